Source: an optimization exercise on an open RTL-to-GDS flow (aim: small area, a short achievable clock period and few clock cycles). Production flows keep margins and buffers that such runs may drop.
The RTL was checked by simulation tests, not by an equivalence proof against the original design.
Runs are listed by start time; runs that overlapped did not see each other's results, and the first one shown may already differ from the original design.
The series may have gaps, and a smaller design here may also do less where the tests do not look.
Power and IR drop assume default switching activity.

==> design/flow/design.v <==
module srv_lead_loop (
    input  wire               clk,
    input  wire               rst,         
    input  wire               start,
    input  wire               clear,       
    input  wire signed [15:0] sa,
    input  wire signed [15:0] sb,
    input  wire signed [15:0] sc,
    input  wire signed [15:0] sd,
    input  wire        [23:0] gray,        
    input  wire        [23:0] tgt_trk,
    input  wire signed [15:0] tgt_ofs,
    input  wire signed [17:0] ml,          
    input  wire signed [15:0] ff,
    input  wire signed [15:0] inj,
    input  wire        [17:0] amin,
    input  wire        [3:0]  gs,          
    input  wire        [23:0] intlim,
    input  wire signed [15:0] kds,
    output reg         [5:0]  tbl_addr,
    input  wire        [47:0] tbl_rdata,   
    output reg                done,
    output reg                fail,
    output reg  signed [15:0] pes,
    output reg  signed [48:0] pos,
    output reg  signed [24:0] err,
    output reg  signed [24:0] integ,
    output reg  signed [15:0] u
);
    localparam S_IDLE = 4'd0, S_DIV = 4'd1, S_POS = 4'd2, S_ADDR = 4'd3,
               S_RD0  = 4'd4, S_RD1 = 4'd5, S_GAIN = 4'd6, S_INT = 4'd7,
               S_OUT  = 4'd8;
    reg [3:0] state;
    reg [5:0] cnt;
    reg signed [24:0] i_acc;      
    reg signed [24:0] e_prev;
    reg               first;      
    wire signed [16:0] n_val = sa - sc;
    wire signed [16:0] q_val = sb - sd;
    wire        [16:0] n_abs = n_val[16] ? -n_val : n_val;
    wire        [16:0] q_abs = q_val[16] ? -q_val : q_val;
    wire        [17:0] amp   = n_abs + q_abs;
    wire               par   = q_val[16];             
    wire               amp_bad = (amp == 18'd0) || (amp < amin);
    wire               neg_q = par ? (n_val > 0) : n_val[16];
    reg  [31:0] dividend;
    reg  [31:0] quot;
    reg  [17:0] rem;
    wire [18:0] rem_sh  = {rem, dividend[31]};
    wire [18:0] rem_sub = rem_sh - {1'b0, amp};
    wire signed [32:0] pes_full = neg_q ? -$signed({1'b0, quot}) : $signed({1'b0, quot});
    wire signed [15:0] pes_sat  = (pes_full > 33'sd32767) ? 16'sd32767 : pes_full[15:0];
    reg [23:0] bin_trk;
    integer k;
    always @(*) begin
        bin_trk[23] = gray[23];
        for (k = 22; k >= 0; k = k - 1)
            bin_trk[k] = bin_trk[k+1] ^ gray[k];
    end
    wire [31:0] trk_c = (bin_trk[0] != par) ? (pes_sat[15] ? {8'd0, bin_trk} + 32'd1
                                                           : {8'd0, bin_trk} - 32'd1)
                                            : {8'd0, bin_trk};
    wire signed [49:0] pos_full = $signed({2'b00, trk_c, 16'd0}) + pes_sat;
    wire signed [49:0] tgt_full = $signed({2'b00, tgt_trk, 16'd0}) + tgt_ofs;
    wire signed [49:0] e_full   = tgt_full - pos_full;
    wire signed [24:0] e_sat    = (e_full > 50'sd8388608)  ?  25'sd8388608 :
                                  (e_full < -50'sd8388608) ? -25'sd8388608 : e_full[24:0];
    reg  signed [24:0] e_r;
    reg  signed [48:0] pos_r;
    reg  signed [15:0] pes_r;
    wire        [23:0] m_abs = e_r[24] ? -e_r : e_r;    
    wire        [23:0] idx   = m_abs >> gs;
    wire        [11:0] frac  = m_abs & ((24'd1 << gs) - 24'd1);
    wire               top   = (idx >= 24'd63);
    wire        [5:0]  a0    = top ? 6'd63 : idx[5:0];
    wire        [5:0]  a1    = top ? 6'd63 : idx[5:0] + 6'd1;
    reg  signed [15:0] t0_kp, t0_ki, t0_kd;
    wire signed [15:0] t1_kp = tbl_rdata[15:0];
    wire signed [15:0] t1_ki = tbl_rdata[31:16];
    wire signed [15:0] t1_kd = tbl_rdata[47:32];
    function signed [16:0] interp;
        input signed [15:0] lo;
        input signed [15:0] hi;
        input        [11:0] f;
        input        [3:0]  sh;
        input               at_top;
        reg   signed [31:0] prod;
        reg   signed [31:0] step;
        begin
            prod   = (hi - lo) * $signed({1'b0, f});
            step   = prod >>> sh;
            interp = at_top ? lo : lo + $signed(step[16:0]);
        end
    endfunction
    reg signed [16:0] kp_r, ki_r, kd_r;
    wire signed [41:0] ki_prod = ki_r * e_r;
    wire signed [27:0] i_inc   = ki_prod >>> 14;
    wire signed [28:0] i_sum   = i_acc + i_inc;
    wire signed [28:0] lim_p   = $signed({5'd0, intlim});
    wire signed [28:0] lim_n   = -$signed({5'd0, intlim});
    wire signed [24:0] i_new   = (i_sum > lim_p) ? lim_p[24:0] :
                                 (i_sum < lim_n) ? lim_n[24:0] : i_sum[24:0];
    wire signed [25:0] de      = first ? 26'sd0 : (e_r - e_prev);
    wire signed [41:0] kp_prod = kp_r * e_r;
    wire signed [42:0] kd_prod = kd_r * de;
    wire signed [33:0] ds_prod = kds * ml;
    wire signed [35:0] u_sum   = (kp_prod >>> 14) + i_acc + (kd_prod >>> 14)
                               + (ds_prod >>> 14) + ff + inj;
    wire signed [15:0] u_sat   = (u_sum > 36'sd32767)  ? 16'sd32767 :
                                 (u_sum < -36'sd32768) ? -16'sd32768 : u_sum[15:0];
    always @(posedge clk) begin
        if (rst) begin
            state    <= S_IDLE;
            cnt      <= 6'd0;
            i_acc    <= 25'sd0;
            e_prev   <= 25'sd0;
            first    <= 1'b1;
            tbl_addr <= 6'd0;
            done     <= 1'b0;
            fail     <= 1'b0;
            pes      <= 16'sd0;
            pos      <= 49'sd0;
            err      <= 25'sd0;
            integ    <= 25'sd0;
            u        <= 16'sd0;
        end else begin
            done <= 1'b0;
            case (state)
                S_IDLE: if (start) begin
                    if (clear) begin
                        i_acc <= 25'sd0;
                        first <= 1'b1;
                    end
                    if (amp_bad) begin
                        done  <= 1'b1;
                        fail  <= 1'b1;
                    end else begin
                        dividend <= {n_abs[16:0], 15'd0};
                        quot     <= 32'd0;
                        rem      <= 18'd0;
                        cnt      <= 6'd0;
                        state    <= S_DIV;
                    end
                end
                S_DIV: begin
                    if (rem_sub[18]) begin
                        rem  <= rem_sh[17:0];
                        quot <= {quot[30:0], 1'b0};
                    end else begin
                        rem  <= rem_sub[17:0];
                        quot <= {quot[30:0], 1'b1};
                    end
                    dividend <= {dividend[30:0], 1'b0};
                    cnt <= cnt + 6'd1;
                    if (cnt == 6'd31) state <= S_POS;
                end
                S_POS: begin
                    pes_r <= pes_sat;
                    pos_r <= pos_full[48:0];
                    e_r   <= e_sat;
                    state <= S_ADDR;
                end
                S_ADDR: begin
                    tbl_addr <= a0;
                    state    <= S_RD0;
                end
                S_RD0: begin
                    tbl_addr <= a1;
                    state    <= S_RD1;
                end
                S_RD1: begin
                    t0_kp <= t1_kp;
                    t0_ki <= t1_ki;
                    t0_kd <= t1_kd;
                    state <= S_GAIN;
                end
                S_GAIN: begin
                    kp_r  <= interp(t0_kp, t1_kp, frac, gs, top);
                    ki_r  <= interp(t0_ki, t1_ki, frac, gs, top);
                    kd_r  <= interp(t0_kd, t1_kd, frac, gs, top);
                    state <= S_INT;
                end
                S_INT: begin
                    i_acc <= i_new;
                    state <= S_OUT;
                end
                S_OUT: begin
                    pes    <= pes_r;
                    pos    <= pos_r;
                    err    <= e_r;
                    integ  <= i_acc;
                    u      <= u_sat;
                    fail   <= 1'b0;
                    done   <= 1'b1;
                    e_prev <= e_r;
                    first  <= 1'b0;
                    state  <= S_IDLE;
                end
                default: state <= S_IDLE;
            endcase
        end
    end
endmodule
==> design/flow/run.sh <==
#!/bin/bash
# synth_recipe.tcl (not shown) runs the flow's synth.tcl, then flattens the netlist and writes it again
# the make line also repeats each setting of config.mk as NAME=value (left out here)
make -C /OpenROAD-flow-scripts/flow DESIGN_CONFIG=/design/flow/config.mk WORK_HOME=/design/flow/orfs CLKGATE_MAP_FILE= SYNTH_SCRIPT=/design/flow/synth_recipe.tcl finish
==> design/flow/config.mk <==
export PLATFORM = sky130hd
export DESIGN_NAME = srv_lead_loop
export DESIGN_NICKNAME = srv_lead_loop
export VERILOG_FILES = /design/flow/design.v
export SDC_FILE = /design/flow/constraint.sdc
export NUM_CORES = 4
export LEC_CHECK = 0
export CAP_MARGIN = 20
export CORE_MARGIN = 2
export CORE_UTILIZATION = 40
export SLEW_MARGIN = 20
==> design/flow/constraint.sdc <==
create_clock -name core_clock -period 20.0 [get_ports {clk}]
set_input_delay 4.0000 -clock core_clock [delete_from_list [all_inputs] [get_ports {clk}]]
set_output_delay 4.0000 -clock core_clock [all_outputs]
set_load 0.01 [all_outputs]
==> results of run 1 <==
[registers in the layout, indices dropped and copies added, names as in the netlist, 18 cells and up]
register,flops
e_r,25
err,25
i_acc,25
integ,25
pos,49
pos_r,34
quot,32
rem,18
[worst max-delay path, delay by kind of cell]
family | cells | cell delay [ns]
adders and majority gates | 26 | 8.16
AOI/OAI and AO/OA | 12 | 2.30
xor gates and xnor gates | 2 | 0.32
buffers and inverters | 25 | 2.01
and+or+nand+nor | 14 | 2.64
[per-stage QoR]
step	setup slack, ns	utilization [%]	hold WS [ns]
after detailed placement	-0.105	43.0	0.447
after global placement	0.0593	43.0	0.444
after global routing	0.00147	43.7	0.473
final	1.06	43.7	0.453
after CTS	0.693	43.7	0.455
after floorplan	1.09	-	0.447
[kinds of logic (layout without fill, tap and decap cells)]
group | count (synthesis) | in the layout | share of synthesized area [%]
simple gates | 4177 | 4177 | 16.0
xor+xnor | 591 | 591 | 4.26
buf+inv | 3307 | 3451 | 10.3
fa+ha+maj | 3323 | 3323 | 48.2
compound gates | 1914 | 1914 | 10.4
mux | 249 | 249 | 2.31
other cells | 0 | 12 | 0
flops | 399 | 399 | 8.55
[cells in the mapped netlist (all sizes together), types with 74 or more instances]
library cell,n,area share (%)
inv,2692,8.3
fa,2263,37
nand2,1726,5.3
ha,1060,11
nor2,864,2.7
and2,661,3.4
a21oi,540,2.3
clkbuf,510,1.6
xnor2,404,2.9
o21ai,363,1.5
edfxtp,240,5.9
xor2,187,1.3
nor3,184,0.77
a21o,183,1.1
mux2i,180,1.5
dfxtp,159,2.6
nand2b,153,0.79
nand3,139,0.57
o21a,106,0.65
buf,103,0.41
a31oi,102,0.53
a211oi,96,0.60
nor2b,86,0.44
and3,74,0.39
[worst max-delay path by stage]
stage	start	to	slack (ns)	cells past startpoint
after CTS	gray[22]	e_r[23]	0.69	78
after global placement	gray[22]	e_r[23]	0.06	78
final	gray[22]	e_r[23]	1.06	79
after floorplan	gray[22]	e_r[23]	1.09	79
after global routing	gray[23]	e_r[23]	0.001	79
after detailed placement	gray[22]	e_r[23]	-0.10	78
[timing repair]
action	4_1_cts	5_1_grt
hold buffers	0	0
gates resized for setup	0	21
setup endpoints to repair	0	24
hold endpoints to repair	0	0
setup buffers	0	2
[final cells by class]
cell class,instances,area [sq um]
fill,29900,170000
multi-input combinational,10300,98800
sequential,399,10400
inverter,2694,10100
timing repair buffer,646,5920
tap,3978,4980
clock buffer,68,1550
clock inverter,43,477
antenna,12,30.0
[routing by layer]
| metal | part of all wire [%] | track usage, % | vias to the layer above |
|---|---|---|---|
| met5 | 0.045 | 0 | - |
| met4 | 3.0 | 6.71 | 28 |
| met3 | 6.1 | 3.26 | 481 |
| met2 | 46 | 40.4 | 2872 |
| met1 | 44 | 33.7 | 48200 |
| li1 | - | - | 44200 |
==> qor.yml, run 1 <==
setup_path:
  cpMaxStageDelayCell: "or4_1"
  crit_top_cell: "ha_1"
  reg2reg_to: "u[14]"
  reg2regPathDepth: 53
  start_kind: "input port"
  rr_startpoint: "e_r[0]"
  crit_path_max_fanout: 24
  cp.required_ns: 20.52
  cp.arrival_ns: 19.46
  r2r_setup_slack_ns: 4.35
  endpoint_kind: "register"
  critPathKind: "input port to register"
  critPathMaxStageDelay_ns: 0.53
floorplanning:
  rows: 202
  io_pins: 431
  die_x_um: 555
  die_area_sq_um: 308000
  start_util_pct: 40.2
  core_sq_um: 303000
  fp.dieH_um: 555
yosys:
  synth_cell_types: 100
  ys_warn_count: 1
  synth_area_sq_um: 121000
  synth_edf_count: 240
  synth_nets: 17600
  synth_cells: 14000
  synthArstFlopShare_pct: 0
  synth_seq_cells: 399
  ys_seq_area_share_pct: 8.55
  synthFlopType: "edfxtp_1"
  synth.avg_cell_area_sq_um: 8.70
sta:
  max_freq_ghz: 0.0528
  maxSlewViolCount: 0
  final.setup.tns_ns: 0
  relSlewSlack_pct: 23.0
  worst_clock_skew_ns: 0.0406
  worst_pin_slew_ns: 1.16
  hold_viol: 0
  final-setup-viol-count: 0
  finalCritPeriodShare_pct: 94.7
  min_period_ns: 18.94
  grt_setup_unrepaired: "false"
cts:
  clk_latency_ns: 0.77
  cts_buffer_depth: 3
  cts_sinks: 399
  cts_buffers: 59
  htreeDepth: 2
  path_clk_slew_ns: 0.06
  cts_root_buf: "clkbuf_16"
  cts_tree: "done"
place:
  dp_cells: 18000
  port_buffers: 430
  hpwl_mm: 303
  gp_congestion: 0.918
  place_area_sq_um: 130000
hold_path:
  worstHoldStart: "integ[10]"
  min_to: "integ[10]"
  min_path_type: "register to register"
  holdPathStages: 2
status:
  status: "complete, no violations"
job:
  maxCapViolations: 0
grt:
  grt_pass1_vias: 98400
  grt_max_degree: 83
  grt_pass1_wl_mm: 587
  grt-ovfl-total: 0
  antenna_found_initial: 42
  grt.total_usage_pct: 24.5
drt:
  drt-total-wl_mm: 374
  drc: 0
  wl_per_cell_um: 20.7
  ant_nets: 0
  route.vias.total: 95800
  first_iter_violations: 6618
  dr.pass1.iters: 6
  viasPerCell: 5.29
layout:
  layout_commonest_cell: "inv_1"
  final_cells: 18100
  final_cell_mix: "inv_1 (2688), fa_1 (2263), nand2_1 (1724)"
  fin_area_sq_um: 132000
  drive_above_1_share_pct: 3.88
  nNetsFinal: 17700
  area_growth_pct: 8.90
Testbench counts, summed over its fixed seeds: cycles 93,036.
Power of run 1 is not shown: default switching activity piles up to over one toggle a cycle in this logic, so the estimate is an artifact.
==> run 2: changes to the inputs <==
==> design/flow/design.v (replaced) <==
module srv_lead_loop (
    input  wire               clk,
    input  wire               rst,         
    input  wire               start,
    input  wire               clear,
    input  wire signed [15:0] sa,
    input  wire signed [15:0] sb,
    input  wire signed [15:0] sc,
    input  wire signed [15:0] sd,
    input  wire        [23:0] gray,
    input  wire        [23:0] tgt_trk,
    input  wire signed [15:0] tgt_ofs,
    input  wire signed [17:0] ml,
    input  wire signed [15:0] ff,
    input  wire signed [15:0] inj,
    input  wire        [17:0] amin,
    input  wire        [3:0]  gs,
    input  wire        [23:0] intlim,
    input  wire signed [15:0] kds,
    output reg         [5:0]  tbl_addr,
    input  wire        [47:0] tbl_rdata,
    output reg                done,
    output reg                fail,
    output wire signed [15:0] pes,
    output wire signed [48:0] pos,
    output reg  signed [24:0] err,
    output reg  signed [24:0] integ,
    output wire signed [15:0] u
);
    localparam S_IDLE = 4'd0, S_AMP = 4'd1, S_DIV = 4'd2, S_E1 = 4'd3,
               S_MEM  = 4'd4, S_LO  = 4'd5, S_HI  = 4'd6, S_INT = 4'd7,
               S_PROD = 4'd8, S_FIN = 4'd9;
    reg [3:0] state;
    reg [2:0] cnt;
    reg       first;                  
    reg [15:0] pes_r;
    reg [23:0] y_r;                   
    reg        m1_r;                  
    reg        b48_r;                 
    reg [15:0] u_r;
    reg [3:0]  bhi_r;                 
    assign pes = pes_r;
    assign u   = u_r;
    assign pos = {b48_r, {8{m1_r}}, y_r, pes_r};
    reg [17:0] rem;                   
    reg [17:0] amp_r;                 
    reg        qz, neg, mism, gz;
    reg signed [9:0] ac;              
    reg signed [25:0] de_r;           
    reg [11:0] f_r;                   
    reg [1:0]  nc;                    
    reg        top;
    reg [5:0]  a0_r;
    reg signed [16:0] g0, g1, g2;
    reg signed [26:0] acc0, acc1, acc2;
    reg [1:0]  ext0, ext1, ext2;
    reg [23:0] bin;
    integer k;
    always @(*) begin
        bin[23] = gray[23];
        for (k = 22; k >= 0; k = k - 1)
            bin[k] = bin[k+1] ^ gray[k];
    end
    function signed [29:0] lane_v;
        input signed [26:0] acc;
        input signed [25:0] m;
        input [4:0] b;                
        reg signed [27:0] mag0, mag1;
        reg n0, n1;
        reg signed [29:0] p0, p1;
        begin
            n0   = b[2];
            n1   = b[4];
            mag0 = (b[2:0] == 3'b001 || b[2:0] == 3'b010 || b[2:0] == 3'b101 || b[2:0] == 3'b110) ? {{2{m[25]}}, m} :
                   (b[2:0] == 3'b011 || b[2:0] == 3'b100) ? {m[25], m, 1'b0} : 28'sd0;
            mag1 = (b[4:2] == 3'b001 || b[4:2] == 3'b010 || b[4:2] == 3'b101 || b[4:2] == 3'b110) ? {{2{m[25]}}, m} :
                   (b[4:2] == 3'b011 || b[4:2] == 3'b100) ? {m[25], m, 1'b0} : 28'sd0;
            p0 = n0 ? ~{{2{mag0[27]}}, mag0} : {{2{mag0[27]}}, mag0};
            p1 = n1 ? ~{mag1, 2'b11} : {mag1, 2'b00};
            lane_v = {{3{acc[26]}}, acc} + p0 + p1 + {28'd0, n0} + {27'd0, n1, 2'b00};
        end
    endfunction
    wire [4:0] fwin = (cnt[1:0] == 2'd0) ? {f_r[3:0], 1'b0} :
                      (cnt[1:0] == 2'd1) ? f_r[7:3] : f_r[11:7];
    function [4:0] gwin;
        input [16:0] g;
        input [1:0] c;
        begin
            case (c)
                2'd0: gwin = {g[3:0], 1'b0};
                2'd1: gwin = g[7:3];
                2'd2: gwin = g[11:7];
                default: gwin = g[15:11];
            endcase
        end
    endfunction
    wire interp = (state == S_INT);
    wire signed [25:0] ee = {err[24], err};
    wire signed [29:0] v0 = lane_v(acc0, interp ? {{9{g0[16]}}, g0} : ee,
                                   interp ? fwin : gwin(g0, cnt[1:0]));
    wire signed [29:0] v1 = lane_v(acc1, interp ? {{9{g1[16]}}, g1} : ee,
                                   interp ? fwin : gwin(g1, cnt[1:0]));
    wire signed [29:0] v2 = lane_v(acc2, interp ? {{9{g2[16]}}, g2} : de_r,
                                   interp ? fwin : gwin(g2, cnt[1:0]));
    wire signed [25:0] v0s = v0[29:4];
    wire signed [25:0] v1s = v1[29:4];
    wire signed [25:0] v2s = v2[29:4];
    wire signed [15:0] t_kp = tbl_rdata[15:0];
    wire signed [15:0] t_ki = tbl_rdata[31:16];
    wire signed [15:0] t_kd = tbl_rdata[47:32];
    wire ftop = (nc == 2'd1) ? f_r[3] : (nc == 2'd2) ? f_r[7] : f_r[11];
    wire [16:0] nabs = rem[17]   ? -rem[16:0]   : rem[16:0];
    wire [16:0] qabs = amp_r[17] ? -amp_r[16:0] : amp_r[16:0];
    wire [17:0] amp  = nabs + qabs;
    wire        amp_bad = (amp == 18'd0) || (amp < amin);
    reg [17:0] r1, r2, r3;
    reg        q2b, q1b, q0b;
    reg [18:0] t;
    always @(*) begin
        t = {rem, 1'b0} - {1'b0, amp_r};
        q2b = ~t[18]; r1 = q2b ? t[17:0] : {rem[16:0], 1'b0};
        t = {r1, 1'b0} - {1'b0, amp_r};
        q1b = ~t[18]; r2 = q1b ? t[17:0] : {r1[16:0], 1'b0};
        t = {r2, 1'b0} - {1'b0, amp_r};
        q0b = ~t[18]; r3 = q0b ? t[17:0] : {r2[16:0], 1'b0};
    end
    wire [15:0] q16     = qz ? 16'h8000 : {1'b0, pes_r[14:0]};
    wire        pes_neg = neg & (q16 != 16'd0);
    wire signed [15:0] pes_v = neg ? -q16 : (qz ? 16'sh7fff : q16);
    wire signed [15:0] tofs  = acc0[15:0];
    wire signed [16:0] lv  = tofs - pes_v;             
    wire signed [16:0] lnv = pes_v - tofs;             
    wire signed [10:0] hbase = ac - (mism ? (pes_neg ? 11'sd1 : -11'sd1) : 11'sd0);
    wire signed [10:0] hs = hbase - (lv[16] ? 11'sd1 : 11'sd0);
    wire signed [10:0] hn = -hbase - (lnv[16] ? 11'sd1 : 11'sd0);
    wire        wrap   = mism & ~pes_neg & gz;
    wire        sat_p  = ~wrap & (hs > 11'sd127);
    wire        sat_n  = wrap | (hs < -11'sd128);
    wire signed [24:0] e_v = sat_p ? 25'sd8388608 : sat_n ? -25'sd8388608 :
                             {hs[7], hs[7:0], lv[15:0]};
    wire [23:0] eabs = (sat_p | sat_n) ? 24'h800000 :
                       hs[10] ? {hn[7:0], lnv[15:0]} : {hs[7:0], lv[15:0]};
    wire [23:0] idx  = eabs >> gs;
    wire        top_v = (idx >= 24'd63);
    wire [5:0]  a0_v  = top_v ? 6'd63 : idx[5:0];
    wire [11:0] fmask = ~(12'hfff << gs);
    wire [11:0] fraw  = eabs[11:0] & fmask;
    wire [1:0]  sh    = 2'd0 - gs[1:0];               
    wire [11:0] f_v   = fraw << sh;
    wire [1:0]  nc_v  = (gs <= 4'd4) ? 2'd1 : (gs <= 4'd8) ? 2'd2 : 2'd3;
    wire        tpos  = mism ^ pes_neg;               
    wire [23:0] y_v   = bin - {23'd0, tpos};
    wire signed [25:0] de_v = first ? 26'sd0 : ({e_v[24], e_v} - {err[24], err});
    wire signed [24:0] dtrk = {1'b0, tgt_trk} - {1'b0, bin};
    wire signed [9:0]  ac_v = (dtrk > 25'sd300) ? 10'sd300 : (dtrk < -25'sd300) ? -10'sd300 : dtrk[9:0];
    wire signed [26:0] p_kp = {acc0[24:0], ext0};
    wire signed [26:0] p_ki = {acc1[24:0], ext1};
    wire signed [26:0] p_kd = {acc2[24:0], ext2};
    wire signed [24:0] i_eff = first ? 25'sd0 : integ;
    wire signed [27:0] isum  = i_eff + p_ki;
    wire signed [27:0] lim   = {4'd0, amp_r[5:0], rem};
    wire signed [24:0] i_new = (isum > lim) ? lim[24:0] : (isum < -lim) ? -lim[24:0] : isum[24:0];
    wire signed [19:0] base  = {bhi_r, u_r};
    wire signed [28:0] usum  = p_kp + p_kd + base + i_new;
    wire signed [15:0] u_v   = (usum > 29'sd32767) ? 16'sh7fff : (usum < -29'sd32768) ? 16'sh8000 : usum[15:0];
    wire signed [26:0] ds = {acc2[24:0], ext2};
    wire signed [19:0] base_v = $signed(ds[19:0]) + ff + inj;
    always @(posedge clk) begin
        if (rst) begin
            state    <= S_IDLE;
            cnt      <= 3'd0;
            first    <= 1'b1;
            done     <= 1'b0;
            fail     <= 1'b0;
            tbl_addr <= 6'd0;
            pes_r    <= 16'd0;
            y_r      <= 24'd0;
            m1_r     <= 1'b0;
            b48_r    <= 1'b0;
            err      <= 25'sd0;
            integ    <= 25'sd0;
            u_r      <= 16'd0;
        end else begin
            done <= 1'b0;
            case (state)
                S_IDLE: if (start) begin
                    if (clear) first <= 1'b1;
                    rem   <= sa - sc;
                    amp_r <= sb - sd;
                    cnt   <= 3'd0;
                    mism  <= bin[0] ^ (sb < sd);
                    gz    <= (gray == 24'd0);
                    ac    <= ac_v;
                    g2    <= {kds[15], kds};
                    de_r  <= {{8{ml[17]}}, ml};
                    acc0  <= {{11{tgt_ofs[15]}}, tgt_ofs};
                    acc2  <= 27'sd0;
                    state <= S_AMP;
                end
                S_AMP: begin
                    acc2 <= v2s; ext2 <= v2[3:2];
                    if (amp_bad) begin
                        done  <= 1'b1;
                        fail  <= 1'b1;
                        state <= S_IDLE;
                    end else begin
                        qz    <= (qabs == 17'd0);
                        neg   <= amp_r[17] ? (rem[17] == 1'b0 && rem[16:0] != 17'd0) : rem[17];
                        rem   <= {1'b0, nabs};
                        amp_r <= amp;
                        cnt   <= 3'd1;
                        state <= S_DIV;
                    end
                end
                S_DIV: begin
                    rem   <= r3;
                    pes_r <= {pes_r[12:0], q2b, q1b, q0b};
                    cnt   <= cnt + 3'd1;
                    if (cnt <= 3'd3) begin
                        acc2 <= v2s; ext2 <= v2[3:2];
                    end
                    if (cnt == 3'd4) {bhi_r, u_r} <= base_v;
                    if (cnt == 3'd5) state <= S_E1;
                end
                S_E1: begin
                    pes_r    <= pes_v;
                    y_r      <= y_v;
                    m1_r     <= gz & tpos;
                    b48_r    <= gz & tpos & ~mism;
                    err      <= e_v;
                    de_r     <= de_v;
                    tbl_addr <= a0_v;
                    a0_r     <= a0_v;
                    top      <= top_v;
                    f_r      <= f_v;
                    nc       <= nc_v;
                    {amp_r[5:0], rem} <= intlim;
                    state    <= S_MEM;
                end
                S_MEM: begin
                    if (!top) tbl_addr <= a0_r + 6'd1;
                    state <= S_LO;
                end
                S_LO: begin
                    tbl_addr <= a0_r;
                    g0 <= {t_kp[15], t_kp};
                    g1 <= {t_ki[15], t_ki};
                    g2 <= {t_kd[15], t_kd};
                    acc0 <= 27'sd0; acc1 <= 27'sd0; acc2 <= 27'sd0;
                    cnt <= 3'd0;
                    state <= top ? S_PROD : S_HI;
                end
                S_HI: begin
                    g0 <= {t_kp[15], t_kp} - g0;
                    g1 <= {t_ki[15], t_ki} - g1;
                    g2 <= {t_kd[15], t_kd} - g2;
                    cnt <= 3'd0;
                    state <= S_INT;
                end
                S_INT: begin
                    cnt <= cnt + 3'd1;
                    if (cnt[1:0] == nc - 2'd1) begin
                        g0 <= {t_kp[15], t_kp} + v0s[16:0] + (ftop ? g0 : 17'sd0);
                        g1 <= {t_ki[15], t_ki} + v1s[16:0] + (ftop ? g1 : 17'sd0);
                        g2 <= {t_kd[15], t_kd} + v2s[16:0] + (ftop ? g2 : 17'sd0);
                        acc0 <= 27'sd0; acc1 <= 27'sd0; acc2 <= 27'sd0;
                        cnt <= 3'd0;
                        state <= S_PROD;
                    end else begin
                        acc0 <= v0s; acc1 <= v1s; acc2 <= v2s;
                    end
                end
                S_PROD: begin
                    acc0 <= v0s; acc1 <= v1s; acc2 <= v2s;
                    ext0 <= v0[3:2]; ext1 <= v1[3:2]; ext2 <= v2[3:2];
                    cnt <= cnt + 3'd1;
                    if (cnt == 3'd3) state <= S_FIN;
                end
                S_FIN: begin
                    integ <= i_new;
                    u_r   <= u_v;
                    first <= 1'b0;
                    fail  <= 1'b0;
                    done  <= 1'b1;
                    state <= S_IDLE;
                end
                default: state <= S_IDLE;
            endcase
        end
    end
endmodule
==> qor.yml, run 2 <==
status:
  status: "complete, no violations"
yosys:
  synth.most_common_cell: "inv_1"
  synth_seq_cells: 360
  ys_seq_area_share_pct: 17.3
  synth_nets: 8320
  synthArstFlopShare_pct: 0
  synth_top_area_cell: "ha_1"
  synth.avg_cell_area_sq_um: 7.74
  synth_cells: 7160
  yosysTopAreaCellShare_pct: 14.5
  synth_cell_types: 110
  yosys-top-cells-area: "ha_1 (15%), edfxtp_1 (13%), fa_1 (8.1%)"
  ys_warn_count: 1
  synthTopCellsByCount: "inv_1 (783), ha_1 (644), a21oi_1 (618)"
  synthFlopType: "edfxtp_1"
  synth_edf_count: 236
  synth_area_sq_um: 55400
sta:
  final-setup-viol-count: 0
  grt_setup_unrepaired: "false"
  worst_pin_slew_ns: 1.24
  relSlewSlack_pct: 16.7
  final.setup.tns_ns: 0
  min_period_ns: 15.95
  maxSlewViolCount: 0
  max_freq_ghz: 0.0627
  hold_viol: 0
  worst_clock_skew_ns: 0.0370
  finalCritPeriodShare_pct: 79.8
floorplanning:
  io_pins: 431
  core_sq_um: 137000
  start_util_pct: 40.3
  die_x_um: 376
  fp.dieH_um: 376
  rows: 136
  die_area_sq_um: 141000
drt:
  route.vias.total: 55200
  dr.pass1.iters: 8
  drt-total-wl_mm: 225
  drc: 0
  viasPerCell: 6.00
  wl_per_cell_um: 24.4
  first_iter_violations: 5876
  ant_nets: 0
layout:
  multiInputGateArea_sq_um: 41500
  nNetsFinal: 8520
  regArea_sq_um: 9570
  area_growth_pct: 13.9
  final_cell_mix: "inv_1 (783), ha_1 (644), a21oi_1 (612)"
  drive_above_1_share_pct: 4.21
  layout_commonest_cell: "inv_1"
  fillCellCount: 13700
grt:
  grt-ovfl-total: 0
  grt_pass1_vias: 52000
  grt.total_usage_pct: 30.9
  grt_max_degree: 69
  grt_pass1_wl_mm: 333
  antenna_found_initial: 20
job:
  maxCapViolations: 0
cts:
  cts_root_buf: "clkbuf_16"
  cts_buffer_depth: 3
  cts_sinks: 360
  clk_latency_ns: 0.68
  path_clk_slew_ns: 0.06
  ctsResizeCount: 0
  cts_tree: "done"
  ctsHoldBuffers: 0
  cts_buffers: 51
  post_cts_buffers: 0
  htreeDepth: 2
place:
  port_buffers: 430
  hpwl_mm: 181
  gp_congestion: 1.03
setup_path:
  crit_top_cell: "ha_1"
  critPathKind: "input port to register"
  cp.arrival_ns: 16.36
  critPathMaxStageDelay_ns: 0.53
  worst-path-buf-inv: 23
  start_kind: "input port"
  cp.required_ns: 20.41
  crit_path_max_fanout: 4
  path_delay_family: "adder cells"
  cpMaxStageDelayCell: "o41ai_1"
  endpoint_kind: "register"
hold_path:
  min_path_type: "register to register"
run 2: cell count changes after synthesis, sizes merged, moves of 278 or more:
cell / before / now
nor2: 864 / 586
fa: 2263 / 224
ha: 1060 / 644
inv: 2692 / 786
nand2: 1726 / 613
and2: 661 / 29
run 2: cell families (layout without fill, tap and decap cells):
| kind of cell | count (synthesis) | in the layout | synth area share, % |
|---|---|---|---|
| compound gates | 2205 | 2205 | 25.3 |
| simple gates | 1958 | 1958 | 16.4 |
| fa+ha+maj | 914 | 914 | 23.5 |
| buf+inv | 1167 | 1410 | 8.28 |
| flops | 360 | 360 | 17.3 |
| xor+xnor | 449 | 449 | 7.14 |
| other cells | 0 | 3 | 0 |
| mux | 107 | 107 | 2.14 |
run 2: cell type report:
class / count / area share, %
clock inverter: 30 / 0.521
inverter: 790 / 4.70
multi-input combinational: 5633 / 65.7
timing repair buffer: 524 / 7.98
clock buffer: 66 / 2.36
antenna: 3 / 0.0119
tap: 1794 / 3.56
sequential: 360 / 15.2
run 2: worst paths after layout:
path	startpoint	endpoint	slack (ns)	cells after the start
max	gray[23]	ac[2]	4.05	62
min	fail	fail	0.46	2
min reg2reg	fail	fail	0.46	2
max reg2reg	rem[0]	u_r[15]	7.56	38
run 2: metal layers:
layer  GRT usage, %  routed length, um  vias up  part of all wire (%)
met5              0                 98        -                 0.044
met4           11.9               9820       14                   4.4
met3           5.81              20700      385                   9.2
met2           47.9              97000     2488                    43
met1           42.3              96900    26400                    43
li1               -                  -    25900                     -
run 2: per-stage QoR:
step	utilization [%]	instances	cell area [sq um]	setup WS [ns]	hold WS [ns]
CTS	45.8	9194	63000	4.06	0.458
finish	45.9	9200	63100	4.05	0.456
global route	45.9	9198	63100	2.77	0.503
detailed placement	44.5	9098	61200	3.34	0.449
floorplan	-	7160	55400	5.06	0.458
global placement	44.5	9098	61200	3.48	0.445
run 2: worst reg2reg max path: cells and delay by family, from the launching register on:
family                   cells  cell delay (ns)
AND/OR/NAND/NOR             18             5.96
AO/OA/AOI/OAI               13             3.41
XOR/XNOR                     2             0.66
buffers and inverters        1             0.26
flip-flops                   1             0.56
adder cells (fa/ha/maj)      4             1.50
Testbench counts for the RTL of run 2, summed over its fixed seeds: cycles 39,956.
Power of run 2 is left out for the same reason.
==> run 3: changes to the inputs <==
==> design/flow/design.v (replaced) <==
module srv_bkadd #(parameter W = 8) (
    input  wire [W-1:0] a,
    input  wire [W-1:0] b,
    input  wire         ci,
    output wire [W-1:0] s,
    output wire         co
);
    function integer lg2;
        input integer n;
        integer v;
        begin
            lg2 = 0;
            for (v = 1; v < n; v = v * 2) lg2 = lg2 + 1;
        end
    endfunction
    localparam L = (W <= 2) ? 1 : lg2(W);
    localparam NS = 2 * L;
    wire [W-1:0] p = a ^ b;
    wire [W-1:0] gg [0:NS];
    wire [W-1:0] pp [0:NS];
    assign gg[0] = (a & b) | {{(W-1){1'b0}}, p[0] & ci};
    assign pp[0] = p;
    genvar j, i;
    generate
        for (j = 0; j < NS; j = j + 1) begin : g_lv
            for (i = 0; i < W; i = i + 1) begin : g_b
                if (j < L && (i % (2 << j)) == (2 << j) - 1) begin : g_up
                    assign gg[j+1][i] = gg[j][i] | (pp[j][i] & gg[j][i-(1<<j)]);
                    assign pp[j+1][i] = pp[j][i] & pp[j][i-(1<<j)];
                end else if (j >= L && j <= 2*L-2 &&
                             i >= 3*(1 << (2*L-2-j)) - 1 &&
                             ((i - (3*(1 << (2*L-2-j)) - 1)) % (2 << (2*L-2-j))) == 0) begin : g_dn
                    assign gg[j+1][i] = gg[j][i] | (pp[j][i] & gg[j][i-(1<<(2*L-2-j))]);
                    assign pp[j+1][i] = pp[j][i] & pp[j][i-(1<<(2*L-2-j))];
                end else begin : g_pass
                    assign gg[j+1][i] = gg[j][i];
                    assign pp[j+1][i] = pp[j][i];
                end
            end
        end
        if (W > 1) begin : g_s
            assign s = p ^ {gg[NS][W-2:0], ci};
        end else begin : g_s1
            assign s = p ^ ci;
        end
    endgenerate
    assign co = gg[NS][W-1];
endmodule
module srv_incr #(parameter W = 8) (
    input  wire [W-1:0] a,
    input  wire         ci,
    output wire [W-1:0] s
);
    function integer lg2;
        input integer n;
        integer v;
        begin
            lg2 = 0;
            for (v = 1; v < n; v = v * 2) lg2 = lg2 + 1;
        end
    endfunction
    localparam L = (W <= 2) ? 1 : lg2(W);
    wire [W-1:0] tt [0:L];
    assign tt[0] = a;
    genvar j, i;
    generate
        for (j = 0; j < L; j = j + 1) begin : g_lv
            for (i = 0; i < W; i = i + 1) begin : g_b
                if (i >= (1 << j)) begin : g_and
                    assign tt[j+1][i] = tt[j][i] & tt[j][i-(1<<j)];
                end else begin : g_pass
                    assign tt[j+1][i] = tt[j][i];
                end
            end
        end
    endgenerate
    assign s = a ^ ({tt[L][W-2:0], 1'b1} & {W{ci}});
endmodule
module srv_g2b #(parameter W = 24) (
    input  wire [W-1:0] g,
    output wire [W-1:0] b
);
    function integer lg2;
        input integer n;
        integer v;
        begin
            lg2 = 0;
            for (v = 1; v < n; v = v * 2) lg2 = lg2 + 1;
        end
    endfunction
    localparam L = lg2(W);
    wire [W-1:0] tt [0:L];
    assign tt[0] = g;
    genvar j, i;
    generate
        for (j = 0; j < L; j = j + 1) begin : g_lv
            for (i = 0; i < W; i = i + 1) begin : g_b
                if (i + (1 << j) < W) begin : g_x
                    assign tt[j+1][i] = tt[j][i] ^ tt[j][i+(1<<j)];
                end else begin : g_pass
                    assign tt[j+1][i] = tt[j][i];
                end
            end
        end
    endgenerate
    assign b = tt[L];
endmodule
module srv_lane (
    input  wire [26:0] acc,
    input  wire [25:0] m,
    input  wire [4:0]  b,         
    input  wire [26:0] xv,        
    input  wire        cf,        
    output wire [29:0] v
);
    wire n0 = b[2], n1 = b[4];
    wire one0 = b[1] ^ b[0];
    wire two0 = (b[2] & ~b[1] & ~b[0]) | (~b[2] & b[1] & b[0]);
    wire one1 = b[3] ^ b[2];
    wire two1 = (b[4] & ~b[3] & ~b[2]) | (~b[4] & b[3] & b[2]);
    wire [27:0] me = {{2{m[25]}}, m};
    wire [27:0] m2 = {m[25], m, 1'b0};
    wire [27:0] mag0 = ({28{one0}} & me) | ({28{two0}} & m2);
    wire [27:0] mag1 = ({28{one1}} & me) | ({28{two1}} & m2);
    wire [29:0] p0 = {{2{mag0[27] ^ n0}}, mag0 ^ {28{n0}}};
    wire [29:0] p1 = {mag1 ^ {28{n1}}, n1, n1};
    wire [29:0] a0 = {{3{acc[26]}}, acc};
    wire [29:0] x0 = {{3{xv[26]}}, xv};
    wire [29:0] s1 = a0 ^ p0 ^ p1;
    wire [29:0] c1 = {((a0 & p0) | (a0 & p1) | (p0 & p1)), n0} ;
    wire [29:0] s2 = s1 ^ c1 ^ x0;
    wire [29:0] c2 = {((s1 & c1) | (s1 & x0) | (c1 & x0)), 1'b0};
    wire co;
    srv_bkadd #(30) u_add (.a(s2), .b(c2), .ci(n1 | cf), .s(v), .co(co));
endmodule
module srv_lead_loop (
    input  wire               clk,
    input  wire               rst,         
    input  wire               start,
    input  wire               clear,
    input  wire signed [15:0] sa,
    input  wire signed [15:0] sb,
    input  wire signed [15:0] sc,
    input  wire signed [15:0] sd,
    input  wire        [23:0] gray,
    input  wire        [23:0] tgt_trk,
    input  wire signed [15:0] tgt_ofs,
    input  wire signed [17:0] ml,
    input  wire signed [15:0] ff,
    input  wire signed [15:0] inj,
    input  wire        [17:0] amin,
    input  wire        [3:0]  gs,
    input  wire        [23:0] intlim,
    input  wire signed [15:0] kds,
    output reg         [5:0]  tbl_addr,
    input  wire        [47:0] tbl_rdata,
    output reg                done,
    output reg                fail,
    output wire signed [15:0] pes,
    output wire signed [48:0] pos,
    output reg  signed [24:0] err,
    output reg  signed [24:0] integ,
    output wire signed [15:0] u
);
    localparam S_IDLE = 4'd0, S_AMP = 4'd1, S_DIV = 4'd2, S_E1 = 4'd3,
               S_MEM  = 4'd4, S_LO  = 4'd5, S_HI  = 4'd6, S_INT = 4'd7,
               S_PROD = 4'd8, S_FIN = 4'd9;
    reg [3:0] state;
    reg [2:0] cnt;
    reg       first;                  
    reg [15:0] pes_r;
    reg [23:0] y_r;                   
    reg        m1_r;                  
    reg        b48_r;                 
    reg [15:0] u_r;
    reg [3:0]  bhi_r;                 
    assign pes = pes_r;
    assign u   = u_r;
    assign pos = {b48_r, {8{m1_r}}, y_r, pes_r};
    reg [17:0] rem;                   
    reg [17:0] amp_r;                 
    reg        qz, neg, mism, gz;
    reg [8:0]  ac;                    
    reg [25:0] de_r;                  
    reg [11:0] f_r;                   
    reg [1:0]  nc;                    
    reg        top;
    reg [5:0]  a0_r;
    reg [16:0] g0, g1, g2;
    reg [26:0] acc0, acc1, acc2;
    reg [1:0]  ext0, ext1, ext2;
    wire [23:0] bin;
    srv_g2b #(24) u_g2b (.g(gray), .b(bin));
    wire [16:0] n17, q17;
    wire        nco, qco;
    srv_bkadd #(17) u_n (.a({sa[15], sa}), .b(~{sc[15], sc}), .ci(1'b1), .s(n17), .co(nco));
    srv_bkadd #(17) u_q (.a({sb[15], sb}), .b(~{sd[15], sd}), .ci(1'b1), .s(q17), .co(qco));
    wire        sn = rem[17], sq = amp_r[17];
    wire [16:0] nabs;
    srv_incr #(17) u_nabs (.a(rem[16:0] ^ {17{sn}}), .ci(sn), .s(nabs));
    wire [17:0] amp;
    wire        ampco;
    srv_bkadd #(18) u_amp (.a({1'b0, nabs}), .b({1'b0, amp_r[16:0] ^ {17{sq}}}), .ci(sq),
                           .s(amp), .co(ampco));
    wire [17:0] amd;
    wire        amge;
    srv_bkadd #(18) u_amin (.a(amp), .b(~amin), .ci(1'b1), .s(amd), .co(amge));
    wire        nz = (rem != 18'd0);
    wire        amp_bad = (~nz & (amp_r == 18'd0)) | ~amge;
    wire [24:0] dtrk;
    wire        dco;
    srv_bkadd #(25) u_dt (.a({1'b0, tgt_trk}), .b(~{1'b0, acc1[23:0]}), .ci(1'b1), .s(dtrk), .co(dco));
    wire dt_in = (dtrk[24:8] == 17'd0) | (dtrk[24:8] == 17'h1ffff);
    wire [8:0] ac_v = dt_in ? dtrk[8:0] : (dtrk[24] ? 9'h100 : 9'h0ff);
    wire [18:0] t0, t1, t2;
    wire        c0_, c1_, c2_;
    wire [17:0] r1, r2, r3;
    srv_bkadd #(19) u_d0 (.a({rem, 1'b0}), .b(~{1'b0, amp_r}), .ci(1'b1), .s(t0), .co(c0_));
    assign r1 = t0[18] ? {rem[16:0], 1'b0} : t0[17:0];
    srv_bkadd #(19) u_d1 (.a({r1, 1'b0}), .b(~{1'b0, amp_r}), .ci(1'b1), .s(t1), .co(c1_));
    assign r2 = t1[18] ? {r1[16:0], 1'b0} : t1[17:0];
    srv_bkadd #(19) u_d2 (.a({r2, 1'b0}), .b(~{1'b0, amp_r}), .ci(1'b1), .s(t2), .co(c2_));
    assign r3 = t2[18] ? {r2[16:0], 1'b0} : t2[17:0];
    wire [15:0] q16     = qz ? 16'h8000 : {1'b0, pes_r[14:0]};
    wire        qnz     = qz | (pes_r[14:0] != 15'd0);
    wire        pes_neg = neg & qnz;
    wire [15:0] qneg;
    srv_incr #(16) u_pn (.a(~q16), .ci(1'b1), .s(qneg));
    wire [15:0] pes_v = neg ? qneg : (qz ? 16'h7fff : q16);
    wire [15:0] qp  = qz ? 16'h7fff : q16;
    wire [16:0] lopd = neg ? {1'b0, q16} : ~{1'b0, qp};
    wire [16:0] lv;
    wire        lco;
    srv_bkadd #(17) u_l (.a({acc0[15], acc0[15:0]}), .b(lopd), .ci(~neg), .s(lv), .co(lco));
    wire signed [9:0] hoff = (mism ? (pes_neg ? -10'sd1 : 10'sd1) : 10'sd0) - (lv[16] ? 10'sd1 : 10'sd0);
    wire [9:0] hs;
    wire       hco;
    srv_bkadd #(10) u_h (.a({ac[8], ac}), .b(hoff), .ci(1'b0), .s(hs), .co(hco));
    wire        wrap  = mism & ~pes_neg & gz;
    wire        hbig  = ~hs[9] & (hs[8:7] != 2'b00);             
    wire        hsml  = hs[9] & (hs[8:7] != 2'b11);              
    wire        sat_p = ~wrap & hbig;
    wire        sat_n = wrap | hsml;
    wire [24:0] e_v = sat_p ? 25'h0800000 : sat_n ? 25'h1800000 :
                      {hs[7], hs[7:0], lv[15:0]};
    wire [23:0] eneg;
    srv_incr #(24) u_en (.a(~{hs[7:0], lv[15:0]}), .ci(1'b1), .s(eneg));
    wire [23:0] eabs = (sat_p | sat_n) ? 24'h800000 : (hs[9] ? eneg : {hs[7:0], lv[15:0]});
    wire [23:0] idx  = eabs >> gs;
    wire        top_v = (idx[23:6] != 18'd0) | (idx[5:0] == 6'd63);
    wire [5:0]  a0_v  = top_v ? 6'd63 : idx[5:0];
    wire [11:0] fmask = ~(12'hfff << gs);
    wire [11:0] fraw  = eabs[11:0] & fmask;
    wire [1:0]  sh    = 2'd0 - gs[1:0];               
    wire [11:0] f_v   = fraw << sh;
    wire [1:0]  nc_v  = (gs <= 4'd4) ? 2'd1 : (gs <= 4'd8) ? 2'd2 : 2'd3;
    wire        tpos  = mism ^ pes_neg;               
    wire [23:0] ydec;
    srv_incr #(24) u_y (.a(~acc1[23:0]), .ci(tpos), .s(ydec));
    wire [23:0] y_v = ~ydec;
    wire interp = (state == S_INT);
    wire ilast  = interp & (cnt[1:0] == nc - 2'd1);
    wire plast  = (state == S_PROD) & (cnt[1:0] == 2'd3);
    wire ftop   = (nc == 2'd1) ? f_r[3] : (nc == 2'd2) ? f_r[7] : f_r[11];
    wire [4:0] fwin = (cnt[1:0] == 2'd0) ? {f_r[3:0], 1'b0} :
                      (cnt[1:0] == 2'd1) ? f_r[7:3] : f_r[11:7];
    function [4:0] gwin;
        input [16:0] g;
        input [1:0] c;
        begin
            case (c)
                2'd0: gwin = {g[3:0], 1'b0};
                2'd1: gwin = g[7:3];
                2'd2: gwin = g[11:7];
                default: gwin = g[15:11];
            endcase
        end
    endfunction
    wire [15:0] t_kp = tbl_rdata[15:0];
    wire [15:0] t_ki = tbl_rdata[31:16];
    wire [15:0] t_kd = tbl_rdata[47:32];
    wire hi_st  = (state == S_HI);
    wire mem_st = (state == S_MEM);
    wire [25:0] m0 = interp ? {{9{g0[16]}}, g0} : hi_st ? {{10{t_kp[15]}}, t_kp} : {err[24], err};
    wire [25:0] m1 = interp ? {{9{g1[16]}}, g1} : hi_st ? {{10{t_ki[15]}}, t_ki} : {err[24], err};
    wire [25:0] m2 = interp ? {{9{g2[16]}}, g2} : hi_st ? {{10{t_kd[15]}}, t_kd} : de_r;
    wire [4:0]  b0 = interp ? fwin : hi_st ? 5'b00010 : gwin(g0, cnt[1:0]);
    wire [4:0]  b1 = interp ? fwin : hi_st ? 5'b00010 : gwin(g1, cnt[1:0]);
    wire [4:0]  b2 = interp ? fwin : hi_st ? 5'b00010 : mem_st ? 5'b11110 : gwin(g2, cnt[1:0]);
    wire [24:0] i_eff = first ? 25'd0 : integ;
    wire [26:0] x0 = ilast ? {{7{t_kp[15]}}, t_kp, 4'd0} : plast ? {{9{ff[15]}}, ff, 2'd0} : 27'd0;
    wire [26:0] x1 = ilast ? {{7{t_ki[15]}}, t_ki, 4'd0} : plast ? {i_eff, 2'd0} : 27'd0;
    wire [26:0] x2 = ilast ? {{7{t_kd[15]}}, t_kd, 4'd0} : plast ? {{9{inj[15]}}, inj, 2'd0} : 27'd0;
    wire [29:0] v0, v1, v2;
    srv_lane u_l0 (.acc(acc0), .m(m0), .b(b0), .xv(x0), .cf(hi_st), .v(v0));
    srv_lane u_l1 (.acc(acc1), .m(m1), .b(b1), .xv(x1), .cf(hi_st), .v(v1));
    srv_lane u_l2 (.acc(acc2), .m(m2), .b(b2), .xv(x2), .cf(hi_st), .v(v2));
    wire [25:0] v0s = v0[29:4];
    wire [25:0] v1s = v1[29:4];
    wire [25:0] v2s = v2[29:4];
    wire [26:0] p_kp = {acc0[24:0], ext0};     
    wire [26:0] p_ki = {acc1[24:0], ext1};     
    wire [26:0] p_kd = {acc2[24:0], ext2};     
    wire [27:0] isum = {p_ki[26], p_ki};
    wire [27:0] lim  = {4'd0, amp_r[5:0], rem};
    wire [27:0] dgt, dlt;
    wire        cgt, clt;
    srv_bkadd #(28) u_gt (.a(lim), .b(~isum), .ci(1'b1), .s(dgt), .co(cgt));    
    srv_bkadd #(28) u_lt (.a(isum), .b(lim), .ci(1'b0), .s(dlt), .co(clt));     
    wire        i_gt = dgt[27];
    wire        i_lt = dlt[27];
    wire [24:0] nlim;
    srv_incr #(25) u_nl (.a(~lim[24:0]), .ci(1'b1), .s(nlim));
    wire [24:0] i_new = i_gt ? lim[24:0] : i_lt ? nlim : isum[24:0];
    wire [28:0] ua = {{2{p_kp[26]}}, p_kp};
    wire [28:0] ub = {{2{p_kd[26]}}, p_kd};
    wire [28:0] uc = {{4{i_new[24]}}, i_new};
    wire [28:0] ud = {{9{bhi_r[3]}}, bhi_r, u_r};
    wire [28:0] us1 = ua ^ ub ^ uc;
    wire [28:0] uc1 = {(ua & ub) | (ua & uc) | (ub & uc), 1'b0};
    wire [28:0] us2 = us1 ^ uc1 ^ ud;
    wire [28:0] uc2 = {(us1 & uc1) | (us1 & ud) | (uc1 & ud), 1'b0};
    wire [28:0] usum;
    wire        uco;
    srv_bkadd #(29) u_u (.a(us2), .b(uc2), .ci(1'b0), .s(usum), .co(uco));
    wire u_hi = ~usum[28] & (usum[27:15] != 13'd0);
    wire u_lo = usum[28] & (usum[27:15] != 13'h1fff);
    wire [15:0] u_v = u_hi ? 16'h7fff : u_lo ? 16'h8000 : usum[15:0];
    always @(posedge clk) begin
        if (rst) begin
            state    <= S_IDLE;
            cnt      <= 3'd0;
            first    <= 1'b1;
            done     <= 1'b0;
            fail     <= 1'b0;
            tbl_addr <= 6'd0;
            pes_r    <= 16'd0;
            y_r      <= 24'd0;
            m1_r     <= 1'b0;
            b48_r    <= 1'b0;
            err      <= 25'sd0;
            integ    <= 25'sd0;
            u_r      <= 16'd0;
        end else begin
            done <= 1'b0;
            case (state)
                S_IDLE: if (start) begin
                    if (clear) first <= 1'b1;
                    rem   <= {n17[16], n17};
                    amp_r <= {q17[16], q17};
                    mism  <= bin[0] ^ q17[16];
                    gz    <= (gray == 24'd0);
                    acc1  <= {3'd0, bin};
                    acc0  <= {{11{tgt_ofs[15]}}, tgt_ofs};
                    g2    <= {kds[15], kds};
                    de_r  <= {{8{ml[17]}}, ml};
                    acc2  <= 27'd0;
                    cnt   <= 3'd0;
                    state <= S_AMP;
                end
                S_AMP: begin
                    acc2 <= {v2s[25], v2s}; ext2 <= v2[3:2];
                    ac   <= ac_v;
                    if (amp_bad) begin
                        done  <= 1'b1;
                        fail  <= 1'b1;
                        state <= S_IDLE;
                    end else begin
                        qz    <= (amp_r[16:0] == 17'd0);
                        neg   <= sq ? (~sn & nz) : sn;
                        rem   <= {1'b0, nabs};
                        amp_r <= amp;
                        cnt   <= 3'd1;
                        state <= S_DIV;
                    end
                end
                S_DIV: begin
                    rem   <= r3;
                    pes_r <= {pes_r[12:0], ~t0[18], ~t1[18], ~t2[18]};
                    cnt   <= cnt + 3'd1;
                    if (cnt <= 3'd3) begin
                        acc2 <= {v2s[25], v2s}; ext2 <= v2[3:2];
                    end
                    if (cnt == 3'd4) {bhi_r, u_r} <= {acc2[17:0], ext2};
                    if (cnt == 3'd5) state <= S_E1;
                end
                S_E1: begin
                    pes_r    <= pes_v;
                    y_r      <= y_v;
                    m1_r     <= gz & tpos;
                    b48_r    <= gz & tpos & ~mism;
                    err      <= e_v;
                    de_r     <= {err[24], err};
                    acc2     <= {{2{e_v[24]}}, e_v};
                    tbl_addr <= a0_v;
                    a0_r     <= a0_v;
                    top      <= top_v;
                    f_r      <= f_v;
                    nc       <= nc_v;
                    {amp_r[5:0], rem} <= intlim;
                    state    <= S_MEM;
                end
                S_MEM: begin
                    de_r <= first ? 26'd0 : v2[25:0];
                    if (!top) tbl_addr <= a0_r + 6'd1;
                    state <= S_LO;
                end
                S_LO: begin
                    tbl_addr <= ftop ? a0_r + 6'd1 : a0_r;
                    g0 <= {t_kp[15], t_kp};
                    g1 <= {t_ki[15], t_ki};
                    g2 <= {t_kd[15], t_kd};
                    if (top) begin
                        acc0 <= 27'd0; acc1 <= 27'd0; acc2 <= 27'd0;
                    end else begin
                        acc0 <= ~{{11{t_kp[15]}}, t_kp};
                        acc1 <= ~{{11{t_ki[15]}}, t_ki};
                        acc2 <= ~{{11{t_kd[15]}}, t_kd};
                    end
                    cnt <= 3'd0;
                    state <= top ? S_PROD : S_HI;
                end
                S_HI: begin
                    tbl_addr <= ftop ? a0_r + 6'd1 : a0_r;
                    g0 <= v0[16:0];
                    g1 <= v1[16:0];
                    g2 <= v2[16:0];
                    acc0 <= 27'd0; acc1 <= 27'd0; acc2 <= 27'd0;
                    cnt <= 3'd0;
                    state <= S_INT;
                end
                S_INT: begin
                    tbl_addr <= ftop ? a0_r + 6'd1 : a0_r;
                    cnt <= cnt + 3'd1;
                    if (ilast) begin
                        g0 <= v0s[16:0];
                        g1 <= v1s[16:0];
                        g2 <= v2s[16:0];
                        acc0 <= 27'd0; acc1 <= 27'd0; acc2 <= 27'd0;
                        cnt <= 3'd0;
                        state <= S_PROD;
                    end else begin
                        acc0 <= {v0s[25], v0s}; acc1 <= {v1s[25], v1s}; acc2 <= {v2s[25], v2s};
                    end
                end
                S_PROD: begin
                    acc0 <= {v0s[25], v0s}; acc1 <= {v1s[25], v1s}; acc2 <= {v2s[25], v2s};
                    ext0 <= v0[3:2]; ext1 <= v1[3:2]; ext2 <= v2[3:2];
                    cnt <= cnt + 3'd1;
                    if (cnt == 3'd3) state <= S_FIN;
                end
                S_FIN: begin
                    integ <= i_new;
                    u_r   <= u_v;
                    first <= 1'b0;
                    fail  <= 1'b0;
                    done  <= 1'b1;
                    state <= S_IDLE;
                end
                default: state <= S_IDLE;
            endcase
        end
    end
endmodule
==> qor.yml, run 3 <==
setup_path:
  crit_top_cell: "o21ai_0"
  cp.arrival_ns: 11.75
  endpoint_kind: "register"
  critPathKind: "register to register"
  crit_path_max_fanout: 20
  rr_startpoint: "amp_r[0]"
  crit_start: "amp_r[0]"
  cp.required_ns: 20.36
  cpMaxStageDelayCell: "a2111oi_1"
  critPathMaxStageDelay_ns: 0.75
  start_kind: "register"
floorplanning:
  die_x_um: 347
  rows: 126
  fp.dieH_um: 347
  die_area_sq_um: 121000
  core_sq_um: 118000
  io_pins: 431
  start_util_pct: 40.1
yosys:
  synthTopCellsByCount: "inv_1 (566), nor2_1 (420), a21oi_1 (399)"
  synth_top_area_cell: "fa_1"
  synthArstFlopShare_pct: 0
  synth_nets: 6603
  synth_cell_types: 84
  yosysTopAreaCellShare_pct: 15.0
  synth_seq_cells: 359
  synth_cells: 5610
  synth_area_sq_um: 47200
  synth.avg_cell_area_sq_um: 8.41
  yosys-top-cells-area: "fa_1 (15%), edfxtp_1 (15%), ha_1 (9.2%)"
  synth_edf_count: 235
  synth.most_common_cell: "inv_1"
  ys_seq_area_share_pct: 20.2
  synthFlopType: "edfxtp_1"
  ys_warn_count: 14
grt:
  grt-ovfl-total: 0
  grt_pass1_wl_mm: 296
  grt_max_degree: 97
  antenna_found_initial: 15
  grt.total_usage_pct: 32.4
  grt_pass1_vias: 44600
place:
  gp_congestion: 0.990
  port_buffers: 430
  hpwl_mm: 155
sta:
  final-setup-viol-count: 0
  hold_slack_ns: 0.488
  hold_viol: 0
  max_freq_ghz: 0.0878
  grt_setup_unrepaired: "false"
  finalCritPeriodShare_pct: 57.0
  final.setup.tns_ns: 0
  worst_clock_skew_ns: 0.0476
  relSlewSlack_pct: 17.9
  worst_pin_slew_ns: 1.22
  min_period_ns: 11.40
  maxSlewViolCount: 0
drt:
  detailroute.wirelength.met3_mm: 23.4
  drc: 0
  wl_per_cell_um: 27.2
  ant_nets: 0
  top_layer: "met5"
  drt-total-wl_mm: 201
  dr.pass1.iters: 8
  met2_wirelength_mm: 85.9
  met1Wirelength_mm: 80.5
  first_iter_violations: 5781
  route.vias.total: 46400
  viasPerCell: 6.28
cts:
  cts_buffers: 49
  ctsResizeCount: 0
  htreeDepth: 2
  cts_root_buf: "clkbuf_16"
  path_clk_slew_ns: 0.07
  cts_tree: "done"
  cts_sinks: 359
  clk_latency_ns: 0.67
  ctsHoldBuffers: 0
  cts_buffer_depth: 3
  post_cts_buffers: 0
hold_path:
  min_path_type: "register to register"
  worstHoldStart: "b48_r"
job:
  maxCapViolations: 0
layout:
  drive_above_1_share_pct: 5.16
  layout_commonest_cell: "inv_1"
  area_growth_pct: 15.7
  final_cell_mix: "inv_1 (564), clkdlybuf4s50_1 (429), nor2_1 (414)"
  nNetsFinal: 6807
status:
  status: "complete, no violations"
[run 3: cell type report]
type	instances	area (sq um)
fill	11500	63000
multi-input combinational	4289	34100
sequential	359	9550
timing repair buffer	543	5160
inverter	572	2150
tap	1536	1920
clock buffer	67	1480
clock inverter	24	175
antenna	7	17.5
[run 3: final timing paths]
| check | endpoint | slack (ns) | cells past startpoint |
|---|---|---|---|
| setup reg to reg | rem[15] | 8.60 | 33 |
| setup / recovery | rem[15] | 8.60 | 33 |
| hold / removal | b48_r | 0.49 | 2 |
| hold reg to reg | b48_r | 0.49 | 2 |
[run 3: metal layers]
layer | vias up | GRT usage (%)
met5 | - | 0
met4 | 6 | 15.6
met3 | 469 | 8.06
met2 | 2754 | 48.9
met1 | 22600 | 43.3
li1 | 20600 | -
[run 3: worst max-delay path, delay by kind of cell, from the launching register on]
family,cells,cell delay (ns)
AOI/OAI and AO/OA,16,5.88
xor gates and xnor gates,2,0.61
adders and majority gates,3,1.11
buffers and inverters,2,0.14
DFF,1,0.68
muxes,2,0.63
and+or+nand+nor,8,2.02
[run 3: through the flow]
stage / utilization, % / area, sq um / setup slack [ns] / instances
final: 46.4 / 54600 / 8.60 / 7397
after floorplan: - / 47200 / 10.16 / 5610
after CTS: 46.4 / 54500 / 8.56 / 7388
after global placement: 45.0 / 52900 / 8.54 / 7297
after detailed placement: 45.0 / 52900 / 8.49 / 7297
after global routing: 46.4 / 54600 / 7.66 / 7393
[run 3: logic make-up after synthesis]
logic type / after synthesis / share of synthesized area [%]
AOI/OAI and AO/OA: 1718 / 23.7
xor gates and xnor gates: 265 / 5.01
adders and majority gates: 784 / 26.0
buffers and inverters: 962 / 7.86
DFF: 359 / 20.2
muxes: 168 / 3.64
and+or+nand+nor: 1354 / 13.6
Testbench counts for the RTL of run 3, summed over its fixed seeds: cycles 39,956.
Power of run 3 is left out for the same reason.
==> run 4: changes to the inputs <==
--- a/design/flow/design.v
+++ b/design/flow/design.v
@@ -181,3 +181,4 @@
     reg [17:0] amp_r;                 
-    reg        qz, neg, mism, gz;
+    reg        qz, neg, mism, gz, failr;
+    reg [3:0]  gs_r;
     reg [8:0]  ac;                    
@@ -209,18 +210,33 @@
     wire        amp_bad = (~nz & (amp_r == 18'd0)) | ~amge;
-    wire [24:0] dtrk;
-    wire        dco;
-    srv_bkadd #(25) u_dt (.a({1'b0, tgt_trk}), .b(~{1'b0, acc1[23:0]}), .ci(1'b1), .s(dtrk), .co(dco));
+    wire [11:0] dlo;
+    wire        dloc;
+    srv_bkadd #(12) u_dl (.a(tgt_trk[11:0]), .b(~acc1[11:0]), .ci(1'b1), .s(dlo), .co(dloc));
+    wire [12:0] dhi;
+    wire        dhic;
+    srv_bkadd #(13) u_dh (.a({1'b0, tgt_trk[23:12]}), .b(~{1'b0, acc1[23:12]}), .ci(~top), .s(dhi), .co(dhic));
+    wire [24:0] dtrk = {dhi, f_r};
     wire dt_in = (dtrk[24:8] == 17'd0) | (dtrk[24:8] == 17'h1ffff);
     wire [8:0] ac_v = dt_in ? dtrk[8:0] : (dtrk[24] ? 9'h100 : 9'h0ff);
-    wire [18:0] t0, t1, t2;
-    wire        c0_, c1_, c2_;
-    wire [17:0] r1, r2, r3;
-    srv_bkadd #(19) u_d0 (.a({rem, 1'b0}), .b(~{1'b0, amp_r}), .ci(1'b1), .s(t0), .co(c0_));
-    assign r1 = t0[18] ? {rem[16:0], 1'b0} : t0[17:0];
-    srv_bkadd #(19) u_d1 (.a({r1, 1'b0}), .b(~{1'b0, amp_r}), .ci(1'b1), .s(t1), .co(c1_));
-    assign r2 = t1[18] ? {r1[16:0], 1'b0} : t1[17:0];
-    srv_bkadd #(19) u_d2 (.a({r2, 1'b0}), .b(~{1'b0, amp_r}), .ci(1'b1), .s(t2), .co(c2_));
-    assign r3 = t2[18] ? {r2[16:0], 1'b0} : t2[17:0];
-    wire [15:0] q16     = qz ? 16'h8000 : {1'b0, pes_r[14:0]};
-    wire        qnz     = qz | (pes_r[14:0] != 15'd0);
+    wire [19:0] amp1 = {2'b00, amp_r};
+    wire [19:0] amp2 = {1'b0, amp_r, 1'b0};
+    wire [19:0] amp3 = {g1[2:0], g0};
+    wire [19:0] ra = {rem[17:0], 2'b00};
+    wire [19:0] ta1, ta2, ta3, tb1, tb2, tb3;
+    wire        ca1, ca2, ca3, cb1, cb2, cb3;
+    srv_bkadd #(20) u_a1 (.a(ra), .b(~amp1), .ci(1'b1), .s(ta1), .co(ca1));
+    srv_bkadd #(20) u_a2 (.a(ra), .b(~amp2), .ci(1'b1), .s(ta2), .co(ca2));
+    srv_bkadd #(20) u_a3 (.a(ra), .b(~amp3), .ci(1'b1), .s(ta3), .co(ca3));
+    wire [1:0]  qa = ca3 ? 2'd3 : ca2 ? 2'd2 : ca1 ? 2'd1 : 2'd0;
+    wire [17:0] r1 = ca3 ? ta3[17:0] : ca2 ? ta2[17:0] : ca1 ? ta1[17:0] : ra[17:0];
+    wire [19:0] rb = {r1, 2'b00};
+    srv_bkadd #(20) u_b1 (.a(rb), .b(~amp1), .ci(1'b1), .s(tb1), .co(cb1));
+    srv_bkadd #(20) u_b2 (.a(rb), .b(~amp2), .ci(1'b1), .s(tb2), .co(cb2));
+    srv_bkadd #(20) u_b3 (.a(rb), .b(~amp3), .ci(1'b1), .s(tb3), .co(cb3));
+    wire [1:0]  qb = cb3 ? 2'd3 : cb2 ? 2'd2 : cb1 ? 2'd1 : 2'd0;
+    wire [17:0] r3 = cb3 ? tb3[17:0] : cb2 ? tb2[17:0] : cb1 ? tb1[17:0] : rb[17:0];
+    wire [19:0] a3v;
+    wire        a3co;
+    srv_bkadd #(20) u_a3v (.a({2'b00, amp}), .b({1'b0, amp, 1'b0}), .ci(1'b0), .s(a3v), .co(a3co));
+    wire [15:0] q16     = qz ? 16'h8000 : {1'b0, pes_r[15:1]};
+    wire        qnz     = qz | (pes_r[15:1] != 15'd0);
     wire        pes_neg = neg & qnz;
@@ -234,6 +250,9 @@
     srv_bkadd #(17) u_l (.a({acc0[15], acc0[15:0]}), .b(lopd), .ci(~neg), .s(lv), .co(lco));
-    wire signed [9:0] hoff = (mism ? (pes_neg ? -10'sd1 : 10'sd1) : 10'sd0) - (lv[16] ? 10'sd1 : 10'sd0);
-    wire [9:0] hs;
-    wire       hco;
-    srv_bkadd #(10) u_h (.a({ac[8], ac}), .b(hoff), .ci(1'b0), .s(hs), .co(hco));
+    wire [9:0] hb  = mism ? (pes_neg ? 10'h3ff : 10'h001) : 10'h000;
+    wire [9:0] hb1 = mism ? (pes_neg ? 10'h3fe : 10'h000) : 10'h3ff;
+    wire [9:0] ha, hm;
+    wire       hco, hmco;
+    srv_bkadd #(10) u_h  (.a({ac[8], ac}), .b(hb),  .ci(1'b0), .s(ha), .co(hco));
+    srv_bkadd #(10) u_hm (.a({ac[8], ac}), .b(hb1), .ci(1'b0), .s(hm), .co(hmco));
+    wire [9:0] hs = lv[16] ? hm : ha;
     wire        wrap  = mism & ~pes_neg & gz;
@@ -245,13 +264,15 @@
                       {hs[7], hs[7:0], lv[15:0]};
-    wire [23:0] eneg;
-    srv_incr #(24) u_en (.a(~{hs[7:0], lv[15:0]}), .ci(1'b1), .s(eneg));
-    wire [23:0] eabs = (sat_p | sat_n) ? 24'h800000 : (hs[9] ? eneg : {hs[7:0], lv[15:0]});
-    wire [23:0] idx  = eabs >> gs;
+    wire [15:0] lnv;
+    srv_incr #(16) u_ln (.a(~lv[15:0]), .ci(1'b1), .s(lnv));
+    wire [7:0]  ehn;
+    srv_incr #(8) u_eh (.a(~hs[7:0]), .ci(lv[15:0] == 16'd0), .s(ehn));
+    wire [23:0] eabs = (sat_p | sat_n) ? 24'h800000 : (hs[9] ? {ehn, lnv} : {hs[7:0], lv[15:0]});
+    wire [23:0] idx  = eabs >> gs_r;
     wire        top_v = (idx[23:6] != 18'd0) | (idx[5:0] == 6'd63);
     wire [5:0]  a0_v  = top_v ? 6'd63 : idx[5:0];
-    wire [11:0] fmask = ~(12'hfff << gs);
+    wire [11:0] fmask = ~(12'hfff << gs_r);
     wire [11:0] fraw  = eabs[11:0] & fmask;
-    wire [1:0]  sh    = 2'd0 - gs[1:0];               
+    wire [1:0]  sh    = 2'd0 - gs_r[1:0];               
     wire [11:0] f_v   = fraw << sh;
-    wire [1:0]  nc_v  = (gs <= 4'd4) ? 2'd1 : (gs <= 4'd8) ? 2'd2 : 2'd3;
+    wire [1:0]  nc_v  = (gs_r <= 4'd4) ? 2'd1 : (gs_r <= 4'd8) ? 2'd2 : 2'd3;
     wire        tpos  = mism ^ pes_neg;               
@@ -283,12 +304,12 @@
     wire mem_st = (state == S_MEM);
-    wire [25:0] m0 = interp ? {{9{g0[16]}}, g0} : hi_st ? {{10{t_kp[15]}}, t_kp} : {err[24], err};
-    wire [25:0] m1 = interp ? {{9{g1[16]}}, g1} : hi_st ? {{10{t_ki[15]}}, t_ki} : {err[24], err};
-    wire [25:0] m2 = interp ? {{9{g2[16]}}, g2} : hi_st ? {{10{t_kd[15]}}, t_kd} : de_r;
-    wire [4:0]  b0 = interp ? fwin : hi_st ? 5'b00010 : gwin(g0, cnt[1:0]);
-    wire [4:0]  b1 = interp ? fwin : hi_st ? 5'b00010 : gwin(g1, cnt[1:0]);
-    wire [4:0]  b2 = interp ? fwin : hi_st ? 5'b00010 : mem_st ? 5'b11110 : gwin(g2, cnt[1:0]);
+    wire [25:0] m0 = interp ? {{9{g0[16]}}, g0} : {err[24], err};
+    wire [25:0] m1 = interp ? {{9{g1[16]}}, g1} : {err[24], err};
+    wire [25:0] m2 = interp ? {{9{g2[16]}}, g2} : de_r;
+    wire [4:0]  b0 = interp ? fwin : hi_st ? 5'b00000 : gwin(g0, cnt[1:0]);
+    wire [4:0]  b1 = interp ? fwin : hi_st ? 5'b00000 : gwin(g1, cnt[1:0]);
+    wire [4:0]  b2 = interp ? fwin : hi_st ? 5'b00000 : mem_st ? 5'b11110 : gwin(g2, cnt[1:0]);
     wire [24:0] i_eff = first ? 25'd0 : integ;
-    wire [26:0] x0 = ilast ? {{7{t_kp[15]}}, t_kp, 4'd0} : plast ? {{9{ff[15]}}, ff, 2'd0} : 27'd0;
-    wire [26:0] x1 = ilast ? {{7{t_ki[15]}}, t_ki, 4'd0} : plast ? {i_eff, 2'd0} : 27'd0;
-    wire [26:0] x2 = ilast ? {{7{t_kd[15]}}, t_kd, 4'd0} : plast ? {{9{inj[15]}}, inj, 2'd0} : 27'd0;
+    wire [26:0] x0 = (ilast | hi_st) ? {{7{t_kp[15]}}, t_kp, 4'd0} : plast ? {{9{ff[15]}}, ff, 2'd0} : 27'd0;
+    wire [26:0] x1 = (ilast | hi_st) ? {{7{t_ki[15]}}, t_ki, 4'd0} : plast ? {i_eff, 2'd0} : 27'd0;
+    wire [26:0] x2 = (ilast | hi_st) ? {{7{t_kd[15]}}, t_kd, 4'd0} : plast ? {{9{inj[15]}}, inj, 2'd0} : 27'd0;
     wire [29:0] v0, v1, v2;
@@ -305,8 +326,8 @@
     wire [27:0] lim  = {4'd0, amp_r[5:0], rem};
-    wire [27:0] dgt, dlt;
-    wire        cgt, clt;
-    srv_bkadd #(28) u_gt (.a(lim), .b(~isum), .ci(1'b1), .s(dgt), .co(cgt));    
-    srv_bkadd #(28) u_lt (.a(isum), .b(lim), .ci(1'b0), .s(dlt), .co(clt));     
-    wire        i_gt = dgt[27];
-    wire        i_lt = dlt[27];
+    wire        ineg = isum[27];
+    wire [27:0] dcl;
+    wire        ccl;
+    srv_bkadd #(28) u_cl (.a(lim), .b(ineg ? isum : ~isum), .ci(~ineg), .s(dcl), .co(ccl));
+    wire        i_gt = dcl[27] & ~ineg;
+    wire        i_lt = dcl[27] & ineg;
     wire [24:0] nlim;
@@ -318,6 +339,6 @@
     wire [28:0] ud = {{9{bhi_r[3]}}, bhi_r, u_r};
-    wire [28:0] us1 = ua ^ ub ^ uc;
-    wire [28:0] uc1 = {(ua & ub) | (ua & uc) | (ub & uc), 1'b0};
-    wire [28:0] us2 = us1 ^ uc1 ^ ud;
-    wire [28:0] uc2 = {(us1 & uc1) | (us1 & ud) | (uc1 & ud), 1'b0};
+    wire [28:0] us1 = ua ^ ub ^ ud;
+    wire [28:0] uc1 = {(ua & ub) | (ua & ud) | (ub & ud), 1'b0};
+    wire [28:0] us2 = us1 ^ uc1 ^ uc;
+    wire [28:0] uc2 = {(us1 & uc1) | (us1 & uc) | (uc1 & uc), 1'b0};
     wire [28:0] usum;
@@ -352,2 +373,3 @@
                     gz    <= (gray == 24'd0);
+                    gs_r  <= gs;
                     acc1  <= {3'd0, bin};
@@ -362,19 +384,21 @@
                     acc2 <= {v2s[25], v2s}; ext2 <= v2[3:2];
-                    ac   <= ac_v;
-                    if (amp_bad) begin
-                        done  <= 1'b1;
-                        fail  <= 1'b1;
-                        state <= S_IDLE;
-                    end else begin
-                        qz    <= (amp_r[16:0] == 17'd0);
-                        neg   <= sq ? (~sn & nz) : sn;
-                        rem   <= {1'b0, nabs};
-                        amp_r <= amp;
-                        cnt   <= 3'd1;
-                        state <= S_DIV;
-                    end
+                    f_r  <= dlo;
+                    top  <= ~dloc;
+                    failr <= amp_bad;
+                    qz    <= (amp_r[16:0] == 17'd0);
+                    neg   <= sq ? (~sn & nz) : sn;
+                    rem   <= {1'b0, nabs};
+                    amp_r <= amp;
+                    {g1[2:0], g0} <= a3v;
+                    cnt   <= 3'd1;
+                    state <= S_DIV;
                 end
-                S_DIV: begin
+                S_DIV: if (failr) begin
+                    done  <= 1'b1;
+                    fail  <= 1'b1;
+                    state <= S_IDLE;
+                end else begin
                     rem   <= r3;
-                    pes_r <= {pes_r[12:0], ~t0[18], ~t1[18], ~t2[18]};
+                    if (cnt == 3'd1) ac <= ac_v;
+                    pes_r <= {pes_r[11:0], qa, qb};
                     cnt   <= cnt + 3'd1;
@@ -384,3 +408,3 @@
                     if (cnt == 3'd4) {bhi_r, u_r} <= {acc2[17:0], ext2};
-                    if (cnt == 3'd5) state <= S_E1;
+                    if (cnt == 3'd4) state <= S_E1;
                 end
@@ -415,5 +439,5 @@
                     end else begin
-                        acc0 <= ~{{11{t_kp[15]}}, t_kp};
-                        acc1 <= ~{{11{t_ki[15]}}, t_ki};
-                        acc2 <= ~{{11{t_kd[15]}}, t_kd};
+                        acc0 <= ~{{7{t_kp[15]}}, t_kp, 4'd0};
+                        acc1 <= ~{{7{t_ki[15]}}, t_ki, 4'd0};
+                        acc2 <= ~{{7{t_kd[15]}}, t_kd, 4'd0};
                     end
@@ -424,5 +448,5 @@
                     tbl_addr <= ftop ? a0_r + 6'd1 : a0_r;
-                    g0 <= v0[16:0];
-                    g1 <= v1[16:0];
-                    g2 <= v2[16:0];
+                    g0 <= v0[20:4];
+                    g1 <= v1[20:4];
+                    g2 <= v2[20:4];
                     acc0 <= 27'd0; acc1 <= 27'd0; acc2 <= 27'd0;
==> qor.yml, run 4 <==
cts:
  cts_sinks: 364
  cts_tree: "done"
  cts_root_buf: "clkbuf_16"
  cts_buffer_depth: 3
  htreeDepth: 2
  cts_buffers: 50
  clk_latency_ns: 0.69
  post_cts_buffers: 0
  ctsHoldBuffers: 0
  path_clk_slew_ns: 0.06
  ctsResizeCount: 0
sta:
  grt_setup_unrepaired: "false"
  worst_pin_slew_ns: 1.19
  maxSlewViolCount: 0
  final-setup-viol-count: 0
  relSlewSlack_pct: 18.4
  min_period_ns: 9.95
  worst_clock_skew_ns: 0.0449
  max_freq_ghz: 0.100
  finalWorstSetupSlack_ns: 10.05
  hold_slack_ns: 0.494
  hold_viol: 0
  final.setup.tns_ns: 0
  finalCritPeriodShare_pct: 49.8
hold_path:
  min_path_type: "register to register"
yosys:
  ys_warn_count: 16
  ys_seq_area_share_pct: 19.2
  synthTopCellsByCount: "inv_1 (550), a21oi_1 (495), nand2_1 (486)"
  synth.avg_cell_area_sq_um: 8.45
  synth_edf_count: 240
  synth_seq_cells: 364
  yosysTopAreaCellShare_pct: 15.4
  synthFlopType: "edfxtp_1"
  synth_top_area_cell: "fa_1"
  synth.most_common_cell: "inv_1"
  synth_cells: 5978
  synth_nets: 7063
  synth_cell_types: 113
  synthArstFlopShare_pct: 0
  yosys-top-cells-area: "fa_1 (15%), edfxtp_1 (14%), ha_1 (10%)"
  synth_area_sq_um: 50500
grt:
  antenna_found_initial: 14
  grt-ovfl-total: 0
  grt.total_usage_pct: 35.2
  grt_pass1_vias: 47300
  grt_pass1_wl_mm: 337
  grt_max_degree: 93
floorplanning:
  core_sq_um: 125000
  rows: 130
  die_area_sq_um: 129000
  start_util_pct: 40.3
  io_pins: 431
  die_x_um: 359
  fp.dieH_um: 359
layout:
  layout_commonest_cell: "inv_1"
  fillCellCount: 12200
  nNetsFinal: 7282
  final_cells: 7893
  multiInputGateArea_sq_um: 37300
  area_growth_pct: 15.1
  drive_above_1_share_pct: 5.31
  regArea_sq_um: 9690
  final_cell_mix: "inv_1 (548), a21oi_1 (490), nand2_1 (481)"
drt:
  drt-total-wl_mm: 235
  dr.pass1.iters: 9
  viasPerCell: 6.38
  first_iter_violations: 7115
  ant_nets: 0
  route.vias.total: 50400
  drc: 0
  wl_per_cell_um: 29.7
setup_path:
  cp.arrival_ns: 10.38
  start_kind: "register"
  critPathKind: "register to register"
  endpoint_kind: "register"
  critPathMaxStageDelay_ns: 0.97
  cpMaxStageDelayCell: "nand2_1"
  cp.required_ns: 20.43
  crit_path_max_fanout: 41
place:
  gp_congestion: 1.02
  hpwl_mm: 186
  dp_cells: 7795
  pre_cts_slack_ns: 10.33
  port_buffers: 430
job:
  maxCapViolations: 0
status:
  status: "complete, no violations"
[run 4: cell types whose count changed after synthesis, sizes merged, moves of 36 or more]
cell / delta
nand2: +151
a21oi: +96
o22ai: +74
maj3: -68
nor2: -67
xnor2: +61
a21o: +60
ha: +57
nor3: -36
[run 4: cells by family (layout without fill, tap and decap cells)]
logic type               after synthesis  after routing  synth area share (%)
AND/OR/NAND/NOR                     1351           1351                  12.5
adder cells (fa/ha/maj)              808            808                  25.7
XOR/XNOR                             343            343                  5.99
multiplexers                         147            147                  3.06
AO/OA/AOI/OAI                       2016           2016                  26.2
buffers and inverters                949           1209                  7.35
flip-flops                           364            364                  19.2
other                                  0              5                     0
[run 4: path summary, 6_finish.rpt]
| check | to | slack [ns] | cells after the start | start |
|---|---|---|---|---|
| hold / removal | y_r[5] | 0.49 | 2 | y_r[5] |
| setup / recovery | acc2[25] | 10.05 | 31 | cnt[0] |
| hold reg to reg | y_r[5] | 0.49 | 2 | y_r[5] |
| setup reg to reg | acc2[25] | 10.05 | 31 | cnt[0] |
[run 4: through the flow]
step,area (sq um),utilization [%]
after floorplan,50500,-
after global placement,56400,45.0
after detailed placement,56400,45.0
after CTS,58100,46.3
after global routing,58100,46.4
final,58100,46.4
[run 4: final cells by class]
cell class	instances	share of cell area, %
repair buffers	558	9.05
multi-input cells	4665	64.2
clock inverters	18	0.359
well taps	1650	3.55
flip-flops and latches	364	16.7
diodes	5	0.0215
inverters	558	3.60
clock buffers	75	2.53
[run 4: critical path: cells and delay by family, from the launching register on]
| family | cells | cell delay, ns |
|---|---|---|
| buffers and inverters | 4 | 1.69 |
| AND/OR/NAND/NOR | 5 | 1.49 |
| AO/OA/AOI/OAI | 14 | 3.11 |
| adder cells (fa/ha/maj) | 5 | 2.41 |
| flip-flops | 1 | 0.49 |
| XOR/XNOR | 3 | 0.44 |
[run 4: metal layers]
layer | global-route usage, % | up-vias | share of wire (%)
li1 | - | 22100 | -
met1 | 46.7 | 24500 | 39
met2 | 51.9 | 3252 | 42
met3 | 8.39 | 569 | 12
met4 | 21.5 | 10 | 7.3
met5 | 0 | - | 0.027
Testbench counts for the RTL of run 4, summed over its fixed seeds: cycles 37,708.
Power of run 4 is not shown: the default activity estimate is doubtful for this run.
==> run 5: changes to the inputs <==
==> design/flow/flow/run.sh (new file) <==
#!/bin/bash
set -euo pipefail
export BUFFER_PORTS_ARGS="-buffer_cell sky130_fd_sc_hd__buf_1"
bash standard.sh > standard_flow.log 2>&1
==> design/flow/standard.sh (new file) <==
#!/bin/bash
# synth_recipe.tcl (not shown) runs the flow's synth.tcl, then flattens the netlist and writes it again
# the make line also repeats each setting of config.mk as NAME=value (left out here)
make -C /OpenROAD-flow-scripts/flow DESIGN_CONFIG=/design/flow/config.mk WORK_HOME=/design/flow/orfs CLKGATE_MAP_FILE= SYNTH_SCRIPT=/design/flow/synth_recipe.tcl "${@:-finish}"
--- a/design/flow/config.mk
+++ b/design/flow/config.mk
@@ -7,2 +7,3 @@
 export LEC_CHECK = 0
+export ABC_AREA = 1
 export CAP_MARGIN = 20
removed: design/flow/run.sh
==> qor.yml, run 5 <==
sta:
  grt_setup_unrepaired: "false"
  worst_clock_skew_ns: 0.0284
  hold_viol: 0
  worst_pin_slew_ns: 1.22
  final.setup.tns_ns: 0
  finalCritPeriodShare_pct: 49.3
  maxSlewViolCount: 0
  min_period_ns: 9.86
  relSlewSlack_pct: 17.9
  final-setup-viol-count: 0
  max_freq_ghz: 0.101
yosys:
  synthTopCellsByCount: "nand2_1 (975), inv_1 (888), ha_1 (404)"
  synth_top_area_cell: "fa_1"
  yosysTopAreaCellShare_pct: 16.9
  synth.avg_cell_area_sq_um: 8.07
  synth_seq_cells: 364
  synth.most_common_cell: "nand2_1"
  ys_warn_count: 16
  ys_seq_area_share_pct: 21.0
  yosys-top-cells-area: "fa_1 (17%), edfxtp_1 (16%), ha_1 (11%)"
  synth_nets: 6810
  synth_area_sq_um: 46200
  synth_edf_count: 240
  synthArstFlopShare_pct: 0
  synth_cell_types: 70
  synthFlopType: "edfxtp_1"
  synth_cells: 5725
cts:
  ctsHoldBuffers: 0
  post_cts_buffers: 0
  cts_sinks: 364
  cts_buffer_depth: 3
  path_clk_slew_ns: 0.06
  cts_tree: "done"
  cts_root_buf: "clkbuf_16"
  ctsResizeCount: 0
  clk_latency_ns: 0.67
  htreeDepth: 2
  cts_buffers: 50
drt:
  drc: 0
  route.vias.total: 43700
  viasPerCell: 5.75
  drt-total-wl_mm: 194
  dr.pass1.iters: 7
  wl_per_cell_um: 25.5
  ant_nets: 0
  first_iter_violations: 5074
setup_path:
  rr_startpoint: "state[2]"
  cp.arrival_ns: 10.22
  critPathKind: "register to register"
  cp.required_ns: 20.36
  crit_path_max_fanout: 64
  endpoint_kind: "register"
  cpMaxStageDelayCell: "a211oi_1"
  crit_top_cell: "nand2_1"
  r2r_setup_slack_ns: 10.14
  start_kind: "register"
  reg2reg_to: "acc2[25]"
  reg2regPathDepth: 38
  critPathMaxStageDelay_ns: 0.81
place:
  gp_congestion: 1.00
  hpwl_mm: 159
  port_buffers: 430
hold_path:
  min_path_type: "register to register"
  worstHoldStart: "b48_r"
  holdPathStages: 2
  min_to: "b48_r"
floorplanning:
  die_area_sq_um: 118000
  die_x_um: 344
  rows: 124
  io_pins: 431
  start_util_pct: 40.4
  fp.dieH_um: 344
  core_sq_um: 115000
layout:
  nNetsFinal: 7132
  layout_commonest_cell: "nand2_1"
  drive_above_1_share_pct: 5.16
  area_growth_pct: 10.5
  final_cell_mix: "nand2_1 (975), inv_1 (885), buf_1 (429)"
grt:
  grt.total_usage_pct: 32.2
  grt_pass1_vias: 40700
  grt-ovfl-total: 0
  antenna_found_initial: 21
  grt_max_degree: 69
  grt_pass1_wl_mm: 278
status:
  status: "complete, no violations"
job:
  maxCapViolations: 0
run 5: worst max-delay path by stage:
stage | start | endpoint | slack, ns | cells after the start
global route | state[2] | acc2[25] | 9.45 | 38
global placement | state[2] | acc2[25] | 10.30 | 38
floorplan | inj[15] | acc2[25] | 11.86 | 18
finish | state[2] | acc2[25] | 10.14 | 38
CTS | state[2] | acc2[25] | 10.18 | 38
detailed placement | state[2] | acc2[25] | 10.24 | 38
run 5: area by class of cell:
class / count / area (sq um)
Multi-Input combinational cell: 4199 / 32100
Clock inverter: 29 / 297
Tap cell: 1512 / 1890
Inverter: 924 / 3470
Antenna cell: 7 / 17.5
Timing Repair Buffer: 508 / 2220
Clock buffer: 64 / 1370
Fill cell: 11500 / 63500
Sequential cell: 364 / 9690
run 5: cells by family (layout without fill, tap and decap cells):
family	Yosys count	after routing	synth area share, %
AO/OA/AOI/OAI	1285	1285	17.0
adder cells (fa/ha/maj)	793	793	27.8
AND/OR/NAND/NOR	1644	1644	15.2
multiplexers	14	14	0.303
other	0	7	0
flip-flops	364	364	21.0
XOR/XNOR	463	463	8.79
buffers and inverters	1162	1525	9.87
run 5: through the flow:
| stage | utilization [%] | area (sq um) | hold slack (ns) | worst slack, ns | cells |
|---|---|---|---|---|---|
| 2_1_floorplan | - | 46200 | 0.446 | 11.86 | 5725 |
| 3_3_place_gp | 43.1 | 49300 | 0.458 | 10.30 | 7506 |
| 3_5_place_dp | 43.1 | 49300 | 0.458 | 10.24 | 7506 |
| 4_1_cts | 44.5 | 51000 | 0.468 | 10.18 | 7599 |
| 5_1_grt | 44.6 | 51000 | 0.493 | 9.45 | 7604 |
| 6_report | 44.6 | 51000 | 0.466 | 10.14 | 7607 |
run 5: routing by layer:
layer | track usage, % | wire length [um] | share of wire, %
met1 | 44.0 | 79700 | 41
met2 | 48.1 | 82600 | 43
met3 | 8.46 | 21700 | 11
met4 | 13.7 | 9600 | 5.0
met5 | 0 | 97 | 0.050
run 5: worst max-delay path, delay by kind of cell (launching register included):
kind            cells  cell delay, ns
xor+xnor            4            0.69
buf+inv             7            1.39
compound gates     11            3.22
flops               1            0.38
simple gates       12            2.27
fa+ha+maj           4            1.58
Power of run 5 is left out: the tool's default activity adds up to more than one toggle a clock period on the data nets, which glitch-free logic cannot reach.
==> run 6: changes to the inputs <==
--- a/design/flow/design.v
+++ b/design/flow/design.v
@@ -408,3 +408,6 @@
                     if (cnt == 3'd4) {bhi_r, u_r} <= {acc2[17:0], ext2};
-                    if (cnt == 3'd4) state <= S_E1;
+                    if (cnt == 3'd4) begin
+                        tbl_addr <= 6'd63;      
+                        state    <= S_E1;
+                    end
                 end
@@ -428,4 +431,13 @@
                     de_r <= first ? 26'd0 : v2[25:0];
-                    if (!top) tbl_addr <= a0_r + 6'd1;
-                    state <= S_LO;
+                    if (top) begin
+                        g0 <= {t_kp[15], t_kp};
+                        g1 <= {t_ki[15], t_ki};
+                        g2 <= {t_kd[15], t_kd};
+                        acc0 <= 27'd0; acc1 <= 27'd0; acc2 <= 27'd0;
+                        cnt <= 3'd0;
+                        state <= S_PROD;
+                    end else begin
+                        tbl_addr <= a0_r + 6'd1;
+                        state <= S_LO;
+                    end
                 end
@@ -436,11 +448,7 @@
                     g2 <= {t_kd[15], t_kd};
-                    if (top) begin
-                        acc0 <= 27'd0; acc1 <= 27'd0; acc2 <= 27'd0;
-                    end else begin
-                        acc0 <= ~{{7{t_kp[15]}}, t_kp, 4'd0};
-                        acc1 <= ~{{7{t_ki[15]}}, t_ki, 4'd0};
-                        acc2 <= ~{{7{t_kd[15]}}, t_kd, 4'd0};
-                    end
+                    acc0 <= ~{{7{t_kp[15]}}, t_kp, 4'd0};
+                    acc1 <= ~{{7{t_ki[15]}}, t_ki, 4'd0};
+                    acc2 <= ~{{7{t_kd[15]}}, t_kd, 4'd0};
                     cnt <= 3'd0;
-                    state <= top ? S_PROD : S_HI;
+                    state <= S_HI;
                 end
==> qor.yml, run 6 <==
status:
  status: "complete, no violations"
floorplanning:
  io_pins: 431
  core_sq_um: 115000
  fp.dieH_um: 345
  start_util_pct: 40.5
  rows: 124
  die_area_sq_um: 119000
  die_x_um: 345
drt:
  ant_nets: 0
  first_iter_violations: 4970
  dr.pass1.iters: 6
  drt-total-wl_mm: 197
  route.vias.total: 44400
  drc: 0
  viasPerCell: 5.73
  wl_per_cell_um: 25.5
place:
  port_buffers: 430
  gp_congestion: 1.01
  hpwl_mm: 163
sta:
  maxSlewViolCount: 0
  grt_setup_unrepaired: "false"
  worst_pin_slew_ns: 1.24
  finalCritPeriodShare_pct: 51.3
  worst_clock_skew_ns: 0.0640
  final-setup-viol-count: 0
  final.setup.tns_ns: 0
  max_freq_ghz: 0.0975
  hold_viol: 0
  relSlewSlack_pct: 16.3
  min_period_ns: 10.26
setup_path:
  rr_startpoint: "state[2]"
  crit_path_max_fanout: 41
  critPathMaxStageDelay_ns: 0.71
  crit_top_cell: "nand2_1"
  r2r_setup_slack_ns: 9.74
  critPathKind: "register to register"
  crit_start: "state[2]"
  cpMaxStageDelayCell: "nor3_1"
  reg2reg_to: "acc2[25]"
  cp.arrival_ns: 10.64
  cp.required_ns: 20.37
  start_kind: "register"
  reg2regPathDepth: 40
  endpoint_kind: "register"
layout:
  multiInputGateArea_sq_um: 32200
  regArea_sq_um: 9690
  final_cell_mix: "nand2_1 (1082), inv_1 (904), buf_1 (429)"
  fillCellCount: 11700
  layout_commonest_cell: "nand2_1"
  area_growth_pct: 10.7
  drive_above_1_share_pct: 4.56
  nNetsFinal: 7273
yosys:
  yosysTopAreaCellShare_pct: 16.8
  synth_edf_count: 240
  synth_top_area_cell: "fa_1"
  ys_seq_area_share_pct: 20.9
  synthTopCellsByCount: "nand2_1 (1082), inv_1 (908), ha_1 (403)"
  ys_warn_count: 16
  synth_area_sq_um: 46400
  yosys-top-cells-area: "fa_1 (17%), edfxtp_1 (16%), ha_1 (11%)"
  synthArstFlopShare_pct: 0
  synth_cell_types: 65
  synthFlopType: "edfxtp_1"
  synth_cells: 5860
  synth_seq_cells: 364
  synth.avg_cell_area_sq_um: 7.92
  synth.most_common_cell: "nand2_1"
  synth_nets: 6944
hold_path:
  holdPathStages: 2
  worstHoldStart: "err[1]"
  min_path_type: "register to register"
  min_to: "err[1]"
cts:
  htreeDepth: 2
  ctsResizeCount: 0
  cts_sinks: 364
  cts_tree: "done"
  cts_root_buf: "clkbuf_16"
  cts_buffers: 48
  clk_latency_ns: 0.69
  path_clk_slew_ns: 0.07
  post_cts_buffers: 0
  ctsHoldBuffers: 0
  cts_buffer_depth: 3
job:
  maxCapViolations: 0
grt:
  antenna_found_initial: 9
  grt_max_degree: 86
  grt.total_usage_pct: 32.8
  grt_pass1_vias: 42000
  grt-ovfl-total: 0
  grt_pass1_wl_mm: 283
run 6: changes by cell type in the layout (fill, tap and decap cells not counted), moves of 19 or more:
cell     change
nand2_1    +107
o21ai_0     +36
nand3_1     +33
nor2_1      +25
inv_1       +19
run 6: logic make-up after synthesis:
family                     share of synthesized area, %
buffers and inverters                              9.91
and+or+nand+nor                                    16.3
DFF                                                20.9
AOI/OAI and AO/OA                                  16.7
xor gates and xnor gates                           8.53
adders and majority gates                          27.6
muxes                                            0.0647
run 6: worst max-delay path by stage:
stage,cells past startpoint,slack (ns),endpoint
finish,40,9.74,acc2[25]
global route,40,9.22,acc2[25]
CTS,40,9.90,acc2[25]
detailed placement,40,9.99,acc2[25]
global placement,40,10.12,acc2[25]
floorplan,5,11.00,acc0[0]
run 6: layout make-up:
class	instances	area share, %
flip-flops and latches	364	18.9
repair buffers	521	4.52
clock inverters	28	0.702
diodes	5	0.0244
well taps	1512	3.68
inverters	936	6.85
clock buffers	62	2.58
multi-input cells	4318	62.8
run 6: worst max-delay path: cells and delay by family (launching register included):
kind | cells | cell delay, ns
buf+inv | 9 | 1.56
xor+xnor | 4 | 0.69
fa+ha+maj | 4 | 1.74
flops | 1 | 0.40
simple gates | 12 | 3.17
compound gates | 11 | 2.40
run 6: through the flow:
step                std cells  worst slack (ns)  instance area (sq um)  util, %  hold slack, ns
finish                   7746              9.74                  51300     44.8           0.483
CTS                      7740              9.90                  51300     44.7           0.482
global placement         7650             10.12                  49600     43.3           0.469
global route             7741              9.22                  51300     44.8           0.505
floorplan                5860             11.00                  46400        -           0.446
detailed placement       7650              9.99                  49600     43.3           0.474
run 6: routing by layer:
layer / wire, um / part of all wire, % / global-route usage (%) / vias up
met5: 48 / 0.024 / 0 / -
met3: 23000 / 12 / 8.76 / 404
met4: 10500 / 5.3 / 14.9 / 8
met2: 83300 / 42 / 48.8 / 2293
li1: - / - / - / 20200
met1: 80300 / 41 / 44.4 / 21500
Testbench counts for the RTL of run 6, summed over its fixed seeds: cycles 36,936.
Power of run 6 is left out for the same reason.
==> run 7: changes to the inputs <==
--- a/design/flow/design.v
+++ b/design/flow/design.v
@@ -164,6 +164,6 @@
 );
-    localparam S_IDLE = 4'd0, S_AMP = 4'd1, S_DIV = 4'd2, S_E1 = 4'd3,
-               S_MEM  = 4'd4, S_LO  = 4'd5, S_HI  = 4'd6, S_INT = 4'd7,
-               S_PROD = 4'd8, S_FIN = 4'd9;
-    reg [3:0] state;
+    reg st_idle, st_amp, st_div, st_e1, st_mem, st_lo, st_hi, st_int, st_prod, st_fin;
+    reg fl_ilast, fl_plast, fl_ds;     
+    reg gm0, gm1, gm2, fm;             
+    reg ftop_r;
     reg [2:0] cnt;
@@ -276,2 +276,4 @@
     wire [11:0] f_v   = fraw << sh;
+    wire [1:0]  nc_w  = (gs_r <= 4'd4) ? 2'd1 : (gs_r <= 4'd8) ? 2'd2 : 2'd3;
+    wire        ftop_v = (nc_w == 2'd1) ? f_v[3] : (nc_w == 2'd2) ? f_v[7] : f_v[11];
     wire [1:0]  nc_v  = (gs_r <= 4'd4) ? 2'd1 : (gs_r <= 4'd8) ? 2'd2 : 2'd3;
@@ -281,20 +283,2 @@
     wire [23:0] y_v = ~ydec;
-    wire interp = (state == S_INT);
-    wire ilast  = interp & (cnt[1:0] == nc - 2'd1);
-    wire plast  = (state == S_PROD) & (cnt[1:0] == 2'd3);
-    wire ftop   = (nc == 2'd1) ? f_r[3] : (nc == 2'd2) ? f_r[7] : f_r[11];
-    wire [4:0] fwin = (cnt[1:0] == 2'd0) ? {f_r[3:0], 1'b0} :
-                      (cnt[1:0] == 2'd1) ? f_r[7:3] : f_r[11:7];
-    function [4:0] gwin;
-        input [16:0] g;
-        input [1:0] c;
-        begin
-            case (c)
-                2'd0: gwin = {g[3:0], 1'b0};
-                2'd1: gwin = g[7:3];
-                2'd2: gwin = g[11:7];
-                default: gwin = g[15:11];
-            endcase
-        end
-    endfunction
     wire [15:0] t_kp = tbl_rdata[15:0];
@@ -302,18 +286,17 @@
     wire [15:0] t_kd = tbl_rdata[47:32];
-    wire hi_st  = (state == S_HI);
-    wire mem_st = (state == S_MEM);
-    wire [25:0] m0 = interp ? {{9{g0[16]}}, g0} : {err[24], err};
-    wire [25:0] m1 = interp ? {{9{g1[16]}}, g1} : {err[24], err};
-    wire [25:0] m2 = interp ? {{9{g2[16]}}, g2} : de_r;
-    wire [4:0]  b0 = interp ? fwin : hi_st ? 5'b00000 : gwin(g0, cnt[1:0]);
-    wire [4:0]  b1 = interp ? fwin : hi_st ? 5'b00000 : gwin(g1, cnt[1:0]);
-    wire [4:0]  b2 = interp ? fwin : hi_st ? 5'b00000 : mem_st ? 5'b11110 : gwin(g2, cnt[1:0]);
+    wire [4:0] fwin = {f_r[3:0], fm};
+    wire [25:0] m0 = st_int ? {{9{g0[16]}}, g0} : {err[24], err};
+    wire [25:0] m1 = st_int ? {{9{g1[16]}}, g1} : {err[24], err};
+    wire [25:0] m2 = st_int ? {{9{g2[16]}}, g2} : de_r;
+    wire [4:0]  b0 = st_int ? fwin : st_hi ? 5'b00000 : {g0[3:0], gm0};
+    wire [4:0]  b1 = st_int ? fwin : st_hi ? 5'b00000 : {g1[3:0], gm1};
+    wire [4:0]  b2 = st_int ? fwin : st_hi ? 5'b00000 : st_mem ? 5'b11110 : {g2[3:0], gm2};
     wire [24:0] i_eff = first ? 25'd0 : integ;
-    wire [26:0] x0 = (ilast | hi_st) ? {{7{t_kp[15]}}, t_kp, 4'd0} : plast ? {{9{ff[15]}}, ff, 2'd0} : 27'd0;
-    wire [26:0] x1 = (ilast | hi_st) ? {{7{t_ki[15]}}, t_ki, 4'd0} : plast ? {i_eff, 2'd0} : 27'd0;
-    wire [26:0] x2 = (ilast | hi_st) ? {{7{t_kd[15]}}, t_kd, 4'd0} : plast ? {{9{inj[15]}}, inj, 2'd0} : 27'd0;
+    wire [26:0] x0 = (fl_ilast | st_hi) ? {{7{t_kp[15]}}, t_kp, 4'd0} : fl_plast ? {{9{ff[15]}}, ff, 2'd0} : 27'd0;
+    wire [26:0] x1 = (fl_ilast | st_hi) ? {{7{t_ki[15]}}, t_ki, 4'd0} : fl_plast ? {i_eff, 2'd0} : 27'd0;
+    wire [26:0] x2 = (fl_ilast | st_hi) ? {{7{t_kd[15]}}, t_kd, 4'd0} : fl_plast ? {{9{inj[15]}}, inj, 2'd0} : 27'd0;
     wire [29:0] v0, v1, v2;
-    srv_lane u_l0 (.acc(acc0), .m(m0), .b(b0), .xv(x0), .cf(hi_st), .v(v0));
-    srv_lane u_l1 (.acc(acc1), .m(m1), .b(b1), .xv(x1), .cf(hi_st), .v(v1));
-    srv_lane u_l2 (.acc(acc2), .m(m2), .b(b2), .xv(x2), .cf(hi_st), .v(v2));
+    srv_lane u_l0 (.acc(acc0), .m(m0), .b(b0), .xv(x0), .cf(st_hi), .v(v0));
+    srv_lane u_l1 (.acc(acc1), .m(m1), .b(b1), .xv(x1), .cf(st_hi), .v(v1));
+    srv_lane u_l2 (.acc(acc2), .m(m2), .b(b2), .xv(x2), .cf(st_hi), .v(v2));
     wire [25:0] v0s = v0[29:4];
@@ -349,6 +332,82 @@
     wire [15:0] u_v = u_hi ? 16'h7fff : u_lo ? 16'h8000 : usum[15:0];
+    wire div_go   = st_div & ~failr & (cnt != 3'd4);
+    wire n_idle   = (st_idle & ~start) | (st_div & failr) | st_fin;
+    wire n_amp    = st_idle & start;
+    wire n_div    = st_amp | div_go;
+    wire n_e1     = st_div & ~failr & (cnt == 3'd4);
+    wire n_mem    = st_e1;
+    wire n_lo     = st_mem & ~top;
+    wire n_hi     = st_lo;
+    wire n_int    = st_hi | (st_int & ~fl_ilast);
+    wire n_prod   = (st_mem & top) | (st_int & fl_ilast) | (st_prod & (cnt != 3'd3));
+    wire n_fin    = st_prod & (cnt == 3'd3);
+    wire [2:0] cnt_inc = cnt + 3'd1;
+    wire [2:0] n_cnt = st_amp ? 3'd1 :
+                       (st_div | st_prod | (st_int & ~fl_ilast)) ? cnt_inc : 3'd0;
     always @(posedge clk) begin
         if (rst) begin
-            state    <= S_IDLE;
+            st_idle <= 1'b1;
+            {st_amp, st_div, st_e1, st_mem, st_lo, st_hi, st_int, st_prod, st_fin} <= 9'd0;
+            fl_ilast <= 1'b0;
+            fl_plast <= 1'b0;
+            fl_ds    <= 1'b0;
             cnt      <= 3'd0;
+        end else begin
+            st_idle <= n_idle;
+            st_amp  <= n_amp;
+            st_div  <= n_div;
+            st_e1   <= n_e1;
+            st_mem  <= n_mem;
+            st_lo   <= n_lo;
+            st_hi   <= n_hi;
+            st_int  <= n_int;
+            st_prod <= n_prod;
+            st_fin  <= n_fin;
+            cnt     <= n_cnt;
+            fl_ilast <= n_int & (n_cnt[1:0] == nc - 2'd1);
+            fl_plast <= n_prod & (n_cnt == 3'd3);
+            fl_ds    <= n_amp | st_amp | (st_div & (cnt <= 3'd2));
+        end
+    end
+    wire s_vsh0 = (st_int & ~fl_ilast) | st_prod;
+    wire s_vsh2 = s_vsh0 | fl_ds;
+    wire s_init = st_idle & start;
+    wire s_zero = (st_mem & top) | st_hi | (st_int & fl_ilast);
+    wire [26:0] vsh0 = {v0s[25], v0s}, vsh1 = {v1s[25], v1s}, vsh2 = {v2s[25], v2s};
+    wire [26:0] lo0 = ~{{7{t_kp[15]}}, t_kp, 4'd0};
+    wire [26:0] lo1 = ~{{7{t_ki[15]}}, t_ki, 4'd0};
+    wire [26:0] lo2 = ~{{7{t_kd[15]}}, t_kd, 4'd0};
+    always @(posedge clk) begin
+        if (s_vsh0 | st_lo | s_init | s_zero)
+            acc0 <= ({27{s_vsh0}} & vsh0) | ({27{st_lo}} & lo0) |
+                    ({27{s_init}} & {{11{tgt_ofs[15]}}, tgt_ofs});
+        if (s_vsh0 | st_lo | s_init | s_zero)
+            acc1 <= ({27{s_vsh0}} & vsh1) | ({27{st_lo}} & lo1) | ({27{s_init}} & {3'd0, bin});
+        if (s_vsh2 | st_lo | s_init | s_zero | st_e1)
+            acc2 <= ({27{s_vsh2 & ~s_init}} & vsh2) | ({27{st_lo}} & lo2) |
+                    ({27{st_e1}} & {{2{e_v[24]}}, e_v});
+    end
+    wire s_shf0 = st_prod;
+    wire s_shf2 = st_prod | (fl_ds & ~s_init);
+    wire s_bus  = (st_mem & top) | st_lo;
+    wire s_res  = st_hi | (st_int & fl_ilast);
+    always @(posedge clk) begin
+        if (s_shf0 | s_bus | s_res | st_amp) begin
+            g0 <= ({17{s_shf0}} & {{4{g0[16]}}, g0[16:4]}) | ({17{s_bus}} & {t_kp[15], t_kp}) |
+                  ({17{s_res}} & v0[20:4]) | ({17{st_amp}} & a3v[16:0]);
+            gm0 <= s_shf0 & g0[3];
+        end
+        if (s_shf0 | s_bus | s_res | st_amp) begin
+            g1 <= ({17{s_shf0}} & {{4{g1[16]}}, g1[16:4]}) | ({17{s_bus}} & {t_ki[15], t_ki}) |
+                  ({17{s_res}} & v1[20:4]) | ({17{st_amp}} & {14'd0, a3v[19:17]});
+            gm1 <= s_shf0 & g1[3];
+        end
+        if (s_shf2 | s_bus | s_res | s_init) begin
+            g2 <= ({17{s_shf2}} & {{4{g2[16]}}, g2[16:4]}) | ({17{s_bus}} & {t_kd[15], t_kd}) |
+                  ({17{s_res}} & v2[20:4]) | ({17{s_init}} & {kds[15], kds});
+            gm2 <= s_shf2 & g2[3];
+        end
+    end
+    always @(posedge clk) begin
+        if (rst) begin
             first    <= 1'b1;
@@ -366,129 +425,83 @@
             done <= 1'b0;
-            case (state)
-                S_IDLE: if (start) begin
-                    if (clear) first <= 1'b1;
-                    rem   <= {n17[16], n17};
-                    amp_r <= {q17[16], q17};
-                    mism  <= bin[0] ^ q17[16];
-                    gz    <= (gray == 24'd0);
-                    gs_r  <= gs;
-                    acc1  <= {3'd0, bin};
-                    acc0  <= {{11{tgt_ofs[15]}}, tgt_ofs};
-                    g2    <= {kds[15], kds};
-                    de_r  <= {{8{ml[17]}}, ml};
-                    acc2  <= 27'd0;
-                    cnt   <= 3'd0;
-                    state <= S_AMP;
-                end
-                S_AMP: begin
-                    acc2 <= {v2s[25], v2s}; ext2 <= v2[3:2];
-                    f_r  <= dlo;
-                    top  <= ~dloc;
-                    failr <= amp_bad;
-                    qz    <= (amp_r[16:0] == 17'd0);
-                    neg   <= sq ? (~sn & nz) : sn;
-                    rem   <= {1'b0, nabs};
-                    amp_r <= amp;
-                    {g1[2:0], g0} <= a3v;
-                    cnt   <= 3'd1;
-                    state <= S_DIV;
-                end
-                S_DIV: if (failr) begin
-                    done  <= 1'b1;
-                    fail  <= 1'b1;
-                    state <= S_IDLE;
+            if (fl_ds) begin
+                ext2 <= v2[3:2];
+            end
+            if (st_idle & start) begin
+                if (clear) first <= 1'b1;
+                rem   <= {n17[16], n17};
+                amp_r <= {q17[16], q17};
+                mism  <= bin[0] ^ q17[16];
+                gz    <= (gray == 24'd0);
+                gs_r  <= gs;
+                de_r  <= {{8{ml[17]}}, ml};
+            end
+            if (st_amp) begin
+                f_r   <= dlo;
+                top   <= ~dloc;
+                failr <= amp_bad;
+                qz    <= (amp_r[16:0] == 17'd0);
+                neg   <= sq ? (~sn & nz) : sn;
+                rem   <= {1'b0, nabs};
+                amp_r <= amp;
+            end
+            if (st_div) begin
+                if (failr) begin
+                    done <= 1'b1;
+                    fail <= 1'b1;
                 end else begin
                     rem   <= r3;
-                    if (cnt == 3'd1) ac <= ac_v;
                     pes_r <= {pes_r[11:0], qa, qb};
-                    cnt   <= cnt + 3'd1;
-                    if (cnt <= 3'd3) begin
-                        acc2 <= {v2s[25], v2s}; ext2 <= v2[3:2];
-                    end
-                    if (cnt == 3'd4) {bhi_r, u_r} <= {acc2[17:0], ext2};
+                    if (cnt == 3'd1) ac <= ac_v;
                     if (cnt == 3'd4) begin
+                        {bhi_r, u_r} <= {acc2[17:0], ext2};
                         tbl_addr <= 6'd63;      
-                        state    <= S_E1;
-                    end
-                end
-                S_E1: begin
-                    pes_r    <= pes_v;
-                    y_r      <= y_v;
-                    m1_r     <= gz & tpos;
-                    b48_r    <= gz & tpos & ~mism;
-                    err      <= e_v;
-                    de_r     <= {err[24], err};
-                    acc2     <= {{2{e_v[24]}}, e_v};
-                    tbl_addr <= a0_v;
-                    a0_r     <= a0_v;
-                    top      <= top_v;
-                    f_r      <= f_v;
-                    nc       <= nc_v;
-                    {amp_r[5:0], rem} <= intlim;
-                    state    <= S_MEM;
-                end
-                S_MEM: begin
-                    de_r <= first ? 26'd0 : v2[25:0];
-                    if (top) begin
-                        g0 <= {t_kp[15], t_kp};
-                        g1 <= {t_ki[15], t_ki};
-                        g2 <= {t_kd[15], t_kd};
-                        acc0 <= 27'd0; acc1 <= 27'd0; acc2 <= 27'd0;
-                        cnt <= 3'd0;
-                        state <= S_PROD;
-                    end else begin
-                        tbl_addr <= a0_r + 6'd1;
-                        state <= S_LO;
                     end
                 end
-                S_LO: begin
-                    tbl_addr <= ftop ? a0_r + 6'd1 : a0_r;
-                    g0 <= {t_kp[15], t_kp};
-                    g1 <= {t_ki[15], t_ki};
-                    g2 <= {t_kd[15], t_kd};
-                    acc0 <= ~{{7{t_kp[15]}}, t_kp, 4'd0};
-                    acc1 <= ~{{7{t_ki[15]}}, t_ki, 4'd0};
-                    acc2 <= ~{{7{t_kd[15]}}, t_kd, 4'd0};
-                    cnt <= 3'd0;
-                    state <= S_HI;
-                end
-                S_HI: begin
-                    tbl_addr <= ftop ? a0_r + 6'd1 : a0_r;
-                    g0 <= v0[20:4];
-                    g1 <= v1[20:4];
-                    g2 <= v2[20:4];
-                    acc0 <= 27'd0; acc1 <= 27'd0; acc2 <= 27'd0;
-                    cnt <= 3'd0;
-                    state <= S_INT;
-                end
-                S_INT: begin
-                    tbl_addr <= ftop ? a0_r + 6'd1 : a0_r;
-                    cnt <= cnt + 3'd1;
-                    if (ilast) begin
-                        g0 <= v0s[16:0];
-                        g1 <= v1s[16:0];
-                        g2 <= v2s[16:0];
-                        acc0 <= 27'd0; acc1 <= 27'd0; acc2 <= 27'd0;
-                        cnt <= 3'd0;
-                        state <= S_PROD;
-                    end else begin
-                        acc0 <= {v0s[25], v0s}; acc1 <= {v1s[25], v1s}; acc2 <= {v2s[25], v2s};
-                    end
-                end
-                S_PROD: begin
-                    acc0 <= {v0s[25], v0s}; acc1 <= {v1s[25], v1s}; acc2 <= {v2s[25], v2s};
-                    ext0 <= v0[3:2]; ext1 <= v1[3:2]; ext2 <= v2[3:2];
-                    cnt <= cnt + 3'd1;
-                    if (cnt == 3'd3) state <= S_FIN;
+            end
+            if (st_e1) begin
+                pes_r    <= pes_v;
+                y_r      <= y_v;
+                m1_r     <= gz & tpos;
+                b48_r    <= gz & tpos & ~mism;
+                err      <= e_v;
+                de_r     <= {err[24], err};
+                tbl_addr <= a0_v;
+                a0_r     <= a0_v;
+                top      <= top_v;
+                f_r      <= f_v;
+                fm       <= 1'b0;
+                ftop_r   <= ftop_v;
+                nc       <= nc_v;
+                {amp_r[5:0], rem} <= intlim;
+            end
+            if (st_mem) begin
+                de_r <= first ? 26'd0 : v2[25:0];
+                if (top) begin
+                end else begin
+                    tbl_addr <= a0_r + 6'd1;
                 end
-                S_FIN: begin
-                    integ <= i_new;
-                    u_r   <= u_v;
-                    first <= 1'b0;
-                    fail  <= 1'b0;
-                    done  <= 1'b1;
-                    state <= S_IDLE;
+            end
+            if (st_lo) begin
+                tbl_addr <= ftop_r ? a0_r + 6'd1 : a0_r;
+            end
+            if (st_hi) begin
+                tbl_addr <= ftop_r ? a0_r + 6'd1 : a0_r;
+            end
+            if (st_int) begin
+                tbl_addr <= ftop_r ? a0_r + 6'd1 : a0_r;
+                f_r <= {4'd0, f_r[11:4]}; fm <= f_r[3];
+                if (fl_ilast) begin
+                end else begin
                 end
-                default: state <= S_IDLE;
-            endcase
+            end
+            if (st_prod) begin
+                ext0 <= v0[3:2]; ext1 <= v1[3:2]; ext2 <= v2[3:2];
+            end
+            if (st_fin) begin
+                integ <= i_new;
+                u_r   <= u_v;
+                first <= 1'b0;
+                fail  <= 1'b0;
+                done  <= 1'b1;
+            end
         end
==> qor.yml, run 7 <==
setup_path:
  cpMaxStageDelayCell: "buf_4"
  endpoint_kind: "register"
  rr_startpoint: "acc1[24]"
  crit_start: "acc1[24]"
  critPathMaxStageDelay_ns: 0.48
  start_kind: "register"
  critPathKind: "register to register"
  crit_path_max_fanout: 38
  cp.required_ns: 20.62
  crit_top_cell: "nand2_1"
  cp.arrival_ns: 9.58
floorplanning:
  core_sq_um: 116000
  rows: 125
  start_util_pct: 40.4
  fp.dieH_um: 347
  io_pins: 431
  die_area_sq_um: 120000
  die_x_um: 347
grt:
  antenna_found_initial: 17
  grt_pass1_vias: 42000
  grt.total_usage_pct: 33.0
  grt-ovfl-total: 0
  grt_pass1_wl_mm: 291
  grt_max_degree: 75
yosys:
  synth_cell_types: 67
  synth_cells: 5908
  synthArstFlopShare_pct: 0
  synth_edf_count: 245
  synth_area_sq_um: 46900
  ys_warn_count: 16
  yosys-top-cells-area: "fa_1 (17%), edfxtp_1 (16%), ha_1 (11%)"
  synth.most_common_cell: "nand2_1"
  synth_top_area_cell: "fa_1"
  yosysTopAreaCellShare_pct: 16.6
  synthFlopType: "edfxtp_1"
  synth_seq_cells: 378
  synthTopCellsByCount: "nand2_1 (1051), inv_1 (913), o21ai_0 (437)"
  synth.avg_cell_area_sq_um: 7.94
  synth_nets: 6990
  ys_seq_area_share_pct: 21.4
cts:
  clk_latency_ns: 0.69
  post_cts_buffers: 0
  ctsHoldBuffers: 0
  cts_buffers: 52
  cts_tree: "done"
  cts_sinks: 378
  path_clk_slew_ns: 0.06
  htreeDepth: 2
  cts_root_buf: "clkbuf_16"
  ctsResizeCount: 0
  cts_buffer_depth: 3
layout:
  area_growth_pct: 10.2
  drive_above_1_share_pct: 4.68
  layout_commonest_cell: "nand2_1"
  final_cells: 7789
  final_cell_mix: "nand2_1 (1050), inv_1 (909), o21ai_0 (435)"
  nNetsFinal: 7296
hold_path:
  worstHoldStart: "b48_r"
  min_path_type: "register to register"
sta:
  max_freq_ghz: 0.112
  worst_clock_skew_ns: 0.0552
  final.setup.tns_ns: 0
  maxSlewViolCount: 0
  grt_setup_unrepaired: "false"
  finalCritPeriodShare_pct: 44.8
  relSlewSlack_pct: 24.6
  min_period_ns: 8.96
  hold_viol: 0
  finalWorstSetupSlack_ns: 11.04
  hold_slack_ns: 0.467
  final-setup-viol-count: 0
  worst_pin_slew_ns: 1.12
drt:
  drc: 0
  ant_nets: 0
  route.vias.total: 44600
  first_iter_violations: 5067
  viasPerCell: 5.72
  dr.pass1.iters: 6
  drt-total-wl_mm: 202
  wl_per_cell_um: 25.9
status:
  status: "complete, no violations"
power_and_ir_drop:
  total_power_mw: 7.16
  p_seq_share_pct: 16.0
  p_per_area_nw_per_um2: 139
  power_switching_mw: 3.81
  power_frac_clock_pct: 13.3
  ir_drop_uv: 98.8
  netSwitchingFraction_pct: 53.2
  pwr-share-comb_pct: 70.7
  p_int_mw: 3.35
  power.leakage_nw: 23.2
place:
  port_buffers: 430
  hpwl_mm: 164
  dp_cells: 7684
  gp_congestion: 1.01
  pre_cts_slack_ns: 11.27
job:
  maxCapViolations: 0
run 7: path summary, 6_finish.rpt:
check | cells past startpoint | end | slack [ns]
worst max-delay path | 47 | u_r[4] | 11.04
worst min-delay path | 2 | b48_r | 0.47
worst max register to register | 47 | u_r[4] | 11.04
worst min register to register | 2 | b48_r | 0.47
run 7: cells by family (layout without fill, tap and decap cells):
family / count (synthesis) / count (layout) / synth area share [%]
AND/OR/NAND/NOR: 1719 / 1719 / 15.4
AO/OA/AOI/OAI: 1351 / 1351 / 17.1
buffers and inverters: 1201 / 1551 / 10.0
adder cells (fa/ha/maj): 790 / 790 / 27.3
XOR/XNOR: 454 / 454 / 8.52
flip-flops: 378 / 378 / 21.4
multiplexers: 15 / 15 / 0.320
other: 0 / 7 / 0
run 7: final cells by class:
cell class | instances | area [sq um]
inverter | 941 | 3540
multi-input combinational | 4329 | 32300
clock buffer | 80 | 1490
clock inverter | 18 | 200
fill | 11800 | 64500
sequential | 378 | 10000
antenna | 7 | 17.5
tap | 1524 | 1910
timing repair buffer | 512 | 2230
run 7: layer usage:
metal  part of all wire, %  vias to the layer above  wire (um)  GRT usage, %
li1                      -                    20300          -             -
met1                    40                    21500      81200          43.7
met2                    43                     2339      87500          50.2
met3                    10                      421      20600          7.23
met4                   6.1                        4      12300          17.3
met5                 0.014                        -         28             0
run 7: critical path: cells and delay by family (launching register included):
kind	cells	cell delay [ns]
simple gates	23	2.65
fa+ha+maj	3	1.10
compound gates	14	2.86
buf+inv	7	1.84
flops	1	0.36
run 7: stage by stage:
stage / area (sq um) / util, %
after floorplan: 46900 / -
after CTS: 51700 / 44.5
final: 51700 / 44.5
after global placement: 50000 / 43.0
after detailed placement: 50000 / 43.0
after global routing: 51700 / 44.5
run 7: power groups by stage:
stage	clock network (mW)	registers [mW]	logic (mW)
global route	0.988	1.14	5.65
global placement	0	1.15	4.88
finish	0.956	1.15	5.06
CTS	0.961	1.14	4.99
detailed placement	0	1.15	4.95
floorplan	0	1.04	3.49
Testbench counts for the RTL of run 7, summed over its fixed seeds: cycles 36,936.
==> run 8: changes to the inputs <==
--- a/design/flow/design.v
+++ b/design/flow/design.v
@@ -91,12 +91,22 @@
     localparam L = lg2(W);
-    wire [W-1:0] tt [0:L];
-    assign tt[0] = g;
+    localparam NS = 2 * L;
+    wire [W-1:0] r;
+    wire [W-1:0] pp [0:NS];
     genvar j, i;
     generate
-        for (j = 0; j < L; j = j + 1) begin : g_lv
+        for (i = 0; i < W; i = i + 1) begin : g_rev
+            assign r[i] = g[W-1-i];
+            assign b[W-1-i] = pp[NS][i];
+        end
+        assign pp[0] = r;
+        for (j = 0; j < NS; j = j + 1) begin : g_lv
             for (i = 0; i < W; i = i + 1) begin : g_b
-                if (i + (1 << j) < W) begin : g_x
-                    assign tt[j+1][i] = tt[j][i] ^ tt[j][i+(1<<j)];
+                if (j < L && (i % (2 << j)) == (2 << j) - 1) begin : g_up
+                    assign pp[j+1][i] = pp[j][i] ^ pp[j][i-(1<<j)];
+                end else if (j >= L && j <= 2*L-2 &&
+                             i >= 3*(1 << (2*L-2-j)) - 1 &&
+                             ((i - (3*(1 << (2*L-2-j)) - 1)) % (2 << (2*L-2-j))) == 0) begin : g_dn
+                    assign pp[j+1][i] = pp[j][i] ^ pp[j][i-(1<<(2*L-2-j))];
                 end else begin : g_pass
-                    assign tt[j+1][i] = tt[j][i];
+                    assign pp[j+1][i] = pp[j][i];
                 end
@@ -105,3 +115,2 @@
     endgenerate
-    assign b = tt[L];
 endmodule
@@ -312,3 +321,3 @@
     wire        ccl;
-    srv_bkadd #(28) u_cl (.a(lim), .b(ineg ? isum : ~isum), .ci(~ineg), .s(dcl), .co(ccl));
+    assign {ccl, dcl} = {1'b0, lim} + {1'b0, ineg ? isum : ~isum} + {28'd0, ~ineg};
     wire        i_gt = dcl[27] & ~ineg;
@@ -328,3 +337,3 @@
     wire        uco;
-    srv_bkadd #(29) u_u (.a(us2), .b(uc2), .ci(1'b0), .s(usum), .co(uco));
+    assign {uco, usum} = {1'b0, us2} + {1'b0, uc2};
     wire u_hi = ~usum[28] & (usum[27:15] != 13'd0);
==> qor.yml, run 8 <==
status:
  status: "complete, no violations"
layout:
  final_cell_mix: "nand2_1 (1101), inv_1 (917), buf_1 (429)"
  nNetsFinal: 7305
  fillCellCount: 11900
  drive_above_1_share_pct: 3.92
  layout_commonest_cell: "nand2_1"
  area_growth_pct: 10.5
setup_path:
  cp.arrival_ns: 9.19
  critPathMaxStageDelay_ns: 0.90
  crit_path_max_fanout: 38
  cpMaxStageDelayCell: "dfxtp_2"
  crit_top_cell: "nand2_1"
  start_kind: "register"
  critPathKind: "register to register"
  cp.required_ns: 20.40
  endpoint_kind: "register"
power_and_ir_drop:
  total_power_mw: 7.35
  p_per_area_nw_per_um2: 143
  ir_drop_uv: 96.1
  power.leakage_nw: 23.0
sta:
  final-setup-viol-count: 0
  maxSlewViolCount: 0
  final.setup.tns_ns: 0
  hold_viol: 0
  worst_pin_slew_ns: 1.29
  relSlewSlack_pct: 14.3
  finalCritPeriodShare_pct: 43.9
  min_period_ns: 8.78
  grt_setup_unrepaired: "false"
  max_freq_ghz: 0.114
  worst_clock_skew_ns: 0.0389
place:
  gp_congestion: 1.01
  hpwl_mm: 164
  port_buffers: 430
floorplanning:
  io_pins: 431
  die_x_um: 345
  core_sq_um: 116000
  rows: 125
  fp.dieH_um: 345
  start_util_pct: 40.2
  die_area_sq_um: 119000
drt:
  drc: 0
  viasPerCell: 5.76
  dr.pass1.iters: 7
  route.vias.total: 45000
  drt-total-wl_mm: 202
  first_iter_violations: 5411
  ant_nets: 0
  wl_per_cell_um: 25.9
yosys:
  synth_cell_types: 61
  synthArstFlopShare_pct: 0
  synth.most_common_cell: "nand2_1"
  synthTopCellsByCount: "nand2_1 (1103), inv_1 (922), o21ai_0 (405)"
  synth_seq_cells: 378
  yosys-top-cells-area: "fa_1 (16%), edfxtp_1 (16%), ha_1 (11%)"
  ys_seq_area_share_pct: 21.5
  synthFlopType: "edfxtp_1"
  synth.avg_cell_area_sq_um: 7.86
  yosysTopAreaCellShare_pct: 16.2
  synth_area_sq_um: 46600
  ys_warn_count: 14
  synth_edf_count: 245
  synth_cells: 5928
  synth_nets: 6998
  synth_top_area_cell: "fa_1"
cts:
  cts_buffer_depth: 3
  cts_root_buf: "clkbuf_16"
  ctsHoldBuffers: 0
  path_clk_slew_ns: 0.06
  post_cts_buffers: 0
  cts_buffers: 52
  cts_tree: "done"
  clk_latency_ns: 0.68
  htreeDepth: 2
  cts_sinks: 378
  ctsResizeCount: 0
job:
  maxCapViolations: 0
hold_path:
  min_path_type: "register to register"
grt:
  antenna_found_initial: 12
  grt_pass1_wl_mm: 290
  grt_pass1_vias: 42100
  grt-ovfl-total: 0
  grt_max_degree: 65
  grt.total_usage_pct: 33.0
==> run 8: final cells by class <==
type	instances	area [sq um]	area share [%]
sequential	378	10000	19.5
clock buffer	67	1400	2.72
multi-input combinational	4359	32100	62.3
inverter	935	3510	6.82
clock inverter	30	320	0.622
antenna	6	15.0	0.0292
timing repair buffer	509	2210	4.30
tap	1524	1910	3.71
==> run 8: worst paths after layout <==
| kind | start | endpoint | slack [ns] | depth (start not counted) |
|---|---|---|---|---|
| min reg2reg | b48_r | b48_r | 0.48 | 2 |
| max | st_int | acc0[23] | 11.22 | 31 |
| max reg2reg | st_int | acc0[23] | 11.22 | 31 |
| min | b48_r | b48_r | 0.48 | 2 |
==> run 8: cells by family (layout without fill, tap and decap cells) <==
family / count (synthesis) / count (layout) / synth area share [%]
compound gates: 1347 / 1347 / 17.2
xor+xnor: 428 / 428 / 8.31
fa+ha+maj: 778 / 778 / 27.0
buf+inv: 1191 / 1541 / 9.87
flops: 378 / 378 / 21.5
mux: 15 / 15 / 0.322
other cells: 0 / 6 / 0
simple gates: 1791 / 1791 / 15.8
==> run 8: per-stage QoR <==
step | instances | worst slack [ns] | hold WS, ns | cell area [sq um] | util [%]
2_1_floorplan | 5928 | 12.33 | 0.429 | 46600 | -
3_3_place_gp | 7704 | 11.44 | 0.464 | 49700 | 42.9
3_5_place_dp | 7705 | 11.34 | 0.467 | 49700 | 42.9
4_1_cts | 7802 | 11.44 | 0.477 | 51400 | 44.4
5_1_grt | 7802 | 10.65 | 0.504 | 51400 | 44.4
6_report | 7808 | 11.22 | 0.478 | 51500 | 44.4
==> run 8: critical path, delay by kind of cell (launching register included) <==
family	cells	cell delay [ns]
flops	1	0.90
buf+inv	5	1.49
fa+ha+maj	4	1.55
compound gates	9	2.38
xor+xnor	1	0.20
simple gates	12	1.99
==> run 8: metal layers <==
layer	vias up	routed length [um]	GRT usage, %
li1	20400	-	-
met1	21600	83500	45.3
met2	2514	85100	48.9
met3	425	21300	7.06
met4	10	11900	16.6
met5	-	59	0
==> run 8: where the power goes <==
part | internal [mW] | switching (mW)
Sequential | 0.957 | 0.166
Combinational | 1.90 | 3.34
Clock | 0.560 | 0.423
Total | 3.42 | 3.93
Testbench counts for the RTL of run 8, summed over its fixed seeds: cycles 36,936.
==> run 9: changes to the inputs <==
--- a/design/flow/config.mk
+++ b/design/flow/config.mk
@@ -10,3 +10,4 @@
 export CORE_MARGIN = 2
-export CORE_UTILIZATION = 40
+export CORE_UTILIZATION = 60
+export PLACE_DENSITY = 0.72
 export SLEW_MARGIN = 20
==> qor.yml, run 9 <==
floorplanning:
  start_util_pct: 60.3
  die_x_um: 283
  fp.dieH_um: 283
  core_sq_um: 77200
  die_area_sq_um: 79900
  rows: 102
  io_pins: 431
drt:
  route.vias.total: 45800
  drt-total-wl_mm: 186
  wl_per_cell_um: 25.4
  first_iter_violations: 5432
  drc: 0
  viasPerCell: 6.25
  ant_nets: 0
  dr.pass1.iters: 7
cts:
  cts_root_buf: "clkbuf_16"
  ctsResizeCount: 0
  ctsHoldBuffers: 0
  cts_sinks: 378
  path_clk_slew_ns: 0.08
  cts_buffer_depth: 3
  clk_latency_ns: 0.66
  cts_tree: "done"
  cts_buffers: 50
  htreeDepth: 2
  post_cts_buffers: 0
layout:
  drive_above_1_share_pct: 4.00
  fillCellCount: 6874
  nNetsFinal: 7304
  final_cell_mix: "nand2_1 (1102), inv_1 (918), buf_1 (429)"
  layout_commonest_cell: "nand2_1"
  area_growth_pct: 9.19
yosys:
  yosysTopAreaCellShare_pct: 16.2
  synth_seq_cells: 378
  synthArstFlopShare_pct: 0
  synthFlopType: "edfxtp_1"
  ys_seq_area_share_pct: 21.5
  yosys-top-cells-area: "fa_1 (16%), edfxtp_1 (16%), ha_1 (11%)"
  synth_area_sq_um: 46600
  synthTopCellsByCount: "nand2_1 (1103), inv_1 (922), o21ai_0 (405)"
  ys_warn_count: 14
  synth_top_area_cell: "fa_1"
  synth_nets: 6998
  synth.avg_cell_area_sq_um: 7.86
  synth_cell_types: 61
  synth.most_common_cell: "nand2_1"
  synth_edf_count: 245
  synth_cells: 5928
setup_path:
  rr_startpoint: "st_int"
  start_kind: "register"
  r2r_setup_slack_ns: 11.31
  cp.required_ns: 20.36
  crit_path_max_fanout: 42
  endpoint_kind: "register"
  critPathKind: "register to register"
  cpMaxStageDelayCell: "buf_4"
  reg2regPathDepth: 30
  reg2reg_to: "acc1[18]"
  critPathMaxStageDelay_ns: 0.67
  cp.arrival_ns: 9.05
power_and_ir_drop:
  total_power_mw: 7.26
  ir_drop_uv: 108
  p_per_area_nw_per_um2: 143
  power.leakage_nw: 23.0
sta:
  hold_slack_ns: 0.475
  worst_clock_skew_ns: 0.0583
  finalWorstSetupSlack_ns: 11.31
  max_freq_ghz: 0.115
  final-setup-viol-count: 0
  maxSlewViolCount: 0
  min_period_ns: 8.69
  worst_pin_slew_ns: 1.40
  finalCritPeriodShare_pct: 43.5
  relSlewSlack_pct: 6.73
  hold_viol: 0
  final.setup.tns_ns: 0
  grt_setup_unrepaired: "false"
grt:
  antenna_found_initial: 13
  grt_max_degree: 82
  grt-ovfl-total: 0
  grt_pass1_vias: 42600
  grt.total_usage_pct: 46.4
  grt_pass1_wl_mm: 272
hold_path:
  holdPathStages: 2
  worstHoldStart: "b48_r"
  min_to: "b48_r"
  min_path_type: "register to register"
place:
  pre_cts_slack_ns: 11.51
  port_buffers: 430
  gp_congestion: 1.07
  hpwl_mm: 147
status:
  status: "complete, no violations"
job:
  maxCapViolations: 0
[run 9: cell types whose count changed in the layout (fill, tap and decap cells not counted), sizes merged]
cell	delta
buf	+1
inv	+1
clkinv	+3
clkbuf	-9
clkinvlp	+2
diode	+2
[run 9: worst max path at each step]
stage,startpoint,end,depth (start not counted)
finish,st_int,acc1[18],30
detailed placement,inj[1],acc2[25],24
CTS,st_int,acc1[18],30
floorplan,inj[1],acc2[23],21
global route,st_int,acc1[18],30
global placement,inj[1],acc2[25],24
[run 9: logic make-up (layout without fill, tap and decap cells)]
group	Yosys count	in the layout	share of synthesized area [%]
simple gates	1791	1791	15.8
compound gates	1347	1347	17.2
buf+inv	1191	1539	9.87
fa+ha+maj	778	778	27.0
xor+xnor	428	428	8.31
flops	378	378	21.5
mux	15	15	0.322
other cells	0	8	0
[run 9: critical path, delay by kind of cell, from the launching register on]
family          cells  cell delay (ns)
xor+xnor            1             0.20
compound gates      9             2.51
fa+ha+maj           4             1.83
buf+inv             6             1.46
flops               1             0.66
simple gates       10             1.71
[run 9: metal layers]
metal  share of wire, %  track usage, %  routed length (um)
met3                 14            16.5               26600
met1                 37            60.2               69300
met5              0.060               0                 112
met4                7.2            27.8               13400
met2                 41            66.4               76900
[run 9: through the flow]
step	utilization [%]	cells	instance area [sq um]
finish	65.9	7324	50900
global route	65.9	7316	50900
CTS	65.9	7316	50800
detailed placement	63.6	7222	49100
global placement	63.6	7222	49100
floorplan	-	5928	46600
[run 9: layout make-up]
class / count / area [sq um] / share of cell area, %
clock buffer: 58 / 1340 / 2.64
antenna: 8 / 20.0 / 0.0394
multi-input combinational: 4359 / 32100 / 63.1
clock inverter: 36 / 367 / 0.721
tap: 1040 / 1300 / 2.56
timing repair buffer: 510 / 2220 / 4.36
inverter: 935 / 3510 / 6.90
sequential: 378 / 10000 / 19.7
[run 9: where the power goes]
group	internal, mW	switching (mW)
sequential	0.956	0.160
combinational	1.89	3.28
clock	0.550	0.419
total	3.40	3.86
==> run 10: changes to the inputs <==
--- a/design/flow/design.v
+++ b/design/flow/design.v
@@ -118,4 +118,5 @@
     input  wire [26:0] acc,
-    input  wire [25:0] m,
-    input  wire [4:0]  b,         
+    input  wire [25:0] mg,
+    input  wire [25:0] me,
+    input  wire [9:0]  bc,
     input  wire [26:0] xv,        
@@ -124,11 +125,9 @@
 );
-    wire n0 = b[2], n1 = b[4];
-    wire one0 = b[1] ^ b[0];
-    wire two0 = (b[2] & ~b[1] & ~b[0]) | (~b[2] & b[1] & b[0]);
-    wire one1 = b[3] ^ b[2];
-    wire two1 = (b[4] & ~b[3] & ~b[2]) | (~b[4] & b[3] & b[2]);
-    wire [27:0] me = {{2{m[25]}}, m};
-    wire [27:0] m2 = {m[25], m, 1'b0};
-    wire [27:0] mag0 = ({28{one0}} & me) | ({28{two0}} & m2);
-    wire [27:0] mag1 = ({28{one1}} & me) | ({28{two1}} & m2);
+    wire n0 = bc[4], n1 = bc[9];
+    wire [27:0] ge = {{2{mg[25]}}, mg};
+    wire [27:0] g2 = {mg[25], mg, 1'b0};
+    wire [27:0] ee = {{2{me[25]}}, me};
+    wire [27:0] e2 = {me[25], me, 1'b0};
+    wire [27:0] mag0 = ({28{bc[0]}} & ge) | ({28{bc[1]}} & g2) | ({28{bc[2]}} & ee) | ({28{bc[3]}} & e2);
+    wire [27:0] mag1 = ({28{bc[5]}} & ge) | ({28{bc[6]}} & g2) | ({28{bc[7]}} & ee) | ({28{bc[8]}} & e2);
     wire [29:0] p0 = {{2{mag0[27] ^ n0}}, mag0 ^ {28{n0}}};
@@ -144,2 +143,14 @@
 endmodule
+module srv_bdec (
+    input  wire [4:0] b,
+    input  wire       sel_g,
+    output wire [9:0] bc
+);
+    wire one0 = b[1] ^ b[0];
+    wire two0 = (b[2] & ~b[1] & ~b[0]) | (~b[2] & b[1] & b[0]);
+    wire one1 = b[3] ^ b[2];
+    wire two1 = (b[4] & ~b[3] & ~b[2]) | (~b[4] & b[3] & b[2]);
+    assign bc = {b[4], two1 & ~sel_g, one1 & ~sel_g, two1 & sel_g, one1 & sel_g,
+                 b[2], two0 & ~sel_g, one0 & ~sel_g, two0 & sel_g, one0 & sel_g};
+endmodule
 module srv_lead_loop (
@@ -174,3 +185,4 @@
     reg st_idle, st_amp, st_div, st_e1, st_mem, st_lo, st_hi, st_int, st_prod, st_fin;
-    reg fl_ilast, fl_plast, fl_ds;     
+    reg fl_ilast, fl_plast, fl_ds, fl_xbus;
+    reg [9:0] bc0, bc1, bc2;           
     reg gm0, gm1, gm2, fm;             
@@ -295,17 +307,14 @@
     wire [15:0] t_kd = tbl_rdata[47:32];
-    wire [4:0] fwin = {f_r[3:0], fm};
-    wire [25:0] m0 = st_int ? {{9{g0[16]}}, g0} : {err[24], err};
-    wire [25:0] m1 = st_int ? {{9{g1[16]}}, g1} : {err[24], err};
-    wire [25:0] m2 = st_int ? {{9{g2[16]}}, g2} : de_r;
-    wire [4:0]  b0 = st_int ? fwin : st_hi ? 5'b00000 : {g0[3:0], gm0};
-    wire [4:0]  b1 = st_int ? fwin : st_hi ? 5'b00000 : {g1[3:0], gm1};
-    wire [4:0]  b2 = st_int ? fwin : st_hi ? 5'b00000 : st_mem ? 5'b11110 : {g2[3:0], gm2};
+    wire [25:0] mg0 = {{9{g0[16]}}, g0};
+    wire [25:0] mg1 = {{9{g1[16]}}, g1};
+    wire [25:0] mg2 = {{9{g2[16]}}, g2};
+    wire [25:0] me01 = {err[24], err};
     wire [24:0] i_eff = first ? 25'd0 : integ;
-    wire [26:0] x0 = (fl_ilast | st_hi) ? {{7{t_kp[15]}}, t_kp, 4'd0} : fl_plast ? {{9{ff[15]}}, ff, 2'd0} : 27'd0;
-    wire [26:0] x1 = (fl_ilast | st_hi) ? {{7{t_ki[15]}}, t_ki, 4'd0} : fl_plast ? {i_eff, 2'd0} : 27'd0;
-    wire [26:0] x2 = (fl_ilast | st_hi) ? {{7{t_kd[15]}}, t_kd, 4'd0} : fl_plast ? {{9{inj[15]}}, inj, 2'd0} : 27'd0;
+    wire [26:0] x0 = fl_xbus ? {{7{t_kp[15]}}, t_kp, 4'd0} : fl_plast ? {{9{ff[15]}}, ff, 2'd0} : 27'd0;
+    wire [26:0] x1 = fl_xbus ? {{7{t_ki[15]}}, t_ki, 4'd0} : fl_plast ? {i_eff, 2'd0} : 27'd0;
+    wire [26:0] x2 = fl_xbus ? {{7{t_kd[15]}}, t_kd, 4'd0} : fl_plast ? {{9{inj[15]}}, inj, 2'd0} : 27'd0;
     wire [29:0] v0, v1, v2;
-    srv_lane u_l0 (.acc(acc0), .m(m0), .b(b0), .xv(x0), .cf(st_hi), .v(v0));
-    srv_lane u_l1 (.acc(acc1), .m(m1), .b(b1), .xv(x1), .cf(st_hi), .v(v1));
-    srv_lane u_l2 (.acc(acc2), .m(m2), .b(b2), .xv(x2), .cf(st_hi), .v(v2));
+    srv_lane u_l0 (.acc(acc0), .mg(mg0), .me(me01), .bc(bc0), .xv(x0), .cf(st_hi), .v(v0));
+    srv_lane u_l1 (.acc(acc1), .mg(mg1), .me(me01), .bc(bc1), .xv(x1), .cf(st_hi), .v(v1));
+    srv_lane u_l2 (.acc(acc2), .mg(mg2), .me(de_r), .bc(bc2), .xv(x2), .cf(st_hi), .v(v2));
     wire [25:0] v0s = v0[29:4];
@@ -355,2 +364,24 @@
                        (st_div | st_prod | (st_int & ~fl_ilast)) ? cnt_inc : 3'd0;
+    wire       n_ilast = n_int & (n_cnt[1:0] == nc - 2'd1);
+    wire       n_ds    = n_amp | st_amp | (st_div & ~failr & (cnt <= 3'd2));
+    wire [4:0] fw_n  = st_int ? {f_r[7:4], f_r[3]} : {f_r[3:0], fm};
+    wire       sp_n  = st_prod;                        
+    wire       ld_n  = st_mem & top;                   
+    wire       rs_n  = st_int & fl_ilast;              
+    wire [4:0] gw0_n = sp_n ? {g0[7:4], g0[3]} : ld_n ? {t_kp[3:0], 1'b0} : {v0[7:4], 1'b0};
+    wire [4:0] gw1_n = sp_n ? {g1[7:4], g1[3]} : ld_n ? {t_ki[3:0], 1'b0} : {v1[7:4], 1'b0};
+    wire [4:0] gw2_n = (st_idle & start) ? {kds[3:0], 1'b0} :
+                       (sp_n | fl_ds) ? {g2[7:4], g2[3]} : ld_n ? {t_kd[3:0], 1'b0} : {v2[7:4], 1'b0};
+    wire [4:0] b0_n = n_int ? fw_n : n_prod ? gw0_n : 5'b00000;
+    wire [4:0] b1_n = n_int ? fw_n : n_prod ? gw1_n : 5'b00000;
+    wire [4:0] b2_n = n_int ? fw_n : (n_prod | n_ds) ? gw2_n : n_mem ? 5'b11110 : 5'b00000;
+    wire [9:0] bc0_n, bc1_n, bc2_n;
+    srv_bdec u_bd0 (.b(b0_n), .sel_g(n_int), .bc(bc0_n));
+    srv_bdec u_bd1 (.b(b1_n), .sel_g(n_int), .bc(bc1_n));
+    srv_bdec u_bd2 (.b(b2_n), .sel_g(n_int), .bc(bc2_n));
+    always @(posedge clk) begin
+        bc0 <= bc0_n;
+        bc1 <= bc1_n;
+        bc2 <= bc2_n;
+    end
     always @(posedge clk) begin
@@ -360,2 +391,3 @@
             fl_ilast <= 1'b0;
+            fl_xbus  <= 1'b0;
             fl_plast <= 1'b0;
@@ -375,5 +407,6 @@
             cnt     <= n_cnt;
-            fl_ilast <= n_int & (n_cnt[1:0] == nc - 2'd1);
+            fl_ilast <= n_ilast;
+            fl_xbus  <= n_hi | n_ilast;
             fl_plast <= n_prod & (n_cnt == 3'd3);
-            fl_ds    <= n_amp | st_amp | (st_div & (cnt <= 3'd2));
+            fl_ds    <= n_ds;
         end
==> qor.yml, run 10 <==
status:
  status: "complete, no violations"
yosys:
  synthTopCellsByCount: "nand2_1 (1031), inv_1 (977), ha_1 (401)"
  synth_nets: 7217
  ys_warn_count: 14
  synth.most_common_cell: "nand2_1"
  synth_compound_area_share_pct: 18.5
  synth_cell_types: 69
  muxShareOfSynthArea_pct: 0.0877
  yosysTopAreaCellShare_pct: 15.6
  synth_area_sq_um: 48500
  synthFlopType: "edfxtp_1"
  synth_top_area_cell: "fa_1"
  yosys.area_share.simple_pct: 15.5
  ys_seq_area_share_pct: 21.8
  synth_seq_cells: 406
  synthAdderAreaFrac_pct: 25.9
  synth_edf_count: 242
  synth_xor_area_share_pct: 7.85
  synth.avg_cell_area_sq_um: 7.89
  synthArstFlopShare_pct: 0
  synth_comb_area_leader: "adder cells"
  synth_cells: 6147
  yosys-top-cells-area: "fa_1 (16%), edfxtp_1 (15%), ha_1 (10%)"
setup_path:
  path_delay_family: "compound AO/OA/AOI/OAI gates"
  endpoint_kind: "register"
  cpMaxStageDelayCell: "clkinv_1"
  cp.required_ns: 20.37
  start_kind: "register"
  crit_top_cell: "nand2_1"
  crit_path_max_fanout: 22
  critPathMaxStageDelay_ns: 0.71
  worst-path-stages: 35
  reg2regPathDepth: 35
  worst-path-buf-inv: 7
  critPathKind: "register to register"
  cp.arrival_ns: 8.71
cts:
  clk_latency_ns: 0.64
  cts_buffer_depth: 3
  cts_root_buf: "clkbuf_16"
  cts_buffers: 50
  cts_sinks: 406
  htreeDepth: 2
  path_clk_slew_ns: 0.06
  post_cts_buffers: 0
  ctsHoldBuffers: 0
  ctsResizeCount: 0
  cts_tree: "done"
grt:
  grt.total_usage_pct: 46.6
  grtUsageMet1_pct: 61.4
  busiest_layer: "met2"
  grtUsageMet3_pct: 12.8
  grt-ovfl-total: 0
  grt_max_degree: 69
  grt_use_met2_pct: 67.0
  grt_pass1_vias: 44500
  antenna_found_initial: 12
  grt_pass1_wl_mm: 286
sta:
  worst_clock_skew_ns: 0.0377
  grt_setup_unrepaired: "false"
  min_period_ns: 8.35
  max_freq_ghz: 0.120
  final.setup.tns_ns: 0
  maxSlewViolCount: 0
  worst_pin_slew_ns: 1.25
  final-setup-viol-count: 0
  finalCritPeriodShare_pct: 41.7
  hold_slack_ns: 0.478
  hold_viol: 0
  relSlewSlack_pct: 15.5
floorplanning:
  io_pins: 431
  rows: 104
  die_area_sq_um: 83100
  core_sq_um: 80300
  fp.dieH_um: 288
  die_x_um: 288
  start_util_pct: 60.4
drt:
  drt-total-wl_mm: 197
  route.vias.total: 47800
  drc: 0
  first_iter_violations: 6124
  viasPerCell: 6.33
  wl_per_cell_um: 26.1
  ant_nets: 0
  dr.pass1.iters: 8
layout:
  area_growth_pct: 8.89
  nNetsFinal: 7505
  final_cell_mix: "nand2_1 (1029), inv_1 (976), buf_1 (429)"
  layout_commonest_cell: "nand2_1"
  drive_above_1_share_pct: 4.57
  fillCellCount: 7086
power_and_ir_drop:
  ir_drop_uv: 316
  netSwitchingFraction_pct: 53.7
  p_seq_share_pct: 14.4
  power_frac_clock_pct: 12.5
  p_int_mw: 3.85
  power.leakage_nw: 23.9
  power_switching_mw: 4.47
  p_per_area_nw_per_um2: 158
  pwr-share-comb_pct: 73.1
place:
  port_buffers: 430
  hpwl_mm: 156
  gp_congestion: 1.04
hold_path:
  holdPathStages: 2
  min_path_type: "register to register"
job:
  maxCapViolations: 0
## run 10: cell count changes after synthesis, moves of 31 or more
cell	before	now
a221oi_1	14	111
dfxtp_1	133	164
inv_1	922	977
nand2_1	1103	1031
nor2_1	303	344
o21ai_0	405	370
o221ai_1	58	98
o22ai_1	189	153
xnor2_1	182	133
xor2_1	237	290
## run 10: routing by layer
metal	routed length [um]	up-vias
met4	16500	12
met3	27500	717
met2	80000	3271
met5	79	-
li1	-	21300
met1	72900	22500
## run 10: per-stage QoR
step,cells,cell area (sq um),utilization [%],setup slack (ns),total power [mW]
after detailed placement,7442,50900,63.4,11.45,7.05
after global routing,7537,52800,65.8,11.23,8.98
after floorplan,6147,48500,-,11.84,5.32
after CTS,7536,52800,65.7,11.97,8.15
final,7547,52800,65.8,11.65,8.32
after global placement,7442,50900,63.4,11.55,6.95
## run 10: logic make-up (layout without fill, tap and decap cells)
family / Yosys count / after routing
DFF: 406 / 406
buffers and inverters: 1300 / 1630
AOI/OAI and AO/OA: 1447 / 1447
other: 0 / 10
xor gates and xnor gates: 428 / 428
and+or+nand+nor: 1784 / 1784
muxes: 4 / 4
adders and majority gates: 778 / 778
## run 10: worst paths after layout
check           start  endpoint  slack, ns
min reg2reg     b48_r     b48_r       0.48
max reg2reg  amp_r[4]   rem[16]      11.65
min             b48_r     b48_r       0.48
max          amp_r[4]   rem[16]      11.65
## run 10: worst register-to-register path, delay by kind of cell (launching register included)
kind / cells / cell delay [ns]
flops: 1 / 0.51
buf+inv: 7 / 2.53
simple gates: 14 / 1.81
fa+ha+maj: 2 / 0.55
compound gates: 12 / 2.67
## run 10: final cells by class
type                    count  area [sq um]  share of cell area, %
diodes                     10          25.0                 0.0474
clock buffers              68          1500                   2.84
clock inverters            26           343                  0.649
inverters                1022          3840                   7.27
multi-input cells        4441         33000                   62.4
flip-flops and latches    406         10600                   20.0
well taps                1060          1330                   2.51
repair buffers            514          2250                   4.25
## run 10: power groups by stage
| stage | combinational [mW] | sequential (mW) | clock [mW] |
|---|---|---|---|
| 4_1_cts | 5.92 | 1.19 | 1.04 |
| 3_5_place_dp | 5.85 | 1.20 | 0 |
| 3_3_place_gp | 5.75 | 1.20 | 0 |
| 6_report | 6.09 | 1.19 | 1.04 |
| 2_1_floorplan | 4.21 | 1.11 | 0 |
| 5_1_grt | 6.72 | 1.20 | 1.06 |
Testbench counts for the RTL of run 10, summed over its fixed seeds: cycles 36,936.
==> run 11: changes to the inputs <==
==> design/flow/design.v: back to that of run 8 <==
--- a/design/flow/config.mk
+++ b/design/flow/config.mk
@@ -10,4 +10,4 @@
 export CORE_MARGIN = 2
-export CORE_UTILIZATION = 60
-export PLACE_DENSITY = 0.72
+export CORE_UTILIZATION = 70
+export PLACE_DENSITY = 0.8
 export SLEW_MARGIN = 20
==> qor.yml, run 11 <==
status:
  status: "complete, no violations"
drt:
  dr.pass1.iters: 8
  wl_per_cell_um: 26.0
  viasPerCell: 6.62
  route.vias.total: 47200
  drc: 0
  ant_nets: 0
  first_iter_violations: 7244
  drt-total-wl_mm: 186
power_and_ir_drop:
  power.leakage_nw: 22.9
  p_per_area_nw_per_um2: 145
  power_switching_mw: 3.90
  power_frac_clock_pct: 13.2
  total_power_mw: 7.33
  pwr-share-comb_pct: 71.4
  netSwitchingFraction_pct: 53.2
  p_int_mw: 3.43
  ir_drop_uv: 151
  p_seq_share_pct: 15.4
layout:
  layout_commonest_cell: "nand2_1"
  nNetsFinal: 7291
  drive_above_1_share_pct: 3.80
  regArea_sq_um: 10000
  fin_util_pct: 76.8
  final_cells: 7135
  fillCellCount: 4890
  multiInputGateArea_sq_um: 32100
  final_cell_mix: "nand2_1 (1101), inv_1 (919), buf_1 (429)"
  area_growth_pct: 8.51
floorplanning:
  die_x_um: 262
  start_util_pct: 70.7
  die_area_sq_um: 68600
  core_sq_um: 65900
  rows: 94
  fp.dieH_um: 262
  io_pins: 431
setup_path:
  crit_path_max_fanout: 45
  cp.required_ns: 20.34
  start_kind: "register"
  path_delay_family: "compound AO/OA/AOI/OAI gates"
  critPathKind: "register to register"
  cp.arrival_ns: 9.14
  critPathMaxStageDelay_ns: 0.68
  cpMaxStageDelayCell: "buf_4"
  worst-path-buf-inv: 6
  endpoint_kind: "register"
grt:
  grt_max_degree: 73
  antenna_found_initial: 14
  grt-ovfl-total: 0
  grt_pass1_wl_mm: 271
  grt.total_usage_pct: 53.4
  grt_pass1_vias: 44900
sta:
  max_freq_ghz: 0.114
  maxSlewViolCount: 0
  finalCritPeriodShare_pct: 44.0
  worst_pin_slew_ns: 1.30
  final-setup-viol-count: 0
  hold_slack_ns: 0.471
  min_period_ns: 8.80
  relSlewSlack_pct: 12.8
  hold_viol: 0
  final.setup.tns_ns: 0
  worst_clock_skew_ns: 0.0346
  grt_setup_unrepaired: "false"
yosys:
  synth_nets: 6998
  synthTopCellsByCount: "nand2_1 (1103), inv_1 (922), o21ai_0 (405)"
  synthFlopType: "edfxtp_1"
  synth_cells: 5928
  synth_seq_cells: 378
  ys_seq_area_share_pct: 21.5
  synthArstFlopShare_pct: 0
  yosysTopAreaCellShare_pct: 16.2
  yosys-top-cells-area: "fa_1 (16%), edfxtp_1 (16%), ha_1 (11%)"
  synth_edf_count: 245
  synth.avg_cell_area_sq_um: 7.86
  synth.most_common_cell: "nand2_1"
  ys_warn_count: 14
  synth_area_sq_um: 46600
  synth_cell_types: 61
  synth_top_area_cell: "fa_1"
place:
  dp_cells: 7036
  hpwl_mm: 143
  gp_congestion: 1.09
  port_buffers: 430
hold_path:
  min_path_type: "register to register"
cts:
  cts_sinks: 378
  cts_buffers: 46
  clk_latency_ns: 0.64
  htreeDepth: 2
  path_clk_slew_ns: 0.07
  cts_tree: "done"
  ctsResizeCount: 0
  cts_root_buf: "clkbuf_16"
  cts_buffer_depth: 3
  ctsHoldBuffers: 0
  post_cts_buffers: 0
job:
  maxCapViolations: 0
==> run 11: cell count changes after synthesis, sizes merged, moves of 24 or more <==
cell    change
a221oi     -97
inv        -69
nand2      +69
xnor2      +52
xor2       -52
nor2       -50
o221ai     -40
o22ai      +36
dfxtp      -31
a21oi      -27
nand3      +24
==> run 11: stage by stage <==
stage	setup WS [ns]	cell area (sq um)
after floorplan	12.33	46600
after global placement	11.51	48800
after detailed placement	11.44	48800
after CTS	11.44	50500
after global routing	10.62	50500
final	11.20	50600
==> run 11: layout make-up <==
| type | instances | area share [%] |
|---|---|---|
| timing repair buffer | 501 | 4.25 |
| antenna | 12 | 0.0594 |
| clock buffer | 63 | 2.73 |
| clock inverter | 23 | 0.587 |
| tap | 864 | 2.14 |
| multi-input combinational | 4359 | 63.5 |
| sequential | 378 | 19.8 |
| inverter | 935 | 6.94 |
==> run 11: cell families after synthesis <==
| logic type | count (synthesis) | share of synthesized area, % |
|---|---|---|
| and+or+nand+nor | 1791 | 15.8 |
| AOI/OAI and AO/OA | 1347 | 17.2 |
| buffers and inverters | 1191 | 9.87 |
| adders and majority gates | 778 | 27.0 |
| xor gates and xnor gates | 428 | 8.31 |
| DFF | 378 | 21.5 |
| muxes | 15 | 0.322 |
==> run 11: worst min-delay path: cells and delay by family, from the launching register on <==
family           cells  cell delay (ns)
AND/OR/NAND/NOR      1             0.06
flip-flops           1             0.31
AO/OA/AOI/OAI        1             0.05
==> run 11: routing by layer <==
| layer | vias up | global-route usage, % | wire length [um] | part of all wire, % |
|---|---|---|---|---|
| li1 | 20400 | - | - | - |
| met2 | 4033 | 75.7 | 74700 | 40 |
| met5 | - | 0 | 109 | 0.059 |
| met1 | 21800 | 64.3 | 61200 | 33 |
| met4 | 16 | 41.2 | 18200 | 9.8 |
| met3 | 1004 | 22.3 | 31300 | 17 |
==> run 11: worst paths after layout <==
check	start	to	slack (ns)	cells past startpoint
max	st_int	acc1[18]	11.20	30
min reg2reg	b48_r	b48_r	0.47	2
min	b48_r	b48_r	0.47	2
max reg2reg	st_int	acc1[18]	11.20	30
==> run 11: power by group through the flow <==
stage | clock [mW] | combinational [mW] | sequential, mW
CTS | 0.951 | 5.03 | 1.11
global route | 0.975 | 5.73 | 1.12
finish | 0.968 | 5.24 | 1.13
detailed placement | 0 | 4.95 | 1.12
global placement | 0 | 4.79 | 1.12
floorplan | 0 | 3.63 | 1.04
Testbench counts for the RTL of run 11, summed over its fixed seeds: cycles 36,936.
==> run 12: changes to the inputs <==
--- a/design/flow/design.v
+++ b/design/flow/design.v
@@ -118,4 +118,5 @@
     input  wire [26:0] acc,
-    input  wire [25:0] m,
-    input  wire [4:0]  b,         
+    input  wire [25:0] mg,
+    input  wire [25:0] me,
+    input  wire [9:0]  bc,
     input  wire [26:0] xv,        
@@ -124,11 +125,9 @@
 );
-    wire n0 = b[2], n1 = b[4];
-    wire one0 = b[1] ^ b[0];
-    wire two0 = (b[2] & ~b[1] & ~b[0]) | (~b[2] & b[1] & b[0]);
-    wire one1 = b[3] ^ b[2];
-    wire two1 = (b[4] & ~b[3] & ~b[2]) | (~b[4] & b[3] & b[2]);
-    wire [27:0] me = {{2{m[25]}}, m};
-    wire [27:0] m2 = {m[25], m, 1'b0};
-    wire [27:0] mag0 = ({28{one0}} & me) | ({28{two0}} & m2);
-    wire [27:0] mag1 = ({28{one1}} & me) | ({28{two1}} & m2);
+    wire n0 = bc[4], n1 = bc[9];
+    wire [27:0] ge = {{2{mg[25]}}, mg};
+    wire [27:0] g2 = {mg[25], mg, 1'b0};
+    wire [27:0] ee = {{2{me[25]}}, me};
+    wire [27:0] e2 = {me[25], me, 1'b0};
+    wire [27:0] mag0 = ({28{bc[0]}} & ge) | ({28{bc[1]}} & g2) | ({28{bc[2]}} & ee) | ({28{bc[3]}} & e2);
+    wire [27:0] mag1 = ({28{bc[5]}} & ge) | ({28{bc[6]}} & g2) | ({28{bc[7]}} & ee) | ({28{bc[8]}} & e2);
     wire [29:0] p0 = {{2{mag0[27] ^ n0}}, mag0 ^ {28{n0}}};
@@ -144,2 +143,14 @@
 endmodule
+module srv_bdec (
+    input  wire [4:0] b,
+    input  wire       sel_g,
+    output wire [9:0] bc
+);
+    wire one0 = b[1] ^ b[0];
+    wire two0 = (b[2] & ~b[1] & ~b[0]) | (~b[2] & b[1] & b[0]);
+    wire one1 = b[3] ^ b[2];
+    wire two1 = (b[4] & ~b[3] & ~b[2]) | (~b[4] & b[3] & b[2]);
+    assign bc = {b[4], two1 & ~sel_g, one1 & ~sel_g, two1 & sel_g, one1 & sel_g,
+                 b[2], two0 & ~sel_g, one0 & ~sel_g, two0 & sel_g, one0 & sel_g};
+endmodule
 module srv_lead_loop (
@@ -174,5 +185,6 @@
     reg st_idle, st_amp, st_div, st_e1, st_mem, st_lo, st_hi, st_int, st_prod, st_fin;
-    reg fl_ilast, fl_plast, fl_ds;     
+    reg fl_ilast, fl_plast, fl_ds, fl_xbus;
+    reg [9:0] bc0, bc1, bc2;           
     reg gm0, gm1, gm2, fm;             
-    reg ftop_r;
+    reg ftop_r, tposr;
     reg [2:0] cnt;
@@ -221,6 +233,6 @@
     wire        dloc;
-    srv_bkadd #(12) u_dl (.a(tgt_trk[11:0]), .b(~acc1[11:0]), .ci(1'b1), .s(dlo), .co(dloc));
+    srv_bkadd #(12) u_dl (.a(tgt_trk[11:0]), .b(acc1[11:0]), .ci(1'b1), .s(dlo), .co(dloc));
     wire [12:0] dhi;
     wire        dhic;
-    srv_bkadd #(13) u_dh (.a({1'b0, tgt_trk[23:12]}), .b(~{1'b0, acc1[23:12]}), .ci(~top), .s(dhi), .co(dhic));
+    srv_bkadd #(13) u_dh (.a({1'b0, tgt_trk[23:12]}), .b({1'b1, acc1[23:12]}), .ci(~top), .s(dhi), .co(dhic));
     wire [24:0] dtrk = {dhi, f_r};
@@ -251,5 +263,2 @@
     wire        pes_neg = neg & qnz;
-    wire [15:0] qneg;
-    srv_incr #(16) u_pn (.a(~q16), .ci(1'b1), .s(qneg));
-    wire [15:0] pes_v = neg ? qneg : (qz ? 16'h7fff : q16);
     wire [15:0] qp  = qz ? 16'h7fff : q16;
@@ -289,5 +298,2 @@
     wire        tpos  = mism ^ pes_neg;               
-    wire [23:0] ydec;
-    srv_incr #(24) u_y (.a(~acc1[23:0]), .ci(tpos), .s(ydec));
-    wire [23:0] y_v = ~ydec;
     wire [15:0] t_kp = tbl_rdata[15:0];
@@ -295,17 +301,14 @@
     wire [15:0] t_kd = tbl_rdata[47:32];
-    wire [4:0] fwin = {f_r[3:0], fm};
-    wire [25:0] m0 = st_int ? {{9{g0[16]}}, g0} : {err[24], err};
-    wire [25:0] m1 = st_int ? {{9{g1[16]}}, g1} : {err[24], err};
-    wire [25:0] m2 = st_int ? {{9{g2[16]}}, g2} : de_r;
-    wire [4:0]  b0 = st_int ? fwin : st_hi ? 5'b00000 : {g0[3:0], gm0};
-    wire [4:0]  b1 = st_int ? fwin : st_hi ? 5'b00000 : {g1[3:0], gm1};
-    wire [4:0]  b2 = st_int ? fwin : st_hi ? 5'b00000 : st_mem ? 5'b11110 : {g2[3:0], gm2};
+    wire [25:0] mg0 = {{9{g0[16]}}, g0};
+    wire [25:0] mg1 = {{9{g1[16]}}, g1};
+    wire [25:0] mg2 = {{9{g2[16]}}, g2};
+    wire [25:0] me01 = {err[24], err};
     wire [24:0] i_eff = first ? 25'd0 : integ;
-    wire [26:0] x0 = (fl_ilast | st_hi) ? {{7{t_kp[15]}}, t_kp, 4'd0} : fl_plast ? {{9{ff[15]}}, ff, 2'd0} : 27'd0;
-    wire [26:0] x1 = (fl_ilast | st_hi) ? {{7{t_ki[15]}}, t_ki, 4'd0} : fl_plast ? {i_eff, 2'd0} : 27'd0;
-    wire [26:0] x2 = (fl_ilast | st_hi) ? {{7{t_kd[15]}}, t_kd, 4'd0} : fl_plast ? {{9{inj[15]}}, inj, 2'd0} : 27'd0;
+    wire [26:0] x0 = fl_xbus ? {{7{t_kp[15]}}, t_kp, 4'd0} : fl_plast ? {{9{ff[15]}}, ff, 2'd0} : 27'd0;
+    wire [26:0] x1 = fl_xbus ? {{7{t_ki[15]}}, t_ki, 4'd0} : fl_plast ? {i_eff, 2'd0} : 27'd0;
+    wire [26:0] x2 = fl_xbus ? {{7{t_kd[15]}}, t_kd, 4'd0} : fl_plast ? {{9{inj[15]}}, inj, 2'd0} : 27'd0;
     wire [29:0] v0, v1, v2;
-    srv_lane u_l0 (.acc(acc0), .m(m0), .b(b0), .xv(x0), .cf(st_hi), .v(v0));
-    srv_lane u_l1 (.acc(acc1), .m(m1), .b(b1), .xv(x1), .cf(st_hi), .v(v1));
-    srv_lane u_l2 (.acc(acc2), .m(m2), .b(b2), .xv(x2), .cf(st_hi), .v(v2));
+    srv_lane u_l0 (.acc(acc0), .mg(mg0), .me(me01), .bc(bc0), .xv(x0), .cf(st_hi | (st_mem & neg)), .v(v0));
+    srv_lane u_l1 (.acc(acc1), .mg(mg1), .me(me01), .bc(bc1), .xv(x1), .cf(st_hi | (st_mem & tposr)), .v(v1));
+    srv_lane u_l2 (.acc(acc2), .mg(mg2), .me(de_r), .bc(bc2), .xv(x2), .cf(st_hi), .v(v2));
     wire [25:0] v0s = v0[29:4];
@@ -355,2 +358,24 @@
                        (st_div | st_prod | (st_int & ~fl_ilast)) ? cnt_inc : 3'd0;
+    wire       n_ilast = n_int & (n_cnt[1:0] == nc - 2'd1);
+    wire       n_ds    = n_amp | st_amp | (st_div & ~failr & (cnt <= 3'd2));
+    wire [4:0] fw_n  = st_int ? {f_r[7:4], f_r[3]} : {f_r[3:0], fm};
+    wire       sp_n  = st_prod;                        
+    wire       ld_n  = st_mem & top;                   
+    wire       rs_n  = st_int & fl_ilast;              
+    wire [4:0] gw0_n = sp_n ? {g0[7:4], g0[3]} : ld_n ? {t_kp[3:0], 1'b0} : {v0[7:4], 1'b0};
+    wire [4:0] gw1_n = sp_n ? {g1[7:4], g1[3]} : ld_n ? {t_ki[3:0], 1'b0} : {v1[7:4], 1'b0};
+    wire [4:0] gw2_n = (st_idle & start) ? {kds[3:0], 1'b0} :
+                       (sp_n | fl_ds) ? {g2[7:4], g2[3]} : ld_n ? {t_kd[3:0], 1'b0} : {v2[7:4], 1'b0};
+    wire [4:0] b0_n = n_int ? fw_n : n_prod ? gw0_n : 5'b00000;
+    wire [4:0] b1_n = n_int ? fw_n : n_prod ? gw1_n : 5'b00000;
+    wire [4:0] b2_n = n_int ? fw_n : (n_prod | n_ds) ? gw2_n : n_mem ? 5'b11110 : 5'b00000;
+    wire [9:0] bc0_n, bc1_n, bc2_n;
+    srv_bdec u_bd0 (.b(b0_n), .sel_g(n_int), .bc(bc0_n));
+    srv_bdec u_bd1 (.b(b1_n), .sel_g(n_int), .bc(bc1_n));
+    srv_bdec u_bd2 (.b(b2_n), .sel_g(n_int), .bc(bc2_n));
+    always @(posedge clk) begin
+        bc0 <= bc0_n;
+        bc1 <= bc1_n;
+        bc2 <= bc2_n;
+    end
     always @(posedge clk) begin
@@ -360,2 +385,3 @@
             fl_ilast <= 1'b0;
+            fl_xbus  <= 1'b0;
             fl_plast <= 1'b0;
@@ -375,5 +401,6 @@
             cnt     <= n_cnt;
-            fl_ilast <= n_int & (n_cnt[1:0] == nc - 2'd1);
+            fl_ilast <= n_ilast;
+            fl_xbus  <= n_hi | n_ilast;
             fl_plast <= n_prod & (n_cnt == 3'd3);
-            fl_ds    <= n_amp | st_amp | (st_div & (cnt <= 3'd2));
+            fl_ds    <= n_ds;
         end
@@ -389,7 +416,8 @@
     always @(posedge clk) begin
-        if (s_vsh0 | st_lo | s_init | s_zero)
+        if (s_vsh0 | st_lo | s_init | s_zero | st_e1)
             acc0 <= ({27{s_vsh0}} & vsh0) | ({27{st_lo}} & lo0) |
-                    ({27{s_init}} & {{11{tgt_ofs[15]}}, tgt_ofs});
+                    ({27{s_init}} & {{11{tgt_ofs[15]}}, tgt_ofs}) |
+                    ({27{st_e1}} & {11'd0, neg ? ~q16 : qp});      
         if (s_vsh0 | st_lo | s_init | s_zero)
-            acc1 <= ({27{s_vsh0}} & vsh1) | ({27{st_lo}} & lo1) | ({27{s_init}} & {3'd0, bin});
+            acc1 <= ({27{s_vsh0}} & vsh1) | ({27{st_lo}} & lo1) | ({27{s_init}} & {3'd0, ~bin});    
         if (s_vsh2 | st_lo | s_init | s_zero | st_e1)
@@ -470,4 +498,3 @@
             if (st_e1) begin
-                pes_r    <= pes_v;
-                y_r      <= y_v;
+                tposr    <= tpos;
                 m1_r     <= gz & tpos;
@@ -487,2 +514,4 @@
                 de_r <= first ? 26'd0 : v2[25:0];
+                pes_r <= v0[15:0];
+                y_r   <= ~v1[23:0];
                 if (top) begin
--- a/design/flow/config.mk
+++ b/design/flow/config.mk
@@ -10,4 +10,4 @@
 export CORE_MARGIN = 2
-export CORE_UTILIZATION = 70
-export PLACE_DENSITY = 0.8
+export CORE_UTILIZATION = 60
+export PLACE_DENSITY = 0.72
 export SLEW_MARGIN = 20
==> qor.yml, run 12 <==
yosys:
  ys_seq_area_share_pct: 22.0
  synth_cell_types: 63
  synth_nets: 7166
  yosys-top-cells-area: "fa_1 (16%), edfxtp_1 (15%), ha_1 (10%)"
  synthTopCellsByCount: "nand2_1 (1087), inv_1 (972), ha_1 (399)"
  synth_top_area_cell: "fa_1"
  synth_cells: 6096
  synth_area_sq_um: 48000
  synth_seq_cells: 407
  synth.avg_cell_area_sq_um: 7.88
  ys_warn_count: 13
  synth_edf_count: 243
  synth.most_common_cell: "nand2_1"
  yosysTopAreaCellShare_pct: 15.8
  synthArstFlopShare_pct: 0
  synthFlopType: "edfxtp_1"
cts:
  ctsHoldBuffers: 0
  htreeDepth: 2
  ctsResizeCount: 0
  clk_latency_ns: 0.66
  cts_buffer_depth: 3
  cts_tree: "done"
  path_clk_slew_ns: 0.07
  post_cts_buffers: 0
  cts_root_buf: "clkbuf_16"
  cts_sinks: 407
  cts_buffers: 49
power_and_ir_drop:
  power_switching_mw: 4.61
  p_int_mw: 3.79
  power.leakage_nw: 23.9
  netSwitchingFraction_pct: 54.9
  p_seq_share_pct: 14.7
  ir_drop_uv: 271
  p_per_area_nw_per_um2: 161
  pwr-share-comb_pct: 74.4
  total_power_mw: 8.40
  power_frac_clock_pct: 10.9
sta:
  finalCritPeriodShare_pct: 44.2
  final.setup.tns_ns: 0
  final-setup-viol-count: 0
  worst_pin_slew_ns: 1.27
  relSlewSlack_pct: 14.1
  finalWorstSetupSlack_ns: 11.17
  max_freq_ghz: 0.113
  worst_clock_skew_ns: 0.0645
  hold_slack_ns: 0.468
  grt_setup_unrepaired: "false"
  hold_viol: 0
  maxSlewViolCount: 0
  min_period_ns: 8.83
place:
  hpwl_mm: 164
  port_buffers: 430
  place_area_sq_um: 50400
  gp_congestion: 1.05
  pre_cts_slack_ns: 11.13
  dp_cells: 7381
setup_path:
  critPathKind: "register to register"
  critPathMaxStageDelay_ns: 0.80
  crit_top_cell: "nand2_1"
  cp.arrival_ns: 9.34
  endpoint_kind: "register"
  path_delay_family: "compound AO/OA/AOI/OAI gates"
  cp.required_ns: 20.51
  worst-path-buf-inv: 5
  start_kind: "register"
  crit_path_max_fanout: 36
  cpMaxStageDelayCell: "a31oi_2"
grt:
  grt_pass1_wl_mm: 297
  grt.total_usage_pct: 49.3
  grt_pass1_vias: 45500
  antenna_found_initial: 23
  grt-ovfl-total: 0
  grt_max_degree: 62
layout:
  final_cells: 7486
  fillCellCount: 7000
  nNetsFinal: 7453
  fin_util_pct: 65.8
  layout_commonest_cell: "nand2_1"
  final_cell_mix: "nand2_1 (1086), inv_1 (969), buf_1 (429)"
  area_growth_pct: 8.45
  fin_area_sq_um: 52100
  multiInputGateArea_sq_um: 32500
  regArea_sq_um: 10600
  drive_above_1_share_pct: 4.00
drt:
  route.vias.total: 48600
  wl_per_cell_um: 27.5
  first_iter_violations: 7028
  drt-total-wl_mm: 206
  drc: 0
  ant_nets: 0
  dr.pass1.iters: 9
  viasPerCell: 6.49
floorplanning:
  rows: 103
  die_x_um: 287
  core_sq_um: 79100
  fp.dieH_um: 287
  start_util_pct: 60.7
  io_pins: 431
  die_area_sq_um: 82300
status:
  status: "complete, no violations"
job:
  maxCapViolations: 0
hold_path:
  min_path_type: "register to register"
==> run 12: cell count changes in the layout (fill, tap and decap cells not counted), moves of 41 or more <==
cell      delta
a221oi_1   +106
o21ai_0     -59
nor2_1      +54
inv_1       +50
xnor2_1     -43
o22ai_1     -41
==> run 12: power by group through the flow <==
| stage | logic, mW | registers [mW] | clock network [mW] |
|---|---|---|---|
| CTS | 6.02 | 1.22 | 0.907 |
| global route | 6.83 | 1.23 | 0.941 |
| finish | 6.24 | 1.23 | 0.919 |
| global placement | 5.84 | 1.23 | 0 |
| floorplan | 4.26 | 1.12 | 0 |
| detailed placement | 5.98 | 1.23 | 0 |
==> run 12: logic make-up after synthesis <==
kind of cell / Yosys count / synth area share, %
fa+ha+maj: 778 / 26.2
mux: 2 / 0.0417
flops: 407 / 22.0
simple gates: 1844 / 15.9
xor+xnor: 418 / 7.77
compound gates: 1357 / 17.7
buf+inv: 1290 / 10.4
==> run 12: final timing paths <==
path                            cells past startpoint     end  slack, ns     start
worst max-delay path                               40  u_r[3]      11.17  acc1[24]
worst min-delay path                                2   b48_r       0.47     b48_r
worst max register to register                     40  u_r[3]      11.17  acc1[24]
worst min register to register                      2   b48_r       0.47     b48_r
==> run 12: cell type report <==
type | instances | area share [%]
Tap cell | 1050 | 2.52
Clock buffer | 70 | 2.74
Sequential cell | 407 | 20.3
Timing Repair Buffer | 511 | 4.27
Multi-Input combinational cell | 4399 | 62.4
Antenna cell | 12 | 0.0577
Inverter | 1015 | 7.32
Clock inverter | 22 | 0.303
==> run 12: worst reg2reg max path: cells and delay by family (launching register included) <==
kind / cells / cell delay [ns]
AOI/OAI and AO/OA: 14 / 3.33
and+or+nand+nor: 17 / 2.57
buffers and inverters: 5 / 1.15
adders and majority gates: 3 / 1.08
DFF: 1 / 0.33
xor gates and xnor gates: 1 / 0.24
==> run 12: per-layer routing <==
metal,up-vias,wire length [um],GRT usage (%)
met5,-,214,1.51
met1,22800,73700,63.0
met3,824,34100,20.1
li1,21000,-,-
met4,10,16200,31.2
met2,3861,81900,68.8
Testbench counts for the RTL of run 12, summed over its fixed seeds: cycles 36,936.
==> run 13: changes to the inputs <==
--- a/design/flow/config.mk
+++ b/design/flow/config.mk
@@ -8,3 +8,3 @@
 export ABC_AREA = 1
-export CAP_MARGIN = 20
+export CAP_MARGIN = 60
 export CORE_MARGIN = 2
@@ -12,2 +12,2 @@
 export PLACE_DENSITY = 0.72
-export SLEW_MARGIN = 20
+export SLEW_MARGIN = 60
==> qor.yml, run 13 <==
power_and_ir_drop:
  ir_drop_uv: 271
  p_per_area_nw_per_um2: 162
  power.leakage_nw: 24.2
drt:
  drc: 0
  dr.pass1.iters: 8
  drt-total-wl_mm: 207
  first_iter_violations: 6790
  viasPerCell: 6.50
  ant_nets: 0
  route.vias.total: 48800
  wl_per_cell_um: 27.5
grt:
  grt_pass1_wl_mm: 297
  grt-ovfl-total: 0
  grt_pass1_vias: 45600
  grt.total_usage_pct: 49.2
  grt_max_degree: 62
  antenna_found_initial: 16
sta:
  finalCritPeriodShare_pct: 41.6
  worst_clock_skew_ns: 0.0363
  worst_pin_slew_ns: 0.665
  final-setup-viol-count: 0
  min_period_ns: 8.31
  finalWorstSetupSlack_ns: 11.69
  final.setup.tns_ns: 0
  relSlewSlack_pct: 55.7
  grt_setup_unrepaired: "false"
  max_freq_ghz: 0.120
  maxSlewViolCount: 0
  hold_viol: 0
yosys:
  synthArstFlopShare_pct: 0
  synth.most_common_cell: "nand2_1"
  ys_seq_area_share_pct: 22.0
  yosysTopAreaCellShare_pct: 15.8
  synth_area_sq_um: 48000
  yosys-top-cells-area: "fa_1 (16%), edfxtp_1 (15%), ha_1 (10%)"
  synth_seq_cells: 407
  synth_top_area_cell: "fa_1"
  synth_nets: 7166
  synth_edf_count: 243
  synth.avg_cell_area_sq_um: 7.88
  ys_warn_count: 13
  synth_cell_types: 63
  synthTopCellsByCount: "nand2_1 (1087), inv_1 (972), ha_1 (399)"
  synth_cells: 6096
  synthFlopType: "edfxtp_1"
layout:
  nNetsFinal: 7487
  area_growth_pct: 10.1
  fillCellCount: 6883
  final_cell_mix: "nand2_1 (1082), inv_1 (959), buf_1 (430)"
  drive_above_1_share_pct: 5.90
  regArea_sq_um: 10600
  fin_util_pct: 66.8
  layout_commonest_cell: "nand2_1"
  multiInputGateArea_sq_um: 32800
setup_path:
  cp.arrival_ns: 8.70
  rr_startpoint: "rem[0]"
  path_delay_family: "simple AND/OR/NAND/NOR gates"
  critPathMaxStageDelay_ns: 0.44
  crit_path_max_fanout: 3
  reg2reg_to: "u_r[3]"
  critPathKind: "input port to register"
  reg2regPathDepth: 38
  start_kind: "input port"
  r2r_setup_slack_ns: 12.01
  crit_start: "ff[1]"
  crit_top_cell: "nand2_1"
  cp.required_ns: 20.39
  cpMaxStageDelayCell: "fa_1"
  worst-path-buf-inv: 2
  endpoint_kind: "register"
cts:
  path_clk_slew_ns: 0.07
  cts_tree: "done"
  cts_root_buf: "clkbuf_16"
  clk_latency_ns: 0.64
  cts_sinks: 407
  ctsResizeCount: 0
  ctsHoldBuffers: 0
  cts_buffer_depth: 3
  htreeDepth: 2
  cts_buffers: 48
  post_cts_buffers: 0
hold_path:
  holdPathStages: 2
  worstHoldStart: "b48_r"
  min_path_type: "register to register"
  min_to: "b48_r"
floorplanning:
  io_pins: 431
  die_area_sq_um: 82300
  die_x_um: 287
  fp.dieH_um: 287
  start_util_pct: 60.7
  rows: 103
  core_sq_um: 79100
job:
  maxCapViolations: 0
place:
  hpwl_mm: 165
  pre_cts_slack_ns: 11.14
  gp_congestion: 1.05
  port_buffers: 430
status:
  status: "complete, no violations"
[run 13: cell types whose count changed in the layout (fill, tap and decap cells not counted), sizes merged, moves of 2 or more]
cell / change
buf: +33
clkbuf: +3
clkinvlp: -3
diode: -2
inv: -2
[run 13: kinds of logic after synthesis]
| group | count (synthesis) | share of synthesized area, % |
|---|---|---|
| adders and majority gates | 778 | 26.2 |
| and+or+nand+nor | 1844 | 15.9 |
| AOI/OAI and AO/OA | 1357 | 17.7 |
| xor gates and xnor gates | 418 | 7.77 |
| muxes | 2 | 0.0417 |
| DFF | 407 | 22.0 |
| buffers and inverters | 1290 | 10.4 |
[run 13: metrics by stage]
stage	hold slack, ns	area, sq um	total power [mW]	instances
floorplan	0.446	48000	5.37	6096
global placement	0.454	50400	7.07	7380
detailed placement	0.465	51000	7.27	7407
CTS	0.475	52700	8.25	7497
global route	0.504	52900	9.14	7510
finish	0.472	52900	8.55	7517
[run 13: area by class of cell]
cell class	count	share of cell area, %
Tap cell	1050	2.48
Multi-Input combinational cell	4399	62.1
Clock inverter	17	0.282
Clock buffer	73	2.84
Sequential cell	407	20.1
Inverter	1015	7.26
Timing Repair Buffer	546	4.89
Antenna cell	10	0.0473
[run 13: worst max-delay path by stage]
stage,endpoint,slack [ns],cells past startpoint
2_1_floorplan,acc2[25],11.94,19
3_3_place_gp,acc0[23],11.12,31
3_5_place_dp,acc0[23],11.14,31
4_1_cts,acc0[23],11.78,31
5_1_grt,acc0[23],11.29,31
6_report,acc0[23],11.69,31
[run 13: worst min-delay path, stage by stage (launching register included)]
cell and delay [ns]:
dfxtp_1 0.31, nand2_1 0.06, a21oi_1 0.06
[run 13: routing by layer]
layer,vias to the layer above,routed length [um],global-route usage (%)
li1,21100,-,-
met1,23000,74100,62.3
met2,3834,82000,68.8
met3,836,34200,21.1
met4,14,16100,30.7
met5,-,375,1.28
[run 13: power breakdown]
part	switching, mW	leakage [nW]	internal [mW]
registers	0.186	3.67	1.03
logic	4.09	19.7	2.29
clock network	0.416	0.814	0.536
==> run 14: changes to the inputs <==
==> design/flow/flow/run.sh (replaced) <==
#!/bin/bash
set -euo pipefail
export BUFFER_PORTS_ARGS="-buffer_cell sky130_fd_sc_hd__buf_1"
export SETUP_SLACK_MARGIN=12
bash standard.sh > standard_flow.log 2>&1
--- a/design/flow/config.mk
+++ b/design/flow/config.mk
@@ -8,3 +8,3 @@
 export ABC_AREA = 1
-export CAP_MARGIN = 60
+export CAP_MARGIN = 20
 export CORE_MARGIN = 2
@@ -12,2 +12,2 @@
 export PLACE_DENSITY = 0.72
-export SLEW_MARGIN = 60
+export SLEW_MARGIN = 20
==> qor.yml, run 14 <==
sta:
  final.setup.tns_ns: 0
  worst_pin_slew_ns: 1.12
  worst_clock_skew_ns: 0.0520
  maxSlewViolCount: 0
  hold_viol: 0
  final-setup-viol-count: 0
  grt_setup_unrepaired: "false"
  finalCritPeriodShare_pct: 39.1
  max_freq_ghz: 0.128
  relSlewSlack_pct: 25.2
  min_period_ns: 7.82
cts:
  cts_sinks: 407
  path_clk_slew_ns: 0.06
  cts_root_buf: "clkbuf_16"
  cts_buffers: 52
  cts_tree: "done"
  cts_buffer_depth: 3
  clk_latency_ns: 0.68
  htreeDepth: 2
floorplanning:
  core_sq_um: 79100
  die_x_um: 287
  io_pins: 431
  rows: 103
  die_area_sq_um: 82300
  fp.dieH_um: 287
  start_util_pct: 60.7
grt:
  grt_pass1_vias: 45400
  grt.total_usage_pct: 47.8
  grt_pass1_wl_mm: 290
  antenna_found_initial: 24
  grt_max_degree: 81
  grt-ovfl-total: 0
power_and_ir_drop:
  total_power_mw: 8.57
  p_int_mw: 3.94
  power_frac_clock_pct: 12.3
  p_seq_share_pct: 14.4
  pwr-share-comb_pct: 73.3
  power_switching_mw: 4.63
  ir_drop_uv: 181
  p_per_area_nw_per_um2: 163
  power.leakage_nw: 24.0
  netSwitchingFraction_pct: 54.1
setup_path:
  critPathKind: "input port to register"
  endpoint_kind: "register"
  crit_path_max_fanout: 3
  cp.arrival_ns: 8.25
  crit_top_cell: "nand2_2"
  cpMaxStageDelayCell: "fa_1"
  critPathMaxStageDelay_ns: 0.61
  reg2regPathDepth: 35
  cp.required_ns: 20.43
  start_kind: "input port"
layout:
  final_cells: 7501
  area_growth_pct: 9.50
  layout_commonest_cell: "nand2_1"
  final_cell_mix: "nand2_1 (1076), inv_1 (966), buf_1 (427)"
  drive_above_1_share_pct: 4.77
  fillCellCount: 6947
  nNetsFinal: 7462
yosys:
  yosys-top-cells-area: "fa_1 (16%), edfxtp_1 (15%), ha_1 (10%)"
  synth_edf_count: 243
  synth_cells: 6096
  ys_seq_area_share_pct: 22.0
  synthTopCellsByCount: "nand2_1 (1087), inv_1 (972), ha_1 (399)"
  yosysTopAreaCellShare_pct: 15.8
  synth.avg_cell_area_sq_um: 7.88
  synthFlopType: "edfxtp_1"
  synth_seq_cells: 407
  ys_warn_count: 13
  synth.most_common_cell: "nand2_1"
  synth_area_sq_um: 48000
  synth_cell_types: 63
  synth_top_area_cell: "fa_1"
  synth_nets: 7166
  synthArstFlopShare_pct: 0
drt:
  drc: 0
  ant_nets: 0
  drt-total-wl_mm: 201
  wl_per_cell_um: 26.8
  viasPerCell: 6.45
  dr.pass1.iters: 10
  first_iter_violations: 7144
  route.vias.total: 48400
place:
  gp_congestion: 1.08
  dp_cells: 7374
  port_buffers: 430
  hpwl_mm: 160
hold_path:
  min_path_type: "register to register"
  holdPathStages: 2
status:
  status: "complete, no violations"
job:
  maxCapViolations: 0
## run 14: path summary, 6_finish.rpt
kind	from	to	slack [ns]
max	ff[0]	acc0[23]	12.18
min	b48_r	b48_r	0.46
max reg2reg	amp_r[3]	rem[3]	12.27
min reg2reg	b48_r	b48_r	0.46
## run 14: layout make-up
class | instances | area [sq um] | share of cell area, %
well taps | 1050 | 1310 | 2.50
clock buffers | 70 | 1500 | 2.85
diodes | 15 | 37.5 | 0.0714
multi-input cells | 4399 | 32700 | 62.1
flip-flops and latches | 407 | 10600 | 20.1
clock inverters | 28 | 368 | 0.699
repair buffers | 516 | 2270 | 4.32
inverters | 1015 | 3830 | 7.28
repair inverters | 1 | 5.00 | 0.00952
## run 14: repair_timing
item	CTS	global route
hold buffers	0	0
gates cloned	0	1
endpoints found under the setup margin	3	54
gates resized for setup	4	38
setup buffers	0	12
pin swaps	0	8
## run 14: cells by family (layout without fill, tap and decap cells)
family / Yosys count / after routing / synth area share, %
AOI/OAI and AO/OA: 1357 / 1357 / 17.7
xor gates and xnor gates: 418 / 418 / 7.77
adders and majority gates: 778 / 778 / 26.2
buffers and inverters: 1290 / 1630 / 10.4
DFF: 407 / 407 / 22.0
muxes: 2 / 2 / 0.0417
other: 0 / 15 / 0
and+or+nand+nor: 1844 / 1844 / 15.9
## run 14: worst max-delay path: cells and delay by family
kind                       cells  cell delay, ns
buffers and inverters          3            0.25
AOI/OAI and AO/OA              6            1.20
adders and majority gates      3            1.13
and+or+nand+nor               19            1.66
## run 14: power by group through the flow
stage	clock, mW	sequential [mW]	combinational (mW)
2_1_floorplan	0	1.12	4.26
3_5_place_dp	0	1.24	6.00
4_1_cts	1.04	1.23	6.06
5_1_grt	1.07	1.23	6.87
3_3_place_gp	0	1.24	5.86
6_report	1.05	1.24	6.28
## run 14: per-stage QoR
step	hold WS [ns]	area [sq um]	utilization, %	worst slack (ns)
global route	0.486	52600	66.4	11.93
global placement	0.455	50400	63.7	11.19
detailed placement	0.456	50400	63.7	11.14
floorplan	0.446	48000	-	12.11
CTS	0.465	52300	66.1	12.09
finish	0.465	52600	66.5	12.18
## run 14: routing by layer
metal	part of all wire [%]	track usage [%]	wire, um	up-vias
li1	-	-	-	21100
met1	35	60.4	70800	22600
met2	41	69.4	82600	3816
met3	16	17.6	31900	842
met4	7.7	29.4	15400	22
met5	0.13	1.05	255	-
==> run 15: changes to the inputs <==
==> design/flow/flow/run.sh (replaced) <==
#!/bin/bash
set -euo pipefail
export BUFFER_PORTS_ARGS="-buffer_cell sky130_fd_sc_hd__buf_1"
export SETUP_SLACK_MARGIN=13.5
bash standard.sh > standard_flow.log 2>&1
--- a/design/flow/config.mk
+++ b/design/flow/config.mk
@@ -8,3 +8,3 @@
 export ABC_AREA = 1
-export CAP_MARGIN = 20
+export CAP_MARGIN = 60
 export CORE_MARGIN = 2
@@ -12,2 +12,2 @@
 export PLACE_DENSITY = 0.72
-export SLEW_MARGIN = 20
+export SLEW_MARGIN = 60
==> qor.yml, run 15 <==
status:
  status: "complete, no violations"
layout:
  multiInputGateArea_sq_um: 35500
  final_cell_mix: "nand2_1 (985), inv_1 (903), buf_1 (415)"
  area_growth_pct: 20.4
  fin_util_pct: 73.1
  fillCellCount: 6203
  regArea_sq_um: 10600
  layout_commonest_cell: "nand2_1"
  fin_area_sq_um: 57800
  drive_above_1_share_pct: 16.2
  nNetsFinal: 7703
grt:
  grt.total_usage_pct: 48.5
  grt_pass1_vias: 46300
  grt_max_degree: 61
  grt_use_met2_pct: 71.2
  grt_pass1_wl_mm: 294
  grt-ovfl-total: 0
  grtUsageMet1_pct: 59.2
  busiest_layer: "met2"
  grtUsageMet3_pct: 18.1
  antenna_found_initial: 22
cts:
  cts_root_buf: "clkbuf_16"
  path_clk_slew_ns: 0.06
  ctsHoldBuffers: 0
  cts_sinks: 407
  clk_latency_ns: 0.64
  cts_tree: "done"
  cts_buffers: 49
  cts_buffer_depth: 3
  htreeDepth: 2
setup_path:
  start_kind: "input port"
  reg2reg_to: "u_r[1]"
  worst-path-buf-inv: 2
  critPathKind: "input port to register"
  worst-path-stages: 31
  path_delay_family: "simple AND/OR/NAND/NOR gates"
  r2r_setup_slack_ns: 13.23
  crit_path_max_fanout: 3
  cp.required_ns: 20.39
  reg2regPathDepth: 42
  endpoint: "acc0[23]"
  cpMaxStageDelayCell: "fa_1"
  crit_start: "ff[1]"
  critPathMaxStageDelay_ns: 0.60
  cp.arrival_ns: 7.84
  rr_startpoint: "acc1[24]"
  endpoint_kind: "register"
floorplanning:
  core_sq_um: 79100
  die_x_um: 287
  start_util_pct: 60.7
  io_pins: 431
  fp.dieH_um: 287
  die_area_sq_um: 82300
  rows: 103
drt:
  route.vias.total: 49700
  viasPerCell: 6.42
  drt-total-wl_mm: 209
  first_iter_violations: 6611
  wl_per_cell_um: 27.0
  dr.pass1.iters: 10
  ant_nets: 0
  drc: 0
power_and_ir_drop:
  power.leakage_nw: 25.9
  p_per_area_nw_per_um2: 179
  total_power_mw: 10.4
  ir_drop_uv: 262
yosys:
  yosys-top-cells-area: "fa_1 (16%), edfxtp_1 (15%), ha_1 (10%)"
  synthArstFlopShare_pct: 0
  synthFlopType: "edfxtp_1"
  synth.avg_cell_area_sq_um: 7.88
  synth_cells: 6096
  synth_cell_types: 63
  yosysTopAreaCellShare_pct: 15.8
  synth_top_area_cell: "fa_1"
  synth.most_common_cell: "nand2_1"
  synth_area_sq_um: 48000
  synth_edf_count: 243
  synth_seq_cells: 407
  synth_nets: 7166
  ys_seq_area_share_pct: 22.0
  synthTopCellsByCount: "nand2_1 (1087), inv_1 (972), ha_1 (399)"
  ys_warn_count: 13
job:
  maxCapViolations: 0
place:
  port_buffers: 430
  place_area_sq_um: 51300
  gp_congestion: 1.05
  hpwl_mm: 160
sta:
  relSlewSlack_pct: 50.7
  finalCritPeriodShare_pct: 37.2
  final.setup.tns_ns: 0
  worst_clock_skew_ns: 0.0296
  grt_setup_unrepaired: "true"
  maxSlewViolCount: 0
  hold_viol: 0
  max_freq_ghz: 0.134
  min_period_ns: 7.44
  final-setup-viol-count: 0
  worst_pin_slew_ns: 0.734
hold_path:
  min_path_type: "register to register"
==> run 15: cell counts after synthesis <==
No cell type changed its count.
==> run 15: worst min path at each step <==
stage / depth (start not counted) / startpoint / to / slack, ns
6_report: 2 / b48_r / b48_r / 0.47
2_1_floorplan: 2 / b48_r / b48_r / 0.45
3_3_place_gp: 2 / err[9] / err[9] / 0.45
4_1_cts: 2 / b48_r / b48_r / 0.47
5_1_grt: 2 / b48_r / b48_r / 0.50
3_5_place_dp: 2 / err[9] / err[9] / 0.46
==> run 15: per-stage QoR <==
step / hold slack [ns] / cells / setup WS [ns]
after floorplan: 0.446 / 6096 / 12.48
after global placement: 0.454 / 7378 / 11.67
after detailed placement: 0.460 / 7395 / 11.64
after CTS: 0.473 / 7572 / 12.64
after global routing: 0.495 / 7729 / 12.35
final: 0.466 / 7740 / 12.56
==> run 15: logic make-up (layout without fill, tap and decap cells) <==
logic type	count (synthesis)	count (layout)	share of synthesized area, %
buffers and inverters	1290	1865	10.4
muxes	2	2	0.0417
and+or+nand+nor	1844	1847	15.9
DFF	407	407	22.0
xor gates and xnor gates	418	418	7.77
AOI/OAI and AO/OA	1357	1357	17.7
other	0	16	0
adders and majority gates	778	778	26.2
==> run 15: layer usage <==
| layer | vias up | routed length [um] |
|---|---|---|
| met5 | - | 51 |
| met4 | 8 | 18400 |
| met3 | 948 | 31600 |
| met2 | 3837 | 86700 |
| met1 | 23400 | 71900 |
| li1 | 21500 | - |
==> run 15: repair_timing <==
item	CTS	global route
setup endpoints to repair	196	218
setup buffers	83	132
cloned	2	9
pin swaps	105	173
gates resized for setup	251	405
==> run 15: area by class of cell <==
cell class	instances	share of cell area, %
repair inverters	1	0.0130
multi-input cells	4402	61.4
flip-flops and latches	407	18.4
clock buffers	66	2.48
clock inverters	26	0.589
inverters	1015	6.82
diodes	16	0.0692
well taps	1050	2.27
repair buffers	757	7.97
==> run 15: worst register-to-register path: cells and delay by family, from the launching register on <==
| family | cells | cell delay (ns) |
|---|---|---|
| AO/OA/AOI/OAI | 16 | 2.37 |
| AND/OR/NAND/NOR | 14 | 1.22 |
| adder cells (fa/ha/maj) | 3 | 1.18 |
| buffers and inverters | 7 | 1.10 |
| flip-flops | 1 | 0.42 |
| XOR/XNOR | 2 | 0.34 |
==> run 15: where the power goes <==
| group | switching [mW] | leakage [nW] | internal [mW] |
|---|---|---|---|
| combinational | 4.86 | 21.3 | 3.28 |
| clock | 0.414 | 0.881 | 0.596 |
| sequential | 0.187 | 3.68 | 1.03 |
| total | 5.46 | 25.9 | 4.90 |
==> run 16: changes to the inputs <==
--- a/design/flow/design.v
+++ b/design/flow/design.v
@@ -250,3 +250,4 @@
     wire [1:0]  qa = ca3 ? 2'd3 : ca2 ? 2'd2 : ca1 ? 2'd1 : 2'd0;
-    wire [17:0] r1 = ca3 ? ta3[17:0] : ca2 ? ta2[17:0] : ca1 ? ta1[17:0] : ra[17:0];
+    wire [17:0] r1 = ({18{ca3}} & ta3[17:0]) | ({18{ca2 & ~ca3}} & ta2[17:0]) |
+                     ({18{ca1 & ~ca2}} & ta1[17:0]) | ({18{~ca1}} & ra[17:0]);
     wire [19:0] rb = {r1, 2'b00};
@@ -256,3 +257,4 @@
     wire [1:0]  qb = cb3 ? 2'd3 : cb2 ? 2'd2 : cb1 ? 2'd1 : 2'd0;
-    wire [17:0] r3 = cb3 ? tb3[17:0] : cb2 ? tb2[17:0] : cb1 ? tb1[17:0] : rb[17:0];
+    wire [17:0] r3 = ({18{cb3}} & tb3[17:0]) | ({18{cb2 & ~cb3}} & tb2[17:0]) |
+                     ({18{cb1 & ~cb2}} & tb1[17:0]) | ({18{~cb1}} & rb[17:0]);
     wire [19:0] a3v;
@@ -306,5 +308,13 @@
     wire [24:0] i_eff = first ? 25'd0 : integ;
-    wire [26:0] x0 = fl_xbus ? {{7{t_kp[15]}}, t_kp, 4'd0} : fl_plast ? {{9{ff[15]}}, ff, 2'd0} : 27'd0;
+    wire [26:0] x0 = fl_xbus ? {{7{t_kp[15]}}, t_kp, 4'd0} : 27'd0;
     wire [26:0] x1 = fl_xbus ? {{7{t_ki[15]}}, t_ki, 4'd0} : fl_plast ? {i_eff, 2'd0} : 27'd0;
-    wire [26:0] x2 = fl_xbus ? {{7{t_kd[15]}}, t_kd, 4'd0} : fl_plast ? {{9{inj[15]}}, inj, 2'd0} : 27'd0;
+    wire [26:0] x2 = fl_xbus ? {{7{t_kd[15]}}, t_kd, 4'd0} : 27'd0;
+    wire [19:0] bsa = {acc2[17:0], ext2};
+    wire [19:0] bsb = {{4{ff[15]}}, ff};
+    wire [19:0] bsc = {{4{inj[15]}}, inj};
+    wire [19:0] bss = bsa ^ bsb ^ bsc;
+    wire [19:0] bsy = {(bsa[18:0] & bsb[18:0]) | (bsa[18:0] & bsc[18:0]) | (bsb[18:0] & bsc[18:0]), 1'b0};
+    wire [19:0] base_v;
+    wire        bco;
+    srv_bkadd #(20) u_base (.a(bss), .b(bsy), .ci(1'b0), .s(base_v), .co(bco));
     wire [29:0] v0, v1, v2;
@@ -492,3 +502,3 @@
                     if (cnt == 3'd4) begin
-                        {bhi_r, u_r} <= {acc2[17:0], ext2};
+                        {bhi_r, u_r} <= base_v;
                         tbl_addr <= 6'd63;      
==> design/flow/flow/run.sh (replaced) <==
#!/bin/bash
set -euo pipefail
export BUFFER_PORTS_ARGS="-buffer_cell sky130_fd_sc_hd__buf_1"
export SETUP_SLACK_MARGIN=13
bash standard.sh > standard_flow.log 2>&1
==> qor.yml, run 16 <==
power_and_ir_drop:
  p_per_area_nw_per_um2: 172
  ir_drop_uv: 329
  power.leakage_nw: 25.2
  total_power_mw: 9.59
drt:
  first_iter_violations: 6456
  route.vias.total: 48600
  viasPerCell: 6.39
  ant_nets: 0
  dr.pass1.iters: 7
  drc: 0
  drt-total-wl_mm: 204
  wl_per_cell_um: 26.8
yosys:
  synth_seq_cells: 407
  synth_area_sq_um: 48500
  synth_nets: 7181
  synthFlopType: "edfxtp_1"
  synth.avg_cell_area_sq_um: 8.00
  synth_top_area_cell: "fa_1"
  yosys-top-cells-area: "fa_1 (17%), edfxtp_1 (15%), ha_1 (11%)"
  synthArstFlopShare_pct: 0
  ys_warn_count: 13
  synth.most_common_cell: "nand2_1"
  yosysTopAreaCellShare_pct: 16.6
  synth_cells: 6065
  synth_cell_types: 60
  synth_edf_count: 243
  ys_seq_area_share_pct: 21.8
  synthTopCellsByCount: "nand2_1 (991), inv_1 (987), ha_1 (421)"
layout:
  fillCellCount: 6683
  drive_above_1_share_pct: 10.6
  final_cell_mix: "nand2_1 (956), inv_1 (947), buf_1 (408)"
  multiInputGateArea_sq_um: 34600
  layout_commonest_cell: "nand2_1"
  regArea_sq_um: 10600
  area_growth_pct: 14.6
  fin_area_sq_um: 55600
  nNetsFinal: 7622
floorplanning:
  fp.dieH_um: 288
  start_util_pct: 60.5
  die_x_um: 288
  rows: 104
  die_area_sq_um: 83200
  io_pins: 431
  core_sq_um: 80300
setup_path:
  crit_path_max_fanout: 3
  cp.required_ns: 20.37
  critPathKind: "input port to register"
  endpoint_kind: "register"
  cp.arrival_ns: 7.67
  r2r_setup_slack_ns: 13.20
  start_kind: "input port"
cts:
  htreeDepth: 2
  cts_buffer_depth: 3
  cts_buffers: 48
  ctsHoldBuffers: 0
  path_clk_slew_ns: 0.06
  cts_root_buf: "clkbuf_16"
  cts_sinks: 407
  clk_latency_ns: 0.64
  cts_tree: "done"
sta:
  maxSlewViolCount: 0
  hold_viol: 0
  relSlewSlack_pct: 46.0
  finalCritPeriodShare_pct: 36.5
  worst_pin_slew_ns: 0.808
  max_freq_ghz: 0.137
  min_period_ns: 7.30
  hold_slack_ns: 0.482
  worst_clock_skew_ns: 0.0339
  grt_setup_unrepaired: "true"
  final-setup-viol-count: 0
  final.setup.tns_ns: 0
place:
  port_buffers: 430
  gp_congestion: 1.05
  hpwl_mm: 161
  place_area_sq_um: 51700
status:
  status: "complete, no violations"
hold_path:
  min_path_type: "register to register"
grt:
  grt_max_degree: 62
  grt_pass1_vias: 45000
  grt-ovfl-total: 0
  grt.total_usage_pct: 47.7
  grt_pass1_wl_mm: 292
  antenna_found_initial: 11
job:
  maxCapViolations: 0
-- run 16: changes by cell type after synthesis, moves of 10 or more --
cell and delta:
nand2_1 -96, a21oi_1 -26, nand3_1 +25, fa_1 +24, ha_1 +22, o21ai_0 -16, inv_1 +15, xor2_1 +15
nor2_1 +13, o211ai_1 -10, o21a_1 +10
-- run 16: through the flow --
step / std cells / setup slack (ns) / utilization, %
6_report: 7606 / 12.70 / 69.3
5_1_grt: 7605 / 12.55 / 69.3
4_1_cts: 7530 / 12.52 / 67.4
3_5_place_dp: 7386 / 11.74 / 64.4
3_3_place_gp: 7358 / 11.02 / 63.6
2_1_floorplan: 6065 / 12.40 / -
-- run 16: cells by family (layout without fill, tap and decap cells) --
| kind of cell | after synthesis | after routing | share of synthesized area [%] |
|---|---|---|---|
| AOI/OAI and AO/OA | 1329 | 1329 | 17.3 |
| xor gates and xnor gates | 427 | 427 | 7.95 |
| adders and majority gates | 824 | 824 | 27.5 |
| buffers and inverters | 1291 | 1770 | 10.2 |
| DFF | 407 | 407 | 21.8 |
| muxes | 2 | 2 | 0.0438 |
| other | 0 | 1 | 0 |
| and+or+nand+nor | 1785 | 1786 | 15.2 |
-- run 16: timing repair --
| action | 4_1_cts | 5_1_grt |
|---|---|---|
| gates resized for setup | 118 | 181 |
| pin swaps | 82 | 121 |
| setup endpoints to repair | 93 | 140 |
| endpoints found under the hold margin | 0 | 0 |
| setup buffers | 55 | 68 |
| gates cloned | 0 | 3 |
-- run 16: path summary, 6_finish.rpt --
kind / startpoint / endpoint / depth (start not counted)
worst max-delay path: tbl_rdata[37] / acc2[25] / 23
worst min-delay path: b48_r / b48_r / 2
worst max register to register: acc1[1] / u_r[4] / 41
worst min register to register: b48_r / b48_r / 2
-- run 16: cell type report --
class / instances / share of cell area, %
Antenna cell: 1 / 0.00450
Clock buffer: 71 / 2.54
Clock inverter: 18 / 0.254
Inverter: 1024 / 6.99
Multi-Input combinational cell: 4368 / 62.3
Sequential cell: 407 / 19.1
Tap cell: 1060 / 2.38
Timing Repair Buffer: 655 / 6.41
Timing Repair inverter: 2 / 0.0292
-- run 16: critical path, stage by stage --
cell,delay [ns]
buf_1,0.17
nand2_1,0.08
inv_1,0.10
fa_1,0.47
ha_4,0.30
a21oi_1,0.07
nor2_1,0.15
a211oi_2,0.06
o31ai_2,0.07
inv_1,0.12
nor2_2,0.11
nor2_2,0.06
o21a_1,0.19
o21a_1,0.20
o21a_1,0.20
o21a_1,0.23
o21ai_2,0.19
a21oi_2,0.09
fa_2,0.36
xor2_2,0.15
xor2_1,0.16
nand2_1,0.07
nand3_1,0.07
-- run 16: per-layer routing --
metal	global-route usage [%]	routed length [um]
met4	29.1	15800
met1	62.7	74100
met2	68.7	83000
met5	0	129
met3	14.9	30600
-- run 16: power breakdown --
group	total (mW)	switching (mW)	internal, mW
registers	1.23	0.194	1.04
logic	7.44	4.48	2.97
clock network	0.914	0.410	0.504
total	9.59	5.08	4.51
Testbench counts for the RTL of run 16, summed over its fixed seeds: cycles 36,936.
==> run 17: changes to the inputs <==
==> design/flow/flow/run.sh (replaced) <==
#!/bin/bash
set -euo pipefail
export BUFFER_PORTS_ARGS="-buffer_cell sky130_fd_sc_hd__buf_1"
export SETUP_SLACK_MARGIN=12
bash standard.sh > standard_flow.log 2>&1
--- a/design/flow/config.mk
+++ b/design/flow/config.mk
@@ -8,3 +8,3 @@
 export ABC_AREA = 1
-export CAP_MARGIN = 60
+export CAP_MARGIN = 20
 export CORE_MARGIN = 2
@@ -12,2 +12,2 @@
 export PLACE_DENSITY = 0.72
-export SLEW_MARGIN = 60
+export SLEW_MARGIN = 20
==> qor.yml, run 17 <==
grt:
  grt_pass1_wl_mm: 292
  grt_max_degree: 61
  grt.total_usage_pct: 47.7
  antenna_found_initial: 18
  grt-ovfl-total: 0
  grt_pass1_vias: 45300
status:
  status: "complete, no violations"
floorplanning:
  start_util_pct: 60.5
  rows: 104
  io_pins: 431
  fp.dieH_um: 288
  die_x_um: 288
  die_area_sq_um: 83200
  core_sq_um: 80300
place:
  port_buffers: 430
  hpwl_mm: 161
  pre_cts_slack_ns: 11.12
  dp_cells: 7360
  gp_congestion: 1.05
  place_area_sq_um: 50900
sta:
  finalCritPeriodShare_pct: 38.9
  relSlewSlack_pct: 8.47
  final-setup-viol-count: 0
  worst_pin_slew_ns: 1.36
  final.setup.tns_ns: 0
  hold_viol: 0
  finalWorstSetupSlack_ns: 12.22
  maxSlewViolCount: 0
  max_freq_ghz: 0.129
  grt_setup_unrepaired: "true"
  worst_clock_skew_ns: 0.0234
  min_period_ns: 7.78
layout:
  final_cell_mix: "inv_1 (985), nand2_1 (984), buf_1 (428)"
  nNetsFinal: 7473
  fin_area_sq_um: 52800
  area_growth_pct: 8.79
  drive_above_1_share_pct: 3.94
  final_cells: 7470
  layout_commonest_cell: "inv_1"
  fillCellCount: 7148
cts:
  cts_sinks: 407
  ctsHoldBuffers: 0
  cts_buffers: 51
  clk_latency_ns: 0.64
  cts_tree: "done"
  htreeDepth: 2
  cts_root_buf: "clkbuf_16"
  path_clk_slew_ns: 0.06
  cts_buffer_depth: 3
job:
  maxCapViolations: 0
drt:
  first_iter_violations: 6342
  wl_per_cell_um: 26.8
  ant_nets: 0
  viasPerCell: 6.41
  drt-total-wl_mm: 200
  route.vias.total: 47900
  drc: 0
  dr.pass1.iters: 8
setup_path:
  start_kind: "register"
  cpMaxStageDelayCell: "fa_1"
  crit_top_cell: "nand2_1"
  rr_startpoint: "acc1[24]"
  critPathMaxStageDelay_ns: 0.56
  critPathKind: "register to register"
  worst-path-buf-inv: 4
  path_delay_family: "simple AND/OR/NAND/NOR gates"
  endpoint_kind: "register"
  crit_start: "acc1[24]"
  reg2regPathDepth: 39
  cp.required_ns: 20.50
  worst-path-stages: 39
  cp.arrival_ns: 8.28
  crit_path_max_fanout: 39
yosys:
  synth_seq_cells: 407
  synth.most_common_cell: "nand2_1"
  synth_edf_count: 243
  synth_cells: 6065
  yosys-top-cells-area: "fa_1 (17%), edfxtp_1 (15%), ha_1 (11%)"
  ys_warn_count: 13
  synthFlopType: "edfxtp_1"
  synth_nets: 7181
  synth_area_sq_um: 48500
  yosysTopAreaCellShare_pct: 16.6
  synth_cell_types: 60
  ys_seq_area_share_pct: 21.8
  synthArstFlopShare_pct: 0
  synth.avg_cell_area_sq_um: 8.00
  synth_top_area_cell: "fa_1"
  synthTopCellsByCount: "nand2_1 (991), inv_1 (987), ha_1 (421)"
power_and_ir_drop:
  ir_drop_uv: 236
  p_per_area_nw_per_um2: 162
  total_power_mw: 8.57
  power.leakage_nw: 24.2
hold_path:
  min_path_type: "register to register"
  holdPathStages: 2
  worstHoldStart: "st_idle"
[run 17: final cells by class]
type                    instances  area, sq um  area share (%)
flip-flops and latches        407        10600            20.1
clock buffers                  65         1410            2.67
diodes                         11         27.5          0.0521
well taps                    1060         1330            2.51
clock inverters                30          272           0.514
repair buffers                506         2200            4.16
inverters                    1024         3850            7.29
multi-input cells            4367        33100            62.7
[run 17: worst min-delay path, cell delays in order, from the launching register on]
cell	delay, ns
dfxtp_1	0.32
inv_1	0.05
o211ai_1	0.07
[run 17: cell families (layout without fill, tap and decap cells)]
family                   Yosys count  in the layout  share of synthesized area [%]
other                              0             11                              0
multiplexers                       2              2                         0.0438
adder cells (fa/ha/maj)          824            824                           27.5
AO/OA/AOI/OAI                   1329           1329                           17.3
AND/OR/NAND/NOR                 1785           1785                           15.2
XOR/XNOR                         427            427                           7.95
flip-flops                       407            407                           21.8
buffers and inverters           1291           1625                           10.2
[run 17: through the flow]
step           util (%)  hold WS [ns]
2_1_floorplan         -         0.446
3_3_place_gp       63.4         0.465
3_5_place_dp       63.4         0.471
4_1_cts            65.6         0.492
5_1_grt            65.7         0.512
6_report           65.8         0.494
[run 17: final timing paths]
path / slack, ns / to
setup reg to reg: 12.22 / u_r[13]
hold reg to reg: 0.49 / st_idle
setup / recovery: 12.22 / u_r[13]
hold / removal: 0.49 / st_idle
[run 17: power breakdown]
group	switching, mW	leakage [nW]	internal (mW)
clock	0.430	0.822	0.540
combinational	4.04	19.7	2.32
sequential	0.207	3.66	1.04
[run 17: metal layers]
metal | up-vias | share of wire [%] | track usage [%]
met5 | - | 0.033 | 0
met4 | 10 | 7.3 | 28.4
met3 | 690 | 15 | 15.7
met2 | 3472 | 41 | 68.4
met1 | 22800 | 37 | 62.5
li1 | 20900 | - | -
[run 17: what timing repair did]
item / 4_1_cts / 5_1_grt
endpoints found under the setup margin: 17 / 46
setup buffers: 0 / 4
resized for setup: 13 / 19
endpoints found under the hold margin: 0 / 0
==> run 18: changes to the inputs <==
==> design/flow/flow/run.sh (replaced) <==
#!/bin/bash
set -euo pipefail
export BUFFER_PORTS_ARGS="-buffer_cell sky130_fd_sc_hd__buf_1"
export SETUP_SLACK_MARGIN=13
bash standard.sh > standard_flow.log 2>&1
==> qor.yml, run 18 <==
layout:
  final_cells: 7592
  nNetsFinal: 7597
  fillCellCount: 6801
  final_cell_mix: "nand2_1 (958), inv_1 (950), buf_1 (405)"
  layout_commonest_cell: "nand2_1"
  fin_util_pct: 68.8
  area_growth_pct: 13.8
  drive_above_1_share_pct: 9.27
setup_path:
  endpoint_kind: "register"
  critPathMaxStageDelay_ns: 0.48
  reg2regPathDepth: 33
  cpMaxStageDelayCell: "fa_1"
  crit_path_max_fanout: 3
  critPathKind: "input port to register"
  reg2reg_to: "rem[10]"
  crit_top_cell: "buf_6"
  rr_startpoint: "rem[1]"
  r2r_setup_slack_ns: 13.29
  crit_chain: "buf_8 -> nand2_2 -> inv_2 -> fa_1 -> ha_4 -> a21o_1 -> a221oi_4 -> o31ai_2 -> inv_1 -> buf_4 -> buf_6 -> buf_6 -> buf_6 -> buf_6 -> buf_6 -> buf_6 -> buf_4 -> buf_4 -> buf_4 -> buf_6 -> buf_6 -> fa_2 -> xor2_4 -> o32ai_1"
  cp.required_ns: 20.34
  cp.arrival_ns: 7.73
  crit_start: "tbl_rdata[35]"
  start_kind: "input port"
yosys:
  synth.most_common_cell: "nand2_1"
  synth.avg_cell_area_sq_um: 8.00
  synth_top_area_cell: "fa_1"
  synth_cells: 6065
  yosys-top-cells-area: "fa_1 (17%), edfxtp_1 (15%), ha_1 (11%)"
  synthTopCellsByCount: "nand2_1 (991), inv_1 (987), ha_1 (421)"
  ys_seq_area_share_pct: 21.8
  synth_cell_types: 60
  synthFlopType: "edfxtp_1"
  yosysTopAreaCellShare_pct: 16.6
  synth_area_sq_um: 48500
  synth_edf_count: 243
  synth_nets: 7181
  synth_seq_cells: 407
  synthArstFlopShare_pct: 0
  ys_warn_count: 13
hold_path:
  min_path_type: "register to register"
  worstHoldStart: "b48_r"
  holdPathStages: 2
  min_to: "b48_r"
cts:
  cts_buffer_depth: 3
  cts_sinks: 407
  clk_latency_ns: 0.65
  path_clk_slew_ns: 0.06
  cts_buffers: 50
  htreeDepth: 2
  cts_tree: "done"
  cts_root_buf: "clkbuf_16"
grt:
  grt-ovfl-total: 0
  busiest_layer: "met2"
  grt.total_usage_pct: 47.8
  grt_max_degree: 62
  grtUsageMet1_pct: 62.7
  grt_use_met2_pct: 68.2
  grt_pass1_wl_mm: 292
  grt_pass1_vias: 45400
  grtUsageMet3_pct: 15.2
  antenna_found_initial: 14
floorplanning:
  die_area_sq_um: 83200
  fp.dieH_um: 288
  io_pins: 431
  core_sq_um: 80300
  die_x_um: 288
  start_util_pct: 60.5
  rows: 104
sta:
  max_freq_ghz: 0.135
  maxSlewViolCount: 0
  worst_clock_skew_ns: 0.0458
  grt_setup_unrepaired: "true"
  hold_viol: 0
  finalCritPeriodShare_pct: 37.0
  min_period_ns: 7.40
  final.setup.tns_ns: 0
  worst_pin_slew_ns: 1.22
  final-setup-viol-count: 0
  relSlewSlack_pct: 18.1
power_and_ir_drop:
  power.leakage_nw: 25.0
  ir_drop_uv: 323
  p_per_area_nw_per_um2: 173
drt:
  first_iter_violations: 6323
  dr.pass1.iters: 9
  viasPerCell: 6.43
  drt-total-wl_mm: 204
  drc: 0
  ant_nets: 0
  route.vias.total: 48800
  wl_per_cell_um: 26.9
job:
  maxCapViolations: 0
place:
  gp_congestion: 1.05
  hpwl_mm: 160
  port_buffers: 430
  dp_cells: 7358
status:
  status: "complete, no violations"
[run 18: cell counts after synthesis]
No cell type changed its count.
[run 18: worst max-delay path: cells and delay by family]
family	cells	cell delay (ns)
xor gates and xnor gates	1	0.26
and+or+nand+nor	1	0.06
AOI/OAI and AO/OA	4	0.59
buffers and inverters	15	1.60
adders and majority gates	3	1.20
[run 18: routing by layer]
metal	part of all wire, %	wire length [um]
met2	41	83300
met4	7.9	16000
met5	0.059	121
met3	15	29700
met1	37	75000
[run 18: repair_timing]
item,CTS,global route
resized for setup,147,197
setup buffers,42,87
setup endpoints to repair,138,132
pin swaps,79,115
cloned,0,2
hold buffers,0,0
[run 18: cell families after synthesis]
family,Yosys count,synth area share [%]
XOR/XNOR,427,7.95
multiplexers,2,0.0438
AO/OA/AOI/OAI,1329,17.3
adder cells (fa/ha/maj),824,27.5
flip-flops,407,21.8
buffers and inverters,1291,10.2
AND/OR/NAND/NOR,1785,15.2
[run 18: cell type report]
cell class	count	area, sq um	share of cell area, %
inverter	1024	3890	7.04
sequential	407	10600	19.2
antenna	9	22.5	0.0408
clock inverter	20	169	0.306
tap	1060	1330	2.40
timing repair inverter	1	7.51	0.0136
clock buffer	74	1500	2.71
timing repair buffer	629	3340	6.04
multi-input combinational	4368	34400	62.3
[run 18: through the flow]
step / area, sq um / hold slack (ns) / setup WS (ns) / power, mW
after floorplan: 48700 / 0.446 / 12.40 / 5.52
after global routing: 55200 / 0.502 / 12.49 / 10.2
final: 55300 / 0.478 / 12.60 / 9.58
after global placement: 51100 / 0.465 / 11.02 / 7.28
after detailed placement: 51100 / 0.466 / 11.27 / 7.39
after CTS: 53700 / 0.475 / 12.44 / 8.84
[run 18: worst max-delay path by stage]
stage                           to  slack [ns]  cells after the start
after floorplan           acc2[25]       12.40                     22
after global placement      u_r[0]       11.02                     38
after detailed placement    u_r[0]       11.27                     38
after CTS                 acc2[25]       12.44                     22
after global routing      acc2[25]       12.49                     23
final                     de_r[13]       12.60                     24
[run 18: where the power goes]
| group | switching, mW | total [mW] | internal [mW] |
|---|---|---|---|
| clock network | 0.415 | 0.949 | 0.534 |
| registers | 0.211 | 1.25 | 1.04 |
| logic | 4.44 | 7.38 | 2.94 |
| total | 5.07 | 9.58 | 4.51 |
==> run 19: changes to the inputs <==
--- a/design/flow/config.mk
+++ b/design/flow/config.mk
@@ -8,3 +8,3 @@
 export ABC_AREA = 1
-export CAP_MARGIN = 20
+export CAP_MARGIN = 40
 export CORE_MARGIN = 2
@@ -12,2 +12,2 @@
 export PLACE_DENSITY = 0.72
-export SLEW_MARGIN = 20
+export SLEW_MARGIN = 40
==> qor.yml, run 19 <==
yosys:
  ys_seq_area_share_pct: 21.8
  synth_nets: 7181
  synth_cell_types: 60
  ys_warn_count: 13
  yosysTopAreaCellShare_pct: 16.6
  yosys-top-cells-area: "fa_1 (17%), edfxtp_1 (15%), ha_1 (11%)"
  synth.most_common_cell: "nand2_1"
  synthArstFlopShare_pct: 0
  synth_seq_cells: 407
  synth.avg_cell_area_sq_um: 8.00
  synthFlopType: "edfxtp_1"
  synth_cells: 6065
  synth_edf_count: 243
  synth_top_area_cell: "fa_1"
  synth_area_sq_um: 48500
  synthTopCellsByCount: "nand2_1 (991), inv_1 (987), ha_1 (421)"
sta:
  max_freq_ghz: 0.135
  relSlewSlack_pct: 34.7
  grt_setup_unrepaired: "true"
  final.setup.tns_ns: 0
  maxSlewViolCount: 0
  final-setup-viol-count: 0
  finalCritPeriodShare_pct: 37.1
  worst_pin_slew_ns: 0.969
  min_period_ns: 7.42
  worst_clock_skew_ns: 0.0424
  hold_viol: 0
setup_path:
  start_kind: "input port"
  cp.arrival_ns: 7.78
  endpoint_kind: "register"
  cp.required_ns: 20.36
  critPathKind: "input port to register"
  reg2regPathDepth: 40
  crit_path_max_fanout: 3
cts:
  cts_buffers: 49
  ctsHoldBuffers: 0
  clk_latency_ns: 0.65
  cts_root_buf: "clkbuf_16"
  path_clk_slew_ns: 0.06
  htreeDepth: 2
  cts_sinks: 407
  cts_tree: "done"
  cts_buffer_depth: 3
floorplanning:
  rows: 104
  die_x_um: 288
  fp.dieH_um: 288
  die_area_sq_um: 83200
  start_util_pct: 60.5
  core_sq_um: 80300
  io_pins: 431
hold_path:
  min_path_type: "register to register"
  holdPathStages: 2
layout:
  fin_area_sq_um: 55100
  fillCellCount: 6760
  area_growth_pct: 13.5
  nNetsFinal: 7604
  final_cell_mix: "nand2_1 (960), inv_1 (950), buf_1 (408)"
  drive_above_1_share_pct: 9.25
  layout_commonest_cell: "nand2_1"
drt:
  route.vias.total: 48500
  dr.pass1.iters: 6
  drc: 0
  drt-total-wl_mm: 203
  first_iter_violations: 6246
  wl_per_cell_um: 26.8
  ant_nets: 0
  viasPerCell: 6.38
job:
  maxCapViolations: 0
grt:
  grt_use_met2_pct: 68.1
  grt_pass1_wl_mm: 292
  grt.total_usage_pct: 47.7
  busiest_layer: "met2"
  grtUsageMet3_pct: 16.2
  antenna_found_initial: 12
  grt_max_degree: 62
  grt-ovfl-total: 0
  grt_pass1_vias: 45500
  grtUsageMet1_pct: 61.7
place:
  place_area_sq_um: 51200
  hpwl_mm: 160
  gp_congestion: 1.05
  port_buffers: 430
power_and_ir_drop:
  power.leakage_nw: 25.0
  p_per_area_nw_per_um2: 173
  ir_drop_uv: 404
status:
  status: "complete, no violations"
[run 19: cell counts after synthesis]
Identical to the previous run, type by type.
[run 19: where the power goes]
group | switching [mW] | internal (mW) | leakage (nW)
clock network | 0.415 | 0.521 | 0.783
registers | 0.204 | 1.04 | 3.66
logic | 4.46 | 2.92 | 20.6
total | 5.07 | 4.48 | 25.0
[run 19: what timing repair did]
item / CTS / global route
cloned: 0 / 3
setup endpoints to repair: 111 / 128
resized for setup: 126 / 167
setup buffers: 48 / 86
pin swaps: 75 / 112
[run 19: critical path, stage by stage]
cell	delay [ns]
buf_6	0.07
nand2_2	0.04
inv_2	0.08
fa_2	0.46
ha_4	0.32
a21o_1	0.18
a221oi_4	0.10
o31ai_1	0.21
inv_1	0.12
buf_4	0.14
buf_4	0.12
buf_4	0.12
buf_4	0.13
buf_4	0.13
buf_4	0.12
buf_4	0.12
buf_4	0.14
buf_4	0.13
buf_4	0.12
buf_4	0.12
fa_2	0.37
xor2_4	0.25
o2111ai_2	0.15
[run 19: metal layers]
metal  share of wire, %  routed length, um  vias to the layer above
li1                   -                  -                    21200
met1                 36              73600                    22900
met2                 41              82500                     3527
met3                 15              30800                      819
met4                8.1              16500                       12
met5              0.039                 79                        -
[run 19: kinds of logic (layout without fill, tap and decap cells)]
group	Yosys count	count (layout)	share of synthesized area, %
AO/OA/AOI/OAI	1329	1329	17.3
XOR/XNOR	427	427	7.95
adder cells (fa/ha/maj)	824	824	27.5
buffers and inverters	1291	1753	10.2
flip-flops	407	407	21.8
multiplexers	2	2	0.0438
other	0	6	0
AND/OR/NAND/NOR	1785	1786	15.2
[run 19: final timing paths]
check / startpoint / end / slack [ns]
min: b48_r / b48_r / 0.48
max reg2reg: acc1[24] / u_r[4] / 13.32
min reg2reg: b48_r / b48_r / 0.48
max: tbl_rdata[33] / g2[9] / 12.58
[run 19: cell type report]
cell class / count / area, sq um / area share [%]
Tap cell: 1060 / 1330 / 2.41
Sequential cell: 407 / 10600 / 19.2
Timing Repair inverter: 1 / 7.51 / 0.0136
Inverter: 1024 / 3890 / 7.06
Timing Repair Buffer: 637 / 3350 / 6.08
Multi-Input combinational cell: 4368 / 34300 / 62.3
Antenna cell: 6 / 15.0 / 0.0272
Clock inverter: 28 / 246 / 0.447
Clock buffer: 63 / 1360 / 2.47
[run 19: per-stage QoR]
stage	hold WS, ns	worst slack [ns]	power [mW]	util [%]	cells
6_report	0.479	12.58	9.55	68.6	7594
5_1_grt	0.507	12.49	10.2	68.6	7588
4_1_cts	0.478	12.49	8.80	66.8	7498
3_5_place_dp	0.469	11.51	7.40	63.8	7359
3_3_place_gp	0.465	11.02	7.28	63.6	7358
2_1_floorplan	0.446	12.40	5.52	-	6065
==> run 20: changes to the inputs <==
==> design/flow/flow/run.sh (replaced) <==
#!/bin/bash
set -euo pipefail
export BUFFER_PORTS_ARGS="-buffer_cell sky130_fd_sc_hd__buf_1"
export SETUP_SLACK_MARGIN=13.5
bash standard.sh > standard_flow.log 2>&1
--- a/design/flow/config.mk
+++ b/design/flow/config.mk
@@ -8,3 +8,3 @@
 export ABC_AREA = 1
-export CAP_MARGIN = 40
+export CAP_MARGIN = 60
 export CORE_MARGIN = 2
@@ -12,2 +12,2 @@
 export PLACE_DENSITY = 0.72
-export SLEW_MARGIN = 40
+export SLEW_MARGIN = 60
==> qor.yml, run 20 <==
sta:
  hold_slack_ns: 0.470
  final.setup.tns_ns: 0
  max_freq_ghz: 0.138
  maxSlewViolCount: 0
  min_period_ns: 7.24
  hold_viol: 0
  finalCritPeriodShare_pct: 36.2
  final-setup-viol-count: 0
  relSlewSlack_pct: 53.6
  worst_pin_slew_ns: 0.696
  worst_clock_skew_ns: 0.0406
  grt_setup_unrepaired: "true"
yosys:
  yosys.area_share.simple_pct: 15.2
  synth_cells: 6065
  synth_area_sq_um: 48500
  synth_top_area_cell: "fa_1"
  synthAdderAreaFrac_pct: 27.5
  synthTopCellsByCount: "nand2_1 (991), inv_1 (987), ha_1 (421)"
  ys_seq_area_share_pct: 21.8
  yosys-top-cells-area: "fa_1 (17%), edfxtp_1 (15%), ha_1 (11%)"
  synthArstFlopShare_pct: 0
  synth.avg_cell_area_sq_um: 8.00
  synth_nets: 7181
  synthFlopType: "edfxtp_1"
  synth.most_common_cell: "nand2_1"
  synth_seq_cells: 407
  ys_warn_count: 13
  synth_compound_area_share_pct: 17.3
  synth_comb_area_leader: "adder cells"
  muxShareOfSynthArea_pct: 0.0438
  synth_xor_area_share_pct: 7.95
  synth_cell_types: 60
  synth_edf_count: 243
  yosysTopAreaCellShare_pct: 16.6
power_and_ir_drop:
  ir_drop_uv: 303
  power.leakage_nw: 25.9
  total_power_mw: 10.2
  p_per_area_nw_per_um2: 176
hold_path:
  min_path_type: "register to register"
cts:
  ctsHoldBuffers: 0
  cts_sinks: 407
  clk_latency_ns: 0.66
  htreeDepth: 2
  cts_buffers: 51
  cts_root_buf: "clkbuf_16"
  cts_buffer_depth: 3
  cts_tree: "done"
  path_clk_slew_ns: 0.06
setup_path:
  critPathKind: "input port to register"
  crit_path_max_fanout: 3
  cp.arrival_ns: 7.62
  start_kind: "input port"
  endpoint_kind: "register"
  cp.required_ns: 20.38
drt:
  viasPerCell: 6.51
  dr.pass1.iters: 8
  route.vias.total: 50300
  drt-total-wl_mm: 213
  ant_nets: 0
  wl_per_cell_um: 27.5
  drc: 0
  first_iter_violations: 6661
floorplanning:
  start_util_pct: 60.5
  die_x_um: 288
  io_pins: 431
  fp.dieH_um: 288
  core_sq_um: 80300
  die_area_sq_um: 83200
  rows: 104
layout:
  fillCellCount: 6333
  area_growth_pct: 19.6
  fin_area_sq_um: 58100
  drive_above_1_share_pct: 15.5
  final_cell_mix: "nand2_1 (930), inv_1 (922), buf_1 (403)"
  nNetsFinal: 7731
  fin_util_pct: 72.3
  layout_commonest_cell: "nand2_1"
grt:
  grt_pass1_wl_mm: 301
  grt_max_degree: 52
  grt_pass1_vias: 46600
  grt.total_usage_pct: 49.3
  antenna_found_initial: 18
  grt-ovfl-total: 0
place:
  place_area_sq_um: 51700
  port_buffers: 430
  hpwl_mm: 162
  gp_congestion: 1.07
status:
  status: "complete, no violations"
job:
  maxCapViolations: 0
[run 20: kinds of logic after synthesis]
kind of cell / Yosys count
AO/OA/AOI/OAI: 1329
AND/OR/NAND/NOR: 1785
flip-flops: 407
XOR/XNOR: 427
multiplexers: 2
adder cells (fa/ha/maj): 824
buffers and inverters: 1291
[run 20: where the power goes]
part           leakage (nW)  switching [mW]  internal [mW]
Combinational          21.5            4.78           3.22
Clock                 0.803           0.428          0.552
Sequential             3.68           0.191           1.04
Total                  25.9            5.40           4.81
[run 20: final cells by class]
cell class | count | area (sq um) | share of cell area [%]
Tap cell | 1060 | 1330 | 2.28
Clock inverter | 24 | 256 | 0.442
Timing Repair Buffer | 761 | 4570 | 7.87
Multi-Input combinational cell | 4368 | 35900 | 61.7
Sequential cell | 407 | 10600 | 18.3
Clock buffer | 70 | 1430 | 2.46
Timing Repair inverter | 2 | 16.3 | 0.0280
Antenna cell | 9 | 22.5 | 0.0388
Inverter | 1024 | 3960 | 6.82
[run 20: what timing repair did]
action                                  4_1_cts  5_1_grt
gates cloned                                  1        5
setup buffers                               110      119
endpoints found under the setup margin      173      188
resized for setup                           265      306
pin swaps                                   119      163
[run 20: worst paths after layout]
check	startpoint	end	slack, ns	cells after the start
worst max-delay path	tbl_rdata[33]	acc2[22]	12.76	22
worst min-delay path	b48_r	b48_r	0.47	2
worst max register to register	rem[1]	u_r[6]	13.58	34
worst min register to register	b48_r	b48_r	0.47	2
[run 20: routing by layer]
metal / part of all wire, % / track usage, %
met5: 0.079 / 0
met4: 8.6 / 33.3
met1: 35 / 63.9
met3: 15 / 16.0
met2: 40 / 70.0
[run 20: per-stage QoR]
step           std cells  worst slack, ns
2_1_floorplan       6065            12.40
3_3_place_gp        7360            11.18
3_5_place_dp        7378            11.71
4_1_cts             7583            12.57
5_1_grt             7717            12.61
6_report            7725            12.76
[run 20: worst max-delay path: stages]
cell      delay, ns
buf_8          0.11
nand2_4        0.06
inv_2          0.04
fa_1           0.48
ha_4           0.31
a21o_1         0.19
a221oi_4       0.10
o31ai_2        0.21
inv_1          0.11
nor2_2         0.11
nor2_2         0.05
o21a_1         0.20
o21a_1         0.21
o21a_1         0.20
o21a_1         0.22
o21ai_2        0.17
buf_4          0.15
nand3_2        0.06
nand2_2        0.07
fa_2           0.43
nand2_1        0.07
nand3_1        0.07

-- separate check: timing with driven ports --
How much do the figures lean on ideal ports? The routed layouts below were timed once more, with nothing changed but the port constraints. Step 1: set_driving_cell puts a clkbuf_16 on clk and a buf_2 on each other input, an assumption about the parent block. Step 2 moves the port delays by t, midway between the first and last clock arrival at a register: inputs arrive t later, outputs are due t later. That takes back most of the time a late clock gives input paths. Three values: no drivers, after step 1, after step 2; two values: the first two.
run	shift t [ns]	setup slack, ns	hold WS [ns]
run 1	0.863	1.063 / 1.152 / 0.290	0.453 / 0.453 / 0.453
run 2	0.738	4.048 / 4.107 / 3.368	0.456 / 0.456 / 0.456
run 3	0.720	8.604 / 8.604 / 8.393	0.488 / 0.488 / 0.488
run 4	0.736	10.046 / 10.046 / 10.046	0.494 / 0.494 / 0.494
run 5	0.734	10.141 / 10.141 / 10.141	0.466 / 0.466 / 0.466
run 6	0.729	9.739 / 9.739 / 9.739	0.483 / 0.483 / 0.483
run 7	0.744	11.039 / 11.039 / 11.039	0.467 / 0.467 / 0.467
run 8	0.736	11.217 / 11.217 / 11.207	0.478 / 0.478 / 0.478
run 9	0.708	11.308 / 11.308 / 11.308	0.475 / 0.475 / 0.475
run 10	0.699	11.654 / 11.654 / 11.351	0.478 / 0.478 / 0.478
run 11	0.695	11.202 / 11.202 / 11.163	0.471 / 0.471 / 0.471
run 12	0.703	11.166 / 11.166 / 11.055	0.468 / 0.468 / 0.468
run 13	0.701	11.687 / 11.736 / 11.036	0.472 / 0.472 / 0.472
run 14	0.725	12.180 / 12.223 / 11.498	0.465 / 0.465 / 0.465
run 15	0.702	12.556 / 12.607 / 11.906	0.466 / 0.466 / 0.466
run 16	0.698	12.700 / 12.743 / 12.045	0.482 / 0.482 / 0.482
run 17	0.703	12.218 / 12.218 / 11.557	0.494 / 0.494 / 0.494
run 18	0.702	12.601 / 12.616 / 11.914	0.478 / 0.478 / 0.478
run 19	0.698	12.584 / 12.607 / 11.909	0.479 / 0.479 / 0.479
run 20	0.716	12.758 / 12.781 / 12.065	0.470 / 0.470 / 0.470
After both steps every run listed still meets setup and hold. For run 1, which loses most, drivers alone change the setup slack by +0.089 ns; drivers and shift together by -0.773 ns.
